Source: an optimization exercise on an open RTL-to-GDS flow (aim: small area, a short achievable clock period and few clock cycles per item). Production flows keep margins and buffers that such runs may drop. Where RTL was checked, it was by simulation tests only, not by an equivalence proof against the original. Order is by start time. A run may have started before the one above it ended, and the first run may already hold edits. Not every run is shown, and edits may drop behaviour that the tests do not exercise. The RTL of runs 5, 6, 10, 14 and 16 to 21 was laid out without a check of its function. Power figures rest on the tool's default switching activity, not on a simulated workload.

### flow/design.v
module rs80_dec (
    input  wire        clk,
    input  wire        rst,           
    input  wire        in_valid,
    output wire        in_ready,
    input  wire [15:0] in_data,
    output wire        out_valid,
    input  wire        out_ready,
    output wire [15:0] out_data,
    output wire        out_last,
    output wire [1:0]  out_status,    
    output wire [6:0]  out_pos        
);
    localparam [1:0] ST_IN     = 2'd0,
                     ST_SEARCH = 2'd1,
                     ST_DECIDE = 2'd2,
                     ST_OUT    = 2'd3;
    localparam [1:0] STATUS_OK  = 2'd0,
                     STATUS_COR = 2'd1,
                     STATUS_UNC = 2'd2;
    function [15:0] gf_mul;
        input [15:0] a;
        input [15:0] b;
        reg   [15:0] p;
        reg   [15:0] x;
        integer      n;
        begin
            p = 16'd0;
            x = a;
            for (n = 0; n < 16; n = n + 1) begin
                if (b[n])
                    p = p ^ x;
                x = {x[14:0], 1'b0} ^ (x[15] ? 16'h100B : 16'h0000);
            end
            gf_mul = p;
        end
    endfunction
    localparam [15:0] A1 = 16'h0002;
    localparam [15:0] A2 = 16'h0004;
    localparam [15:0] A3 = 16'h0008;
    localparam [15:0] A4 = 16'h0010;
    localparam [15:0] A5 = 16'h0020;
    localparam [15:0] P0_1 = 16'hF392;
    localparam [15:0] P0_2 = 16'h4135;
    localparam [15:0] P0_3 = 16'h6B6F;
    localparam [15:0] P0_4 = 16'hBEA1;
    localparam [15:0] P0_5 = 16'hE78D;
    localparam [15:0] AI1 = 16'h8805;
    localparam [15:0] AI2 = 16'hCC07;
    localparam [15:0] AI3 = 16'hEE06;
    localparam [15:0] AI4 = 16'h7703;
    localparam [15:0] AI5 = 16'hB384;
    reg  [1:0]  state;
    reg  [6:0]  count;               
    reg  [15:0] buffer [0:79];       
    reg  [15:0] s0, s1, s2, s3, s4, s5;
    reg  [15:0] u1, u2, u3, u4, u5;  
    reg         found;
    reg  [6:0]  err_pos;
    reg  [1:0]  status;
    wire in_fire  = in_valid  && in_ready;
    wire out_fire = out_valid && out_ready;
    assign in_ready  = (state == ST_IN);
    assign out_valid = (state == ST_OUT);
    integer j;
    always @(posedge clk) begin
        if (in_fire || out_fire) begin
            for (j = 0; j < 79; j = j + 1)
                buffer[j] <= buffer[j + 1];
            buffer[79] <= in_data;
        end
    end
    always @(posedge clk) begin
        if (rst) begin
            state   <= ST_IN;
            count   <= 7'd0;
            found   <= 1'b0;
            err_pos <= 7'd0;
            status  <= STATUS_OK;
        end else begin
            case (state)
            ST_IN: begin
                if (in_fire) begin
                    if (count == 7'd0) begin
                        s0 <= in_data;
                        s1 <= in_data;
                        s2 <= in_data;
                        s3 <= in_data;
                        s4 <= in_data;
                        s5 <= in_data;
                    end else begin
                        s0 <= s0 ^ in_data;
                        s1 <= gf_mul(s1, A1) ^ in_data;
                        s2 <= gf_mul(s2, A2) ^ in_data;
                        s3 <= gf_mul(s3, A3) ^ in_data;
                        s4 <= gf_mul(s4, A4) ^ in_data;
                        s5 <= gf_mul(s5, A5) ^ in_data;
                    end
                    if (count == 7'd79) begin
                        state <= ST_SEARCH;
                        count <= 7'd0;
                    end else begin
                        count <= count + 7'd1;
                    end
                end
            end
            ST_SEARCH: begin
                if (count == 7'd0) begin
                    u1 <= gf_mul(s0, P0_1);
                    u2 <= gf_mul(s0, P0_2);
                    u3 <= gf_mul(s0, P0_3);
                    u4 <= gf_mul(s0, P0_4);
                    u5 <= gf_mul(s0, P0_5);
                    found   <= 1'b0;
                    err_pos <= 7'd0;
                    count   <= 7'd1;
                end else begin
                    if (!found && s0 != 16'd0 &&
                        u1 == s1 && u2 == s2 && u3 == s3 &&
                        u4 == s4 && u5 == s5) begin
                        found   <= 1'b1;
                        err_pos <= count - 7'd1;
                    end
                    u1 <= gf_mul(u1, AI1);
                    u2 <= gf_mul(u2, AI2);
                    u3 <= gf_mul(u3, AI3);
                    u4 <= gf_mul(u4, AI4);
                    u5 <= gf_mul(u5, AI5);
                    if (count == 7'd80) begin
                        state <= ST_DECIDE;
                    end
                    count <= count + 7'd1;
                end
            end
            ST_DECIDE: begin
                if (s0 == 16'd0 && s1 == 16'd0 && s2 == 16'd0 &&
                    s3 == 16'd0 && s4 == 16'd0 && s5 == 16'd0)
                    status <= STATUS_OK;
                else if (found)
                    status <= STATUS_COR;
                else
                    status <= STATUS_UNC;
                state <= ST_OUT;
                count <= 7'd0;
            end
            default: begin  
                if (out_fire) begin
                    if (count == 7'd79) begin
                        state <= ST_IN;
                        count <= 7'd0;
                    end else begin
                        count <= count + 7'd1;
                    end
                end
            end
            endcase
        end
    end
    wire [15:0] fix = (status == STATUS_COR && count == err_pos) ? s0 : 16'd0;
    assign out_data   = (status == STATUS_UNC) ? 16'd0 : (buffer[0] ^ fix);
    assign out_last   = (count == 7'd79);
    assign out_status = status;
    assign out_pos    = (status == STATUS_COR) ? err_pos : 7'd0;
endmodule
### flow/run.sh
#!/bin/bash
# synth_recipe.tcl (not shown) runs the flow's synth.tcl, then flattens the netlist and writes it again
# the make line also repeats each setting of config.mk as NAME=value (left out here)
make -C /OpenROAD-flow-scripts/flow DESIGN_CONFIG=/design/flow/config.mk WORK_HOME=/design/flow/orfs CLKGATE_MAP_FILE= SYNTH_SCRIPT=/design/flow/synth_recipe.tcl finish
### flow/config.mk
export PLATFORM = sky130hd
export DESIGN_NAME = rs80_dec
export DESIGN_NICKNAME = rs80_dec
export VERILOG_FILES = /design/flow/design.v
export SDC_FILE = /design/flow/constraint.sdc
export NUM_CORES = 4
export LEC_CHECK = 0
export CAP_MARGIN = 20
export CORE_MARGIN = 2
export CORE_UTILIZATION = 40
export SLEW_MARGIN = 20
### flow/constraint.sdc
create_clock -name core_clock -period 5.0 [get_ports {clk}]
set_input_delay 1.0000 -clock core_clock [delete_from_list [all_inputs] [get_ports {clk}]]
set_output_delay 1.0000 -clock core_clock [all_outputs]
set_load 0.01 [all_outputs]
==> run summary, run 1 <==
- The starting utilization of the core area is 40.3%.
- The cell area that synthesis handed to floorplanning was 53100 um^2.
- The share of the cycle needed by the critical path after routing is 83.5%.
- The highest clock rate is 240 MHz.
- During synthesis, Yosys emitted a total of 2 warnings.
- In this run the remaining antenna-violating nets after routing total 0.
- The clock period minus final worst setup slack is 4.17 ns.
- The endpoint type of the worst setup path is a primary output.
- After Yosys synthesis, and, or, nand and nor cells account for 3.20% of the synthesized area.
- The routed wirelength normalized by instance count is 22.0 um.
- The overall via count from detail_route is 23178.
- The die span in y is 368 um.
- Post-CTS repair changed the size of 0 cells.
- Synthesis handed over a netlist of 2739 instances.
- Yosys mapped a number of flops with a built-in enable equal to 1456.
- The number of buffers inserted by port buffering is 47.
- The count of inserted antenna diode cells is 0.
- The startpoint of the most critical hold path is buffer[75][5]$_DFFE_PP_.
- Summed over all cells, the static leakage comes to 18.7 nW.
- The headroom to the max-slew limit is 17.9%.
- The most frequent cell after synthesis is edfxtp_1.
- Setup repair after global routing left no endpoint under its margin.
- The number of slew-limit violations in the final report is 0.
- The clock share of power is 37.3%.
- Hold is met by 0.405 ns.
- The top-area cell type share of the netlist area is 82.4%.
- Summing all multi-input logic gate instances after layout gives 8400 um^2.
- By area the synthesized netlist is led by edfxtp_1 82%, xnor2_1 6.6%, xor2_1 2.7%.
- The floorplan has 133 rows.
- The worst hold-check path type is reg2reg.
- STA classifies the critical path startpoint as a flop.
- The number of hold buffers added after CTS is 0.
- The capturing instance or port of the critical path is out_data[15].
- Buffers added to address setup during post-CTS repair amount to 0.
- In the global route stage, overall resource usage came out at 15.5%.
- The initial antenna violation count came to 4.
- In the routed layout, each cell is associated on average with a via count of 4.87.
- The required time at the endpoint of the critical path is 4.00 ns.
- Wires add up to 105000 um.
- Summed over all failing endpoints, the final setup total negative slack is 0 ns.
- The number of H-tree levels is 4.
- Across the routed clock network, the largest skew measured is 0.0262 ns.
- The half-perimeter wire length after detailed placement is 67500 um.
- Dividing total power by cell area gives a power density of 473 nW/um^2.
- The part of the power in combinational logic is 12.4%.
- The slack of the worst reg-to-reg path is 1.29 ns.
- The distinct cell type count of the synthesized netlist is 54.
- The power dissipated by switching net loads is 6.93 mW.
- After synthesis, flip-flops and latches occupy 83.1% of the total area.
- Total power for the finished layout comes to 28.7 mW.
- The internal power summed over all cells is 21.8 mW.
- For this block, the initial DRC count from the detailed router was 2557.
- The biggest area consumer among synthesized cells is edfxtp_1.
- The residual DRC count is 0.
- The worst reg-to-reg path cell count is 10.
- For this run, the detailed router's first-pass iteration total came to 5.
- The switching fraction of total power is 24.1%.
- Setup slack closes at 0.827 ns.
- The type of the worst setup path is reg2out.
- The number of global-route vias before repair was 22762.
- The later-pin clock latency in the skew report is 0.76 ns.
- Across the VDD grid, the largest voltage drop is 0.000294 V.
- Tracing the worst setup path back leads to its startpoint at status[0]$_SDFFE_PP0P_.
- Of the post-synthesis cell area, the part taken by muxes is 0.0189%.
- The number of endpoints with negative hold slack in the final report is 0.
- Summing the areas of all fa, ha and maj instances in the mapped netlist gives 0.448% of the synthesized area.
- The largest net degree at the start of global routing is 201.
- In this run the mean area of a mapped cell was 19.4 um^2.
- By count the netlist is led by 1456 x edfxtp_1, 399 x xnor2_1, 189 x nand2_1.
- After synthesis, the largest family of logic cells by area is XOR/XNOR gates.
- The overall die area is 136000 um^2.
- The start of the worst register-to-register path is s0[14]$_DFFE_PP_.
- The number of fill cells is 11002.
- Of all nets on the critical path, the largest fanout is 16.
- The number of max-cap violations is 0.
- The post-placement worst setup slack is 1.34 ns.
- The share of cells above drive strength 1 is 9.28%.
- Routability-driven placement finished with a final weighted congestion of 0.934.
- The number of synthesized register bits is 1475.
- The endpoint of the lowest-slack register-to-register path is u3[8]$_DFFE_PP_.
- The run finished with no timing, DRC or antenna violations.
- Counting along the longest clock path gives a buffer depth of 3.
- The area share of xor/xnor cells in the synthesized design is 10.6%.
- The total area of sequential cells is 44100 um^2.
- After clock tree synthesis, the clock-pin slew on the worst setup and hold paths is 0.06 ns.
- The worst-margin pin slew is 1.23 ns.
- The data arrival time of the worst path is 3.17 ns.
- The area of the core region is 132000 um^2.
- The setup violation total in the final timing report is 0.
- The number of nets in the final layout is 2940.
- The number of clock buffers added by TritonCTS is 149.
- Relative to the synthesized area, the layout overhead comes to 14.3%.
- Global routing finished with a remaining overflow of 0.
- The count of boundary I/O pins is 48.
- Sequential cells account for 50.3% of the total power.
- The number of nets in the synthesized netlist is 2778.
- The x dimension of the die is 368 um.
- The first-pass GRT wire length is 154000 um.
- The clock drives 1475 sinks.
- The proportion of synthesized flip-flops having asynchronous set or reset is 0%.
- The CTS tree is built.
- In the synthesized netlist the dominant register cell turns out to be edfxtp_1.
- The share of the synthesized area in compound gates (AO/OA/AOI/OAI) is 1.53%.
- The clock tree root buffer cell is clkbuf_16.
## routing by layer
layer / routed length (um) / GRT usage [%] / up-vias
li1: - / - / 10391
met1: 50900 / 24.1 / 11953
met2: 44600 / 21.7 / 663
met3: 6830 / 3.58 / 171
met4: 2590 / 4.60 / 0
met5: 0 / 0 / -
## cell families (layout without fill, tap and decap cells)
family          after synthesis  after routing
xor+xnor                    596            596
fa+ha+maj                    19             19
buf+inv                     146            415
flops                      1475           1475
compound gates              135            135
simple gates                367            367
mux                           1              1
## stage by stage
step,instance area [um^2],utilization (%),std cells
4_1_cts,60600,46.0,4762
2_1_floorplan,53100,-,2739
6_report,60600,46.1,4763
3_5_place_dp,55900,42.5,4504
5_1_grt,60600,46.1,4763
3_3_place_gp,55900,42.5,4504
## cell type report
| cell class | count | area share [%] |
|---|---|---|
| Clock buffer | 180 | 6.41 |
| Clock inverter | 78 | 1.38 |
| Multi-Input combinational cell | 1118 | 13.8 |
| Inverter | 56 | 0.347 |
| Sequential cell | 1475 | 72.7 |
| Tap cell | 1755 | 3.62 |
| Timing Repair Buffer | 101 | 1.65 |
## worst max-delay path, stage by stage (launching register included)
cell and delay, ns:
dfxtp_1 0.39, nor2b_1 0.44, nand4_1 0.13, nor2_1 0.13, buf_4 0.26, nand2_1 0.20, xor2_1 0.21, nor2_1 0.11
clkdlybuf4s50_1 0.54
## flip-flops by register name, indices dropped and copies added (netlist names)
signal   flops
u2          16
s2          16
u1          16
buffer    1280
err_pos      7
u3          16
s0          16
s4          16
status       2
state        2
s1          16
found        1
u5          16
count        7
u4          16
s3          16
s5          16
## how the worst min path moves through the flow
| stage | cells past startpoint | end | slack (ns) |
|---|---|---|---|
| 4_1_cts | 0 | buffer[75][11]$_DFFE_PP_ | 0.40 |
| 5_1_grt | 0 | buffer[74][5]$_DFFE_PP_ | 0.41 |
| 6_report | 0 | buffer[74][5]$_DFFE_PP_ | 0.41 |
| 3_3_place_gp | 0 | buffer[45][4]$_DFFE_PP_ | 0.40 |
| 3_5_place_dp | 0 | buffer[12][2]$_DFFE_PP_ | 0.40 |
| 2_1_floorplan | 0 | buffer[0][0]$_DFFE_PP_ | 0.40 |
## power groups by stage
stage,clock [mW],combinational (mW),sequential [mW]
floorplan,0,2.40,14.7
global placement,0,3.53,14.7
detailed placement,0,3.49,14.7
CTS,11.1,3.53,14.4
global route,11.5,3.79,14.5
finish,10.7,3.57,14.4
## cell usage in the layout, fill, tap and decap left out, types with 4 or more instances in the layout
cell type / Yosys / layout
xnor2_2: 7 / 7
o21ai_1: 4 / 4
o221ai_1: 4 / 4
edfxtp_1: 1456 / 1456
a22oi_1: 8 / 8
inv_1: 55 / 55
xnor3_1: 10 / 10
a2111o_1: 4 / 4
dfxtp_1: 19 / 19
clkinvlp_4: 0 / 4
clkinv_1: 1 / 33
nor4_1: 29 / 29
nand2_1: 189 / 189
clkbuf_1: 53 / 29
nand4_1: 16 / 16
xor2_2: 6 / 6
o21ai_0: 66 / 66
nor2b_1: 24 / 23
clkbuf_16: 0 / 151
buf_12: 0 / 9
clkinv_8: 0 / 7
and2_1: 8 / 8
nand2b_1: 22 / 22
clkinv_2: 0 / 14
inv_6: 0 / 5
clkdlybuf4s50_1: 0 / 45
buf_4: 4 / 43
xor2_1: 165 / 165
nand3_1: 6 / 6
o2111ai_1: 6 / 6
o22ai_1: 4 / 4
a21oi_1: 24 / 24
bufinv_16: 0 / 12
ha_1: 19 / 19
nor2_1: 54 / 53
xnor2_1: 399 / 399
Testbench counts, summed over its fixed seeds: cycles 46,464, items 192.
==> run 2: changes to the inputs <==
==> flow/design.v (replaced) <==
module rs80_dec (
    input  wire        clk,
    input  wire        rst,           
    input  wire        in_valid,
    output wire        in_ready,
    input  wire [15:0] in_data,
    output wire        out_valid,
    input  wire        out_ready,
    output wire [15:0] out_data,
    output wire        out_last,
    output wire [1:0]  out_status,    
    output wire [6:0]  out_pos        
);
    localparam integer D  = 88;       
    localparam integer DL = 2;        
    localparam [6:0]   DM1 = D - 1;
    localparam [7:0]   DM1W = D - 1;
    localparam [1:0] STATUS_OK  = 2'd0,
                     STATUS_COR = 2'd1,
                     STATUS_UNC = 2'd2;
    function [15:0] gf_mul;
        input [15:0] a;
        input [15:0] b;
        reg   [15:0] p;
        reg   [15:0] x;
        integer      n;
        begin
            p = 16'd0;
            x = a;
            for (n = 0; n < 16; n = n + 1) begin
                if (b[n])
                    p = p ^ x;
                x = {x[14:0], 1'b0} ^ (x[15] ? 16'h100B : 16'h0000);
            end
            gf_mul = p;
        end
    endfunction
    function [15:0] gf_sq;
        input [15:0] a;
        reg   [15:0] p;
        reg   [15:0] x;
        integer      n;
        begin
            p = 16'd0;
            x = 16'h0001;
            for (n = 0; n < 16; n = n + 1) begin
                if (a[n])
                    p = p ^ x;
                x = {x[14:0], 1'b0} ^ (x[15] ? 16'h100B : 16'h0000);
                x = {x[14:0], 1'b0} ^ (x[15] ? 16'h100B : 16'h0000);
            end
            gf_sq = p;
        end
    endfunction
    localparam [15:0] A1 = 16'h0002;
    localparam [15:0] A2 = 16'h0004;
    localparam [15:0] A3 = 16'h0008;
    localparam [15:0] A4 = 16'h0010;
    localparam [15:0] A5 = 16'h0020;
    localparam [15:0] AM16 = 16'h922B;    
    integer i;
    reg  [15:0] d_r;
    reg         v_r;
    reg         in_rdy;
    wire        fire = in_valid & in_rdy;
    assign in_ready = in_rdy;
    always @(posedge clk)
        d_r <= in_data;
    reg  [15:0] drum [0:D-1];
    wire [15:0] tap = drum[D-1-DL];
    always @(posedge clk) begin
        drum[0] <= v_r ? d_r : drum[D-1];
        for (i = 1; i < D; i = i + 1)
            drum[i] <= drum[i-1];
    end
    reg  [6:0]  wd;         
    reg  [6:0]  rdd;        
    reg  [6:0]  cnt;        
    reg  [6:0]  in_cnt;     
    reg  [6:0]  acc_cnt;    
    reg  [6:0]  beat;       
    reg  [2:0]  du_st;      
    reg         cur_v;      
    reg  [1:0]  cur_st;
    reg  [6:0]  cur_pos;
    reg  [15:0] cur_e;
    reg  [15:0] o_data;
    reg         o_last;
    reg  [1:0]  o_st;
    reg  [6:0]  o_pos;
    reg         o_v;
    assign out_valid  = o_v;
    assign out_data   = o_data;
    assign out_last   = o_last;
    assign out_status = o_st;
    assign out_pos    = o_pos;
    wire rd = (rdd == DL) && (cnt != 7'd0) && cur_v && (!o_v || out_ready);
    wire last_beat = (beat == 7'd79);
    reg  [15:0] s0, s1, s2, s3, s4, s5;
    wire        first = (acc_cnt == 7'd0);
    wire [15:0] s0n = first ? d_r : (s0 ^ d_r);
    wire [15:0] s1n = first ? d_r : (gf_mul(s1, A1) ^ d_r);
    wire [15:0] s2n = first ? d_r : (gf_mul(s2, A2) ^ d_r);
    wire [15:0] s3n = first ? d_r : (gf_mul(s3, A3) ^ d_r);
    wire [15:0] s4n = first ? d_r : (gf_mul(s4, A4) ^ d_r);
    wire [15:0] s5n = first ? d_r : (gf_mul(s5, A5) ^ d_r);
    wire        snap = v_r && (acc_cnt == 7'd79);
    always @(posedge clk) begin
        if (v_r) begin
            s0 <= s0n; s1 <= s1n; s2 <= s2n;
            s3 <= s3n; s4 <= s4n; s5 <= s5n;
        end
    end
    reg  [15:0] t0, t1, t2, t3, t4, t5;    
    reg  [15:0] e;                         
    reg  [15:0] g;                         
    reg  [15:0] prod;
    reg         found;
    reg  [6:0]  m;
    reg         hk_ok;
    reg         allz;
    reg  [15:0] hit;
    reg  [3:0]  hj;
    integer     j;
    always @(*) begin
        hj = 4'd0;
        for (j = 0; j < 16; j = j + 1) begin
            hit[j] = (g == gf_mul(e, 16'h0001 << j));
            if (hit[j])
                hj = hj | j[3:0];
        end
    end
    wire any_hit = |hit;
    wire [1:0] res_st  = allz ? STATUS_OK :
                         ((e != 16'd0) && found && hk_ok) ? STATUS_COR : STATUS_UNC;
    wire [6:0] res_pos = (res_st == STATUS_COR) ? (7'd79 - m) : 7'd0;
    wire load_cur = (du_st == 3'd6) && (!cur_v || (rd && last_beat));
    always @(posedge clk) begin
        if (snap) begin
            t0 <= s0n; t1 <= s1n; t2 <= s2n;
            t3 <= s3n; t4 <= s4n; t5 <= s5n;
            e  <= s0n;
            g  <= s1n;
        end else begin
            t0 <= t1; t1 <= t2; t2 <= t3; t3 <= t4; t4 <= t5;
            g  <= gf_mul(g, AM16);
        end
        prod <= gf_mul(t0, t2);
        if (du_st == 3'd1) begin
            allz  <= ~|{t0, t1, t2, t3, t4, t5};
            found <= any_hit;
            m     <= {3'd0, hj};
            hk_ok <= 1'b1;
        end else if (du_st != 3'd0 && du_st != 3'd6) begin
            if (any_hit && !found) begin
                found <= 1'b1;
                m     <= {du_st - 3'd1, hj};
            end
            hk_ok <= hk_ok & (prod == gf_sq(t0));
        end
        if (load_cur) begin
            cur_st  <= res_st;
            cur_pos <= res_pos;
            cur_e   <= e;
        end
    end
    wire [6:0] cnt_n    = cnt + {6'd0, v_r} - {6'd0, rd};
    wire       empty_n  = (cnt_n == 7'd0) && !fire;
    wire [6:0] wd_dec   = (wd  == 7'd0) ? DM1 : (wd  - 7'd1);
    wire [6:0] rdd_dec  = (rdd == 7'd0) ? DM1 : (rdd - 7'd1);
    wire [6:0] wd_n     = empty_n ? 7'd1 : (v_r ? wd  : wd_dec);
    wire [6:0] rdd_n    = empty_n ? 7'd1 : (rd  ? rdd : rdd_dec);
    wire [6:0] in_cnt_n = fire ? ((in_cnt == 7'd79) ? 7'd0 : in_cnt + 7'd1) : in_cnt;
    wire [2:0] du_st_n  = snap ? 3'd1 :
                          (du_st != 3'd0 && du_st != 3'd6) ? du_st + 3'd1 :
                          load_cur ? 3'd0 : du_st;
    wire       align_ok = fire ? (wd_n == 7'd0) : (wd_n == 7'd1);
    wire       room_ok  = ({1'b0, cnt_n} + {7'd0, fire}) <= DM1W;
    wire       du_ok    = (in_cnt_n != 7'd79) || (du_st_n == 3'd0);
    always @(posedge clk) begin
        if (rst) begin
            in_rdy  <= 1'b1;
            v_r     <= 1'b0;
            wd      <= 7'd1;
            rdd     <= 7'd1;
            cnt     <= 7'd0;
            in_cnt  <= 7'd0;
            acc_cnt <= 7'd0;
            beat    <= 7'd0;
            du_st   <= 3'd0;
            cur_v   <= 1'b0;
            o_v     <= 1'b0;
        end else begin
            v_r     <= fire;
            in_rdy  <= align_ok && room_ok && du_ok;
            wd      <= wd_n;
            rdd     <= rdd_n;
            cnt     <= cnt_n;
            in_cnt  <= in_cnt_n;
            if (v_r)
                acc_cnt <= (acc_cnt == 7'd79) ? 7'd0 : acc_cnt + 7'd1;
            du_st   <= du_st_n;
            if (load_cur)
                cur_v <= 1'b1;
            else if (rd && last_beat)
                cur_v <= 1'b0;
            if (rd) begin
                beat <= last_beat ? 7'd0 : beat + 7'd1;
                o_v  <= 1'b1;
            end else if (out_ready) begin
                o_v  <= 1'b0;
            end
        end
    end
    wire [15:0] fix = (cur_st == STATUS_COR && beat == cur_pos) ? cur_e : 16'd0;
    always @(posedge clk) begin
        if (rd) begin
            o_data <= (cur_st == STATUS_UNC) ? 16'd0 : (tap ^ fix);
            o_last <= last_beat;
            o_st   <= cur_st;
            o_pos  <= cur_pos;
        end
    end
endmodule
==> run 2 against run 1 <==
  * Cell count rose by 29%
  * Power rose by 21%
  * Via count rose by 19%
  * Worst setup slack got worse by 0.076 ns
  * Global-route usage fell by 0.22 points
  * Maximum frequency fell by 1.8%
  * Critical endpoint is now m[3]$_SDFFCE_PP1P_
==> run summary, run 2 <==
- The number of buffers inserted by port buffering was 47 (unchanged).
- The register with the most flip-flops is drum (was buffer).
- The instance count along the most critical hold path is 0 (unchanged).
- The synthesis-to-layout area growth came to 15.5% (was 14.3%).
- The starting utilization of the core area is 40.4% (was 40.3%).
- The proportion of synthesized flip-flops having asynchronous set or reset came to 0% (unchanged).
- The data arrival time of the worst path was 4.71 ns (was 3.17 ns).
- The start of the worst register-to-register path is e[14]$_DFFE_PP_ (was s0[14]$_DFFE_PP_).
- The leakage power of the design was 23.8 nW (was 18.7 nW).
- The instance count after placement with tap cells included came to 5821 (was 4504).
- The distinct cell type count of the synthesized netlist is 80 (was 54).
- Most instantiated cells after synthesis: 1589 x dfxtp_1, 617 x xnor2_1, 590 x nand2_1 (was 1456 x edfxtp_1, 399 x xnor2_1, 189 x nand2_1).
- The slack of the worst reg-to-reg path came to 0.75 ns (was 1.29 ns).
- The post-CTS setup repair buffer count came to 0 (unchanged).
- The destination of the worst hold path is drum[52][12]$_DFF_P_ (was buffer[74][5]$_DFFE_PP_).
- The first-pass GRT wire length is 161000 um (was 154000 um).
- The sum of routed wire length over all layers was 104000 um (was 105000 um).
- The highest clock rate is 235 MHz (was 240 MHz).
- The number of flip-flops under the largest register name came to 1408 (was 1280).
- The number of nets in the synthesized netlist is 4192 (was 2778).
- The number of max-cap violations came to 0 (unchanged).
- The clock transition at the registers of the reported paths is 0.06 ns (about the same).
- The type of origin of the critical path is a flop (unchanged).
- The half-perimeter wire length after detailed placement is 64900 um (was 67500 um).
- The buffer levels on the longest clock path is 3 (unchanged).
- The initial antenna violation count is 2 (was 4).
- The number of hold buffers added after CTS is 0 (unchanged).
- The x dimension of the die is 369 um (was 368 um).
- The most common cell after layout, fill and taps aside is dfxtp_1 (was edfxtp_1).
- The residual DRC count is 0 (unchanged).
- The detailed-routing iteration count for the pre-antenna-repair pass is 7 (was 5).
- The biggest area consumer among synthesized cells is dfxtp_1 (was edfxtp_1).
- The synthesized area divided by synthesized cell count is 12.9 um^2 (was 19.4 um^2).
- The combined area of all synthesized cells is 53300 um^2 (was 53100 um^2).
- The die span in y is 369 um (was 368 um).
- The synthesized netlist cell count is 4141 (was 2739).
- The maximum resistive drop on vdd is 0.000528 V (was 0.000294 V).
- The final worst clock skew is 0.0561 ns (was 0.0262 ns).
- The headroom to the max-slew limit is 24.1% (was 17.9%).
- The number of synthesized flops with an enable pin is 185 (was 1456).
- The clock period minus final worst setup slack is 4.25 ns (was 4.17 ns).
- The type of the worst setup path is reg2reg (was reg2out).
- The share of the cycle needed by the critical path after routing is 85.0% (was 83.5%).
- The number of synthesized register bits was 1774 (was 1475).
- The overall via count from detail_route is 27671 (was 23178).
- Setup repair after global routing missed its margin: no (unchanged).
- The top-area cell type share of the netlist area is 59.7% (was 82.4%).
- The clock tree root buffer cell is clkbuf_16 (unchanged).
- The setup violation total in the final timing report was 0 (unchanged).
- The last weighted congestion value of the routability-driven placer came to 0.894 (was 0.934).
- The peak fanout along the critical path is 18 (was 16).
- The sum of negative setup slack is 0 ns (unchanged).
- The total global routing track utilization was 15.3% (was 15.5%).
- The area of the core region is 132000 um^2 (about the same).
- Synth top area cells: dfxtp_1 60%, edfxtp_1 10%, xnor2_1 10% (was edfxtp_1 82%, xnor2_1 6.6%, xor2_1 2.7%).
- The endpoint type of the worst setup path is a flop (was primary output).
- The worst hold-check path type is reg2reg (unchanged).
- The count of boundary I/O pins is 48 (unchanged).
- The remaining antenna violation count came to 0 (unchanged).
- The required time at the endpoint of the critical path is 5.46 ns (was 4.00 ns).
- The violation count after the first detailed-route iteration is 2124 (was 2557).
- The vias per cell is 4.51 (was 4.87).
- The total grt overflow came to 0 (unchanged).
- The power density normalized to cell area is 566 nW/um^2 (was 473 nW/um^2).
- The endpoint of the lowest-slack register-to-register path was m[3]$_SDFFCE_PP1P_ (was u3[8]$_DFFE_PP_).
- The share of cells above drive strength 1 is 9.65% (was 9.28%).
- The number of sinks handled by clock tree synthesis is 1774 (was 1475).
- The most frequent cell after synthesis was dfxtp_1 (was edfxtp_1).
- The worst reg-to-reg path cell count was 9 (was 10).
- The overall die area came to 136000 um^2 (about the same).
- The number of nets in the final layout is 4284 (was 2940).
- Status: timing/DRC/antenna clean (unchanged).
- Highest-count cells in the layout ignoring fill and taps: 1585 x dfxtp_1, 616 x xnor2_1, 590 x nand2_1 (was 1456 x edfxtp_1, 399 x xnor2_1, 189 x nand2_1).
- The startpoint of the most critical hold path is drum[51][12]$_DFF_P_ (was buffer[75][5]$_DFFE_PP_).
- The number of global-route vias before repair is 27326 (was 22762).
- The number of cells upsized or downsized after cts is 0 (unchanged).
- The number of endpoints with negative hold slack in the final report came to 0 (unchanged).
- The largest net degree at the start of global routing was 114 (was 201).
- The number of H-tree levels is 4 (unchanged).
- The routed wirelength normalized by instance count was 16.9 um (was 22.0 um).
- The later-pin clock latency in the skew report is 0.79 ns (was 0.76 ns).
- The number of slew-limit violations in the final report is 0 (unchanged).
- The CTS tree is built (unchanged).
- The number of warnings issued by yosys is 2 (unchanged).
- The worst-margin pin slew was 1.14 ns (was 1.23 ns).
- The dominant synthesized flop cell is dfxtp_1 (was edfxtp_1).
- The clock buffer count from CTS is 165 (was 149).
- The number of placement rows was 133 (unchanged).
- The post-route non-filler standard cell count was 6132 (was 4763).
- The share of synthesized area occupied by flip-flops and latches is 70.1% (was 83.1%).
[run 2: where the power goes]
group,leakage (nW),switching (mW),internal [mW]
Sequential,14.6,0.592,15.3
Combinational,6.39,3.20,2.93
Clock,2.83,5.38,7.40
Total,23.8,9.17,25.6
[run 2: kinds of logic (layout without fill, tap and decap cells)]
kind of cell | count (synthesis) | after routing | share of synthesized area [%]
compound gates | 176 | 176 | 2.17
xor+xnor | 887 | 887 | 16.1
fa+ha+maj | 31 | 31 | 0.742
buf+inv | 243 | 477 | 1.92
flops | 1774 | 1774 | 70.1
mux | 38 | 38 | 0.770
other cells | 0 | 2 | 0
simple gates | 992 | 992 | 8.16
[run 2: worst max-delay path by stage]
| stage | start | to | slack (ns) | cells after the start |
|---|---|---|---|---|
| final | e[14]$_DFFE_PP_ | m[3]$_SDFFCE_PP1P_ | 0.75 | 9 |
| after global placement | out_ready | rdd[0]$_SDFFE_PP1N_ | 0.72 | 16 |
| after global routing | e[14]$_DFFE_PP_ | m[0]$_SDFFCE_PP1P_ | 0.46 | 10 |
| after floorplan | v_r$_SDFF_PP0_ | e[0]$_DFFE_PP_ | 0.11 | 5 |
| after detailed placement | out_ready | rdd[5]$_SDFFE_PP0N_ | 0.73 | 15 |
| after CTS | e[14]$_DFFE_PP_ | m[0]$_SDFFCE_PP1P_ | 0.76 | 9 |
[run 2: area by class of cell]
cell class                 instances  area (um^2)
clock inverter                    69          891
inverter                          51          193
timing repair buffer             117         1020
antenna                            2         5.00
sequential                      1774        37400
fill                           11758        70300
multi-input combinational       2124        14900
clock buffer                     240         4910
tap                             1755         2200
[run 2: through the flow]
step / setup WS (ns) / hold WS [ns] / util, % / total power [mW] / cell area, um^2
floorplan: 0.111 / 0.310 / - / 20.9 / 53300
global placement: 0.722 / 0.311 / 42.3 / 22.3 / 55700
detailed placement: 0.732 / 0.312 / 42.3 / 22.2 / 55700
CTS: 0.757 / 0.264 / 46.7 / 35.2 / 61500
global route: 0.462 / 0.273 / 46.7 / 36.5 / 61500
finish: 0.751 / 0.270 / 46.7 / 34.8 / 61500
[run 2: critical path, cell delays in order, from the launching register on]
cell,delay [ns]
edfxtp_1,0.77
xnor2_1,0.71
xnor3_1,0.47
xnor2_1,0.16
nor4_1,0.39
o2111ai_1,0.24
o31ai_2,0.49
a2111oi_4,0.13
a211oi_4,0.34
or2_1,0.25
[run 2: routing by layer]
layer  up-vias  wire length (um)  GRT usage (%)
met3       186              7420           3.09
met2       796             43900           22.4
li1      13448                 -              -
met1     13241             49700           22.4
met4         0              2620           5.57
met5         -                 0              0
Testbench counts for the RTL of run 2, summed over its fixed seeds: cycles 16,064, items 192.
==> run 3: changes to the inputs <==
--- a/flow/config.mk
+++ b/flow/config.mk
@@ -7,2 +7,3 @@
 export LEC_CHECK = 0
+export ABC_CLOCK_PERIOD_IN_PS = 2600
 export CAP_MARGIN = 20
@@ -10,2 +11,3 @@
 export CORE_UTILIZATION = 40
+export SETUP_SLACK_MARGIN = 2.4
 export SLEW_MARGIN = 20
==> run 3 against run 2 <==
  * Still clean on timing, DRC and antenna
  * Cell count is 2.8% higher
  * Sequential power about the same
  * Critical path depth grew 5
  * Routed wire length grew 4.5%
  * Count of clock-buffer cells in the layout decreased by 12
  * Sequential cell count unchanged
  * Critical endpoint is now m[0]$_SDFFCE_PP1P_
  * Highest routed layer unchanged
==> run summary, run 3 <==
- The synthesis-to-layout area growth was 20.5% (was 15.5%).
- The number of slew-limit violations in the final report is 0 (unchanged).
- The overall via count from detail_route is 28540 (was 27671).
- The clock transition at the registers of the reported paths came to 0.06 ns (about the same).
- The peak fanout along the critical path came to 5 (was 18).
- The number of H-tree levels was 4 (unchanged).
- The area of the core region is 132000 um^2 (unchanged).
- The number of flip-flops under the largest register name is 1408 (unchanged).
- The internal power summed over all cells came to 25.8 mW (was 25.6 mW).
- The share of synthesized area occupied by flip-flops and latches was 70.1% (unchanged).
- The register with the most flip-flops is drum (unchanged).
- The top-area cell type share of the netlist area is 59.7% (unchanged).
- The number of nets in the synthesized netlist was 4192 (unchanged).
- The number of placement rows is 133 (unchanged).
- The most common cell after layout, fill and taps aside is dfxtp_1 (unchanged).
- The part of the power in registers is 45.0% (was 45.6%).
- The violation count after the first detailed-route iteration is 1914 (was 2124).
- The last weighted congestion value of the routability-driven placer is 0.903 (was 0.894).
- The half-perimeter wire length after detailed placement was 66100 um (was 64900 um).
- The starting utilization of the core area is 40.4% (unchanged).
- The type of the worst setup path is reg2reg (unchanged).
- The clock tree root buffer cell was clkbuf_16 (unchanged).
- The distinct cell type count of the synthesized netlist came to 80 (unchanged).
- Most instantiated cells after synthesis: 1589 x dfxtp_1, 617 x xnor2_1, 590 x nand2_1 (unchanged).
- The count of boundary I/O pins came to 48 (unchanged).
- The synthesized area divided by synthesized cell count is 12.9 um^2 (unchanged).
- The leakage power of the design is 25.1 nW (was 23.8 nW).
- The data arrival time of the worst path is 3.95 ns (was 4.71 ns).
- The area of the multi-input gates was 16100 um^2 (was 14900 um^2).
- The slack of the worst reg-to-reg path is 1.52 ns (was 0.75 ns).
- The number of synthesized register bits is 1774 (unchanged).
- The number of sinks handled by clock tree synthesis was 1774 (unchanged).
- The endpoint of the lowest-slack register-to-register path was m[0]$_SDFFCE_PP1P_ (was m[3]$_SDFFCE_PP1P_).
- The total grt overflow is 0 (unchanged).
- The sum of routed wire length over all layers is 108000 um (was 104000 um).
- The sum of negative setup slack was 0 ns (unchanged).
- The CTS tree is built (unchanged).
- The endpoint type of the worst setup path is a flop (unchanged).
- The remaining antenna violation count was 0 (unchanged).
- The detailed-routing iteration count for the pre-antenna-repair pass came to 6 (was 7).
- The maximum resistive drop on vdd is 0.000528 V (about the same).
- The highest clock rate is 288 MHz (was 235 MHz).
- The overall die area is 136000 um^2 (unchanged).
- The total global routing track utilization is 15.8% (was 15.3%).
- The later-pin clock latency in the skew report is 0.78 ns (was 0.79 ns).
- The headroom to the max-slew limit is 27.0% (was 24.1%).
- The utilization of the core after routing is 48.7% (was 46.7%).
- The worst hold-check path type is reg2reg (unchanged).
- The power density normalized to cell area is 550 nW/um^2 (was 566 nW/um^2).
- The biggest area consumer among synthesized cells is dfxtp_1 (unchanged).
- The buffer levels on the longest clock path is 3 (unchanged).
- The start of the worst register-to-register path was e[13]$_DFFE_PP_ (was e[14]$_DFFE_PP_).
- The startpoint of the most critical hold path was drum[65][7]$_DFF_P_ (was drum[51][12]$_DFF_P_).
- Setup repair after global routing missed its margin: yes (was no).
- The power dissipated by switching net loads is 9.45 mW (was 9.17 mW).
- The first-pass GRT wire length was 165000 um (was 161000 um).
- The setup violation total in the final timing report is 0 (unchanged).
- Status: timing/DRC/antenna clean (unchanged).
- The largest net degree at the start of global routing came to 96 (was 114).
- The share of the cycle needed by the critical path after routing came to 69.5% (was 85.0%).
- The residual DRC count was 0 (unchanged).
- The part of the power in combinational logic is 19.5% (was 17.6%).
- Synth top area cells: dfxtp_1 60%, edfxtp_1 10%, xnor2_1 10% (unchanged).
- The share of cells above drive strength 1 came to 16.1% (was 9.65%).
- The switching fraction of total power is 26.8% (was 26.4%).
- The proportion of synthesized flip-flops having asynchronous set or reset is 0% (unchanged).
- The dominant synthesized flop cell is dfxtp_1 (unchanged).
- The number of synthesized flops with an enable pin is 185 (unchanged).
- The number of endpoints with negative hold slack in the final report is 0 (unchanged).
- The type of origin of the critical path is a flop (unchanged).
- The number of hold buffers added after CTS is 0 (unchanged).
- The final worst clock skew is 0.0497 ns (was 0.0561 ns).
- The destination of the worst hold path is drum[66][7]$_DFF_P_ (was drum[52][12]$_DFF_P_).
- The number of max-cap violations is 0 (unchanged).
- The number of global-route vias before repair is 28029 (was 27326).
- The clock period minus final worst setup slack is 3.48 ns (was 4.25 ns).
- The number of fill cells is 11550 (was 11758).
- The required time at the endpoint of the critical path is 5.47 ns (was 5.46 ns).
- The final hold slack is 0.294 ns (was 0.270 ns).
- The number of buffers inserted by port buffering is 47 (unchanged).
- The worst reg-to-reg path cell count is 14 (was 9).
- The post-layout total power is 35.3 mW (was 34.8 mW).
- The vias per cell came to 4.53 (was 4.51).
- The combined area of all synthesized cells is 53300 um^2 (unchanged).
- The synthesized netlist cell count was 4141 (unchanged).
- The initial antenna violation count came to 1 (was 2).
- The clock buffer count from CTS was 165 (unchanged).
- The number of nets in the final layout is 4461 (was 4284).
- The die span in y is 369 um (unchanged).
- The total area of sequential cells was 37400 um^2 (about the same).
- The instance count along the most critical hold path was 0 (unchanged).
- The number of warnings issued by yosys is 2 (unchanged).
- The x dimension of the die was 369 um (unchanged).
- The routed wirelength normalized by instance count is 17.2 um (was 16.9 um).
- Highest-count cells in the layout ignoring fill and taps: 1570 x dfxtp_1, 589 x nand2_1, 580 x xnor2_1 (was 1585 x dfxtp_1, 616 x xnor2_1, 590 x nand2_1).
- The clock share of power was 35.5% (was 36.8%).
- The most frequent cell after synthesis is dfxtp_1 (unchanged).
- The worst-margin pin slew is 1.09 ns (was 1.14 ns).
run 3: metal layers:
metal / vias to the layer above / track usage, % / routed length (um)
met3: 237 / 3.74 / 7190
met5: - / 0 / 0
met1: 13682 / 22.0 / 50800
met4: 0 / 6.41 / 3560
li1: 13817 / - / -
met2: 804 / 23.6 / 46700
run 3: how the worst max path moves through the flow:
stage                        start                   to  slack, ns  cells past startpoint
5_1_grt        rdd[3]$_SDFFE_PP0N_    in_rdy$_SDFF_PP1_       1.35                     17
3_5_place_dp             out_ready  rdd[5]$_SDFFE_PP0N_       0.72                     16
4_1_cts            e[13]$_DFFE_PP_   m[0]$_SDFFCE_PP1P_       1.54                     12
2_1_floorplan            out_ready    in_rdy$_SDFF_PP1_       1.46                     16
3_3_place_gp             out_ready  rdd[5]$_SDFFE_PP0N_       0.75                     15
6_report           e[13]$_DFFE_PP_   m[0]$_SDFFCE_PP1P_       1.52                     14
run 3: layout make-up:
| class | count | share of cell area (%) |
|---|---|---|
| flip-flops and latches | 1774 | 58.3 |
| multi-input cells | 2126 | 25.1 |
| clock buffers | 228 | 7.35 |
| repair buffers | 292 | 4.09 |
| well taps | 1755 | 3.42 |
| clock inverters | 77 | 1.48 |
| inverters | 51 | 0.318 |
| diodes | 3 | 0.0117 |
run 3: worst max-delay path: stages, from the launching register on:
cell       delay, ns
edfxtp_1        0.49
buf_6           0.18
inv_6           0.05
ha_4            0.20
buf_4           0.15
buf_4           0.15
xnor2_1         0.13
nor4_1          0.32
o2111ai_1       0.23
nor3_1          0.29
a41o_1          0.18
a211oi_2        0.06
and3_4          0.19
a211oi_4        0.33
or2_4           0.22
run 3: what timing repair did:
item / 4_1_cts / 5_1_grt
endpoints found under the setup margin: 208 / 85
cloned: 3 / 1
gates resized for setup: 156 / 93
pin swaps: 49 / 78
setup buffers: 98 / 71
hold endpoints to repair: 0 / 0
run 3: cells by family after synthesis:
logic type / count (synthesis) / share of synthesized area (%)
xor+xnor: 887 / 16.1
flops: 1774 / 70.1
buf+inv: 243 / 1.92
fa+ha+maj: 31 / 0.742
compound gates: 176 / 2.17
simple gates: 992 / 8.16
mux: 38 / 0.770
run 3: metrics by stage:
stage / instances / area (um^2) / setup WS (ns)
final: 6306 / 64200 / 1.52
after global routing: 6303 / 64200 / 1.35
after CTS: 6231 / 63100 / 1.54
after detailed placement: 5825 / 55900 / 0.724
after global placement: 5825 / 55900 / 0.751
after floorplan: 4141 / 53500 / 1.46
run 3: power groups by stage:
stage	Clock (mW)	Sequential (mW)	Combinational, mW
after floorplan	0	15.8	5.14
after global placement	0	16.2	6.23
after detailed placement	0	16.2	6.21
after CTS	12.9	15.9	6.63
after global routing	13.5	15.9	7.48
final	12.5	15.9	6.90
==> run 4: changes to the inputs <==
--- a/flow/config.mk
+++ b/flow/config.mk
@@ -7,3 +7,2 @@
 export LEC_CHECK = 0
-export ABC_CLOCK_PERIOD_IN_PS = 2600
 export CAP_MARGIN = 20
==> run 4 against run 3 <==
  * Design area unchanged
  * Sequential share of layout area unchanged
  * Power unchanged
  * Sequential cell count stayed put
  * Non-clock buffer count stayed put
  * Register-to-register slack about the same
  * Clock skew did not move
  * Critical path type unchanged
  * Largest power group unchanged
==> run summary, run 4 <==
- Status: timing/DRC/antenna clean (unchanged).
- The post-route cell area is 64200 um^2 (unchanged).
- The share of the synthesized area in compound gates (AO/OA/AOI/OAI) is 2.17% (unchanged).
- The worst-margin pin slew is 1.09 ns (unchanged).
- The register with the most flip-flops is drum (unchanged).
- The x dimension of the die is 369 um (unchanged).
- The remaining antenna violation count was 0 (unchanged).
- The worst-path cell with the longest stage delay is edfxtp_1 (unchanged).
- The overall die area came to 136000 um^2 (unchanged).
- The startpoint of the most critical hold path is drum[65][7]$_DFF_P_ (unchanged).
- The violation count after the first detailed-route iteration is 1914 (unchanged).
- The post-synthesis adder-cell area fraction is 0.742% (unchanged).
- Highest-count cells in the layout ignoring fill and taps: 1570 x dfxtp_1, 589 x nand2_1, 580 x xnor2_1 (unchanged).
- The launch point of the critical path was e[13]$_DFFE_PP_ (unchanged).
- The number of synthesized register bits came to 1774 (unchanged).
- The instance count after placement with tap cells included is 5825 (unchanged).
- The buffer levels on the longest clock path is 3 (unchanged).
- The count of boundary I/O pins came to 48 (unchanged).
- The synthesized area divided by synthesized cell count came to 12.9 um^2 (unchanged).
- The number of warnings issued by yosys is 2 (unchanged).
- The residual DRC count came to 0 (unchanged).
- The total grt overflow is 0 (unchanged).
- The initial antenna violation count came to 1 (unchanged).
- The share of the cycle needed by the critical path after routing is 69.5% (unchanged).
- The multiplexer area fraction after synthesis is 0.770% (unchanged).
- The area of the core region is 132000 um^2 (unchanged).
- The cell repeated most along the worst path is buf_4 (unchanged).
- The combinational family with the most area after synthesis is XOR/XNOR gates (unchanged).
- The number of flip-flops under the largest register name came to 1408 (unchanged).
- The worst hold-check path type is reg2reg (unchanged).
- The number of nets in the final layout is 4461 (unchanged).
- The maximum resistive drop on vdd is 0.000528 V (unchanged).
- The final worst clock skew is 0.0497 ns (unchanged).
- The combined area of all synthesized cells was 53300 um^2 (unchanged).
- The type of origin of the critical path is a flop (unchanged).
- The overall via count from detail_route is 28540 (unchanged).
- The clock period minus final worst setup slack is 3.48 ns (unchanged).
- The number of endpoints with negative hold slack in the final report was 0 (unchanged).
- The setup violation total in the final timing report is 0 (unchanged).
- The first-pass GRT wire length is 165000 um (unchanged).
- The starting utilization of the core area came to 40.4% (unchanged).
- The number of fill cells is 11550 (unchanged).
- The biggest area consumer among synthesized cells is dfxtp_1 (unchanged).
- The power dissipated by switching net loads is 9.45 mW (unchanged).
- The detailed-routing iteration count for the pre-antenna-repair pass was 6 (unchanged).
- The routed wirelength normalized by instance count is 17.2 um (unchanged).
- The total global routing track utilization came to 15.8% (unchanged).
- The leakage power of the design is 25.1 nW (unchanged).
- The area share of xor/xnor cells in the synthesized design is 16.1% (unchanged).
- The distinct cell type count of the synthesized netlist is 80 (unchanged).
- The most frequent cell after synthesis is dfxtp_1 (unchanged).
- The utilization of the core after routing is 48.7% (unchanged).
- The power density normalized to cell area was 550 nW/um^2 (unchanged).
- The clock share of power is 35.5% (about the same).
- The stage delay of the slowest cell on the critical path is 0.49 ns (about the same).
- The number of synthesized flops with an enable pin was 185 (unchanged).
- The data arrival time of the worst path is 3.95 ns (about the same).
- The peak fanout along the critical path is 5 (unchanged).
- The proportion of synthesized flip-flops having asynchronous set or reset is 0% (unchanged).
- The clock buffer count from CTS came to 165 (unchanged).
- The number of buffers inserted by port buffering came to 47 (unchanged).
- The start of the worst register-to-register path is e[13]$_DFFE_PP_ (unchanged).
- The die span in y is 369 um (unchanged).
- The largest net degree at the start of global routing is 96 (unchanged).
- The share of cells above drive strength 1 is 16.1% (unchanged).
- The CTS tree is built (unchanged).
- The top-area cell type share of the netlist area is 59.7% (unchanged).
- The highest clock rate is 288 MHz (unchanged).
- The number of max-cap violations is 0 (unchanged).
- The vias per cell is 4.53 (unchanged).
- The number of sinks handled by clock tree synthesis came to 1774 (unchanged).
- The number of hold buffers added after CTS came to 0 (unchanged).
- The share of synthesized area occupied by flip-flops and latches is 70.1% (unchanged).
- The required time at the endpoint of the critical path is 5.47 ns (about the same).
- The number of global-route vias before repair is 28029 (unchanged).
- The most common cell after layout, fill and taps aside is dfxtp_1 (unchanged).
- The clock tree root buffer cell is clkbuf_16 (unchanged).
- Synth top area cells: dfxtp_1 60%, edfxtp_1 10%, xnor2_1 10% (unchanged).
- The half-perimeter wire length after detailed placement is 66100 um (unchanged).
- The placement-stage cell area came to 55900 um^2 (unchanged).
- The part of the power in combinational logic is 19.5% (about the same).
- The number of placement rows is 133 (unchanged).
- The last weighted congestion value of the routability-driven placer is 0.903 (unchanged).
- The endpoint type of the worst setup path was a flop (unchanged).
- The internal power summed over all cells is 25.8 mW (unchanged).
- The clock transition at the registers of the reported paths was 0.06 ns (about the same).
- The dominant synthesized flop cell is dfxtp_1 (unchanged).
- The switching fraction of total power came to 26.8% (unchanged).
- The later-pin clock latency in the skew report is 0.78 ns (about the same).
- The number of H-tree levels is 4 (unchanged).
- Cell-by-cell listing of the critical path: buf_6, inv_6, ha_4, buf_4, buf_4, xnor2_1, nor4_1, o2111ai_1, nor3_1, a41o_1, a211oi_2, and3_4, a211oi_4, or2_4 (unchanged).
- The type of the worst setup path is reg2reg (unchanged).
- The synthesis-to-layout area growth was 20.5% (unchanged).
- The part of the power in registers is 45.0% (about the same).
- The post-route non-filler standard cell count was 6306 (unchanged).
- The area share of and/or/nand/nor cells after synthesis is 8.16% (unchanged).
- The number of nets in the synthesized netlist is 4192 (unchanged).
- The sum of negative setup slack is 0 ns (unchanged).
- The number of slew-limit violations in the final report is 0 (unchanged).
- The headroom to the max-slew limit came to 27.0% (unchanged).
- The synthesized netlist cell count is 4141 (unchanged).
- Setup repair after global routing missed its margin: yes (unchanged).
- Most instantiated cells after synthesis: 1589 x dfxtp_1, 617 x xnor2_1, 590 x nand2_1 (unchanged).
- The sum of routed wire length over all layers was 108000 um (unchanged).
-- run 4: cell counts in the layout (fill, tap and decap cells not counted) --
No cell type changed its count.
-- run 4: what timing repair did --
action / CTS / global route
cloned: 3 / 1
setup endpoints to repair: 208 / 85
setup buffers: 98 / 71
resized for setup: 156 / 93
pin swaps: 49 / 78
-- run 4: routing by layer --
| layer | vias to the layer above | GRT usage [%] | part of all wire [%] |
|---|---|---|---|
| li1 | 13817 | - | - |
| met1 | 13682 | 22.0 | 47 |
| met2 | 804 | 23.6 | 43 |
| met3 | 237 | 3.74 | 6.6 |
| met4 | 0 | 6.41 | 3.3 |
| met5 | - | 0 | 0 |
-- run 4: path summary, 6_finish.rpt --
check	end	slack, ns	cells after the start
worst min-delay path	drum[66][7]$_DFF_P_	0.29	0
worst max-delay path	m[0]$_SDFFCE_PP1P_	1.52	14
worst max register to register	m[0]$_SDFFCE_PP1P_	1.52	14
worst min register to register	drum[66][7]$_DFF_P_	0.29	0
-- run 4: power groups by stage --
stage / Sequential (mW) / Clock [mW] / Combinational (mW)
3_3_place_gp: 16.2 / 0 / 6.23
3_5_place_dp: 16.2 / 0 / 6.21
5_1_grt: 15.9 / 13.5 / 7.48
6_report: 15.9 / 12.5 / 6.90
4_1_cts: 15.9 / 12.9 / 6.63
2_1_floorplan: 15.8 / 0 / 5.14
-- run 4: layout make-up --
type / count / area (um^2) / area share [%]
clock buffer: 228 / 4720 / 7.35
clock inverter: 77 / 948 / 1.48
tap: 1755 / 2200 / 3.42
antenna: 3 / 7.51 / 0.0117
inverter: 51 / 204 / 0.318
sequential: 1774 / 37400 / 58.3
multi-input combinational: 2126 / 16100 / 25.1
timing repair buffer: 292 / 2630 / 4.09
-- run 4: metrics by stage --
stage	setup WS, ns	hold slack (ns)	total power, mW
2_1_floorplan	1.46	0.310	20.9
6_report	1.52	0.294	35.3
5_1_grt	1.35	0.292	36.9
3_5_place_dp	0.724	0.312	22.4
3_3_place_gp	0.751	0.310	22.4
4_1_cts	1.54	0.292	35.4
-- run 4: cell families after synthesis --
family | Yosys count
AO/OA/AOI/OAI | 176
buffers and inverters | 243
multiplexers | 38
XOR/XNOR | 887
AND/OR/NAND/NOR | 992
adder cells (fa/ha/maj) | 31
flip-flops | 1774
-- run 4: critical path, delay by kind of cell (launching register included) --
kind                     cells  cell delay (ns)
AND/OR/NAND/NOR              4             1.02
AO/OA/AOI/OAI                4             0.80
buffers and inverters        4             0.53
flip-flops                   1             0.49
adder cells (fa/ha/maj)      1             0.20
XOR/XNOR                     1             0.13
==> run 5: changes to the inputs <==
--- a/flow/design.v
+++ b/flow/design.v
@@ -13,3 +13,3 @@
 );
-    localparam integer D  = 88;       
+    localparam integer D  = 87;       
     localparam integer DL = 2;        
@@ -82,6 +82,3 @@
     reg  [2:0]  du_st;      
-    reg         cur_v;      
-    reg  [1:0]  cur_st;
-    reg  [6:0]  cur_pos;
-    reg  [15:0] cur_e;
+    reg  [15:0] cur_e;      
     reg  [15:0] o_data;
@@ -96,3 +93,6 @@
     assign out_pos    = o_pos;
-    wire rd = (rdd == DL) && (cnt != 7'd0) && cur_v && (!o_v || out_ready);
+    wire b0 = (beat == 7'd0);
+    wire du_done = (du_st == 3'd6);
+    wire tap_ok = (rdd == DL) && (cnt != 7'd0) && (!b0 || du_done);
+    wire rd = tap_ok && (!o_v || out_ready);
     wire last_beat = (beat == 7'd79);
@@ -118,3 +118,3 @@
     reg         found;
-    reg  [6:0]  m;
+    reg  [6:0]  m;                         
     reg         hk_ok;
@@ -122,6 +122,6 @@
     reg  [15:0] hit;
-    reg  [3:0]  hj;
+    reg  [3:0]  hk;
     integer     j;
     always @(*) begin
-        hj = 4'd0;
+        hk = 4'd0;
         for (j = 0; j < 16; j = j + 1) begin
@@ -129,10 +129,10 @@
             if (hit[j])
-                hj = hj | j[3:0];
-        end
-    end
-    wire any_hit = |hit;
+                hk = hk | (4'd15 - j[3:0]);
+        end
+    end
+    wire       any_hit = |hit;
+    wire [2:0] ka      = 3'd5 - du_st;           
     wire [1:0] res_st  = allz ? STATUS_OK :
                          ((e != 16'd0) && found && hk_ok) ? STATUS_COR : STATUS_UNC;
-    wire [6:0] res_pos = (res_st == STATUS_COR) ? (7'd79 - m) : 7'd0;
-    wire load_cur = (du_st == 3'd6) && (!cur_v || (rd && last_beat));
+    wire [6:0] res_pos = (res_st == STATUS_COR) ? m : 7'd0;
     always @(posedge clk) begin
@@ -151,30 +151,36 @@
             found <= any_hit;
-            m     <= {3'd0, hj};
+            m     <= {ka & {3{any_hit}}, hk};
             hk_ok <= 1'b1;
-        end else if (du_st != 3'd0 && du_st != 3'd6) begin
-            if (any_hit && !found) begin
-                found <= 1'b1;
-                m     <= {du_st - 3'd1, hj};
-            end
+        end else if (du_busy) begin
+            found <= found | any_hit;
+            m     <= m | {ka & {3{any_hit}}, hk};
             hk_ok <= hk_ok & (prod == gf_sq(t0));
         end
-        if (load_cur) begin
-            cur_st  <= res_st;
-            cur_pos <= res_pos;
-            cur_e   <= e;
-        end
-    end
-    wire [6:0] cnt_n    = cnt + {6'd0, v_r} - {6'd0, rd};
-    wire       empty_n  = (cnt_n == 7'd0) && !fire;
+    end
+    wire       idle     = (cnt == 7'd0) && !v_r;      
+    wire [6:0] cv       = cnt + {6'd0, v_r};
+    wire [6:0] cvm      = cv - 7'd1;
+    wire [6:0] cnt_n    = rd ? cvm : cv;
     wire [6:0] wd_dec   = (wd  == 7'd0) ? DM1 : (wd  - 7'd1);
     wire [6:0] rdd_dec  = (rdd == 7'd0) ? DM1 : (rdd - 7'd1);
-    wire [6:0] wd_n     = empty_n ? 7'd1 : (v_r ? wd  : wd_dec);
-    wire [6:0] rdd_n    = empty_n ? 7'd1 : (rd  ? rdd : rdd_dec);
+    wire [6:0] wd_adv   = v_r ? wd : wd_dec;
+    wire       realign  = idle && !fire;
+    wire [6:0] wd_n     = realign ? 7'd1 : wd_adv;
+    wire [6:0] rdd_n    = realign ? 7'd1 : (rd ? rdd : rdd_dec);
     wire [6:0] in_cnt_n = fire ? ((in_cnt == 7'd79) ? 7'd0 : in_cnt + 7'd1) : in_cnt;
+    wire       du_busy  = (du_st != 3'd0) && (du_st != 3'd6);
     wire [2:0] du_st_n  = snap ? 3'd1 :
-                          (du_st != 3'd0 && du_st != 3'd6) ? du_st + 3'd1 :
-                          load_cur ? 3'd0 : du_st;
-    wire       align_ok = fire ? (wd_n == 7'd0) : (wd_n == 7'd1);
-    wire       room_ok  = ({1'b0, cnt_n} + {7'd0, fire}) <= DM1W;
-    wire       du_ok    = (in_cnt_n != 7'd79) || (du_st_n == 3'd0);
+                          du_busy ? du_st + 3'd1 :
+                          (rd && b0) ? 3'd0 : du_st;
+    wire       du_idle0 = !snap && (du_st == 3'd0);
+    wire       du_idle1 = !snap && ((du_st == 3'd0) || (du_done && b0));
+    wire       du_idle_n = rd ? du_idle1 : du_idle0;
+    wire       cv_le2   = (cv <= DM1 - 7'd1);
+    wire       cv_le1   = (cv <= DM1);
+    wire       rdy1 = (wd_adv == 7'd0) &&
+                      (rd ? cv_le1 : cv_le2) &&
+                      ((in_cnt != 7'd78) || du_idle_n);
+    wire       rdy0 = (idle || (wd_adv == 7'd1)) &&
+                      (rd || cv_le1) &&
+                      ((in_cnt != 7'd79) || du_idle_n);
     always @(posedge clk) begin
@@ -190,3 +196,2 @@
             du_st   <= 3'd0;
-            cur_v   <= 1'b0;
             o_v     <= 1'b0;
@@ -194,3 +199,3 @@
             v_r     <= fire;
-            in_rdy  <= align_ok && room_ok && du_ok;
+            in_rdy  <= fire ? rdy1 : rdy0;
             wd      <= wd_n;
@@ -202,6 +207,2 @@
             du_st   <= du_st_n;
-            if (load_cur)
-                cur_v <= 1'b1;
-            else if (rd && last_beat)
-                cur_v <= 1'b0;
             if (rd) begin
@@ -214,9 +215,14 @@
     end
-    wire [15:0] fix = (cur_st == STATUS_COR && beat == cur_pos) ? cur_e : 16'd0;
+    wire [1:0]  st_use = b0 ? res_st : o_st;
+    wire        fixhit = b0 ? (res_st == STATUS_COR && m == 7'd0) : (beat == o_pos);
+    wire [15:0] e_use  = b0 ? e : cur_e;
     always @(posedge clk) begin
         if (rd) begin
-            o_data <= (cur_st == STATUS_UNC) ? 16'd0 : (tap ^ fix);
+            o_data <= (st_use == STATUS_UNC) ? 16'd0 : (tap ^ (fixhit ? e_use : 16'd0));
             o_last <= last_beat;
-            o_st   <= cur_st;
-            o_pos  <= cur_pos;
+            if (b0) begin
+                o_st  <= res_st;
+                o_pos <= res_pos;
+                cur_e <= e;
+            end
         end
--- a/flow/config.mk
+++ b/flow/config.mk
@@ -10,3 +10,3 @@
 export CORE_UTILIZATION = 40
-export SETUP_SLACK_MARGIN = 2.4
+export SETUP_SLACK_MARGIN = 2.2
 export SLEW_MARGIN = 20
==> run 5 against run 4 <==
  * Via count shrank 0.77%
  * First-iteration DRC count is 15% higher
  * Still clean on timing, DRC and antenna
  * Largest power group unchanged
  * Clock power about the same
  * Register-to-register slack better by 0.28 ns
  * Clock skew down 0.028 ns
  * Design area decreased by 2.6%
==> run summary, run 5 <==
- The combined area of all synthesized cells is 52300 um^2 (was 53300 um^2).
- The number of placement rows is 132 (was 133).
- The post-synthesis adder-cell area fraction is 0.598% (was 0.742%).
- The part of the power in registers was 45.8% (was 45.0%).
- The post-layout total power is 33.4 mW (was 35.3 mW).
- The biggest area consumer among synthesized cells is dfxtp_1 (unchanged).
- The data arrival time of the worst path was 3.71 ns (was 3.95 ns).
- The total grt overflow came to 0 (unchanged).
- Setup repair after global routing missed its margin: yes (unchanged).
- The most frequent cell after synthesis is dfxtp_1 (unchanged).
- The headroom to the max-slew limit came to 22.5% (was 27.0%).
- The leakage power of the design is 24.4 nW (was 25.1 nW).
- The peak fanout along the critical path is 27 (was 5).
- The family of cells with the greatest summed delay on the critical path is flip-flops (was simple AND/OR/NAND/NOR gates).
- The number of buffers inserted by port buffering came to 47 (unchanged).
- The number of warnings issued by yosys is 2 (unchanged).
- The starting utilization of the core area was 40.4% (about the same).
- The register with the most flip-flops is drum (unchanged).
- The final worst slack is 1.81 ns (was 1.52 ns).
- The detailed-routing iteration count for the pre-antenna-repair pass came to 7 (was 6).
- The post-route non-filler standard cell count is 6212 (was 6306).
- Highest-count cells in the layout ignoring fill and taps: 1551 x dfxtp_1, 587 x nand2_1, 544 x xnor2_1 (was 1570 x dfxtp_1, 589 x nand2_1, 580 x xnor2_1).
- The clock share of power is 38.2% (was 35.5%).
- The worst-margin pin slew is 1.16 ns (was 1.09 ns).
- The later-pin clock latency in the skew report is 0.76 ns (was 0.78 ns).
- The synthesis-to-layout area growth is 19.4% (was 20.5%).
- The maximum resistive drop on vdd was 0.000445 V (was 0.000528 V).
- The overall die area is 134000 um^2 (was 136000 um^2).
- The required time at the endpoint of the critical path is 5.51 ns (was 5.47 ns).
- Most instantiated cells after synthesis: 1569 x dfxtp_1, 588 x nand2_1, 567 x xnor2_1 (was 1589 x dfxtp_1, 617 x xnor2_1, 590 x nand2_1).
- The remaining antenna violation count is 0 (unchanged).
- Status: timing/DRC/antenna clean (unchanged).
- The internal power summed over all cells came to 24.7 mW (was 25.8 mW).
- The vias per cell is 4.56 (was 4.53).
- The type of origin of the critical path was a flop (unchanged).
- The last weighted congestion value of the routability-driven placer is 0.914 (was 0.903).
- The residual DRC count is 0 (unchanged).
- The setup violation total in the final timing report came to 0 (unchanged).
- The half-perimeter wire length after detailed placement is 64300 um (was 66100 um).
- The overall via count from detail_route is 28320 (was 28540).
- The final hold slack is 0.308 ns (was 0.294 ns).
- The share of cells above drive strength 1 is 13.7% (was 16.1%).
- The top-area cell type share of the netlist area was 60.0% (was 59.7%).
- The number of nets in the synthesized netlist is 4178 (was 4192).
- The startpoint of the most critical hold path was drum[11][0]$_DFF_P_ (was drum[65][7]$_DFF_P_).
- The area share of xor/xnor cells in the synthesized design is 15.3% (was 16.1%).
- The synthesized area divided by synthesized cell count is 12.7 um^2 (was 12.9 um^2).
- The post-route cell area is 62500 um^2 (was 64200 um^2).
- The dominant synthesized flop cell was dfxtp_1 (unchanged).
- The total global routing track utilization is 15.7% (was 15.8%).
- The start of the worst register-to-register path is g[12]$_DFF_P_ (was e[13]$_DFFE_PP_).
- The stage delay of the slowest cell on the critical path is 0.92 ns (was 0.49 ns).
- The share of the synthesized area in compound gates (AO/OA/AOI/OAI) is 2.66% (was 2.17%).
- The buffer levels on the longest clock path is 3 (unchanged).
- The number of nets in the final layout is 4378 (was 4461).
- The CTS tree is built (unchanged).
- The placement-stage cell area is 54800 um^2 (was 55900 um^2).
- The utilization of the core after routing is 48.2% (was 48.7%).
- The worst-path cell with the longest stage delay is dfxtp_2 (was edfxtp_1).
- The area of the core region is 130000 um^2 (was 132000 um^2).
- The sum of negative setup slack is 0 ns (unchanged).
- The sum of routed wire length over all layers is 108000 um (about the same).
- The final worst clock skew is 0.0220 ns (was 0.0497 ns).
- The number of sinks handled by clock tree synthesis came to 1748 (was 1774).
- The proportion of synthesized flip-flops having asynchronous set or reset is 0% (unchanged).
- The switching fraction of total power is 25.8% (was 26.8%).
- The launch point of the critical path is g[12]$_DFF_P_ (was e[13]$_DFFE_PP_).
- The number of slew-limit violations in the final report is 0 (unchanged).
- The highest clock rate is 313 MHz (was 288 MHz).
- The endpoint type of the worst setup path is a flop (unchanged).
- The number of fill cells is 11294 (was 11550).
- The count of boundary I/O pins is 48 (unchanged).
- The count of inserted antenna diode cells is 0 (was 3).
- The clock tree root buffer cell is clkbuf_16 (unchanged).
- The die span in y came to 366 um (was 369 um).
- The routed wirelength normalized by instance count is 17.3 um (was 17.2 um).
- The violation count after the first detailed-route iteration is 2197 (was 1914).
- The area share of and/or/nand/nor cells after synthesis is 8.33% (was 8.16%).
- Cell-by-cell listing of the critical path: xor2_1, nor2_1, a311oi_1, a2111oi_2, nor4_4, nand3_2, or2_4, a22o_1 (was buf_6, inv_6, ha_4, buf_4, buf_4, xnor2_1, nor4_1, o2111ai_1, nor3_1, a41o_1, a211oi_2, and3_4, a211oi_4, or2_4).
- The clock transition at the registers of the reported paths is 0.06 ns (about the same).
- The synthesized netlist cell count was 4133 (was 4141).
- The worst hold-check path type is reg2reg (unchanged).
- The buffer and inverter count on the worst path was 0 (was 4).
- The share of synthesized area occupied by flip-flops and latches is 70.3% (was 70.1%).
- The number of hold buffers added after CTS is 0 (unchanged).
- The type of the worst setup path is reg2reg (unchanged).
- The power dissipated by switching net loads was 8.62 mW (was 9.45 mW).
- The first-pass GRT wire length was 164000 um (was 165000 um).
- The part of the power in combinational logic is 16.0% (was 19.5%).
- The number of synthesized flops with an enable pin is 179 (was 185).
- The most common cell after layout, fill and taps aside is dfxtp_1 (unchanged).
- The power density normalized to cell area came to 534 nW/um^2 (was 550 nW/um^2).
- Synth top area cells: dfxtp_1 60%, edfxtp_1 10%, xnor2_1 9.5% (was dfxtp_1 60%, edfxtp_1 10%, xnor2_1 10%).
- The number of flip-flops under the largest register name came to 1392 (was 1408).
- The largest net degree at the start of global routing is 87 (was 96).
- The x dimension of the die was 366 um (was 369 um).
- The number of global-route vias before repair came to 27713 (was 28029).
- The post-placement worst setup slack is 1.01 ns (was 0.724 ns).
- The number of synthesized register bits came to 1748 (was 1774).
- The number of max-cap violations is 0 (unchanged).
- The initial antenna violation count is 1 (unchanged).
- The share of the cycle needed by the critical path after routing was 63.9% (was 69.5%).
- The distinct cell type count of the synthesized netlist is 76 (was 80).
- The combinational family with the most area after synthesis is XOR/XNOR gates (unchanged).
- The number of H-tree levels is 4 (unchanged).
- The number of endpoints with negative hold slack in the final report came to 0 (unchanged).
- The instance count after placement with tap cells included is 5787 (was 5825).
- The clock buffer count from CTS is 163 (was 165).
- The clock period minus final worst setup slack was 3.19 ns (was 3.48 ns).
- The multiplexer area fraction after synthesis is 0.959% (was 0.770%).
## run 5: cell count changes in the layout (fill, tap and decap cells not counted), sizes merged, moves of 9 or more
| cell | before | now |
|---|---|---|
| clkdlybuf4s50 | 19 | 36 |
| clkinv | 53 | 36 |
| dlygate4sd2 | 28 | 10 |
| nor2 | 153 | 126 |
| o21ai | 47 | 61 |
| buf | 243 | 180 |
| and2 | 5 | 15 |
| xor2 | 215 | 250 |
| nand3 | 35 | 44 |
| xnor3 | 32 | 20 |
| xnor2 | 632 | 579 |
| or3 | 15 | 30 |
| clkbuf | 229 | 243 |
| dfxtp | 1589 | 1569 |
## run 5: worst reg2reg max path: cells and delay by family (launching register included)
kind	cells	cell delay, ns
AOI/OAI and AO/OA	3	0.82
DFF	1	0.92
and+or+nand+nor	4	0.91
xor gates and xnor gates	1	0.28
## run 5: layer usage
layer	track usage [%]	share of wire [%]
met1	22.3	47
met2	23.7	44
met3	3.08	5.8
met4	5.86	3.4
met5	0	0
## run 5: cells by family (layout without fill, tap and decap cells)
family / count (synthesis) / in the layout
DFF: 1748 / 1748
and+or+nand+nor: 992 / 992
xor gates and xnor gates: 854 / 855
buffers and inverters: 249 / 583
AOI/OAI and AO/OA: 218 / 220
muxes: 47 / 47
adders and majority gates: 25 / 25
## run 5: area by class of cell
class,count,area [um^2],area share (%)
Clock buffer,242,4960,7.93
Clock inverter,60,835,1.34
Inverter,53,214,0.342
Multi-Input combinational cell,2139,15400,24.7
Sequential cell,1748,36800,58.9
Tap cell,1742,2180,3.49
Timing Repair Buffer,228,2080,3.32
## run 5: what timing repair did
item / in CTS / in global routing
pin swaps: 27 / 31
endpoints found under the setup margin: 182 / 42
gates cloned: 0 / 4
setup buffers: 60 / 58
resized for setup: 108 / 55
## run 5: worst paths after layout
kind | to | slack (ns) | cells after the start
max reg2reg | m[5]$_DFFE_PP_ | 1.81 | 8
max | m[5]$_DFFE_PP_ | 1.81 | 8
min reg2reg | drum[12][0]$_DFF_P_ | 0.31 | 0
min | drum[12][0]$_DFF_P_ | 0.31 | 0
## run 5: power groups by stage
stage          clock network, mW  logic (mW)  registers, mW
6_report                    12.7        5.33           15.3
5_1_grt                     13.7        5.82           15.3
4_1_cts                     13.1        5.24           15.3
3_5_place_dp                   0        5.11           15.6
3_3_place_gp                   0        5.15           15.6
2_1_floorplan                  0        4.29           15.2
==> run 6: changes to the inputs <==
--- a/flow/config.mk
+++ b/flow/config.mk
@@ -10,3 +10,3 @@
 export CORE_UTILIZATION = 40
-export SETUP_SLACK_MARGIN = 2.2
+export SETUP_SLACK_MARGIN = 2.6
 export SLEW_MARGIN = 20
==> run 6 against run 5 <==
  * Cell count increased by 1.5%
  * Worst setup slack lost 0.041 ns
  * Critical endpoint is now m[4]$_DFFE_PP_
  * Via count rose by 2.2%
  * Sequential share of layout area shrank 1.4 points
  * Largest power group unchanged
  * Synthesized area did not move
  * Non-clock buffer count rose by 91
==> run summary, run 6 <==
- Status: timing/DRC/antenna clean (unchanged).
- The area of the core region is 130000 um^2 (unchanged).
- The synthesized netlist cell count is 4133 (unchanged).
- The number of buffers inserted by port buffering is 47 (unchanged).
- The number of hold buffers added after CTS is 0 (unchanged).
- Most instantiated cells after synthesis: 1569 x dfxtp_1, 588 x nand2_1, 567 x xnor2_1 (unchanged).
- The number of synthesized flops with an enable pin is 179 (unchanged).
- The peak fanout along the critical path is 4 (was 27).
- The most common cell after layout, fill and taps aside is dfxtp_1 (unchanged).
- The die span in y is 366 um (unchanged).
- The number of endpoints with negative hold slack in the final report was 0 (unchanged).
- The leakage power of the design is 25.1 nW (was 24.4 nW).
- The register with the most flip-flops is drum (unchanged).
- The final worst clock skew came to 0.0400 ns (was 0.0220 ns).
- The instance count after placement with tap cells included came to 5791 (was 5787).
- The dominant synthesized flop cell is dfxtp_1 (unchanged).
- The overall die area is 134000 um^2 (unchanged).
- The largest net degree at the start of global routing came to 130 (was 87).
- The starting utilization of the core area is 40.4% (unchanged).
- The overall via count from detail_route is 28954 (was 28320).
- The later-pin clock latency in the skew report is 0.78 ns (was 0.76 ns).
- The number of max-cap violations is 0 (unchanged).
- The last weighted congestion value of the routability-driven placer was 0.929 (was 0.914).
- The post-route non-filler standard cell count is 6305 (was 6212).
- The detailed-routing iteration count for the pre-antenna-repair pass is 5 (was 7).
- The number of placement rows was 132 (unchanged).
- The share of synthesized area occupied by flip-flops and latches came to 70.3% (unchanged).
- The count of boundary I/O pins came to 48 (unchanged).
- The buffer and inverter count on the worst path was 2 (was 0).
- The residual DRC count was 0 (unchanged).
- The sum of negative setup slack is 0 ns (unchanged).
- The utilization of the core after routing is 49.4% (was 48.2%).
- The number of warnings issued by yosys was 2 (unchanged).
- The clock tree root buffer cell is clkbuf_16 (unchanged).
- The type of origin of the critical path is a flop (unchanged).
- The share of cells above drive strength 1 is 18.5% (was 13.7%).
- The initial antenna violation count was 4 (was 1).
- The top-area cell type share of the netlist area is 60.0% (unchanged).
- The clock transition at the registers of the reported paths was 0.07 ns (was 0.06 ns).
- The remaining antenna violation count is 0 (unchanged).
- The total grt overflow is 0 (unchanged).
- Setup repair after global routing missed its margin: yes (unchanged).
- The vias per cell was 4.59 (was 4.56).
- The clock buffer count from CTS is 163 (unchanged).
- The violation count after the first detailed-route iteration is 2113 (was 2197).
- The data arrival time of the worst path came to 3.75 ns (was 3.71 ns).
- The stage delay of the slowest cell on the critical path is 0.48 ns (was 0.92 ns).
- The headroom to the max-slew limit is 25.4% (was 22.5%).
- Synth top area cells: dfxtp_1 60%, edfxtp_1 10%, xnor2_1 9.5% (unchanged).
- The distinct cell type count of the synthesized netlist is 76 (unchanged).
- The worst-margin pin slew is 1.12 ns (was 1.16 ns).
- The number of nets in the synthesized netlist was 4178 (unchanged).
- The number of slew-limit violations in the final report was 0 (unchanged).
- The family of cells with the greatest summed delay on the critical path is simple AND/OR/NAND/NOR gates (was flip-flops).
- The sum of routed wire length over all layers is 113000 um (was 108000 um).
- The routed wirelength normalized by instance count came to 17.9 um (was 17.3 um).
- The proportion of synthesized flip-flops having asynchronous set or reset was 0% (unchanged).
- The required time at the endpoint of the critical path is 5.52 ns (was 5.51 ns).
- The number of synthesized register bits is 1748 (unchanged).
- The number of nets in the final layout is 4470 (was 4378).
- The worst hold-check path type is reg2reg (unchanged).
- The clock period minus final worst setup slack is 3.23 ns (was 3.19 ns).
- The share of the cycle needed by the critical path after routing came to 64.7% (was 63.9%).
- The CTS tree is built (unchanged).
- The synthesized area divided by synthesized cell count was 12.7 um^2 (unchanged).
- The number of global-route vias before repair is 28320 (was 27713).
- Cell-by-cell listing of the critical path: buf_6, xor3_2, buf_12, xnor2_4, xnor2_2, a2111oi_4, and3_4, nor4_4, nand3_2, or2_4, a22o_1 (was xor2_1, nor2_1, a311oi_1, a2111oi_2, nor4_4, nand3_2, or2_4, a22o_1).
- The biggest area consumer among synthesized cells is dfxtp_1 (unchanged).
- The endpoint type of the worst setup path was a flop (unchanged).
- The synthesis-to-layout area growth is 22.5% (was 19.4%).
- The setup violation total in the final timing report is 0 (unchanged).
- The post-layout total power was 33.7 mW (was 33.4 mW).
- The first-pass GRT wire length is 171000 um (was 164000 um).
- The x dimension of the die is 366 um (unchanged).
- The highest clock rate came to 309 MHz (was 313 MHz).
- The power density normalized to cell area is 526 nW/um^2 (was 534 nW/um^2).
- The number of flip-flops under the largest register name is 1392 (unchanged).
- Highest-count cells in the layout ignoring fill and taps: 1535 x dfxtp_1, 578 x nand2_1, 512 x xnor2_1 (was 1551 x dfxtp_1, 587 x nand2_1, 544 x xnor2_1).
- The most frequent cell after synthesis is dfxtp_1 (unchanged).
- The type of the worst setup path is reg2reg (unchanged).
- The combined area of all synthesized cells was 52300 um^2 (unchanged).
- The total global routing track utilization is 16.5% (was 15.7%).
- The maximum resistive drop on vdd is 0.000530 V (was 0.000445 V).
- The buffer levels on the longest clock path is 3 (unchanged).
- The number of H-tree levels is 4 (unchanged).
- The number of sinks handled by clock tree synthesis is 1748 (unchanged).
- The worst-path cell with the longest stage delay is edfxtp_1 (was dfxtp_2).
- The half-perimeter wire length after detailed placement was 65500 um (was 64300 um).
- The final hold slack is 0.308 ns (about the same).
[run 6: kinds of logic (layout without fill, tap and decap cells)]
kind of cell / Yosys count / count (layout) / share of synthesized area [%]
xor gates and xnor gates: 854 / 854 / 15.3
other: 0 / 2 / 0
buffers and inverters: 249 / 673 / 1.89
muxes: 47 / 47 / 0.959
adders and majority gates: 25 / 25 / 0.598
AOI/OAI and AO/OA: 218 / 221 / 2.66
DFF: 1748 / 1748 / 70.3
and+or+nand+nor: 992 / 993 / 8.33
[run 6: cell type report]
| type | instances | area, um^2 |
|---|---|---|
| Fill cell | 11240 | 65500 |
| Sequential cell | 1748 | 36900 |
| Multi-Input combinational cell | 2140 | 16300 |
| Clock buffer | 227 | 4680 |
| Antenna cell | 2 | 5.00 |
| Clock inverter | 74 | 991 |
| Tap cell | 1742 | 2180 |
| Timing Repair Buffer | 319 | 2830 |
| Inverter | 53 | 228 |
[run 6: final timing paths]
path,from,to,slack (ns),cells after the start
hold reg to reg,drum[54][15]$_DFF_P_,drum[55][15]$_DFF_P_,0.31,0
setup reg to reg,e[12]$_DFFE_PP_,m[4]$_DFFE_PP_,1.77,11
setup / recovery,e[12]$_DFFE_PP_,m[4]$_DFFE_PP_,1.77,11
hold / removal,drum[54][15]$_DFF_P_,drum[55][15]$_DFF_P_,0.31,0
[run 6: repair_timing]
item,4_1_cts,5_1_grt
setup buffers,123,79
endpoints found under the hold margin,0,0
resized for setup,295,154
endpoints found under the setup margin,248,85
gates cloned,5,4
pin swaps,58,96
[run 6: metal layers]
layer | vias up | track usage, % | share of wire, %
met5 | - | 0 | 0
met4 | 0 | 7.38 | 4.1
met3 | 237 | 3.40 | 5.7
met2 | 761 | 24.8 | 44
met1 | 14036 | 22.9 | 47
li1 | 13920 | - | -
[run 6: stage by stage]
stage | worst slack [ns] | instance area, um^2
detailed placement | 1.10 | 54900
finish | 1.77 | 64100
global route | 1.69 | 64100
CTS | 1.80 | 62500
global placement | 0.959 | 54900
floorplan | 2.03 | 52600
[run 6: power breakdown]
part | switching (mW) | leakage (nW) | internal (mW)
combinational | 3.05 | 7.92 | 2.79
clock | 5.27 | 2.77 | 7.32
sequential | 0.507 | 14.4 | 14.8
total | 8.83 | 25.1 | 24.9
==> run 7: changes to the inputs <==
--- a/flow/design.v
+++ b/flow/design.v
@@ -13,3 +13,3 @@
 );
-    localparam integer D  = 87;       
+    localparam integer D  = 88;       
     localparam integer DL = 2;        
@@ -83,2 +83,3 @@
     reg  [15:0] cur_e;      
+    reg         fx;
     reg  [15:0] o_data;
@@ -94,3 +95,3 @@
     wire b0 = (beat == 7'd0);
-    wire du_done = (du_st == 3'd6);
+    wire du_done = (du_st == 3'd7);
     wire tap_ok = (rdd == DL) && (cnt != 7'd0) && (!b0 || du_done);
@@ -121,3 +122,5 @@
     reg         allz;
+    reg         enz;                       
     reg  [15:0] hit;
+    reg  [15:0] hit_r;
     reg  [3:0]  hk;
@@ -125,13 +128,13 @@
     always @(*) begin
+        for (j = 0; j < 16; j = j + 1)
+            hit[j] = (g == gf_mul(e, 16'h0001 << j));
         hk = 4'd0;
-        for (j = 0; j < 16; j = j + 1) begin
-            hit[j] = (g == gf_mul(e, 16'h0001 << j));
-            if (hit[j])
+        for (j = 0; j < 16; j = j + 1)
+            if (hit_r[j])
                 hk = hk | (4'd15 - j[3:0]);
-        end
-    end
-    wire       any_hit = |hit;
-    wire [2:0] ka      = 3'd5 - du_st;           
+    end
+    wire       any_hit = |hit_r;
+    wire [2:0] ka      = 3'd6 - du_st;           
     wire [1:0] res_st  = allz ? STATUS_OK :
-                         ((e != 16'd0) && found && hk_ok) ? STATUS_COR : STATUS_UNC;
+                         (enz && found && hk_ok) ? STATUS_COR : STATUS_UNC;
     wire [6:0] res_pos = (res_st == STATUS_COR) ? m : 7'd0;
@@ -147,13 +150,19 @@
         end
-        prod <= gf_mul(t0, t2);
+        hit_r <= hit;
+        prod  <= gf_mul(t0, t2);
+        if (snap) begin
+            found <= 1'b0;
+            m     <= 7'd0;
+            hk_ok <= 1'b1;
+        end
         if (du_st == 3'd1) begin
             allz  <= ~|{t0, t1, t2, t3, t4, t5};
-            found <= any_hit;
-            m     <= {ka & {3{any_hit}}, hk};
-            hk_ok <= 1'b1;
-        end else if (du_busy) begin
+            enz   <= |t0;
+        end
+        if (du_st >= 3'd2 && du_st <= 3'd6) begin
             found <= found | any_hit;
             m     <= m | {ka & {3{any_hit}}, hk};
+        end
+        if (du_st >= 3'd2 && du_st <= 3'd5)
             hk_ok <= hk_ok & (prod == gf_sq(t0));
-        end
     end
@@ -170,3 +179,3 @@
     wire [6:0] in_cnt_n = fire ? ((in_cnt == 7'd79) ? 7'd0 : in_cnt + 7'd1) : in_cnt;
-    wire       du_busy  = (du_st != 3'd0) && (du_st != 3'd6);
+    wire       du_busy  = (du_st != 3'd0) && (du_st != 3'd7);
     wire [2:0] du_st_n  = snap ? 3'd1 :
@@ -216,3 +225,3 @@
     wire [1:0]  st_use = b0 ? res_st : o_st;
-    wire        fixhit = b0 ? (res_st == STATUS_COR && m == 7'd0) : (beat == o_pos);
+    wire        fixhit = b0 ? (res_st == STATUS_COR && m == 7'd0) : fx;
     wire [15:0] e_use  = b0 ? e : cur_e;
@@ -222,2 +231,3 @@
             o_last <= last_beat;
+            fx <= b0 ? (res_st == STATUS_COR && m == 7'd1) : (beat + 7'd1 == o_pos);
             if (b0) begin
==> run 7 against run 6 <==
  * Still clean
  * First-iteration DRC count down 0.62%
  * Synthesized cell count down 0.29%
  * Critical path depth down 1
  * Die area up 0.86%
  * Hold slack worse by 0.012 ns
  * Global-route usage down 0.80 points
  * Core utilization down 0.80 points
  * Sequential cell count up 34
  * Maximum frequency up 24%
  * Worst setup slack better by 0.64 ns
  * Power down 2.9%
  * Register-to-register slack better by 0.64 ns
  * Largest cell class unchanged
==> run summary, run 7 <==
- The register with the most flip-flops is drum (unchanged).
- The number of placement rows is 133 (was 132).
- The CTS tree is built (unchanged).
- The count of boundary I/O pins came to 48 (unchanged).
- The total grt overflow is 0 (unchanged).
- The residual DRC count came to 0 (unchanged).
- The remaining antenna violation count is 0 (unchanged).
- The distinct cell type count of the synthesized netlist was 70 (was 76).
- The vias per cell is 4.54 (was 4.59).
- The buffer and inverter count on the worst path is 3 (was 2).
- The number of slew-limit violations in the final report is 0 (unchanged).
- The largest net degree at the start of global routing is 76 (was 130).
- The number of nets in the synthesized netlist was 4167 (was 4178).
- The synthesized netlist cell count is 4121 (was 4133).
- The violation count after the first detailed-route iteration was 2100 (was 2113).
- The endpoint type of the worst setup path is a flop (unchanged).
- The utilization of the core after routing came to 48.6% (was 49.4%).
- The clock period minus final worst setup slack is 2.60 ns (was 3.23 ns).
- The number of warnings issued by yosys is 2 (unchanged).
- The number of flip-flops under the largest register name came to 1408 (was 1392).
- Most instantiated cells after synthesis: 1600 x dfxtp_1, 576 x nand2_1, 545 x xnor2_1 (was 1569 x dfxtp_1, 588 x nand2_1, 567 x xnor2_1).
- The clock transition at the registers of the reported paths is 0.07 ns (about the same).
- The later-pin clock latency in the skew report is 0.78 ns (about the same).
- The share of synthesized area occupied by flip-flops and latches came to 71.0% (was 70.3%).
- The final worst slack is 2.40 ns (was 1.77 ns).
- The share of cells above drive strength 1 came to 16.8% (was 18.5%).
- The number of sinks handled by clock tree synthesis is 1782 (was 1748).
- The maximum resistive drop on vdd was 0.000479 V (was 0.000530 V).
- The worst-path cell with the longest stage delay was xor3_4 (was edfxtp_1).
- The clock buffer count from CTS came to 162 (was 163).
- The synthesis-to-layout area growth is 21.0% (was 22.5%).
- The highest clock rate is 385 MHz (was 309 MHz).
- The data arrival time of the worst path was 3.25 ns (was 3.75 ns).
- The die span in y was 367 um (was 366 um).
- The number of H-tree levels is 4 (unchanged).
- Synth top area cells: dfxtp_1 61%, edfxtp_1 10%, xnor2_1 9.0% (was dfxtp_1 60%, edfxtp_1 10%, xnor2_1 9.5%).
- The proportion of synthesized flip-flops having asynchronous set or reset is 0% (unchanged).
- The headroom to the max-slew limit is 33.4% (was 25.4%).
- The power density normalized to cell area is 513 nW/um^2 (was 526 nW/um^2).
- The overall die area came to 135000 um^2 (was 134000 um^2).
- The routed wirelength normalized by instance count is 16.9 um (was 17.9 um).
- The sum of routed wire length over all layers is 106000 um (was 113000 um).
- The number of global-route vias before repair came to 28099 (was 28320).
- The family of cells with the greatest summed delay on the critical path is XOR/XNOR gates (was simple AND/OR/NAND/NOR gates).
- The setup violation total in the final timing report is 0 (unchanged).
- The starting utilization of the core area is 40.2% (was 40.4%).
- The synthesized area divided by synthesized cell count is 12.8 um^2 (was 12.7 um^2).
- The worst-margin pin slew was 0.998 ns (was 1.12 ns).
- The most frequent cell after synthesis is dfxtp_1 (unchanged).
- The area of the core region is 131000 um^2 (was 130000 um^2).
- The sum of negative setup slack is 0 ns (unchanged).
- The required time at the endpoint of the critical path is 5.65 ns (was 5.52 ns).
- The clock tree root buffer cell is clkbuf_16 (unchanged).
- The dominant synthesized flop cell is dfxtp_1 (unchanged).
- The most common cell after layout, fill and taps aside was dfxtp_1 (unchanged).
- The combined area of all synthesized cells is 52800 um^2 (was 52300 um^2).
- The number of max-cap violations was 0 (unchanged).
- The final hold slack is 0.296 ns (was 0.308 ns).
- The first-pass GRT wire length is 165000 um (was 171000 um).
- The last weighted congestion value of the routability-driven placer is 0.830 (was 0.929).
- The biggest area consumer among synthesized cells is dfxtp_1 (unchanged).
- The number of synthesized register bits was 1782 (was 1748).
- The peak fanout along the critical path is 6 (was 4).
- The post-layout total power came to 32.7 mW (was 33.7 mW).
- The half-perimeter wire length after detailed placement is 61500 um (was 65500 um).
- The number of buffers inserted by port buffering came to 47 (unchanged).
- The final worst clock skew came to 0.0412 ns (was 0.0400 ns).
- Setup repair after global routing missed its margin: yes (unchanged).
- Status: timing/DRC/antenna clean (unchanged).
- The initial antenna violation count came to 4 (unchanged).
- The number of synthesized flops with an enable pin is 182 (was 179).
- The total global routing track utilization is 15.7% (was 16.5%).
- Cell-by-cell listing of the critical path: buf_6, xor3_4, buf_4, xnor2_4, buf_4, xnor2_1, xnor2_1, o21ai_0, o21ai_0, nor4_2 (was buf_6, xor3_2, buf_12, xnor2_4, xnor2_2, a2111oi_4, and3_4, nor4_4, nand3_2, or2_4, a22o_1).
- The top-area cell type share of the netlist area is 60.7% (was 60.0%).
- The post-placement worst setup slack is 1.38 ns (was 1.10 ns).
- Highest-count cells in the layout ignoring fill and taps: 1571 x dfxtp_1, 569 x nand2_1, 503 x xnor2_1 (was 1535 x dfxtp_1, 578 x nand2_1, 512 x xnor2_1).
- The leakage power of the design is 25.1 nW (about the same).
- The detailed-routing iteration count for the pre-antenna-repair pass is 5 (unchanged).
- The overall via count from detail_route is 28500 (was 28954).
- The x dimension of the die was 367 um (was 366 um).
- The number of nets in the final layout is 4434 (was 4470).
- The number of endpoints with negative hold slack in the final report is 0 (unchanged).
- The worst hold-check path type was reg2reg (unchanged).
- The buffer levels on the longest clock path is 3 (unchanged).
- The share of the cycle needed by the critical path after routing is 52.0% (was 64.7%).
- The stage delay of the slowest cell on the critical path is 0.61 ns (was 0.48 ns).
- The type of origin of the critical path is a flop (unchanged).
- The type of the worst setup path is reg2reg (unchanged).
## run 7: kinds of logic (layout without fill, tap and decap cells)
logic type,count (synthesis),after routing,synth area share [%]
other cells,0,1,0
simple gates,998,999,8.40
compound gates,190,190,2.24
buf+inv,238,637,1.82
mux,49,49,0.983
fa+ha+maj,26,26,0.616
xor+xnor,838,838,14.9
flops,1782,1782,71.0
## run 7: area by class of cell
class	count	area, um^2
fill	11340	67400
clock buffer	218	4600
timing repair inverter	2	17.5
multi-input combinational	2102	15600
timing repair buffer	292	2550
inverter	46	196
clock inverter	79	1100
antenna	1	2.50
sequential	1782	37600
tap	1755	2200
## run 7: worst reg2reg max path, stage by stage (launching register included)
cell and delay, ns:
edfxtp_1 0.47, buf_6 0.14, xor3_4 0.61, buf_4 0.21, xnor2_4 0.13, buf_4 0.16, xnor2_1 0.12, xnor2_1 0.15
o21ai_0 0.07, o21ai_0 0.12, nor4_2 0.30
## run 7: power breakdown
group	internal (mW)	switching (mW)	total [mW]
registers	15.0	0.355	15.4
clock network	7.40	5.33	12.7
logic	2.09	2.53	4.62
total	24.5	8.21	32.7
## run 7: timing repair
item	CTS	global route
hold buffers	0	0
resized for setup	240	131
pin swaps	44	84
cloned	4	0
setup buffers	124	68
setup endpoints to repair	311	70
## run 7: worst paths after layout
check / slack, ns / cells past startpoint / from / endpoint
min reg2reg: 0.30 / 0 / drum[71][7]$_DFF_P_ / drum[72][7]$_DFF_P_
min: 0.30 / 0 / drum[71][7]$_DFF_P_ / drum[72][7]$_DFF_P_
max reg2reg: 2.40 / 10 / e[15]$_DFFE_PP_ / hit_r[15]$_DFF_P_
max: 2.40 / 10 / e[15]$_DFFE_PP_ / hit_r[15]$_DFF_P_
## run 7: per-stage QoR
step / cells / instance area, um^2
finish: 6277 / 63900
global route: 6276 / 63900
CTS: 6208 / 62600
detailed placement: 5783 / 55300
global placement: 5783 / 55300
floorplan: 4121 / 53100
## run 7: routing by layer
layer	track usage, %	vias up	share of wire (%)
met5	0	-	0.011
met4	6.15	2	3.0
met3	3.35	209	5.4
met2	23.8	709	44
met1	21.9	13777	47
li1	-	13803	-
Testbench counts for the RTL of run 7, summed over its fixed seeds: cycles 16,064, items 192.
==> run 8: changes to the inputs <==
--- a/flow/config.mk
+++ b/flow/config.mk
@@ -9,3 +9,5 @@
 export CORE_MARGIN = 2
-export CORE_UTILIZATION = 40
+export CORE_UTILIZATION = 60
+export CTS_CLUSTER_DIAMETER = 100
+export CTS_CLUSTER_SIZE = 30
 export SETUP_SLACK_MARGIN = 2.6
==> run 8 against run 7 <==
  * Hold slack improved by 0.026 ns
  * Synthesized area is the same
  * Cell count shrank 12%
  * Critical path depth is 2 lower
  * Via count decreased by 0.64%
  * Sequential cell count stayed put
  * Die area is 33% lower
  * Sequential power hardly changed
  * Routed wire length down 0.45%
  * Design area down 6.2%
  * Non-clock buffer count up 15
  * Largest cell class unchanged
==> run summary, run 8 <==
- Status: timing/DRC/antenna clean (unchanged).
- The share of synthesized area occupied by flip-flops and latches is 71.0% (unchanged).
- The type of origin of the critical path is a flop (unchanged).
- The dominant synthesized flop cell is dfxtp_1 (unchanged).
- The vias per cell came to 5.15 (was 4.54).
- The number of synthesized register bits is 1782 (unchanged).
- The CTS tree is built (unchanged).
- The highest clock rate is 390 MHz (was 385 MHz).
- The sum of routed wire length over all layers is 106000 um (about the same).
- Highest-count cells in the layout ignoring fill and taps: 1568 x dfxtp_1, 566 x nand2_1, 492 x xnor2_1 (was 1571 x dfxtp_1, 569 x nand2_1, 503 x xnor2_1).
- The half-perimeter wire length after detailed placement was 62600 um (was 61500 um).
- The largest net degree at the start of global routing is 76 (unchanged).
- The headroom to the max-slew limit is 33.4% (about the same).
- The internal power summed over all cells is 19.8 mW (was 24.5 mW).
- The endpoint type of the worst setup path is a flop (unchanged).
- The buffer and inverter count on the worst path was 1 (was 3).
- The biggest area consumer among synthesized cells is dfxtp_1 (unchanged).
- Most instantiated cells after synthesis: 1600 x dfxtp_1, 576 x nand2_1, 545 x xnor2_1 (unchanged).
- The power density normalized to cell area is 448 nW/um^2 (was 513 nW/um^2).
- Setup repair after global routing missed its margin: yes (unchanged).
- The switching fraction of total power came to 26.1% (was 25.1%).
- Synth top area cells: dfxtp_1 61%, edfxtp_1 10%, xnor2_1 9.0% (unchanged).
- The overall via count from detail_route is 28319 (was 28500).
- The first-pass GRT wire length is 161000 um (was 165000 um).
- The sum of negative setup slack is 0 ns (unchanged).
- The top-area cell type share of the netlist area is 60.7% (unchanged).
- The maximum resistive drop on vdd is 0.000430 V (was 0.000479 V).
- The area of the core region is 87000 um^2 (was 131000 um^2).
- The worst-path cell with the longest stage delay is xnor3_2 (was xor3_4).
- The clock buffer count from CTS is 71 (was 162).
- The last weighted congestion value of the routability-driven placer is 0.857 (was 0.830).
- The number of max-cap violations came to 0 (unchanged).
- The power dissipated by switching net loads was 7.00 mW (was 8.21 mW).
- The family of cells with the greatest summed delay on the critical path is XOR/XNOR gates (unchanged).
- The placement-stage cell area is 54500 um^2 (was 55300 um^2).
- The number of slew-limit violations in the final report is 0 (unchanged).
- The post-route cell area is 59900 um^2 (was 63900 um^2).
- The count of boundary I/O pins is 48 (unchanged).
- The number of nets in the synthesized netlist came to 4167 (unchanged).
- The part of the power in combinational logic is 17.6% (was 14.1%).
- The share of cells above drive strength 1 came to 13.8% (was 16.8%).
- The violation count after the first detailed-route iteration is 2181 (was 2100).
- The type of the worst setup path is reg2reg (unchanged).
- The register with the most flip-flops is drum (unchanged).
- The synthesized netlist cell count is 4121 (unchanged).
- The stage delay of the slowest cell on the critical path came to 0.48 ns (was 0.61 ns).
- The most frequent cell after synthesis is dfxtp_1 (unchanged).
- The routed wirelength normalized by instance count is 19.2 um (was 16.9 um).
- The number of buffers inserted by port buffering is 47 (unchanged).
- The number of flip-flops under the largest register name is 1408 (unchanged).
- The distinct cell type count of the synthesized netlist is 70 (unchanged).
- The die span in y is 301 um (was 367 um).
- The remaining antenna violation count is 0 (unchanged).
- The post-route non-filler standard cell count is 5503 (was 6277).
- The number of H-tree levels is 3 (was 4).
- The overall die area is 90400 um^2 (was 135000 um^2).
- The buffer levels on the longest clock path came to 3 (unchanged).
- The final worst clock skew is 0.0357 ns (was 0.0412 ns).
- The total grt overflow is 0 (unchanged).
- Cell-by-cell listing of the critical path: buf_6, xor2_4, xnor3_2, nand2_1, xnor3_1, xnor2_2, xnor2_2, xnor3_1 (was buf_6, xor3_4, buf_4, xnor2_4, buf_4, xnor2_1, xnor2_1, o21ai_0, o21ai_0, nor4_2).
- The proportion of synthesized flip-flops having asynchronous set or reset is 0% (unchanged).
- The required time at the endpoint of the critical path is 5.54 ns (was 5.65 ns).
- The number of global-route vias before repair is 28167 (was 28099).
- The data arrival time of the worst path is 3.10 ns (was 3.25 ns).
- The setup violation total in the final timing report is 0 (unchanged).
- The total global routing track utilization is 23.0% (was 15.7%).
- The worst-margin pin slew is 0.998 ns (about the same).
- The detailed-routing iteration count for the pre-antenna-repair pass is 7 (was 5).
- The later-pin clock latency in the skew report came to 0.68 ns (was 0.78 ns).
- The number of placement rows is 108 (was 133).
- The share of the cycle needed by the critical path after routing is 51.3% (was 52.0%).
- The clock share of power is 25.3% (was 38.9%).
- The peak fanout along the critical path came to 8 (was 6).
- The synthesis-to-layout area growth is 13.4% (was 21.0%).
- The number of endpoints with negative hold slack in the final report is 0 (unchanged).
- The number of warnings issued by yosys came to 2 (unchanged).
- The final worst slack is 2.44 ns (was 2.40 ns).
- The x dimension of the die was 301 um (was 367 um).
- The post-placement worst setup slack is 1.24 ns (was 1.38 ns).
- The instance count after placement with tap cells included is 5178 (was 5783).
- The leakage power of the design is 23.6 nW (was 25.1 nW).
- The residual DRC count is 0 (unchanged).
- The number of nets in the final layout was 4363 (was 4434).
- The combined area of all synthesized cells is 52800 um^2 (unchanged).
- The number of sinks handled by clock tree synthesis came to 1782 (unchanged).
- The clock transition at the registers of the reported paths is 0.12 ns (was 0.07 ns).
- The initial antenna violation count is 6 (was 4).
- The worst hold-check path type was reg2reg (unchanged).
- The starting utilization of the core area is 60.7% (was 40.2%).
- The part of the power in registers was 57.0% (was 47.0%).
- The clock period minus final worst setup slack came to 2.56 ns (was 2.60 ns).
- The utilization of the core after routing is 68.8% (was 48.6%).
- The clock tree root buffer cell is clkbuf_16 (unchanged).
- The number of synthesized flops with an enable pin came to 182 (unchanged).
- The synthesized area divided by synthesized cell count was 12.8 um^2 (unchanged).
- The most common cell after layout, fill and taps aside is dfxtp_1 (unchanged).
==> run 8: metrics by stage <==
step | hold WS, ns | power [mW]
global placement | 0.310 | 20.1
detailed placement | 0.312 | 20.1
CTS | 0.324 | 26.9
floorplan | 0.310 | 19.2
finish | 0.322 | 26.8
global route | 0.335 | 28.0
==> run 8: cell families after synthesis <==
group	share of synthesized area, %
adder cells (fa/ha/maj)	0.616
buffers and inverters	1.82
AO/OA/AOI/OAI	2.24
XOR/XNOR	14.9
AND/OR/NAND/NOR	8.40
flip-flops	71.0
multiplexers	0.983
==> run 8: area by class of cell <==
cell class              instances  area [um^2]
diodes                          4         10.0
clock buffers                  90         1870
clock inverters                10          145
fillers                      6196        27100
inverters                      46          205
multi-input cells            2107        15800
flip-flops and latches       1782        37600
well taps                    1155         1450
repair buffers                307         2780
repair inverters                2         17.5
==> run 8: worst paths after layout <==
kind | start | to | slack, ns | depth (start not counted)
max | t0[13]$_DFF_P_ | prod[3]$_DFF_P_ | 2.44 | 8
min | drum[83][15]$_DFF_P_ | drum[84][15]$_DFF_P_ | 0.32 | 0
max reg2reg | t0[13]$_DFF_P_ | prod[3]$_DFF_P_ | 2.44 | 8
min reg2reg | drum[83][15]$_DFF_P_ | drum[84][15]$_DFF_P_ | 0.32 | 0
==> run 8: power groups by stage <==
| stage | logic [mW] | clock network, mW | registers, mW |
|---|---|---|---|
| 6_report | 4.73 | 6.80 | 15.3 |
| 3_3_place_gp | 4.43 | 0 | 15.6 |
| 4_1_cts | 4.59 | 6.99 | 15.3 |
| 2_1_floorplan | 3.67 | 0 | 15.5 |
| 5_1_grt | 5.13 | 7.48 | 15.4 |
| 3_5_place_dp | 4.52 | 0 | 15.6 |
==> run 8: repair_timing <==
action,4_1_cts,5_1_grt
cloned,5,5
pin swaps,54,93
setup endpoints to repair,299,138
hold buffers,0,0
setup buffers,134,77
gates resized for setup,217,155
==> run 8: metal layers <==
layer | track usage, % | up-vias | part of all wire [%]
li1 | - | 13563 | -
met1 | 32.0 | 13767 | 45
met2 | 36.7 | 777 | 46
met3 | 4.34 | 210 | 6.1
met4 | 7.32 | 2 | 3.0
met5 | 0 | - | 0.012
==> run 8: worst reg2reg max path: cells and delay by family, from the launching register on <==
kind,cells,cell delay [ns]
xor gates and xnor gates,6,1.77
DFF,1,0.44
and+or+nand+nor,1,0.08
buffers and inverters,1,0.14
==> run 9: changes to the inputs <==
--- a/flow/config.mk
+++ b/flow/config.mk
@@ -9,6 +9,6 @@
 export CORE_MARGIN = 2
-export CORE_UTILIZATION = 60
+export CORE_UTILIZATION = 70
 export CTS_CLUSTER_DIAMETER = 100
-export CTS_CLUSTER_SIZE = 30
-export SETUP_SLACK_MARGIN = 2.6
+export CTS_CLUSTER_SIZE = 24
+export SETUP_SLACK_MARGIN = 2.8
 export SLEW_MARGIN = 20
==> run 9 against run 8 <==
  * First-iteration DRC count up 83%
  * Combinational power up 11%
  * Hold slack worse by 0.039 ns
  * Clock skew is 0.021 ns higher
==> run summary, run 9 <==
- The required time at the endpoint of the critical path is 5.55 ns (was 5.54 ns).
- The share of cells above drive strength 1 is 20.4% (was 13.8%).
- The final worst slack is 1.84 ns (was 2.44 ns).
- The number of slew-limit violations in the final report came to 0 (unchanged).
- The worst-path cell with the longest stage delay is o21ai_0 (was xnor3_2).
- The number of hold buffers added after CTS is 0 (unchanged).
- The number of H-tree levels is 3 (unchanged).
- The power density normalized to cell area is 462 nW/um^2 (was 448 nW/um^2).
- The register with the most flip-flops is drum (unchanged).
- The x dimension of the die is 279 um (was 301 um).
- The wire length on met2 was 70300 um (was 48200 um).
- The first-pass GRT wire length is 201000 um (was 161000 um).
- The most common cell after layout, fill and taps aside is dfxtp_1 (unchanged).
- The clock transition at the registers of the reported paths came to 0.10 ns (was 0.12 ns).
- The number of synthesized flops with an enable pin was 182 (unchanged).
- The proportion of synthesized flip-flops having asynchronous set or reset is 0% (unchanged).
- The number of fill cells is 3442 (was 6196).
- The number of endpoints with negative hold slack in the final report came to 0 (unchanged).
- The synthesized netlist cell count is 4121 (unchanged).
- The data arrival time of the worst path is 3.71 ns (was 3.10 ns).
- The share of synthesized area occupied by flip-flops and latches is 71.0% (unchanged).
- The half-perimeter wire length after detailed placement is 71600 um (was 62600 um).
- The capturing instance or port of the critical path is prod[2]$_DFF_P_ (was prod[3]$_DFF_P_).
- The dominant synthesized flop cell is dfxtp_1 (unchanged).
- The clock period minus final worst setup slack was 3.16 ns (was 2.56 ns).
- The area of the multi-input gates is 16900 um^2 (was 15800 um^2).
- The CTS tree is built (unchanged).
- The clock tree root buffer cell is clkbuf_16 (unchanged).
- The number of sinks handled by clock tree synthesis is 1782 (unchanged).
- The endpoint type of the worst setup path is a flop (unchanged).
- The area of the core region was 74600 um^2 (was 87000 um^2).
- The synthesized area divided by synthesized cell count is 12.8 um^2 (unchanged).
- The later-pin clock latency in the skew report is 0.71 ns (was 0.68 ns).
- The stage delay of the slowest cell on the critical path came to 0.77 ns (was 0.48 ns).
- The total global routing track utilization is 34.8% (was 23.0%).
- The starting utilization of the core area came to 70.8% (was 60.7%).
- The setup violation total in the final timing report is 0 (unchanged).
- The clock buffer count from CTS came to 85 (was 71).
- The vias per cell came to 5.94 (was 5.15).
- The highest layer used for signal routing is met5 (unchanged).
- The residual DRC count came to 0 (unchanged).
- The routed wirelength normalized by instance count is 27.3 um (was 19.2 um).
- The remaining antenna violation count is 0 (unchanged).
- The wire length on met3 is 14400 um (was 6410 um).
- The post-placement worst setup slack was 1.59 ns (was 1.24 ns).
- The worst hold-check path type is reg2reg (unchanged).
- The total area of sequential cells is 37600 um^2 (about the same).
- The maximum resistive drop on vdd came to 0.000639 V (was 0.000430 V).
- The largest net degree at the start of global routing is 82 (was 76).
- The final hold slack is 0.283 ns (was 0.322 ns).
- The detailed-routing iteration count for the pre-antenna-repair pass is 8 (was 7).
- Status: timing/DRC/antenna clean (unchanged).
- The overall via count from detail_route came to 32126 (was 28319).
- The type of the worst setup path is reg2reg (unchanged).
- The biggest area consumer among synthesized cells is dfxtp_1 (unchanged).
- The number of flip-flops under the largest register name came to 1408 (unchanged).
- The distinct cell type count of the synthesized netlist is 70 (unchanged).
- The start of the worst register-to-register path was t0[11]$_DFF_P_ (was t0[13]$_DFF_P_).
- The share of the cycle needed by the critical path after routing is 63.3% (was 51.3%).
- The slack of the worst reg-to-reg path is 1.84 ns (was 2.44 ns).
- The peak fanout along the critical path was 6 (was 8).
- Setup repair after global routing missed its margin: yes (unchanged).
- The number of warnings issued by yosys was 2 (unchanged).
- Highest-count cells in the layout ignoring fill and taps: 1558 x dfxtp_1, 531 x nand2_1, 463 x xnor2_1 (was 1568 x dfxtp_1, 566 x nand2_1, 492 x xnor2_1).
- The launch point of the critical path is t0[11]$_DFF_P_ (was t0[13]$_DFF_P_).
- The sum of negative setup slack is 0 ns (unchanged).
- The top-area cell type share of the netlist area is 60.7% (unchanged).
- The headroom to the max-slew limit is 32.6% (was 33.4%).
- The buffer levels on the longest clock path is 3 (unchanged).
- The count of boundary I/O pins is 48 (unchanged).
- The number of nets in the final layout is 4458 (was 4363).
- The number of synthesized register bits came to 1782 (unchanged).
- The instance count after placement with tap cells included was 4987 (was 5178).
- The number of nets in the synthesized netlist is 4167 (unchanged).
- The initial antenna violation count is 11 (was 6).
- The post-route non-filler standard cell count is 5412 (was 5503).
- The last weighted congestion value of the routability-driven placer is 0.935 (was 0.857).
- The endpoint of the lowest-slack register-to-register path is prod[2]$_DFF_P_ (was prod[3]$_DFF_P_).
- The leakage power of the design is 24.6 nW (was 23.6 nW).
- Synth top area cells: dfxtp_1 61%, edfxtp_1 10%, xnor2_1 9.0% (unchanged).
- The violation count after the first detailed-route iteration is 3994 (was 2181).
- The die span in y is 279 um (was 301 um).
- The number of placement rows is 100 (was 108).
- The total grt overflow is 0 (unchanged).
- The number of global-route vias before repair is 32403 (was 28167).
- The number of buffers inserted by port buffering is 47 (unchanged).
- The highest clock rate is 316 MHz (was 390 MHz).
- The routed length on met1 is 51300 um (was 48000 um).
- The number of max-cap violations is 0 (unchanged).
- The combined area of all synthesized cells came to 52800 um^2 (unchanged).
- The synthesis-to-layout area growth came to 17.4% (was 13.4%).
- The type of origin of the critical path is a flop (unchanged).
- The sum of routed wire length over all layers is 148000 um (was 106000 um).
- The worst reg-to-reg path cell count is 7 (was 8).
- The final worst clock skew is 0.0563 ns (was 0.0357 ns).
- The worst-margin pin slew came to 1.00 ns (was 0.998 ns).
- The most frequent cell after synthesis is dfxtp_1 (unchanged).
- Cell-by-cell listing of the critical path: xnor3_2, xor2_4, buf_12, o21ai_0, xor2_1, a22oi_1, xnor2_1 (was buf_6, xor2_4, xnor3_2, nand2_1, xnor3_1, xnor2_2, xnor2_2, xnor3_1).
- Most instantiated cells after synthesis: 1600 x dfxtp_1, 576 x nand2_1, 545 x xnor2_1 (unchanged).
- The overall die area is 77600 um^2 (was 90400 um^2).
## run 9: changes by cell type in the layout (fill, tap and decap cells not counted), moves of 14 or more
cell / previous run / this run
a21oi_1: 45 / 26
a21oi_2: 7 / 27
buf_2: 8 / 26
buf_4: 201 / 249
buf_6: 36 / 64
clkbuf_16: 72 / 87
nand2_1: 566 / 531
nand2_2: 4 / 33
o21ai_0: 56 / 38
o21ai_1: 1 / 16
xnor2_1: 492 / 463
xnor2_2: 47 / 68
xor2_1: 233 / 219
## run 9: metal layers
| metal | vias to the layer above | global-route usage (%) |
|---|---|---|
| met3 | 792 | 6.74 |
| li1 | 13712 | - |
| met2 | 2153 | 58.8 |
| met5 | - | 0 |
| met4 | 12 | 19.4 |
| met1 | 15457 | 42.2 |
## run 9: critical path, delay by kind of cell (launching register included)
| kind | cells | cell delay (ns) |
|---|---|---|
| flops | 1 | 0.38 |
| xor+xnor | 4 | 1.10 |
| buf+inv | 1 | 0.17 |
| compound gates | 2 | 1.37 |
## run 9: repair_timing
item | 4_1_cts | 5_1_grt
pin swaps | 126 | 123
gates cloned | 7 | 0
resized for setup | 427 | 201
endpoints found under the setup margin | 385 | 215
endpoints found under the hold margin | 0 | 0
setup buffers | 208 | 92
## run 9: metrics by stage
step / util, % / total power, mW / cell area, um^2
after floorplan: - / 19.4 / 53900
after global placement: 73.3 / 20.3 / 54700
after detailed placement: 73.3 / 20.5 / 54700
after CTS: 80.8 / 28.2 / 60200
after global routing: 83.1 / 29.5 / 62000
final: 83.1 / 28.6 / 62000
## run 9: how the worst min path moves through the flow
stage | startpoint | end | slack [ns] | depth (start not counted)
floorplan | drum[9][0]$_DFF_P_ | drum[10][0]$_DFF_P_ | 0.31 | 0
global placement | drum[19][9]$_DFF_P_ | drum[20][9]$_DFF_P_ | 0.31 | 0
detailed placement | drum[0][13]$_DFF_P_ | drum[1][13]$_DFF_P_ | 0.31 | 0
CTS | drum[69][10]$_DFF_P_ | drum[70][10]$_DFF_P_ | 0.29 | 0
global route | drum[84][12]$_DFF_P_ | drum[85][12]$_DFF_P_ | 0.30 | 0
finish | drum[84][12]$_DFF_P_ | drum[85][12]$_DFF_P_ | 0.28 | 0
## run 9: final cells by class
cell class              count  area share [%]
inverters                  46           0.379
multi-input cells        2101            27.2
clock buffers             102            3.58
flip-flops and latches   1782            60.7
clock inverters            10           0.293
diodes                      6          0.0242
repair inverters            3          0.0545
well taps                 969            1.96
repair buffers            393            5.82
## run 9: power breakdown
group          internal (mW)  leakage, nW  switching (mW)  total (mW)
logic                   2.40         8.64            2.84        5.25
clock network           3.23         1.17            4.60        7.83
registers               15.0         14.8           0.515        15.5
## run 9: cells by family after synthesis
logic type,synth area share (%)
compound gates,2.24
flops,71.0
buf+inv,1.82
mux,0.983
xor+xnor,14.9
simple gates,8.40
fa+ha+maj,0.616
==> run 10: changes to the inputs <==
--- a/flow/design.v
+++ b/flow/design.v
@@ -52,2 +52,47 @@
             gf_sq = p;
+        end
+    endfunction
+    function automatic [6:0] clmul4;
+        input [3:0] a;
+        input [3:0] b;
+        integer n;
+        begin
+            clmul4 = 7'd0;
+            for (n = 0; n < 4; n = n + 1)
+                if (b[n])
+                    clmul4 = clmul4 ^ ({3'd0, a} << n);
+        end
+    endfunction
+    function automatic [14:0] clmul8;
+        input [7:0] a;
+        input [7:0] b;
+        reg   [6:0] z0, z1, z2;
+        begin
+            z0 = clmul4(a[3:0], b[3:0]);
+            z2 = clmul4(a[7:4], b[7:4]);
+            z1 = clmul4(a[3:0] ^ a[7:4], b[3:0] ^ b[7:4]) ^ z0 ^ z2;
+            clmul8 = {8'd0, z0} ^ ({8'd0, z1} << 4) ^ ({8'd0, z2} << 8);
+        end
+    endfunction
+    function automatic [30:0] clmul16;
+        input [15:0] a;
+        input [15:0] b;
+        reg   [14:0] z0, z1, z2;
+        begin
+            z0 = clmul8(a[7:0], b[7:0]);
+            z2 = clmul8(a[15:8], b[15:8]);
+            z1 = clmul8(a[7:0] ^ a[15:8], b[7:0] ^ b[15:8]) ^ z0 ^ z2;
+            clmul16 = {16'd0, z0} ^ ({16'd0, z1} << 8) ^ ({16'd0, z2} << 16);
+        end
+    endfunction
+    function [15:0] gf_red;
+        input [30:0] p;
+        reg   [30:0] q;
+        integer n;
+        begin
+            q = p;
+            for (n = 30; n >= 16; n = n - 1)
+                if (q[n])
+                    q = q ^ (31'h1100B << (n - 16));
+            gf_red = q[15:0];
         end
@@ -143,3 +188,3 @@
             t0 <= s0n; t1 <= s1n; t2 <= s2n;
-            t3 <= s3n; t4 <= s4n; t5 <= s5n;
+            t3 <= s3n; t4 <= s4n;
             e  <= s0n;
@@ -150,4 +195,5 @@
         end
+        t5    <= s5n;                  
         hit_r <= hit;
-        prod  <= gf_mul(t0, t2);
+        prod  <= gf_red(clmul16(t0, t2));
         if (snap) begin
--- a/flow/config.mk
+++ b/flow/config.mk
@@ -9,6 +9,6 @@
 export CORE_MARGIN = 2
-export CORE_UTILIZATION = 70
+export CORE_UTILIZATION = 60
 export CTS_CLUSTER_DIAMETER = 100
-export CTS_CLUSTER_SIZE = 24
-export SETUP_SLACK_MARGIN = 2.8
+export CTS_CLUSTER_SIZE = 30
+export SETUP_SLACK_MARGIN = 2.6
 export SLEW_MARGIN = 20
==> run 10 against run 9 <==
  * Combinational power grew to 3.0 times the previous value
  * Still clean on timing, DRC and antenna
  * Power up 34%
  * Global-route usage down 12 points
  * Count of clock-buffer cells in the layout fell by 14
  * Sequential cell count stayed put
==> run summary, run 10 <==
- The number of global-route vias before repair is 26834 (was 32403).
- The number of nets in the final layout came to 4160 (was 4458).
- The CTS tree is built (unchanged).
- The first-pass GRT wire length is 157000 um (was 201000 um).
- The buffer and inverter count on the worst path is 0 (was 1).
- The type of the worst setup path was reg2reg (unchanged).
- The number of placement rows came to 107 (was 100).
- The area of the multi-input gates is 15400 um^2 (was 16900 um^2).
- The number of fill cells is 5700 (was 3442).
- The type of origin of the critical path was a flop (unchanged).
- The share of synthesized area occupied by flip-flops and latches was 72.8% (was 71.0%).
- The half-perimeter wire length after detailed placement is 62100 um (was 71600 um).
- The endpoint of the lowest-slack register-to-register path is prod[1]$_DFF_P_ (was prod[2]$_DFF_P_).
- The data arrival time of the worst path is 3.37 ns (was 3.71 ns).
- The vias per cell was 5.07 (was 5.94).
- The post-route non-filler standard cell count is 5287 (was 5412).
- The worst hold-check path type was reg2reg (unchanged).
- The required time at the endpoint of the critical path is 5.55 ns (about the same).
- The peak fanout along the critical path is 7 (was 6).
- The area of the core region is 85000 um^2 (was 74600 um^2).
- The global routing met1 resource utilization is 33.8% (was 42.2%).
- The highest clock rate was 355 MHz (was 316 MHz).
- The die span in y is 296 um (was 279 um).
- The worst reg-to-reg path cell count is 8 (was 7).
- The global routing usage on met3 is 3.39% (was 6.74%).
- The later-pin clock latency in the skew report is 0.67 ns (was 0.71 ns).
- The proportion of synthesized flip-flops having asynchronous set or reset is 0% (unchanged).
- The sum of routed wire length over all layers was 103000 um (was 148000 um).
- The overall die area is 87900 um^2 (was 77600 um^2).
- The number of flip-flops under the largest register name came to 1408 (unchanged).
- The clock buffer count from CTS is 71 (was 85).
- The clock transition at the registers of the reported paths is 0.12 ns (was 0.10 ns).
- The total area of sequential cells is 37500 um^2 (was 37600 um^2).
- The start of the worst register-to-register path is t2[5]$_DFF_P_ (was t0[11]$_DFF_P_).
- The worst-margin pin slew is 1.09 ns (was 1.00 ns).
- The distinct cell type count of the synthesized netlist came to 62 (was 70).
- The number of synthesized register bits is 1782 (unchanged).
- The instance count after placement with tap cells included is 4962 (was 4987).
- The violation count after the first detailed-route iteration came to 1973 (was 3994).
- The share of cells above drive strength 1 is 16.1% (was 20.4%).
- The met2 usage in global routing came to 36.3% (was 58.8%).
- The sum of negative setup slack is 0 ns (unchanged).
- The detailed-routing iteration count for the pre-antenna-repair pass is 5 (was 8).
- The combined area of all synthesized cells was 51300 um^2 (was 52800 um^2).
- The biggest area consumer among synthesized cells is dfxtp_1 (unchanged).
- The synthesized netlist cell count is 3903 (was 4121).
- The total global routing track utilization came to 23.3% (was 34.8%).
- The number of endpoints with negative hold slack in the final report is 0 (unchanged).
- The dominant synthesized flop cell is dfxtp_1 (unchanged).
- The utilization of the core after routing is 70.1% (was 83.1%).
- The count of boundary I/O pins came to 48 (unchanged).
- The total grt overflow is 0 (unchanged).
- The largest net degree at the start of global routing came to 90 (was 82).
- The setup violation total in the final timing report was 0 (unchanged).
- Setup repair after global routing missed its margin: yes (unchanged).
- The clock period minus final worst setup slack is 2.81 ns (was 3.16 ns).
- The number of synthesized flops with an enable pin is 166 (was 182).
- The power density normalized to cell area is 645 nW/um^2 (was 462 nW/um^2).
- The clock tree root buffer cell is clkbuf_16 (unchanged).
- The top-area cell type share of the netlist area came to 63.1% (was 60.7%).
- Synth top area cells: dfxtp_1 63%, edfxtp_1 9.7%, xnor2_1 9.4% (was dfxtp_1 61%, edfxtp_1 10%, xnor2_1 9.0%).
- The busiest layer in global routing is met2 (unchanged).
- The endpoint type of the worst setup path was a flop (unchanged).
- The worst-path cell with the longest stage delay is xnor3_2 (was o21ai_0).
- The post-placement worst setup slack came to 1.32 ns (was 1.59 ns).
- The slack of the worst reg-to-reg path is 2.19 ns (was 1.84 ns).
- The routed wirelength normalized by instance count is 19.6 um (was 27.3 um).
- The initial antenna violation count is 3 (was 11).
- The number of warnings issued by yosys came to 2 (unchanged).
- The x dimension of the die came to 296 um (was 279 um).
- The headroom to the max-slew limit was 26.2% (was 32.6%).
- The number of buffers inserted by port buffering is 47 (unchanged).
- The overall via count from detail_route is 26799 (was 32126).
- The final worst clock skew is 0.0395 ns (was 0.0563 ns).
- The stage delay of the slowest cell on the critical path is 0.50 ns (was 0.77 ns).
- The most frequent cell after synthesis is dfxtp_1 (unchanged).
- The synthesis-to-layout area growth is 16.2% (was 17.4%).
- The number of H-tree levels is 3 (unchanged).
- The instance count along the most critical hold path is 0 (unchanged).
- The family of cells with the greatest summed delay on the critical path is XOR/XNOR gates (was compound AO/OA/AOI/OAI gates).
- The starting utilization of the core area was 60.3% (was 70.8%).
- The buffer levels on the longest clock path is 3 (unchanged).
- The number of nets in the synthesized netlist is 3947 (was 4167).
- Most instantiated cells after synthesis: 1616 x dfxtp_1, 552 x xnor2_1, 409 x nand2_1 (was 1600 x dfxtp_1, 576 x nand2_1, 545 x xnor2_1).
- The final worst slack came to 2.19 ns (was 1.84 ns).
- The number of slew-limit violations in the final report is 0 (unchanged).
- The most common cell after layout, fill and taps aside is dfxtp_1 (unchanged).
- Highest-count cells in the layout ignoring fill and taps: 1573 x dfxtp_1, 457 x xnor2_1, 400 x nand2_1 (was 1558 x dfxtp_1, 531 x nand2_1, 463 x xnor2_1).
- Counting stages on the worst path, the most repeated cell is xnor3_2.
- The destination of the worst hold path was drum[5][10]$_DFF_P_ (was drum[85][12]$_DFF_P_).
- The leakage power of the design came to 23.1 nW (was 24.6 nW).
- The last weighted congestion value of the routability-driven placer was 0.890 (was 0.935).
- The synthesized area divided by synthesized cell count was 13.1 um^2 (was 12.8 um^2).
- The share of the cycle needed by the critical path after routing came to 56.3% (was 63.3%).
- Status: timing/DRC/antenna clean (unchanged).
- The maximum resistive drop on vdd came to 0.00141 V (was 0.000639 V).
- The number of max-cap violations came to 0 (unchanged).
- The startpoint of the most critical hold path is drum[4][10]$_DFF_P_ (was drum[84][12]$_DFF_P_).
- The remaining antenna violation count was 0 (unchanged).
- Cell-by-cell listing of the critical path: nand2_1, xnor3_2, xnor2_2, xnor3_2, xor3_1, xnor3_2, xor2_2, xnor2_1 (was xnor3_2, xor2_4, buf_12, o21ai_0, xor2_1, a22oi_1, xnor2_1).
- The register with the most flip-flops is drum (unchanged).
- The residual DRC count is 0 (unchanged).
- The number of sinks handled by clock tree synthesis is 1782 (unchanged).
- The number of hold buffers added after CTS is 0 (unchanged).
run 10: cell types whose count changed after synthesis, moves of 12 or more:
cell | previous run | this run
dfxtp_1 | 1600 | 1616
xor2_1 | 249 | 232
nand2_1 | 576 | 409
nor2_1 | 124 | 175
o21ai_0 | 58 | 46
edfxtp_1 | 182 | 166
run 10: cell type report:
| class | count | share of cell area (%) |
|---|---|---|
| Sequential cell | 1782 | 62.9 |
| Clock buffer | 88 | 3.16 |
| Timing Repair Buffer | 307 | 5.11 |
| Multi-Input combinational cell | 1904 | 25.8 |
| Inverter | 50 | 0.361 |
| Antenna cell | 2 | 0.00840 |
| Tap cell | 1144 | 2.40 |
| Clock inverter | 10 | 0.288 |
run 10: cells by family (layout without fill, tap and decap cells):
| family | after synthesis | after routing | synth area share, % |
|---|---|---|---|
| buffers and inverters | 217 | 455 | 1.63 |
| xor gates and xnor gates | 814 | 814 | 14.7 |
| and+or+nand+nor | 872 | 872 | 7.75 |
| other | 0 | 2 | 0 |
| DFF | 1782 | 1782 | 72.8 |
| muxes | 35 | 35 | 0.724 |
| adders and majority gates | 24 | 24 | 0.585 |
| AOI/OAI and AO/OA | 159 | 159 | 1.83 |
run 10: routing by layer:
metal	wire (um)	share of wire (%)
met5	0	0
met4	3070	3.0
met3	5490	5.3
met2	46500	45
met1	48400	47
run 10: how the worst max path moves through the flow:
stage | depth (start not counted) | to | start
after floorplan | 9 | prod[1]$_DFF_P_ | t0[15]$_DFF_P_
after global placement | 8 | hit_r[13]$_DFF_P_ | e[15]$_DFFE_PP_
after detailed placement | 8 | hit_r[13]$_DFF_P_ | e[15]$_DFFE_PP_
after CTS | 9 | prod[1]$_DFF_P_ | t0[13]$_DFF_P_
after global routing | 9 | prod[1]$_DFF_P_ | t0[15]$_DFF_P_
final | 8 | prod[1]$_DFF_P_ | t2[5]$_DFF_P_
run 10: timing repair:
action                                  in CTS  in global routing
gates cloned                                 5                  2
setup buffers                              157                 61
pin swaps                                   68                 88
endpoints found under the setup margin     165                119
resized for setup                          303                192
hold endpoints to repair                     0                  0
run 10: worst reg2reg max path: cells and delay by family, from the launching register on:
kind             cells  cell delay (ns)
XOR/XNOR             7             2.17
flip-flops           1             0.44
AND/OR/NAND/NOR      1             0.09
run 10: per-stage QoR:
| step | power, mW | cell area, um^2 | hold WS, ns |
|---|---|---|---|
| CTS | 37.2 | 58000 | 0.323 |
| finish | 38.5 | 59600 | 0.314 |
| global route | 40.2 | 59600 | 0.330 |
| global placement | 28.2 | 53300 | 0.310 |
| detailed placement | 28.4 | 53300 | 0.312 |
| floorplan | 25.9 | 52000 | 0.310 |
run 10: where the power goes:
part	switching (mW)	internal (mW)	total, mW
Sequential	0.699	15.4	16.1
Clock	4.10	2.76	6.86
Combinational	7.28	8.18	15.5
Total	12.1	26.4	38.5
==> run 11: changes to the inputs <==
--- a/flow/design.v
+++ b/flow/design.v
@@ -123,4 +123,5 @@
     reg  [6:0]  cnt;        
-    reg  [6:0]  in_cnt;     
-    reg  [6:0]  acc_cnt;    
+    reg  [6:0]  ai;         
+    reg  [6:0]  wc;         
+    reg         run_ok;     
     reg  [6:0]  beat;       
@@ -145,15 +146,15 @@
     reg  [15:0] s0, s1, s2, s3, s4, s5;
-    wire        first = (acc_cnt == 7'd0);
-    wire [15:0] s0n = first ? d_r : (s0 ^ d_r);
-    wire [15:0] s1n = first ? d_r : (gf_mul(s1, A1) ^ d_r);
-    wire [15:0] s2n = first ? d_r : (gf_mul(s2, A2) ^ d_r);
-    wire [15:0] s3n = first ? d_r : (gf_mul(s3, A3) ^ d_r);
-    wire [15:0] s4n = first ? d_r : (gf_mul(s4, A4) ^ d_r);
-    wire [15:0] s5n = first ? d_r : (gf_mul(s5, A5) ^ d_r);
-    wire        snap = v_r && (acc_cnt == 7'd79);
-    always @(posedge clk) begin
-        if (v_r) begin
-            s0 <= s0n; s1 <= s1n; s2 <= s2n;
-            s3 <= s3n; s4 <= s4n; s5 <= s5n;
-        end
+    wire [15:0] x     = v_r ? d_r : drum[D-1];
+    wire        first = (ai == 7'd0);
+    wire        slot_ok = (ai < wc) || (v_r && (ai == wc));
+    wire [15:0] s0n = first ? x : (s0 ^ x);
+    wire [15:0] s1n = first ? x : (gf_mul(s1, A1) ^ x);
+    wire [15:0] s2n = first ? x : (gf_mul(s2, A2) ^ x);
+    wire [15:0] s3n = first ? x : (gf_mul(s3, A3) ^ x);
+    wire [15:0] s4n = first ? x : (gf_mul(s4, A4) ^ x);
+    wire [15:0] s5n = first ? x : (gf_mul(s5, A5) ^ x);
+    wire        snap = (ai == 7'd79) && run_ok && slot_ok && (du_st == 3'd0);
+    always @(posedge clk) begin
+        s0 <= s0n; s1 <= s1n; s2 <= s2n;
+        s3 <= s3n; s4 <= s4n; s5 <= s5n;
     end
@@ -162,3 +163,3 @@
     reg  [15:0] g;                         
-    reg  [15:0] prod;
+    reg  [30:0] prod;                      
     reg         found;
@@ -197,3 +198,3 @@
         hit_r <= hit;
-        prod  <= gf_red(clmul16(t0, t2));
+        prod  <= clmul16(t0, t2);
         if (snap) begin
@@ -212,3 +213,3 @@
         if (du_st >= 3'd2 && du_st <= 3'd5)
-            hk_ok <= hk_ok & (prod == gf_sq(t0));
+            hk_ok <= hk_ok & (gf_red(prod) == gf_sq(t0));
     end
@@ -224,3 +225,4 @@
     wire [6:0] rdd_n    = realign ? 7'd1 : (rd ? rdd : rdd_dec);
-    wire [6:0] in_cnt_n = fire ? ((in_cnt == 7'd79) ? 7'd0 : in_cnt + 7'd1) : in_cnt;
+    wire [6:0] ai_inc   = (ai == DM1) ? 7'd0 : ai + 7'd1;
+    wire [6:0] wc_inc   = wc + {6'd0, v_r};
     wire       du_busy  = (du_st != 3'd0) && (du_st != 3'd7);
@@ -229,13 +231,6 @@
                           (rd && b0) ? 3'd0 : du_st;
-    wire       du_idle0 = !snap && (du_st == 3'd0);
-    wire       du_idle1 = !snap && ((du_st == 3'd0) || (du_done && b0));
-    wire       du_idle_n = rd ? du_idle1 : du_idle0;
     wire       cv_le2   = (cv <= DM1 - 7'd1);
     wire       cv_le1   = (cv <= DM1);
-    wire       rdy1 = (wd_adv == 7'd0) &&
-                      (rd ? cv_le1 : cv_le2) &&
-                      ((in_cnt != 7'd78) || du_idle_n);
-    wire       rdy0 = (idle || (wd_adv == 7'd1)) &&
-                      (rd || cv_le1) &&
-                      ((in_cnt != 7'd79) || du_idle_n);
+    wire       rdy1 = (wd_adv == 7'd0) && (rd ? cv_le1 : cv_le2);
+    wire       rdy0 = (idle || (wd_adv == 7'd1)) && (rd || cv_le1);
     always @(posedge clk) begin
@@ -247,4 +242,5 @@
             cnt     <= 7'd0;
-            in_cnt  <= 7'd0;
-            acc_cnt <= 7'd0;
+            ai      <= DM1;
+            wc      <= 7'd0;
+            run_ok  <= 1'b0;
             beat    <= 7'd0;
@@ -258,5 +254,13 @@
             cnt     <= cnt_n;
-            in_cnt  <= in_cnt_n;
-            if (v_r)
-                acc_cnt <= (acc_cnt == 7'd79) ? 7'd0 : acc_cnt + 7'd1;
+            if (realign) begin
+                ai  <= DM1;
+                wc  <= 7'd0;
+            end else if (snap) begin
+                ai  <= 7'd0;
+                wc  <= wc_inc - 7'd80;
+            end else begin
+                ai  <= ai_inc;
+                wc  <= wc_inc;
+            end
+            run_ok <= (first || run_ok) && slot_ok;
             du_st   <= du_st_n;
--- a/flow/config.mk
+++ b/flow/config.mk
@@ -9,6 +9,6 @@
 export CORE_MARGIN = 2
-export CORE_UTILIZATION = 60
+export CORE_UTILIZATION = 50
 export CTS_CLUSTER_DIAMETER = 100
 export CTS_CLUSTER_SIZE = 30
-export SETUP_SLACK_MARGIN = 2.6
+export SETUP_SLACK_MARGIN = 2.8
 export SLEW_MARGIN = 20
==> run 11 against run 10 <==
  * Routed wire length is 5.0% lower
  * Design area is 0.58% lower
  * Hold slack better by 0.0031 ns
  * Synthesized cell count is 2.5% lower
  * Core utilization is 11 points lower
  * Sequential share of layout area is 1.2 points lower
  * First-iteration DRC count is 12% lower
  * Count of clock-buffer cells in the layout is 10 lower
  * Non-clock buffer count is 5 higher
  * Die area is 19% higher
  * Critical endpoint is now hit_r[15]$_DFF_P_
==> run summary, run 11 <==
- The sum of routed wire length over all layers was 98300 um (was 103000 um).
- The biggest area consumer among synthesized cells was dfxtp_1 (unchanged).
- The number of max-cap violations is 0 (unchanged).
- Cell-by-cell listing of the critical path: buf_12, xnor2_2, xor2_1, xnor2_2, buf_4, a2111oi_1, a31oi_1, nor4_1 (was nand2_1, xnor3_2, xnor2_2, xnor3_2, xor3_1, xnor3_2, xor2_2, xnor2_1).
- The detailed-routing iteration count for the pre-antenna-repair pass is 5 (unchanged).
- The most common cell after layout, fill and taps aside is dfxtp_1 (unchanged).
- The number of synthesized flops with an enable pin was 70 (was 166).
- The dominant synthesized flop cell is dfxtp_1 (unchanged).
- The worst-path cell with the longest stage delay is a2111oi_1 (was xnor3_2).
- The number of global-route vias before repair is 25000 (was 26834).
- The distinct cell type count of the synthesized netlist was 72 (was 62).
- The overall via count from detail_route is 25837 (was 26799).
- The remaining antenna violation count is 0 (unchanged).
- The total global routing track utilization is 18.8% (was 23.3%).
- The number of H-tree levels is 3 (unchanged).
- The vias per cell is 4.76 (was 5.07).
- The worst hold-check path type was reg2reg (unchanged).
- The routed wirelength normalized by instance count is 18.1 um (was 19.6 um).
- The x dimension of the die is 323 um (was 296 um).
- The startpoint of the most critical hold path is drum[82][14]$_DFF_P_ (was drum[4][10]$_DFF_P_).
- The peak fanout along the critical path is 5 (was 7).
- The count of inserted antenna diode cells is 0 (was 2).
- The number of warnings issued by yosys is 2 (unchanged).
- The number of slew-limit violations in the final report came to 0 (unchanged).
- The number of hold buffers added after CTS is 0 (unchanged).
- The share of synthesized area occupied by flip-flops and latches is 71.6% (was 72.8%).
- The number of buffers inserted by port buffering came to 47 (unchanged).
- The cell repeated most along the worst path is xnor2_2 (was xnor3_2).
- The first-pass GRT wire length is 149000 um (was 157000 um).
- The synthesized area divided by synthesized cell count is 13.3 um^2 (was 13.1 um^2).
- The synthesis-to-layout area growth is 16.6% (was 16.2%).
- The residual DRC count came to 0 (unchanged).
- The half-perimeter wire length after detailed placement was 59500 um (was 62100 um).
- The most frequent cell after synthesis is dfxtp_1 (unchanged).
- The area of the multi-input gates is 15500 um^2 (was 15400 um^2).
- The data arrival time of the worst path is 3.05 ns (was 3.37 ns).
- The stage delay of the slowest cell on the critical path is 0.46 ns (was 0.50 ns).
- The type of origin of the critical path is a flop (unchanged).
- The worst-margin pin slew is 0.698 ns (was 1.09 ns).
- Synth top area cells: dfxtp_1 67%, xnor2_1 10%, edfxtp_1 4.1% (was dfxtp_1 63%, edfxtp_1 9.7%, xnor2_1 9.4%).
- The share of the cycle needed by the critical path after routing is 49.4% (was 56.3%).
- Highest-count cells in the layout ignoring fill and taps: 1643 x dfxtp_1, 523 x xnor2_1, 220 x xor2_1 (was 1573 x dfxtp_1, 457 x xnor2_1, 400 x nand2_1).
- The required time at the endpoint of the critical path came to 5.58 ns (was 5.55 ns).
- The combined area of all synthesized cells is 50800 um^2 (was 51300 um^2).
- The start of the worst register-to-register path was e[9]$_DFFE_PP_ (was t2[5]$_DFF_P_).
- The number of synthesized register bits is 1782 (unchanged).
- The number of nets in the final layout was 4106 (was 4160).
- Setup repair after global routing missed its margin: yes (unchanged).
- The number of placement rows came to 116 (was 107).
- The later-pin clock latency in the skew report is 0.68 ns (was 0.67 ns).
- The post-route non-filler standard cell count is 5424 (was 5287).
- The final worst clock skew is 0.0379 ns (was 0.0395 ns).
- The number of endpoints with negative hold slack in the final report is 0 (unchanged).
- The clock transition at the registers of the reported paths is 0.11 ns (was 0.12 ns).
- The number of fill cells is 8102 (was 5700).
- The clock period minus final worst setup slack is 2.47 ns (was 2.81 ns).
- The sum of negative setup slack is 0 ns (unchanged).
- The proportion of synthesized flip-flops having asynchronous set or reset is 0% (unchanged).
- The number of nets in the synthesized netlist is 3861 (was 3947).
- The largest registers in the layout are drum (1408), prod (31).
- The clock buffer count from CTS was 71 (unchanged).
- The number of flip-flops under the largest register name is 1408 (unchanged).
- The share of cells above drive strength 1 is 19.1% (was 16.1%).
- The CTS tree was built (unchanged).
- The top-area cell type share of the netlist area came to 67.5% (was 63.1%).
- The number of sinks handled by clock tree synthesis is 1782 (unchanged).
- The area of the core region was 100000 um^2 (was 85000 um^2).
- Most instantiated cells after synthesis: 1712 x dfxtp_1, 600 x xnor2_1, 229 x xor2_1 (was 1616 x dfxtp_1, 552 x xnor2_1, 409 x nand2_1).
- The die span in y is 323 um (was 296 um).
- The register with the most flip-flops was drum (unchanged).
- The instance count along the most critical hold path is 0 (unchanged).
- The last weighted congestion value of the routability-driven placer is 0.829 (was 0.890).
- The endpoint of the lowest-slack register-to-register path is hit_r[15]$_DFF_P_ (was prod[1]$_DFF_P_).
- The highest clock rate came to 405 MHz (was 355 MHz).
- The clock tree root buffer cell is clkbuf_16 (unchanged).
- The type of the worst setup path is reg2reg (unchanged).
- The instance count after placement with tap cells included came to 5115 (was 4962).
- The synthesized netlist cell count is 3807 (was 3903).
- The destination of the worst hold path is drum[83][14]$_DFF_P_ (was drum[5][10]$_DFF_P_).
- The largest net degree at the start of global routing was 60 (was 90).
- The total grt overflow is 0 (unchanged).
- The buffer levels on the longest clock path is 3 (unchanged).
- Status: timing/DRC/antenna clean (unchanged).
- The count of boundary I/O pins is 48 (unchanged).
- The slack of the worst reg-to-reg path is 2.53 ns (was 2.19 ns).
- The violation count after the first detailed-route iteration was 1736 (was 1973).
- The starting utilization of the core area is 50.6% (was 60.3%).
- The total area of sequential cells was 36500 um^2 (was 37500 um^2).
- The headroom to the max-slew limit is 52.5% (was 26.2%).
- The initial antenna violation count is 2 (was 3).
- The setup violation total in the final timing report is 0 (unchanged).
- The worst reg-to-reg path cell count is 8 (unchanged).
- The endpoint type of the worst setup path is a flop (unchanged).
- The overall die area was 104000 um^2 (was 87900 um^2).
- The final hold slack came to 0.317 ns (was 0.314 ns).
## run 11: layer usage
layer	global-route usage, %	share of wire, %	vias to the layer above
met4	5.64	2.5	0
met5	0	0	-
met1	27.1	48	12553
li1	-	-	12561
met2	28.4	43	569
met3	3.88	6.1	154
## run 11: worst max path at each step
stage	startpoint	endpoint
after CTS	e[9]$_DFFE_PP_	hit_r[9]$_DFF_P_
after detailed placement	e[15]$_DFFE_PP_	hit_r[13]$_DFF_P_
after global placement	out_ready	beat[6]$_SDFFE_PP0N_
final	e[9]$_DFFE_PP_	hit_r[15]$_DFF_P_
after floorplan	e[13]$_DFFE_PP_	hit_r[9]$_DFF_P_
after global routing	e[9]$_DFFE_PP_	hit_r[15]$_DFF_P_
## run 11: cell type report
class / instances / share of cell area, %
clock buffer: 78 / 3.17
tap: 1357 / 2.87
multi-input combinational: 1808 / 26.1
inverter: 77 / 0.517
clock inverter: 10 / 0.260
timing repair buffer: 312 / 5.44
sequential: 1782 / 61.6
## run 11: critical path: cells and delay by family (launching register included)
kind	cells	cell delay (ns)
and+or+nand+nor	1	0.21
buffers and inverters	2	0.36
AOI/OAI and AO/OA	2	0.55
DFF	1	0.45
xor gates and xnor gates	3	0.82
## run 11: metrics by stage
stage          instance area [um^2]  worst slack (ns)  util, %
4_1_cts                       58000              2.57     57.8
5_1_grt                       59200              2.42     59.0
2_1_floorplan                 51100              2.63        -
3_5_place_dp                  52900              1.51     52.7
3_3_place_gp                  52900              1.59     52.7
6_report                      59200              2.53     59.0
## run 11: logic make-up after synthesis
logic type / after synthesis / synth area share [%]
flip-flops: 1782 / 71.6
XOR/XNOR: 858 / 15.5
AND/OR/NAND/NOR: 667 / 6.22
buffers and inverters: 220 / 1.79
AO/OA/AOI/OAI: 137 / 1.70
multiplexers: 109 / 2.35
adder cells (fa/ha/maj): 34 / 0.837
## run 11: timing repair
action                                  CTS  global route
resized for setup                       467           170
endpoints found under the setup margin  390           226
setup buffers                           144            57
cloned                                   18             2
pin swaps                                58            67
Testbench counts for the RTL of run 11, summed over its fixed seeds: cycles 16,064, items 192.
Power of run 11 is not shown: the default activity estimate is doubtful for this run.
==> run 12: changes to the inputs <==
--- a/flow/config.mk
+++ b/flow/config.mk
@@ -9,6 +9,6 @@
 export CORE_MARGIN = 2
-export CORE_UTILIZATION = 50
+export CORE_UTILIZATION = 60
 export CTS_CLUSTER_DIAMETER = 100
 export CTS_CLUSTER_SIZE = 30
-export SETUP_SLACK_MARGIN = 2.8
+export SETUP_SLACK_MARGIN = 2.6
 export SLEW_MARGIN = 20
==> run 12 against run 11 <==
  * Routed wire length down 0.63%
  * First-iteration DRC count up 17%
  * Design area down 2.6%
  * Synthesized area unchanged
  * Critical path type unchanged
==> run summary, run 12 <==
- Largest registers: drum (1408), prod (31) (unchanged).
- The synthesized area divided by synthesized cell count came to 13.3 um^2 (unchanged).
- The placement-stage cell area is 52500 um^2 (was 52900 um^2).
- The buffer levels on the longest clock path is 3 (unchanged).
- The total grt overflow is 0 (unchanged).
- The overall die area came to 87000 um^2 (was 104000 um^2).
- The clock buffer count from CTS is 70 (was 71).
- The headroom to the max-slew limit was 32.5% (was 52.5%).
- The synthesized netlist cell count is 3807 (unchanged).
- The required time at the endpoint of the critical path came to 5.56 ns (was 5.58 ns).
- The residual DRC count was 0 (unchanged).
- The number of nets in the synthesized netlist came to 3861 (unchanged).
- The post-synthesis adder-cell area fraction is 0.837% (unchanged).
- The worst-margin pin slew was 1.01 ns (was 0.698 ns).
- The share of the cycle needed by the critical path after routing is 50.1% (was 49.4%).
- The remaining antenna violation count came to 0 (unchanged).
- The number of fill cells came to 5836 (was 8102).
- The peak fanout along the critical path was 7 (was 5).
- The number of hold buffers added after CTS is 0 (unchanged).
- The synthesis-to-layout area growth came to 13.6% (was 16.6%).
- Highest-count cells in the layout ignoring fill and taps: 1667 x dfxtp_1, 552 x xnor2_1, 222 x xor2_1 (was 1643 x dfxtp_1, 523 x xnor2_1, 220 x xor2_1).
- The last weighted congestion value of the routability-driven placer is 0.873 (was 0.829).
- The starting utilization of the core area was 60.7% (was 50.6%).
- The sum of routed wire length over all layers is 97700 um (was 98300 um).
- The overall via count from detail_route is 26064 (was 25837).
- The final worst clock skew came to 0.0444 ns (was 0.0379 ns).
- The dominant synthesized flop cell is dfxtp_1 (unchanged).
- The proportion of synthesized flip-flops having asynchronous set or reset came to 0% (unchanged).
- The clock tree root buffer cell is clkbuf_16 (unchanged).
- Status: timing/DRC/antenna clean (unchanged).
- The area share of and/or/nand/nor cells after synthesis was 6.22% (unchanged).
- The share of the synthesized area in compound gates (AO/OA/AOI/OAI) is 1.70% (unchanged).
- The setup violation total in the final timing report is 0 (unchanged).
- The initial antenna violation count came to 1 (was 2).
- The area share of xor/xnor cells in the synthesized design came to 15.5% (unchanged).
- The post-route cell area is 57700 um^2 (was 59200 um^2).
- The highest clock rate is 399 MHz (was 405 MHz).
- The number of buffers inserted by port buffering is 47 (unchanged).
- The worst reg-to-reg path cell count is 7 (was 8).
- The number of synthesized register bits was 1782 (unchanged).
- The highest layer used for signal routing is met5 (was met4).
- The share of synthesized area occupied by flip-flops and latches is 71.6% (unchanged).
- The vias per cell came to 5.03 (was 4.76).
- The total global routing track utilization is 21.6% (was 18.8%).
- The biggest area consumer among synthesized cells is dfxtp_1 (unchanged).
- The sum of negative setup slack is 0 ns (unchanged).
- The x dimension of the die came to 295 um (was 323 um).
- The worst hold-check path type is reg2reg (unchanged).
- The multiplexer area fraction after synthesis was 2.35% (unchanged).
- The number of H-tree levels is 3 (unchanged).
- The later-pin clock latency in the skew report was 0.68 ns (about the same).
- The register with the most flip-flops is drum (unchanged).
- The area of the core region is 83700 um^2 (was 100000 um^2).
- The wire length on met3 is 6250 um (was 5990 um).
- The clock period minus final worst setup slack is 2.51 ns (was 2.47 ns).
- Setup repair after global routing missed its margin: yes (unchanged).
- The number of flip-flops under the largest register name came to 1408 (unchanged).
- Synth top area cells: dfxtp_1 67%, xnor2_1 10%, edfxtp_1 4.1% (unchanged).
- The half-perimeter wire length after detailed placement came to 60100 um (was 59500 um).
- The start of the worst register-to-register path is e[6]$_DFFE_PP_ (was e[9]$_DFFE_PP_).
- The number of endpoints with negative hold slack in the final report is 0 (unchanged).
- The number of sinks handled by clock tree synthesis is 1782 (unchanged).
- The number of slew-limit violations in the final report came to 0 (unchanged).
- The endpoint type of the worst setup path is a flop (unchanged).
- The first-pass GRT wire length came to 145000 um (was 149000 um).
- The type of origin of the critical path was a flop (unchanged).
- The CTS tree is built (unchanged).
- The clock transition at the registers of the reported paths was 0.11 ns (about the same).
- The number of nets in the final layout came to 4079 (was 4106).
- The type of the worst setup path is reg2reg (unchanged).
- The largest net degree at the start of global routing was 60 (unchanged).
- The most common cell after layout, fill and taps aside is dfxtp_1 (unchanged).
- The count of boundary I/O pins is 48 (unchanged).
- The most frequent cell after synthesis is dfxtp_1 (unchanged).
- The endpoint of the lowest-slack register-to-register path was hit_r[15]$_DFF_P_ (unchanged).
- Most instantiated cells after synthesis: 1712 x dfxtp_1, 600 x xnor2_1, 229 x xor2_1 (unchanged).
- The share of cells above drive strength 1 is 15.6% (was 19.1%).
- The violation count after the first detailed-route iteration is 2029 (was 1736).
- The combinational family with the most area after synthesis is XOR/XNOR gates (unchanged).
- The slack of the worst reg-to-reg path is 2.49 ns (was 2.53 ns).
- The number of max-cap violations is 0 (unchanged).
- The launch point of the critical path was e[6]$_DFFE_PP_ (was e[9]$_DFFE_PP_).
- The combined area of all synthesized cells is 50800 um^2 (unchanged).
- The routed length on met1 is 44600 um (was 47200 um).
- The number of placement rows is 106 (was 116).
- The detailed-routing iteration count for the pre-antenna-repair pass is 5 (unchanged).
- The die span in y is 295 um (was 323 um).
- The data arrival time of the worst path came to 3.06 ns (was 3.05 ns).
- The number of global-route vias before repair is 25332 (was 25000).
- The wire length on met2 is 44200 um (was 42700 um).
- The number of warnings issued by yosys came to 2 (unchanged).
- The number of synthesized flops with an enable pin is 70 (unchanged).
- The distinct cell type count of the synthesized netlist was 72 (unchanged).
- The routed wirelength normalized by instance count came to 18.9 um (was 18.1 um).
- The top-area cell type share of the netlist area is 67.5% (unchanged).
- The capturing instance or port of the critical path is hit_r[15]$_DFF_P_ (unchanged).
==> run 12: final cells by class <==
type                            count  area, um^2  share of cell area [%]
Antenna cell                        1        2.50                 0.00434
Clock buffer                       79        1820                    3.15
Clock inverter                     12         253                   0.438
Inverter                           77         293                   0.507
Multi-Input combinational cell   1806       14700                    25.4
Sequential cell                  1782       36500                    63.2
Tap cell                         1134        1420                    2.46
Timing Repair Buffer              288        2780                    4.81
==> run 12: worst min path at each step <==
stage,start,endpoint,slack [ns],cells after the start
2_1_floorplan,drum[9][0]$_DFF_P_,drum[10][0]$_DFF_P_,0.31,0
3_3_place_gp,drum[62][8]$_DFF_P_,drum[63][8]$_DFF_P_,0.31,0
3_5_place_dp,drum[17][8]$_DFF_P_,drum[18][8]$_DFF_P_,0.31,0
4_1_cts,drum[60][1]$_DFF_P_,drum[61][1]$_DFF_P_,0.31,0
5_1_grt,drum[60][1]$_DFF_P_,drum[61][1]$_DFF_P_,0.31,0
6_report,drum[8][3]$_DFF_P_,drum[9][3]$_DFF_P_,0.31,0
==> run 12: critical path, stage by stage (launching register included) <==
cell and delay (ns):
edfxtp_1 0.50, xor3_2 0.63, xnor2_4 0.33, buf_6 0.14, xnor2_1 0.07, nor4_2 0.30
o2111ai_1 0.15, nor4_1 0.28
==> run 12: repair_timing <==
action	CTS	global route
setup buffers	94	93
gates resized for setup	166	173
pin swaps	29	50
setup endpoints to repair	326	164
cloned	2	11
==> run 12: kinds of logic after synthesis <==
kind of cell | count (synthesis)
buf+inv | 220
compound gates | 137
fa+ha+maj | 34
simple gates | 667
mux | 109
flops | 1782
xor+xnor | 858
==> run 12: through the flow <==
| stage | hold slack (ns) | utilization (%) | instances | setup WS [ns] |
|---|---|---|---|---|
| floorplan | 0.310 | - | 3807 | 2.60 |
| global placement | 0.309 | 62.7 | 4887 | 1.26 |
| detailed placement | 0.312 | 62.7 | 4887 | 1.21 |
| CTS | 0.307 | 66.9 | 5074 | 2.42 |
| global route | 0.308 | 68.9 | 5178 | 2.46 |
| finish | 0.308 | 68.9 | 5179 | 2.49 |
==> run 12: per-layer routing <==
layer  track usage (%)  vias up
li1                  -    12512
met1              30.7    12585
met2              34.1      794
met3              3.47      171
met4              6.71        2
met5                 0        -
Power of run 12 is not shown: the default activity estimate is doubtful for this run.
==> run 13: changes to the inputs <==
--- a/flow/config.mk
+++ b/flow/config.mk
@@ -9,3 +9,3 @@
 export CORE_MARGIN = 2
-export CORE_UTILIZATION = 60
+export CORE_UTILIZATION = 66
 export CTS_CLUSTER_DIAMETER = 100
==> run 13 against run 12 <==
  * Critical path depth rose by 1
  * Via count rose by 2.5%
  * Critical path type unchanged
  * Sequential cell count did not move
  * Routed wire length rose by 14%
  * Still clean on timing, DRC and antenna
  * Clock skew fell by 0.019 ns
  * Critical endpoint is now hit_r[9]$_DFF_P_
  * Non-clock buffer count fell by 34
  * First-iteration DRC count rose by 6.9%
  * Core utilization rose by 6.5 points
  * Synthesized cell count did not move
  * Worst setup slack improved by 0.013 ns
==> run summary, run 13 <==
- The routed wirelength normalized by instance count was 22.0 um (was 18.9 um).
- The buffer levels on the longest clock path is 3 (unchanged).
- The number of endpoints with negative hold slack in the final report came to 0 (unchanged).
- Cell-by-cell listing of the critical path: buf_6, xnor3_2, xor2_4, buf_6, xor2_2, nand4_1, or4_4, nor3_2 (was xor3_2, xnor2_4, buf_6, xnor2_1, nor4_2, o2111ai_1, nor4_1).
- The first-pass GRT wire length is 162000 um (was 145000 um).
- The family of cells with the greatest summed delay on the critical path is XOR/XNOR gates (unchanged).
- The sum of negative setup slack is 0 ns (unchanged).
- The initial antenna violation count came to 2 (was 1).
- The remaining antenna violation count is 0 (unchanged).
- The headroom to the max-slew limit is 38.0% (was 32.5%).
- The destination of the worst hold path was drum[32][4]$_DFF_P_ (was drum[9][3]$_DFF_P_).
- The area of the core region was 76100 um^2 (was 83700 um^2).
- The number of placement rows was 101 (was 106).
- The share of cells above drive strength 1 was 14.8% (was 15.6%).
- The setup violation total in the final timing report was 0 (unchanged).
- The worst-margin pin slew is 0.921 ns (was 1.01 ns).
- The stage delay of the slowest cell on the critical path was 0.52 ns (was 0.63 ns).
- The number of nets in the synthesized netlist came to 3861 (unchanged).
- The cell repeated most along the worst path is buf_6.
- The number of sinks handled by clock tree synthesis was 1782 (unchanged).
- The number of slew-limit violations in the final report is 0 (unchanged).
- The sum of routed wire length over all layers is 111000 um (was 97700 um).
- Setup repair after global routing missed its margin: yes (unchanged).
- The most common cell after layout, fill and taps aside is dfxtp_1 (unchanged).
- The number of flip-flops under the largest register name is 1408 (unchanged).
- The endpoint of the lowest-slack register-to-register path is hit_r[9]$_DFF_P_ (was hit_r[15]$_DFF_P_).
- The proportion of synthesized flip-flops having asynchronous set or reset is 0% (unchanged).
- The die span in y is 281 um (was 295 um).
- The vias per cell is 5.29 (was 5.03).
- The final worst clock skew is 0.0252 ns (was 0.0444 ns).
- The top-area cell type share of the netlist area was 67.5% (unchanged).
- The start of the worst register-to-register path is e[12]$_DFFE_PP_ (was e[6]$_DFFE_PP_).
- Synth top area cells: dfxtp_1 67%, xnor2_1 10%, edfxtp_1 4.1% (unchanged).
- Highest-count cells in the layout ignoring fill and taps: 1667 x dfxtp_1, 551 x xnor2_1, 222 x xor2_1 (was 1667 x dfxtp_1, 552 x xnor2_1, 222 x xor2_1).
- The synthesized area divided by synthesized cell count is 13.3 um^2 (unchanged).
- The x dimension of the die came to 281 um (was 295 um).
- The CTS tree is built (unchanged).
- The number of buffers inserted by port buffering is 47 (unchanged).
- The total grt overflow is 0 (unchanged).
- Largest registers: drum (1408), prod (31) (unchanged).
- The register with the most flip-flops is drum (unchanged).
- The type of the worst setup path was reg2reg (unchanged).
- The violation count after the first detailed-route iteration was 2170 (was 2029).
- The clock tree root buffer cell is clkbuf_16 (unchanged).
- The clock period minus final worst setup slack is 2.49 ns (was 2.51 ns).
- The overall die area is 79200 um^2 (was 87000 um^2).
- The synthesis-to-layout area growth was 13.0% (was 13.6%).
- The share of the cycle needed by the critical path after routing is 49.9% (was 50.1%).
- The worst hold-check path type was reg2reg (unchanged).
- The distinct cell type count of the synthesized netlist is 72 (unchanged).
- The data arrival time of the worst path came to 3.10 ns (was 3.06 ns).
- The overall via count from detail_route is 26707 (was 26064).
- Status: timing/DRC/antenna clean (unchanged).
- The number of hold buffers added after CTS was 0 (unchanged).
- The worst-path cell with the longest stage delay is edfxtp_1 (was xor3_2).
- The number of H-tree levels came to 3 (unchanged).
- The slack of the worst reg-to-reg path was 2.51 ns (was 2.49 ns).
- The count of boundary I/O pins is 48 (unchanged).
- The required time at the endpoint of the critical path is 5.61 ns (was 5.56 ns).
- The placement-stage cell area is 52300 um^2 (was 52500 um^2).
- The synthesized netlist cell count came to 3807 (unchanged).
- The combined area of all synthesized cells is 50800 um^2 (unchanged).
- The number of nets in the final layout was 4049 (was 4079).
- The biggest area consumer among synthesized cells is dfxtp_1 (unchanged).
- The clock transition at the registers of the reported paths is 0.12 ns (was 0.11 ns).
- The most frequent cell after synthesis is dfxtp_1 (unchanged).
- The later-pin clock latency in the skew report is 0.69 ns (was 0.68 ns).
- The instance count along the most critical hold path is 0 (unchanged).
- The clock buffer count from CTS is 72 (was 70).
- The last weighted congestion value of the routability-driven placer is 0.880 (was 0.873).
- The post-route cell area is 57400 um^2 (was 57700 um^2).
- The share of synthesized area occupied by flip-flops and latches was 71.6% (unchanged).
- The peak fanout along the critical path is 3 (was 7).
- The half-perimeter wire length after detailed placement is 63100 um (was 60100 um).
- The residual DRC count is 0 (unchanged).
- The endpoint type of the worst setup path is a flop (unchanged).
- The number of warnings issued by yosys is 2 (unchanged).
- The number of global-route vias before repair is 26989 (was 25332).
- The number of synthesized register bits is 1782 (unchanged).
- The total global routing track utilization came to 27.0% (was 21.6%).
- The detailed-routing iteration count for the pre-antenna-repair pass is 5 (unchanged).
- The dominant synthesized flop cell is dfxtp_1 (unchanged).
- Most instantiated cells after synthesis: 1712 x dfxtp_1, 600 x xnor2_1, 229 x xor2_1 (unchanged).
- The highest clock rate is 401 MHz (was 399 MHz).
- The largest net degree at the start of global routing was 39 (was 60).
- The startpoint of the most critical hold path is drum[31][4]$_DFF_P_ (was drum[8][3]$_DFF_P_).
- The number of synthesized flops with an enable pin is 70 (unchanged).
- The type of origin of the critical path is a flop (unchanged).
- The number of max-cap violations was 0 (unchanged).
- The worst reg-to-reg path cell count came to 8 (was 7).
- The utilization of the core after routing is 75.5% (was 68.9%).
- The starting utilization of the core area is 66.8% (was 60.7%).
- The buffer and inverter count on the worst path is 2 (was 1).
## run 13: cell counts after synthesis
No cell type changed its count.
## run 13: per-stage QoR
stage               hold WS, ns  worst slack [ns]  std cells
floorplan                 0.310              2.60       3807
global placement          0.310              1.50       4777
detailed placement        0.312              1.46       4777
CTS                       0.319              2.55       4998
global route              0.313              2.46       5046
finish                    0.311              2.51       5047
## run 13: layout make-up
type                       instances  area [um^2]
antenna                            2         5.00
clock buffer                      77         1820
clock inverter                    17          320
fill                            4562        18600
inverter                          77          293
multi-input combinational       1808        14700
sequential                      1782        36500
tap                             1030         1290
timing repair buffer             254         2510
## run 13: cells by family (layout without fill, tap and decap cells)
kind of cell | after synthesis | count (layout) | synth area share [%]
muxes | 109 | 109 | 2.35
adders and majority gates | 34 | 34 | 0.837
AOI/OAI and AO/OA | 137 | 138 | 1.70
xor gates and xnor gates | 858 | 858 | 15.5
buffers and inverters | 220 | 425 | 1.79
other | 0 | 2 | 0
DFF | 1782 | 1782 | 71.6
and+or+nand+nor | 667 | 669 | 6.22
## run 13: routing by layer
layer  global-route usage [%]  wire length [um]  vias up
li1                         -                 -    12446
met2                     44.8             52700     1043
met5                        0                 0        -
met4                     10.0              4180        0
met1                     36.0             46500    12963
met3                     4.14              7890      255
## run 13: worst max path at each step
stage                     start                   to  cells after the start
6_report        e[12]$_DFFE_PP_     hit_r[9]$_DFF_P_                      8
3_5_place_dp          out_ready    in_rdy$_SDFF_PP1_                     11
4_1_cts        wc[5]$_SDFF_PP0_     wc[6]$_SDFF_PP0_                     11
5_1_grt         e[12]$_DFFE_PP_     hit_r[9]$_DFF_P_                      8
3_3_place_gp          out_ready    in_rdy$_SDFF_PP1_                     11
2_1_floorplan  wc[1]$_SDFF_PP0_  found$_SDFFCE_PN0P_                     10
## run 13: timing repair
action / CTS / global route
gates cloned: 11 / 4
pin swaps: 37 / 54
gates resized for setup: 196 / 154
setup endpoints to repair: 308 / 158
setup buffers: 116 / 43
Power of run 13 is not shown: the default activity estimate is doubtful for this run.
==> run 14: changes to the inputs <==
--- a/flow/design.v
+++ b/flow/design.v
@@ -13,6 +13,7 @@
 );
-    localparam integer D  = 88;       
-    localparam integer DL = 2;        
+    localparam integer D  = 86;       
+    localparam integer DL = 1;        
     localparam [6:0]   DM1 = D - 1;
     localparam [7:0]   DM1W = D - 1;
+    localparam [6:0]   D7 = D;
     localparam [1:0] STATUS_OK  = 2'd0,
@@ -111,8 +112,11 @@
     assign in_ready = in_rdy;
+    wire        hold;
     always @(posedge clk)
-        d_r <= in_data;
+        if (!hold)
+            d_r <= in_data;
     reg  [15:0] drum [0:D-1];
     wire [15:0] tap = drum[D-1-DL];
-    always @(posedge clk) begin
-        drum[0] <= v_r ? d_r : drum[D-1];
+    wire        we;                  
+    always @(posedge clk) begin
+        drum[0] <= we ? d_r : drum[D-1];
         for (i = 1; i < D; i = i + 1)
@@ -141,3 +145,3 @@
     wire b0 = (beat == 7'd0);
-    wire du_done = (du_st == 3'd7);
+    wire du_done = (du_st == 3'd6) || (du_st == 3'd7);
     wire tap_ok = (rdd == DL) && (cnt != 7'd0) && (!b0 || du_done);
@@ -146,5 +150,5 @@
     reg  [15:0] s0, s1, s2, s3, s4, s5;
-    wire [15:0] x     = v_r ? d_r : drum[D-1];
+    wire [15:0] x     = we ? d_r : drum[D-1];
     wire        first = (ai == 7'd0);
-    wire        slot_ok = (ai < wc) || (v_r && (ai == wc));
+    wire        slot_ok = (ai < wc) || (we && (ai == wc));
     wire [15:0] s0n = first ? x : (s0 ^ x);
@@ -183,5 +187,8 @@
     wire [2:0] ka      = 3'd6 - du_st;           
+    wire       last_b  = (du_st == 3'd6);
+    wire       res_found = found | (last_b & any_hit);
+    wire [6:0] res_m   = m | {3'd0, hk & {4{last_b}}};
     wire [1:0] res_st  = allz ? STATUS_OK :
-                         (enz && found && hk_ok) ? STATUS_COR : STATUS_UNC;
-    wire [6:0] res_pos = (res_st == STATUS_COR) ? m : 7'd0;
+                         (enz && res_found && hk_ok) ? STATUS_COR : STATUS_UNC;
+    wire [6:0] res_pos = (res_st == STATUS_COR) ? res_m : 7'd0;
     always @(posedge clk) begin
@@ -215,4 +222,6 @@
     end
+    assign     we       = v_r && (wd == 7'd0) && (cnt != D7);
+    assign     hold     = v_r && !we;
     wire       idle     = (cnt == 7'd0) && !v_r;      
-    wire [6:0] cv       = cnt + {6'd0, v_r};
+    wire [6:0] cv       = cnt + {6'd0, we};
     wire [6:0] cvm      = cv - 7'd1;
@@ -221,3 +230,3 @@
     wire [6:0] rdd_dec  = (rdd == 7'd0) ? DM1 : (rdd - 7'd1);
-    wire [6:0] wd_adv   = v_r ? wd : wd_dec;
+    wire [6:0] wd_adv   = we ? wd : wd_dec;
     wire       realign  = idle && !fire;
@@ -226,11 +235,12 @@
     wire [6:0] ai_inc   = (ai == DM1) ? 7'd0 : ai + 7'd1;
-    wire [6:0] wc_inc   = wc + {6'd0, v_r};
-    wire       du_busy  = (du_st != 3'd0) && (du_st != 3'd7);
+    wire [6:0] wc_inc   = wc + {6'd0, we};
+    wire       du_busy  = (du_st != 3'd0) && (du_st < 3'd6);
     wire [2:0] du_st_n  = snap ? 3'd1 :
                           du_busy ? du_st + 3'd1 :
-                          (rd && b0) ? 3'd0 : du_st;
-    wire       cv_le2   = (cv <= DM1 - 7'd1);
-    wire       cv_le1   = (cv <= DM1);
-    wire       rdy1 = (wd_adv == 7'd0) && (rd ? cv_le1 : cv_le2);
-    wire       rdy0 = (idle || (wd_adv == 7'd1)) && (rd || cv_le1);
+                          (rd && b0) ? 3'd0 :
+                          (du_st == 3'd6) ? 3'd7 : du_st;
+    wire       room_n   = rd || (cv != D7);           
+    wire       wr_next  = (wd_adv == 7'd0) && room_n;
+    wire       rdy1     = wr_next;                    
+    wire       rdy0     = !hold || wr_next;
     always @(posedge clk) begin
@@ -249,3 +259,3 @@
         end else begin
-            v_r     <= fire;
+            v_r     <= fire || hold;
             in_rdy  <= fire ? rdy1 : rdy0;
@@ -275,3 +285,3 @@
     wire [1:0]  st_use = b0 ? res_st : o_st;
-    wire        fixhit = b0 ? (res_st == STATUS_COR && m == 7'd0) : fx;
+    wire        fixhit = b0 ? (res_st == STATUS_COR && res_m == 7'd0) : fx;
     wire [15:0] e_use  = b0 ? e : cur_e;
@@ -281,3 +291,3 @@
             o_last <= last_beat;
-            fx <= b0 ? (res_st == STATUS_COR && m == 7'd1) : (beat + 7'd1 == o_pos);
+            fx <= b0 ? (res_st == STATUS_COR && res_m == 7'd1) : (beat + 7'd1 == o_pos);
             if (b0) begin
--- a/flow/config.mk
+++ b/flow/config.mk
@@ -9,3 +9,3 @@
 export CORE_MARGIN = 2
-export CORE_UTILIZATION = 66
+export CORE_UTILIZATION = 60
 export CTS_CLUSTER_DIAMETER = 100
==> run 14 against run 13 <==
  * Critical path depth grew 2
  * Worst setup slack worse by 0.23 ns
  * Synthesized area decreased by 0.47%
  * Die area rose by 9.3%
  * Synthesized cell count is 0.74% lower
  * Via count is 0.51% lower
  * Cell count grew 2.2%
  * Count of clock-buffer cells in the layout down 3
  * Sequential cell count is 32 lower
  * Clock skew grew 0.019 ns
  * Hold slack improved by 0.0011 ns
  * Register-to-register slack got worse by 0.23 ns
  * Largest cell class unchanged
==> run summary, run 14 <==
- Status: timing/DRC/antenna clean (unchanged).
- The synthesized area divided by synthesized cell count came to 13.4 um^2 (was 13.3 um^2).
- The number of placement rows was 106 (was 101).
- The sum of routed wire length over all layers came to 105000 um (was 111000 um).
- The slack of the worst reg-to-reg path is 2.28 ns (was 2.51 ns).
- The proportion of synthesized flip-flops having asynchronous set or reset is 0% (unchanged).
- The share of cells above drive strength 1 was 20.2% (was 14.8%).
- The stage delay of the slowest cell on the critical path is 0.35 ns (was 0.52 ns).
- The synthesized netlist cell count came to 3779 (was 3807).
- The final worst clock skew came to 0.0443 ns (was 0.0252 ns).
- The count of boundary I/O pins came to 48 (unchanged).
- The initial antenna violation count is 6 (was 2).
- The routed wirelength normalized by instance count was 20.4 um (was 22.0 um).
- The endpoint type of the worst setup path is a flop (unchanged).
- The distinct cell type count of the synthesized netlist is 70 (was 72).
- The most frequent cell after synthesis is dfxtp_1 (unchanged).
- The total grt overflow is 0 (unchanged).
- The number of endpoints with negative hold slack in the final report came to 0 (unchanged).
- The synthesis-to-layout area growth came to 18.4% (was 13.0%).
- The worst reg-to-reg path cell count is 10 (was 8).
- The number of synthesized register bits came to 1750 (was 1782).
- The half-perimeter wire length after detailed placement is 61600 um (was 63100 um).
- The required time at the endpoint of the critical path came to 5.54 ns (was 5.61 ns).
- The total global routing track utilization is 23.7% (was 27.0%).
- The CTS tree is built (unchanged).
- The type of origin of the critical path is a flop (unchanged).
- The worst-path cell with the longest stage delay is dfxtp_2 (was edfxtp_1).
- The residual DRC count is 0 (unchanged).
- The combined area of all synthesized cells is 50600 um^2 (was 50800 um^2).
- The number of synthesized flops with an enable pin is 86 (was 70).
- The start of the worst register-to-register path is wd[5]$_SDFF_PP0_ (was e[12]$_DFFE_PP_).
- The number of sinks handled by clock tree synthesis is 1750 (was 1782).
- The clock tree root buffer cell is clkbuf_16 (unchanged).
- The top-area cell type share of the netlist area came to 65.9% (was 67.5%).
- The remaining antenna violation count was 0 (unchanged).
- The vias per cell was 5.15 (was 5.29).
- The clock period minus final worst setup slack is 2.72 ns (was 2.49 ns).
- The number of nets in the synthesized netlist is 3835 (was 3861).
- The buffer levels on the longest clock path is 3 (unchanged).
- The headroom to the max-slew limit is 42.3% (was 38.0%).
- The overall die area is 86600 um^2 (was 79200 um^2).
- The die span in y is 294 um (was 281 um).
- The peak fanout along the critical path is 8 (was 3).
- The number of buffers inserted by port buffering came to 47 (unchanged).
- The total area of sequential cells is 36000 um^2 (was 36500 um^2).
- The area of the core region is 83600 um^2 (was 76100 um^2).
- The first-pass GRT wire length was 157000 um (was 162000 um).
- The later-pin clock latency in the skew report was 0.69 ns (about the same).
- The clock buffer count from CTS is 69 (was 72).
- The worst-margin pin slew is 0.866 ns (was 0.921 ns).
- The starting utilization of the core area is 60.5% (was 66.8%).
- The data arrival time of the worst path is 3.26 ns (was 3.10 ns).
- The register with the most flip-flops is drum (unchanged).
- The share of the cycle needed by the critical path after routing is 54.5% (was 49.9%).
- The worst hold-check path type is reg2reg (unchanged).
- The number of warnings issued by yosys is 2 (unchanged).
- The buffer and inverter count on the worst path is 4 (was 2).
- The area of the multi-input gates is 16400 um^2 (was 14700 um^2).
- Most instantiated cells after synthesis: 1664 x dfxtp_1, 486 x xnor2_1, 332 x xor2_1 (was 1712 x dfxtp_1, 600 x xnor2_1, 229 x xor2_1).
- The endpoint of the lowest-slack register-to-register path was t2[8]$_DFF_P_ (was hit_r[9]$_DFF_P_).
- The number of H-tree levels is 3 (unchanged).
- The type of the worst setup path was reg2reg (unchanged).
- The number of fill cells is 5506 (was 4562).
- The x dimension of the die is 294 um (was 281 um).
- The highest clock rate is 367 MHz (was 401 MHz).
- The largest net degree at the start of global routing is 98 (was 39).
- The violation count after the first detailed-route iteration is 1827 (was 2170).
- The destination of the worst hold path is drum[25][15]$_DFF_P_ (was drum[32][4]$_DFF_P_).
- The last weighted congestion value of the routability-driven placer came to 0.900 (was 0.880).
- The instance count along the most critical hold path is 0 (unchanged).
- The detailed-routing iteration count for the pre-antenna-repair pass is 5 (unchanged).
- Synth top area cells: dfxtp_1 66%, xnor2_1 8.4%, xor2_1 5.8% (was dfxtp_1 67%, xnor2_1 10%, edfxtp_1 4.1%).
- The family of cells with the greatest summed delay on the critical path is simple AND/OR/NAND/NOR gates (was XOR/XNOR gates).
- The number of slew-limit violations in the final report came to 0 (unchanged).
- Largest registers: drum (1376), prod (31) (was drum (1408), prod (31)).
- The number of flip-flops under the largest register name was 1376 (was 1408).
- Highest-count cells in the layout ignoring fill and taps: 1612 x dfxtp_1, 445 x xnor2_1, 260 x xor2_1 (was 1667 x dfxtp_1, 551 x xnor2_1, 222 x xor2_1).
- The number of nets in the final layout is 4115 (was 4049).
- The number of hold buffers added after CTS is 0 (unchanged).
- The overall via count from detail_route is 26571 (was 26707).
- The clock transition at the registers of the reported paths is 0.11 ns (was 0.12 ns).
- The share of synthesized area occupied by flip-flops and latches is 71.0% (was 71.6%).
- The biggest area consumer among synthesized cells is dfxtp_1 (unchanged).
- The dominant synthesized flop cell is dfxtp_1 (unchanged).
- Cell-by-cell listing of the critical path: nor4_4, and3b_2, o211ai_1, buf_4, o32a_4, nor2_4, buf_12, buf_6, buf_16, mux2_4 (was buf_6, xnor3_2, xor2_4, buf_6, xor2_2, nand4_1, or4_4, nor3_2).
- The setup violation total in the final timing report was 0 (unchanged).
- The number of max-cap violations is 0 (unchanged).
- Setup repair after global routing missed its margin: yes (unchanged).
- The number of global-route vias before repair was 26823 (was 26989).
- The sum of negative setup slack is 0 ns (unchanged).
- The startpoint of the most critical hold path is drum[24][15]$_DFF_P_ (was drum[31][4]$_DFF_P_).
- The most common cell after layout, fill and taps aside was dfxtp_1 (unchanged).
run 14: routing by layer:
metal / vias up / wire (um) / track usage, % / part of all wire, %
li1: 12556 / - / - / -
met1: 13030 / 46900 / 32.8 / 45
met2: 759 / 48600 / 38.2 / 46
met3: 220 / 6290 / 3.73 / 6.0
met4: 6 / 3180 / 7.93 / 3.0
met5: - / 33 / 0 / 0.031
run 14: stage by stage:
stage | instances | util (%) | cell area [um^2] | hold slack, ns | worst slack [ns]
after floorplan | 3779 | - | 50900 | 0.310 | 2.43
after global placement | 4799 | 62.6 | 52300 | 0.310 | 1.51
after detailed placement | 4799 | 62.6 | 52300 | 0.312 | 1.53
after CTS | 5071 | 69.0 | 57600 | 0.310 | 2.34
after global routing | 5155 | 71.7 | 59900 | 0.326 | 2.18
final | 5156 | 71.7 | 59900 | 0.312 | 2.28
run 14: worst max path at each step:
stage                           start           endpoint  slack (ns)  cells after the start
floorplan            wd[1]$_SDFF_PP0_  cnt[5]$_SDFF_PP0_        2.43                     15
global placement      e[15]$_DFFE_PP_   hit_r[7]$_DFF_P_        1.51                      8
detailed placement    e[13]$_DFFE_PP_   hit_r[7]$_DFF_P_        1.53                      7
CTS                  wd[5]$_SDFF_PP0_      t3[6]$_DFF_P_        2.34                     12
global route        cnt[5]$_SDFF_PP0_  cnt[6]$_SDFF_PP0_        2.18                     13
finish               wd[5]$_SDFF_PP0_      t2[8]$_DFF_P_        2.28                     10
run 14: cell families after synthesis:
| kind of cell | after synthesis | share of synthesized area, % |
|---|---|---|
| compound gates | 149 | 1.80 |
| buf+inv | 212 | 1.83 |
| fa+ha+maj | 36 | 0.891 |
| simple gates | 660 | 6.26 |
| xor+xnor | 844 | 15.2 |
| flops | 1750 | 71.0 |
| mux | 128 | 3.06 |
run 14: what timing repair did:
| item | 4_1_cts | 5_1_grt |
|---|---|---|
| setup buffers | 170 | 77 |
| setup endpoints to repair | 410 | 259 |
| resized for setup | 352 | 269 |
| pin swaps | 66 | 83 |
| cloned | 15 | 7 |
run 14: area by class of cell:
cell class / count / area share, %
Multi-Input combinational cell: 1818 / 27.4
Timing Repair Buffer: 349 / 6.52
Clock inverter: 13 / 0.351
Antenna cell: 1 / 0.00418
Clock buffer: 74 / 2.91
Sequential cell: 1750 / 60.1
Inverter: 71 / 0.462
Tap cell: 1080 / 2.26
Power of run 14 is not shown: the default activity estimate is doubtful for this run.
==> run 15: changes to the inputs <==
--- a/flow/design.v
+++ b/flow/design.v
@@ -118,3 +118,3 @@
     wire [15:0] tap = drum[D-1-DL];
-    wire        we;                  
+    reg         we;                  
     always @(posedge clk) begin
@@ -222,3 +222,2 @@
     end
-    assign     we       = v_r && (wd == 7'd0) && (cnt != D7);
     assign     hold     = v_r && !we;
@@ -249,2 +248,3 @@
             v_r     <= 1'b0;
+            we      <= 1'b0;
             wd      <= 7'd1;
@@ -260,2 +260,3 @@
             v_r     <= fire || hold;
+            we      <= (fire || hold) && wr_next;
             in_rdy  <= fire ? rdy1 : rdy0;
--- a/flow/config.mk
+++ b/flow/config.mk
@@ -9,3 +9,3 @@
 export CORE_MARGIN = 2
-export CORE_UTILIZATION = 60
+export CORE_UTILIZATION = 66
 export CTS_CLUSTER_DIAMETER = 100
==> run 15 against run 14 <==
  * Still clean on timing, DRC and antenna
  * Clock skew rose by 0.015 ns
  * First-iteration DRC count is 22% higher
  * Synthesized cell count rose by 4.2%
  * Non-clock buffer count is 154 lower
  * Routed wire length decreased by 0.82%
  * Hold slack lost 0.019 ns
  * Core utilization up 2.4 points
  * Worst setup slack improved by 0.21 ns
  * Die area down 9.4%
==> run summary, run 15 <==
- Status: timing/DRC/antenna clean (unchanged).
- The largest net degree at the start of global routing came to 98 (unchanged).
- The worst hold-check path type is reg2reg (unchanged).
- The top-area cell type share of the netlist area was 66.2% (was 65.9%).
- The number of endpoints with negative hold slack in the final report is 0 (unchanged).
- The synthesis-to-layout area growth is 11.4% (was 18.4%).
- The last weighted congestion value of the routability-driven placer came to 0.917 (was 0.900).
- The setup violation total in the final timing report is 0 (unchanged).
- The share of cells above drive strength 1 is 10.7% (was 20.2%).
- The overall die area is 78500 um^2 (was 86600 um^2).
- The clock period minus final worst setup slack is 2.52 ns (was 2.72 ns).
- The remaining antenna violation count came to 0 (unchanged).
- The number of global-route vias before repair was 27246 (was 26823).
- The first-pass GRT wire length is 157000 um (about the same).
- The number of sinks handled by clock tree synthesis is 1751 (was 1750).
- The overall via count from detail_route was 26671 (was 26571).
- The vias per cell is 5.26 (was 5.15).
- The worst-margin pin slew was 0.906 ns (was 0.866 ns).
- The synthesized netlist cell count is 3938 (was 3779).
- The number of synthesized register bits came to 1751 (was 1750).
- The count of inserted antenna diode cells is 0 (was 1).
- The sum of negative setup slack is 0 ns (unchanged).
- The total grt overflow came to 0 (unchanged).
- The number of H-tree levels is 3 (unchanged).
- The detailed-routing iteration count for the pre-antenna-repair pass is 6 (was 5).
- The combined area of all synthesized cells is 50300 um^2 (was 50600 um^2).
- The later-pin clock latency in the skew report is 0.68 ns (was 0.69 ns).
- The count of boundary I/O pins is 48 (unchanged).
- The initial antenna violation count was 0 (was 6).
- The x dimension of the die is 280 um (was 294 um).
- The starting utilization of the core area is 66.5% (was 60.5%).
- The clock transition at the registers of the reported paths was 0.10 ns (was 0.11 ns).
- The sum of routed wire length over all layers is 104000 um (was 105000 um).
- The half-perimeter wire length after detailed placement is 62300 um (was 61600 um).
- The number of slew-limit violations in the final report was 0 (unchanged).
- The type of origin of the critical path is a flop (unchanged).
- The synthesized area divided by synthesized cell count is 12.8 um^2 (was 13.4 um^2).
- The required time at the endpoint of the critical path was 5.55 ns (was 5.54 ns).
- The share of synthesized area occupied by flip-flops and latches came to 71.4% (was 71.0%).
- Setup repair after global routing missed its margin: yes (unchanged).
- The post-route cell area is 56000 um^2 (was 59900 um^2).
- Highest-count cells in the layout ignoring fill and taps: 1626 x dfxtp_1, 599 x xnor2_1, 451 x nand2_1 (was 1612 x dfxtp_1, 445 x xnor2_1, 260 x xor2_1).
- The most frequent cell after synthesis is dfxtp_1 (unchanged).
- The clock buffer count from CTS was 70 (was 69).
- The data arrival time of the worst path is 3.06 ns (was 3.26 ns).
- The headroom to the max-slew limit came to 39.4% (was 42.3%).
- The routed wirelength normalized by instance count is 20.5 um (was 20.4 um).
- The final worst clock skew is 0.0588 ns (was 0.0443 ns).
- The register with the most flip-flops is drum (unchanged).
- The total global routing track utilization was 26.1% (was 23.7%).
- Largest registers: drum (1376), prod (31) (unchanged).
- The dominant synthesized flop cell was dfxtp_1 (unchanged).
- The proportion of synthesized flip-flops having asynchronous set or reset came to 0% (unchanged).
- Most instantiated cells after synthesis: 1665 x dfxtp_1, 635 x xnor2_1, 454 x nand2_1 (was 1664 x dfxtp_1, 486 x xnor2_1, 332 x xor2_1).
- The CTS tree is built (unchanged).
- The number of synthesized flops with an enable pin was 86 (unchanged).
- The utilization of the core after routing is 74.0% (was 71.7%).
- The number of nets in the synthesized netlist is 3994 (was 3835).
- The number of nets in the final layout is 4127 (was 4115).
- The peak fanout along the critical path came to 3 (was 8).
- The buffer levels on the longest clock path was 3 (unchanged).
- The most common cell after layout, fill and taps aside is dfxtp_1 (unchanged).
- The number of placement rows is 101 (was 106).
- The number of warnings issued by yosys is 2 (unchanged).
- The clock tree root buffer cell is clkbuf_16 (unchanged).
- The area of the core region came to 75700 um^2 (was 83600 um^2).
- The residual DRC count is 0 (unchanged).
- The endpoint type of the worst setup path was a flop (unchanged).
- The share of the cycle needed by the critical path after routing came to 50.3% (was 54.5%).
- The number of flip-flops under the largest register name is 1376 (unchanged).
- The biggest area consumer among synthesized cells is dfxtp_1 (unchanged).
- The type of the worst setup path is reg2reg (unchanged).
- The placement-stage cell area is 51700 um^2 (was 52300 um^2).
- The number of max-cap violations is 0 (unchanged).
- The die span in y is 280 um (was 294 um).
- Synth top area cells: dfxtp_1 66%, xnor2_1 11%, edfxtp_1 5.1% (was dfxtp_1 66%, xnor2_1 8.4%, xor2_1 5.8%).
- The distinct cell type count of the synthesized netlist came to 63 (was 70).
- The highest clock rate is 397 MHz (was 367 MHz).
- The number of buffers inserted by port buffering was 47 (unchanged).
- The violation count after the first detailed-route iteration came to 2228 (was 1827).
run 15: changes by cell type in the layout (fill, tap and decap cells not counted), moves of 16 or more:
| cell | previous run | this run |
|---|---|---|
| buf_4 | 162 | 118 |
| mux2i_4 | 16 | 0 |
| mux2i_1 | 18 | 37 |
| xor2_1 | 260 | 201 |
| xnor2_1 | 445 | 599 |
| buf_12 | 42 | 10 |
| nor2_1 | 138 | 161 |
| nand2_1 | 221 | 451 |
| buf_6 | 67 | 8 |
| xor2_2 | 40 | 9 |
| mux2_4 | 92 | 0 |
| xor2_4 | 36 | 14 |
run 15: worst max-delay path, cell delays in order (launching register included):
cell      delay (ns)
edfxtp_1        0.49
buf_4           0.22
xnor2_2         0.42
xor2_1          0.31
xnor2_1         0.17
xnor2_1         0.18
nor4_1          0.22
nand4_1         0.15
nor4_1          0.27
run 15: cell families after synthesis:
group / count (synthesis) / synth area share [%]
AO/OA/AOI/OAI: 122 / 1.44
AND/OR/NAND/NOR: 901 / 7.93
XOR/XNOR: 876 / 15.9
multiplexers: 38 / 0.758
adder cells (fa/ha/maj): 36 / 0.895
buffers and inverters: 214 / 1.72
flip-flops: 1751 / 71.4
run 15: routing by layer:
layer  part of all wire [%]  GRT usage, %  up-vias
met4                    3.5          8.97        0
met3                    6.6          4.33      248
met1                     43          35.0    12874
met5                      0             0        -
li1                       -             -    12604
met2                     47          43.4      945
run 15: timing repair:
item	CTS	global route
hold buffers	0	0
pin swaps	22	17
setup buffers	79	31
endpoints found under the setup margin	208	186
gates resized for setup	160	106
gates cloned	6	5
run 15: stage by stage:
step	setup slack [ns]	hold slack (ns)	instances
6_report	2.48	0.293	5068
4_1_cts	2.50	0.292	5032
5_1_grt	2.43	0.295	5068
3_5_place_dp	1.69	0.312	4856
3_3_place_gp	1.78	0.309	4856
2_1_floorplan	2.58	0.310	3938
run 15: path summary, 6_finish.rpt:
path                        from                   to  slack (ns)  depth (start not counted)
min reg2reg  drum[78][3]$_DFF_P_  drum[79][3]$_DFF_P_        0.29                          0
min          drum[78][3]$_DFF_P_  drum[79][3]$_DFF_P_        0.29                          0
max reg2reg      e[10]$_DFFE_PP_    hit_r[15]$_DFF_P_        2.48                          8
max              e[10]$_DFFE_PP_    hit_r[15]$_DFF_P_        2.48                          8
run 15: area by class of cell:
type | instances | area (um^2)
sequential | 1751 | 36000
fill | 4686 | 19700
multi-input combinational | 1974 | 14500
timing repair buffer | 195 | 1900
clock buffer | 74 | 1780
tap | 978 | 1220
clock inverter | 17 | 339
inverter | 78 | 322
timing repair inverter | 1 | 8.76
Testbench counts for the RTL of run 15, summed over its fixed seeds: cycles 16,056, items 192.
Power of run 15 is not shown: the default activity estimate is doubtful for this run.
==> run 16: changes to the inputs <==
--- a/flow/design.v
+++ b/flow/design.v
@@ -144,7 +144,10 @@
     assign out_pos    = o_pos;
-    wire b0 = (beat == 7'd0);
+    reg  b0;                
+    reg  lastb;             
+    reg  rdl;               
+    reg  cnz;               
     wire du_done = (du_st == 3'd6) || (du_st == 3'd7);
-    wire tap_ok = (rdd == DL) && (cnt != 7'd0) && (!b0 || du_done);
+    wire tap_ok = rdl && cnz && (!b0 || du_done);
     wire rd = tap_ok && (!o_v || out_ready);
-    wire last_beat = (beat == 7'd79);
+    wire last_beat = lastb;
     reg  [15:0] s0, s1, s2, s3, s4, s5;
@@ -173,4 +176,6 @@
     reg         enz;                       
-    reg  [15:0] hit;
-    reg  [15:0] hit_r;
+    reg  [15:0] hlo, hhi;                  
+    reg  [15:0] hlo_r, hhi_r;
+    reg  [15:0] exj;
+    wire [15:0] hit_r = hlo_r & hhi_r;
     reg  [3:0]  hk;
@@ -179,3 +184,7 @@
         for (j = 0; j < 16; j = j + 1)
-            hit[j] = (g == gf_mul(e, 16'h0001 << j));
+        begin
+            exj    = gf_mul(e, 16'h0001 << j);
+            hlo[j] = (g[7:0]  == exj[7:0]);
+            hhi[j] = (g[15:8] == exj[15:8]);
+        end
         hk = 4'd0;
@@ -204,3 +213,4 @@
         t5    <= s5n;                  
-        hit_r <= hit;
+        hlo_r <= hlo;
+        hhi_r <= hhi;
         prod  <= clmul16(t0, t2);
@@ -212,5 +222,7 @@
         if (du_st == 3'd1) begin
-            allz  <= ~|{t0, t1, t2, t3, t4, t5};
+            allz  <= ~|{t0, t1, t2};           
             enz   <= |t0;
         end
+        if (du_st == 3'd2)
+            allz  <= allz & ~|{t2, t3, t4};    
         if (du_st >= 3'd2 && du_st <= 3'd6) begin
@@ -256,2 +268,6 @@
             beat    <= 7'd0;
+            b0      <= 1'b1;
+            lastb   <= 1'b0;
+            rdl     <= 1'b1;      
+            cnz     <= 1'b0;
             du_st   <= 3'd0;
@@ -277,3 +293,7 @@
             du_st   <= du_st_n;
+            rdl     <= realign || (rd ? rdl : (rdd == DL + 1));
+            cnz     <= rd ? (cv != 7'd1) : (cv != 7'd0);
             if (rd) begin
+                b0    <= lastb;
+                lastb <= (beat == 7'd78);
                 beat <= last_beat ? 7'd0 : beat + 7'd1;
--- a/flow/config.mk
+++ b/flow/config.mk
@@ -12,3 +12,3 @@
 export CTS_CLUSTER_SIZE = 30
-export SETUP_SLACK_MARGIN = 2.6
+export SETUP_SLACK_MARGIN = 2.8
 export SLEW_MARGIN = 20
==> run 16 against run 15 <==
  * Maximum frequency decreased by 3.9%
  * Count of clock-buffer cells in the layout increased by 3
  * Register-to-register slack got worse by 0.10 ns
  * Synthesized cell count decreased by 4.4%
  * Global-route usage decreased by 0.53 points
  * Design area increased by 3.0%
  * Still clean
  * Cell count decreased by 2.1%
  * Core utilization increased by 2.1 points
  * Sequential share of layout area decreased by 1.1 points
  * Critical path depth unchanged
  * Clock skew decreased by 0.018 ns
  * Sequential cell count increased by 20
==> run summary, run 16 <==
- Status: timing/DRC/antenna clean (unchanged).
- The CTS tree is built (unchanged).
- The number of buffers inserted by port buffering is 47 (unchanged).
- The later-pin clock latency in the skew report is 0.69 ns (was 0.68 ns).
- The number of flip-flops under the largest register name is 1376 (unchanged).
- The total grt overflow was 0 (unchanged).
- The final worst clock skew came to 0.0411 ns (was 0.0588 ns).
- The utilization of the core after routing is 76.1% (was 74.0%).
- The register with the most flip-flops was drum (unchanged).
- The type of the worst setup path was reg2reg (unchanged).
- The clock transition at the registers of the reported paths was 0.11 ns (was 0.10 ns).
- The buffer levels on the longest clock path is 3 (unchanged).
- The number of sinks handled by clock tree synthesis is 1771 (was 1751).
- The top-area cell type share of the netlist area is 66.8% (was 66.2%).
- The count of boundary I/O pins is 48 (unchanged).
- The clock tree root buffer cell is clkbuf_16 (unchanged).
- The count of inserted antenna diode cells is 0 (unchanged).
- The biggest area consumer among synthesized cells is dfxtp_1 (unchanged).
- The number of placement rows is 101 (unchanged).
- The overall via count from detail_route was 26211 (was 26671).
- The residual DRC count came to 0 (unchanged).
- The most common cell after layout, fill and taps aside is dfxtp_1 (unchanged).
- The combined area of all synthesized cells is 50500 um^2 (was 50300 um^2).
- The worst reg-to-reg path cell count came to 8 (unchanged).
- The sum of routed wire length over all layers is 101000 um (was 104000 um).
- The worst-margin pin slew is 1.05 ns (was 0.906 ns).
- Most instantiated cells after synthesis: 1685 x dfxtp_1, 579 x xnor2_1, 235 x xor2_1 (was 1665 x dfxtp_1, 635 x xnor2_1, 454 x nand2_1).
- The setup violation total in the final timing report was 0 (unchanged).
- The startpoint of the most critical hold path is drum[57][13]$_DFF_P_ (was drum[78][3]$_DFF_P_).
- The highest clock rate came to 382 MHz (was 397 MHz).
- The clock buffer count from CTS was 70 (unchanged).
- The dominant synthesized flop cell is dfxtp_1 (unchanged).
- The x dimension of the die is 281 um (was 280 um).
- The number of hold buffers added after CTS was 0 (unchanged).
- The proportion of synthesized flip-flops having asynchronous set or reset is 0% (unchanged).
- The first-pass GRT wire length is 155000 um (was 157000 um).
- The initial antenna violation count is 1 (was 0).
- The required time at the endpoint of the critical path is 5.52 ns (was 5.55 ns).
- Highest-count cells in the layout ignoring fill and taps: 1640 x dfxtp_1, 528 x xnor2_1, 215 x xor2_1 (was 1626 x dfxtp_1, 599 x xnor2_1, 451 x nand2_1).
- The number of synthesized register bits was 1771 (was 1751).
- Largest registers: drum (1376), prod (31) (unchanged).
- The synthesized netlist cell count was 3763 (was 3938).
- The headroom to the max-slew limit is 29.1% (was 39.4%).
- The number of warnings issued by yosys is 2 (unchanged).
- The endpoint type of the worst setup path is a flop (unchanged).
- The peak fanout along the critical path is 16 (was 3).
- The synthesized area divided by synthesized cell count is 13.4 um^2 (was 12.8 um^2).
- The number of endpoints with negative hold slack in the final report is 0 (unchanged).
- Setup repair after global routing missed its margin: yes (unchanged).
- The number of slew-limit violations in the final report was 0 (unchanged).
- The die span in y is 281 um (was 280 um).
- The share of the cycle needed by the critical path after routing was 52.4% (was 50.3%).
- The clock period minus final worst setup slack is 2.62 ns (was 2.52 ns).
- The endpoint of the lowest-slack register-to-register path was o_data[11]$_SDFFCE_PN0P_ (was hit_r[15]$_DFF_P_).
- The last weighted congestion value of the routability-driven placer is 0.870 (was 0.917).
- The start of the worst register-to-register path is hhi_r[0]$_DFF_P_ (was e[10]$_DFFE_PP_).
- The share of cells above drive strength 1 is 16.8% (was 10.7%).
- The synthesis-to-layout area growth is 14.3% (was 11.4%).
- The worst hold-check path type is reg2reg (unchanged).
- The starting utilization of the core area is 66.6% (was 66.5%).
- The number of H-tree levels is 3 (unchanged).
- The data arrival time of the worst path came to 3.14 ns (was 3.06 ns).
- The remaining antenna violation count was 0 (unchanged).
- The number of synthesized flops with an enable pin is 86 (unchanged).
- The number of max-cap violations came to 0 (unchanged).
- Synth top area cells: dfxtp_1 67%, xnor2_1 10%, edfxtp_1 5.1% (was dfxtp_1 66%, xnor2_1 11%, edfxtp_1 5.1%).
- The area of the core region is 75800 um^2 (was 75700 um^2).
- The distinct cell type count of the synthesized netlist is 65 (was 63).
- The destination of the worst hold path is drum[58][13]$_DFF_P_ (was drum[79][3]$_DFF_P_).
- The instance count along the most critical hold path is 0 (unchanged).
- The largest net degree at the start of global routing came to 98 (unchanged).
- The violation count after the first detailed-route iteration is 2080 (was 2228).
- The overall die area was 78800 um^2 (was 78500 um^2).
- The slack of the worst reg-to-reg path is 2.38 ns (was 2.48 ns).
- The share of synthesized area occupied by flip-flops and latches is 71.9% (was 71.4%).
- The sum of negative setup slack is 0 ns (unchanged).
- The detailed-routing iteration count for the pre-antenna-repair pass is 5 (was 6).
- The vias per cell came to 5.28 (was 5.26).
- The routed wirelength normalized by instance count is 20.4 um (was 20.5 um).
- The total global routing track utilization is 25.6% (was 26.1%).
- The half-perimeter wire length after detailed placement is 60400 um (was 62300 um).
- The most frequent cell after synthesis is dfxtp_1 (unchanged).
- The number of nets in the final layout is 4024 (was 4127).
- The number of nets in the synthesized netlist is 3818 (was 3994).
- The type of origin of the critical path is a flop (unchanged).
- The number of global-route vias before repair is 26714 (was 27246).
run 16: logic make-up after synthesis:
logic type      count (synthesis)  synth area share [%]
compound gates                150                  1.88
buf+inv                       208                  1.68
fa+ha+maj                      35                 0.867
simple gates                  629                  5.81
xor+xnor                      836                  15.0
mux                           134                  2.90
flops                        1771                  71.9
run 16: worst max-delay path by stage:
stage / from / end / slack, ns / cells after the start
3_3_place_gp: out_ready / o_data[5]$_SDFFCE_PN0P_ / 1.77 / 5
3_5_place_dp: out_ready / o_data[3]$_SDFFCE_PN0P_ / 1.71 / 5
4_1_cts: hlo_r[8]$_DFF_P_ / o_data[11]$_SDFFCE_PN0P_ / 2.40 / 8
6_report: hhi_r[0]$_DFF_P_ / o_data[11]$_SDFFCE_PN0P_ / 2.38 / 8
5_1_grt: hhi_r[0]$_DFF_P_ / o_data[11]$_SDFFCE_PN0P_ / 2.30 / 8
2_1_floorplan: wc[1]$_SDFF_PP0_ / t0[14]$_DFF_P_ / 2.67 / 11
run 16: worst max-delay path, stage by stage (launching register included):
cell       delay [ns]
dfxtp_1          0.36
a222oi_1         0.30
nand4_1          0.31
o32a_1           0.41
a2111oi_4        0.33
a21oi_2          0.09
buf_6            0.17
or3_1            0.32
a21oi_2          0.16
run 16: timing repair:
| action | in CTS | in global routing |
|---|---|---|
| cloned | 17 | 2 |
| pin swaps | 49 | 41 |
| setup endpoints to repair | 348 | 273 |
| endpoints found under the hold margin | 0 | 0 |
| gates resized for setup | 352 | 157 |
| setup buffers | 100 | 76 |
run 16: through the flow:
stage                     setup WS, ns  std cells  hold slack, ns  cell area [um^2]
final                             2.38       4964           0.313             57700
after detailed placement          1.71       4680           0.312             52000
after global routing              2.30       4964           0.314             57700
after CTS                         2.40       4886           0.311             56300
after global placement            1.77       4679           0.310             52000
after floorplan                   2.67       3763           0.310             50700
run 16: area by class of cell:
type                            count  area [um^2]
Inverter                           67          260
Timing Repair Buffer              270         2680
Sequential cell                  1771        36400
Clock buffer                       77         1800
Multi-Input combinational cell   1789        15100
Tap cell                          978         1220
Clock inverter                     12          268
Fill cell                        4494        18100
run 16: layer usage:
layer / track usage, % / up-vias / routed length [um] / part of all wire, %
met5: 0 / - / 0 / 0
met4: 8.67 / 0 / 3400 / 3.3
met3: 3.21 / 199 / 5200 / 5.1
met2: 43.5 / 776 / 49800 / 49
met1: 34.2 / 12845 / 43000 / 42
li1: - / 12391 / - / -
Power of run 16 is not shown: the default activity estimate is doubtful for this run.
==> run 17: changes to the inputs <==
--- a/flow/config.mk
+++ b/flow/config.mk
@@ -11,4 +11,4 @@
 export CTS_CLUSTER_DIAMETER = 100
-export CTS_CLUSTER_SIZE = 30
-export SETUP_SLACK_MARGIN = 2.8
+export CTS_CLUSTER_SIZE = 28
+export SETUP_SLACK_MARGIN = 2.6
 export SLEW_MARGIN = 20
==> run 17 against run 16 <==
  * Routed wire length is 0.54% higher
  * Critical path depth unchanged
  * Maximum frequency up 1.2%
  * Synthesized area unchanged
  * Die area unchanged
  * Still clean on timing, DRC and antenna
  * Synthesized cell count is the same
  * First-iteration DRC count decreased by 12%
  * Worst setup slack better by 0.032 ns
  * Hold slack got worse by 0.0073 ns
  * Register-to-register slack gained 0.03 ns
  * Design area is 2.1% lower
  * Cell count decreased by 1.3%
==> run summary, run 17 <==
- Status: timing/DRC/antenna clean (unchanged).
- The first-pass GRT wire length is 156000 um (was 155000 um).
- Highest-count cells in the layout ignoring fill and taps: 1645 x dfxtp_1, 550 x xnor2_1, 228 x xor2_1 (was 1640 x dfxtp_1, 528 x xnor2_1, 215 x xor2_1).
- The setup violation total in the final timing report was 0 (unchanged).
- The largest net degree at the start of global routing is 64 (was 98).
- The number of nets in the final layout is 3958 (was 4024).
- The combined area of all synthesized cells was 50500 um^2 (unchanged).
- The worst hold-check path type was reg2reg (unchanged).
- The share of synthesized area occupied by flip-flops and latches is 71.9% (unchanged).
- The CTS tree is built (unchanged).
- The start of the worst register-to-register path is hlo_r[8]$_DFF_P_ (was hhi_r[0]$_DFF_P_).
- The buffer levels on the longest clock path was 3 (unchanged).
- The endpoint type of the worst setup path is a flop (unchanged).
- The slack of the worst reg-to-reg path was 2.41 ns (was 2.38 ns).
- The residual DRC count is 0 (unchanged).
- The total global routing track utilization is 26.0% (was 25.6%).
- The most frequent cell after synthesis is dfxtp_1 (unchanged).
- The endpoint of the lowest-slack register-to-register path is o_data[2]$_SDFFCE_PN0P_ (was o_data[11]$_SDFFCE_PN0P_).
- The last weighted congestion value of the routability-driven placer is 0.897 (was 0.870).
- The number of sinks handled by clock tree synthesis came to 1771 (unchanged).
- The final worst clock skew is 0.0431 ns (was 0.0411 ns).
- The share of the cycle needed by the critical path after routing is 51.7% (was 52.4%).
- The top-area cell type share of the netlist area came to 66.8% (unchanged).
- The startpoint of the most critical hold path was drum[46][11]$_DFF_P_ (was drum[57][13]$_DFF_P_).
- The instance count along the most critical hold path was 0 (unchanged).
- Setup repair after global routing missed its margin: yes (unchanged).
- The number of fill cells is 4592 (was 4494).
- The biggest area consumer among synthesized cells is dfxtp_1 (unchanged).
- The initial antenna violation count is 0 (was 1).
- The number of warnings issued by yosys was 2 (unchanged).
- The vias per cell is 5.26 (was 5.28).
- The x dimension of the die was 281 um (unchanged).
- The detailed-routing iteration count for the pre-antenna-repair pass is 5 (unchanged).
- The clock buffer count from CTS was 74 (was 70).
- Largest registers: drum (1376), prod (31) (unchanged).
- The number of buffers inserted by port buffering is 47 (unchanged).
- The remaining antenna violation count was 0 (unchanged).
- The type of origin of the critical path is a flop (unchanged).
- The headroom to the max-slew limit came to 33.1% (was 29.1%).
- The worst reg-to-reg path cell count is 8 (unchanged).
- The sum of negative setup slack is 0 ns (unchanged).
- The area of the core region was 75800 um^2 (unchanged).
- The number of max-cap violations is 0 (unchanged).
- The most common cell after layout, fill and taps aside was dfxtp_1 (unchanged).
- The number of synthesized flops with an enable pin is 86 (unchanged).
- The proportion of synthesized flip-flops having asynchronous set or reset is 0% (unchanged).
- The number of synthesized register bits is 1771 (unchanged).
- The number of nets in the synthesized netlist is 3818 (unchanged).
- The sum of routed wire length over all layers is 102000 um (was 101000 um).
- The number of placement rows is 101 (unchanged).
- The synthesized netlist cell count came to 3763 (unchanged).
- The destination of the worst hold path is drum[47][11]$_DFF_P_ (was drum[58][13]$_DFF_P_).
- The count of boundary I/O pins is 48 (unchanged).
- The overall via count from detail_route is 25765 (was 26211).
- The number of global-route vias before repair is 26722 (was 26714).
- The required time at the endpoint of the critical path is 5.53 ns (was 5.52 ns).
- The utilization of the core after routing is 74.5% (was 76.1%).
- The data arrival time of the worst path is 3.11 ns (was 3.14 ns).
- The number of flip-flops under the largest register name is 1376 (unchanged).
- The violation count after the first detailed-route iteration is 1825 (was 2080).
- The synthesized area divided by synthesized cell count is 13.4 um^2 (unchanged).
- The number of endpoints with negative hold slack in the final report is 0 (unchanged).
- The share of cells above drive strength 1 is 13.4% (was 16.8%).
- The overall die area was 78800 um^2 (unchanged).
- The type of the worst setup path is reg2reg (unchanged).
- The register with the most flip-flops is drum (unchanged).
- The distinct cell type count of the synthesized netlist is 65 (unchanged).
- The number of slew-limit violations in the final report came to 0 (unchanged).
- The worst-margin pin slew is 1.00 ns (was 1.05 ns).
- The die span in y is 281 um (unchanged).
- The synthesis-to-layout area growth is 11.9% (was 14.3%).
- The routed wirelength normalized by instance count is 20.8 um (was 20.4 um).
- Most instantiated cells after synthesis: 1685 x dfxtp_1, 579 x xnor2_1, 235 x xor2_1 (unchanged).
- The count of inserted antenna diode cells is 0 (unchanged).
- The highest clock rate is 387 MHz (was 382 MHz).
- The later-pin clock latency in the skew report is 0.68 ns (was 0.69 ns).
- The clock period minus final worst setup slack came to 2.59 ns (was 2.62 ns).
- The peak fanout along the critical path is 8 (was 16).
- The clock transition at the registers of the reported paths came to 0.11 ns (about the same).
- The dominant synthesized flop cell is dfxtp_1 (unchanged).
- The clock tree root buffer cell is clkbuf_16 (unchanged).
- The starting utilization of the core area came to 66.6% (unchanged).
- The total grt overflow is 0 (unchanged).
- Synth top area cells: dfxtp_1 67%, xnor2_1 10%, edfxtp_1 5.1% (unchanged).
- The half-perimeter wire length after detailed placement is 60300 um (was 60400 um).
- The number of H-tree levels was 3 (unchanged).
## run 17: how the worst max path moves through the flow
stage                startpoint                  endpoint  slack [ns]  cells after the start
6_report       hlo_r[8]$_DFF_P_   o_data[2]$_SDFFCE_PN0P_        2.41                      8
3_3_place_gp          out_ready     du_st[2]$_SDFFE_PP0P_        1.48                      8
3_5_place_dp          out_ready    o_pos[3]$_SDFFCE_PN0P_        1.45                      6
2_1_floorplan  wc[1]$_SDFF_PP0_            t0[14]$_DFF_P_        2.57                     11
4_1_cts        wc[1]$_SDFF_PP0_             t3[2]$_DFF_P_        2.42                     12
5_1_grt        hlo_r[8]$_DFF_P_  o_data[14]$_SDFFCE_PN0P_        2.35                      8
## run 17: per-stage QoR
stage | setup slack (ns) | instance area [um^2] | hold slack, ns | cells
after floorplan | 2.57 | 50500 | 0.310 | 3763
after global placement | 1.48 | 51900 | 0.310 | 4677
after detailed placement | 1.45 | 51900 | 0.312 | 4677
after CTS | 2.42 | 55600 | 0.317 | 4852
after global routing | 2.35 | 56500 | 0.321 | 4899
final | 2.41 | 56500 | 0.306 | 4899
## run 17: worst max-delay path, cell delays in order, from the launching register on
cell and delay (ns):
dfxtp_2 0.35, a222oi_1 0.33, nand4_1 0.25, o32a_1 0.43
a2111oi_4 0.36, a21oi_4 0.10, buf_6 0.17, or3_4 0.33
a21oi_2 0.15
## run 17: metal layers
metal / share of wire (%) / GRT usage, %
met1: 42 / 34.2
met2: 49 / 44.7
met3: 5.1 / 3.03
met4: 3.5 / 8.94
met5: 0 / 0
## run 17: cells by family after synthesis
family	synth area share [%]
xor+xnor	15.0
buf+inv	1.68
mux	2.90
fa+ha+maj	0.867
flops	71.9
simple gates	5.81
compound gates	1.88
## run 17: cell type report
class                           count  area [um^2]  area share (%)
Multi-Input combinational cell   1785        14400            25.4
Timing Repair Buffer              204         2120            3.75
Clock buffer                       82         1910            3.38
Inverter                           67          259           0.458
Clock inverter                     12          248           0.438
Tap cell                          978         1220            2.16
Sequential cell                  1771        36400            64.4
## run 17: what timing repair did
item / CTS / global route
pin swaps: 33 / 22
setup buffers: 66 / 44
resized for setup: 217 / 121
hold buffers: 0 / 0
setup endpoints to repair: 285 / 158
cloned: 15 / 3
Power of run 17 is not shown: the default activity estimate is doubtful for this run.
==> run 18: changes to the inputs <==
--- a/flow/design.v
+++ b/flow/design.v
@@ -154,4 +154,6 @@
     wire [15:0] x     = we ? d_r : drum[D-1];
-    wire        first = (ai == 7'd0);
-    wire        slot_ok = (ai < wc) || (we && (ai == wc));
+    reg         first;               
+    reg         a79;                 
+    reg         ai_lt, ai_eq;        
+    wire        slot_ok = ai_lt || (we && ai_eq);
     wire [15:0] s0n = first ? x : (s0 ^ x);
@@ -162,3 +164,3 @@
     wire [15:0] s5n = first ? x : (gf_mul(s5, A5) ^ x);
-    wire        snap = (ai == 7'd79) && run_ok && slot_ok && (du_st == 3'd0);
+    wire        snap = a79 && run_ok && slot_ok && (du_st == 3'd0);
     always @(posedge clk) begin
@@ -247,2 +249,4 @@
     wire [6:0] wc_inc   = wc + {6'd0, we};
+    wire [6:0] ai_n     = realign ? DM1  : snap ? 7'd0 : ai_inc;
+    wire [6:0] wc_n     = realign ? 7'd0 : snap ? (wc_inc - 7'd80) : wc_inc;
     wire       du_busy  = (du_st != 3'd0) && (du_st < 3'd6);
@@ -266,2 +270,6 @@
             wc      <= 7'd0;
+            first   <= 1'b0;
+            a79     <= 1'b0;
+            ai_lt   <= 1'b0;
+            ai_eq   <= 1'b0;
             run_ok  <= 1'b0;
@@ -281,12 +289,8 @@
             cnt     <= cnt_n;
-            if (realign) begin
-                ai  <= DM1;
-                wc  <= 7'd0;
-            end else if (snap) begin
-                ai  <= 7'd0;
-                wc  <= wc_inc - 7'd80;
-            end else begin
-                ai  <= ai_inc;
-                wc  <= wc_inc;
-            end
+            ai      <= ai_n;
+            wc      <= wc_n;
+            first   <= (ai_n == 7'd0);
+            a79     <= (ai_n == 7'd79);
+            ai_lt   <= (ai_n < wc_n);
+            ai_eq   <= (ai_n == wc_n);
             run_ok <= (first || run_ok) && slot_ok;
==> run 18 against run 17 <==
  * Design area up 0.77%
  * Sequential cell count up 4
  * Non-clock buffer count up 6
==> run summary, run 18 <==
- The clock buffer count from CTS is 75 (was 74).
- The routed wirelength normalized by instance count is 20.3 um (was 20.8 um).
- The highest clock rate was 382 MHz (was 387 MHz).
- The share of synthesized area occupied by flip-flops and latches is 71.6% (was 71.9%).
- The total grt overflow is 0 (unchanged).
- The combined area of all synthesized cells was 50800 um^2 (was 50500 um^2).
- The count of inserted antenna diode cells was 0 (unchanged).
- The endpoint type of the worst setup path is a flop (unchanged).
- Highest-count cells in the layout ignoring fill and taps: 1662 x dfxtp_1, 552 x xnor2_1, 367 x nand2_1 (was 1645 x dfxtp_1, 550 x xnor2_1, 228 x xor2_1).
- The overall die area is 79300 um^2 (was 78800 um^2).
- The first-pass GRT wire length is 160000 um (was 156000 um).
- The overall via count from detail_route was 26850 (was 25765).
- The distinct cell type count of the synthesized netlist is 74 (was 65).
- The initial antenna violation count is 1 (was 0).
- The number of flip-flops under the largest register name is 1376 (unchanged).
- The last weighted congestion value of the routability-driven placer is 0.894 (was 0.897).
- The required time at the endpoint of the critical path is 5.42 ns (was 5.53 ns).
- The placement-stage cell area is 52500 um^2 (was 51900 um^2).
- The later-pin clock latency in the skew report is 0.69 ns (was 0.68 ns).
- The detailed-routing iteration count for the pre-antenna-repair pass is 6 (was 5).
- The number of nets in the synthesized netlist was 3982 (was 3818).
- The total global routing track utilization came to 26.3% (was 26.0%).
- The share of the cycle needed by the critical path after routing was 52.4% (was 51.7%).
- The number of buffers inserted by port buffering was 47 (unchanged).
- The number of placement rows is 101 (unchanged).
- The number of synthesized flops with an enable pin was 86 (unchanged).
- The top-area cell type share of the netlist area came to 66.5% (was 66.8%).
- The residual DRC count is 0 (unchanged).
- The family of cells with the greatest summed delay on the critical path is simple AND/OR/NAND/NOR gates (was compound AO/OA/AOI/OAI gates).
- The number of sinks handled by clock tree synthesis came to 1775 (was 1771).
- The clock period minus final worst setup slack came to 2.62 ns (was 2.59 ns).
- The most common cell after layout, fill and taps aside is dfxtp_1 (unchanged).
- The worst-path cell with the longest stage delay is or4_1 (was o32a_1).
- The worst-margin pin slew is 1.12 ns (was 1.00 ns).
- The synthesis-to-layout area growth was 12.0% (was 11.9%).
- The number of global-route vias before repair is 27574 (was 26722).
- The CTS tree is built (unchanged).
- The buffer levels on the longest clock path is 3 (unchanged).
- The worst hold-check path type is reg2reg (unchanged).
- The sum of routed wire length over all layers is 104000 um (was 102000 um).
- The share of cells above drive strength 1 came to 11.9% (was 13.4%).
- The proportion of synthesized flip-flops having asynchronous set or reset was 0% (unchanged).
- Cell-by-cell listing of the critical path: or4_1, or3_4, nor3_4, buf_6, o2111ai_4, a21boi_2, xnor2_1, nor2_1 (was a222oi_1, nand4_1, o32a_1, a2111oi_4, a21oi_4, buf_6, or3_4, a21oi_2).
- The startpoint of the most critical hold path is drum[61][12]$_DFF_P_ (was drum[46][11]$_DFF_P_).
- The starting utilization of the core area was 66.8% (was 66.6%).
- The slack of the worst reg-to-reg path came to 2.38 ns (was 2.41 ns).
- The biggest area consumer among synthesized cells is dfxtp_1 (unchanged).
- Largest registers: drum (1376), prod (31) (unchanged).
- The post-route non-filler standard cell count is 5124 (was 4899).
- The count of boundary I/O pins is 48 (unchanged).
- Setup repair after global routing missed its margin: yes (unchanged).
- The data arrival time of the worst path is 3.03 ns (was 3.11 ns).
- The final worst clock skew is 0.0415 ns (was 0.0431 ns).
- The vias per cell is 5.24 (was 5.26).
- The stage delay of the slowest cell on the critical path came to 0.55 ns (was 0.43 ns).
- The peak fanout along the critical path is 8 (unchanged).
- The number of nets in the final layout is 4127 (was 3958).
- The number of fill cells is 4599 (was 4592).
- The type of the worst setup path is reg2reg (unchanged).
- The half-perimeter wire length after detailed placement was 61000 um (was 60300 um).
- The violation count after the first detailed-route iteration is 2199 (was 1825).
- The type of origin of the critical path is a flop (unchanged).
- The utilization of the core after routing is 74.9% (was 74.5%).
- The number of warnings issued by yosys was 2 (unchanged).
- The number of H-tree levels is 3 (unchanged).
- The number of max-cap violations is 0 (unchanged).
- The synthesized netlist cell count came to 3930 (was 3763).
- The destination of the worst hold path is drum[62][12]$_DFF_P_ (was drum[47][11]$_DFF_P_).
- The instance count along the most critical hold path is 0 (unchanged).
- The dominant synthesized flop cell is dfxtp_1 (unchanged).
- The die span in y came to 282 um (was 281 um).
- The clock transition at the registers of the reported paths is 0.11 ns (about the same).
- The worst reg-to-reg path cell count is 8 (unchanged).
- The most frequent cell after synthesis is dfxtp_1 (unchanged).
- Synth top area cells: dfxtp_1 67%, xnor2_1 10%, edfxtp_1 5.1% (unchanged).
- Most instantiated cells after synthesis: 1689 x dfxtp_1, 593 x xnor2_1, 368 x nand2_1 (was 1685 x dfxtp_1, 579 x xnor2_1, 235 x xor2_1).
- The start of the worst register-to-register path is m[6]$_SDFFCE_PN0P_ (was hlo_r[8]$_DFF_P_).
- The number of synthesized register bits came to 1775 (was 1771).
- Status: timing/DRC/antenna clean (unchanged).
- The number of slew-limit violations in the final report is 0 (unchanged).
- The area of the core region was 76100 um^2 (was 75800 um^2).
- The setup violation total in the final timing report is 0 (unchanged).
- The headroom to the max-slew limit is 24.0% (was 33.1%).
- The clock tree root buffer cell is clkbuf_16 (unchanged).
- The endpoint of the lowest-slack register-to-register path is o_data[2]$_SDFFCE_PN0P_ (unchanged).
- The largest net degree at the start of global routing is 98 (was 64).
- The synthesized area divided by synthesized cell count came to 12.9 um^2 (was 13.4 um^2).
- The x dimension of the die came to 282 um (was 281 um).
- The number of endpoints with negative hold slack in the final report came to 0 (unchanged).
- The remaining antenna violation count is 0 (unchanged).
- The instance count after placement with tap cells included is 4905 (was 4677).
- The register with the most flip-flops is drum (unchanged).
- The buffer and inverter count on the worst path is 1 (unchanged).
- The sum of negative setup slack is 0 ns (unchanged).
- The post-route cell area is 57000 um^2 (was 56500 um^2).
==> run 18: cell types whose count changed after synthesis, moves of 19 or more <==
cell / before / now
clkbuf_1: 76 / 95
mux2_2: 99 / 22
nor2_1: 148 / 212
nor2b_1: 12 / 70
buf_2: 38 / 10
nand2_1: 214 / 368
==> run 18: cells by family (layout without fill, tap and decap cells) <==
logic type                 Yosys count  after routing  synth area share, %
muxes                               46             46                0.960
AOI/OAI and AO/OA                  132            134                 1.68
adders and majority gates           32             32                0.788
DFF                               1775           1775                 71.6
buffers and inverters              194            355                 1.50
xor gates and xnor gates           854            854                 15.5
and+or+nand+nor                    897            898                 8.04
==> run 18: stage by stage <==
stage | setup slack, ns | hold slack [ns]
4_1_cts | 2.42 | 0.309
3_5_place_dp | 1.65 | 0.312
3_3_place_gp | 1.68 | 0.310
2_1_floorplan | 2.59 | 0.310
6_report | 2.38 | 0.311
5_1_grt | 2.27 | 0.316
==> run 18: final cells by class <==
| class | instances | area (um^2) | share of cell area [%] |
|---|---|---|---|
| inverters | 48 | 214 | 0.376 |
| well taps | 1030 | 1290 | 2.26 |
| repair inverters | 1 | 8.76 | 0.0154 |
| clock inverters | 13 | 267 | 0.468 |
| flip-flops and latches | 1775 | 36400 | 64.0 |
| multi-input cells | 1964 | 15000 | 26.3 |
| repair buffers | 210 | 1840 | 3.23 |
| clock buffers | 83 | 1920 | 3.37 |
==> run 18: worst max-delay path by stage <==
stage | startpoint | endpoint | slack [ns] | cells after the start
final | m[6]$_SDFFCE_PN0P_ | o_data[2]$_SDFFCE_PN0P_ | 2.38 | 8
after global routing | m[6]$_SDFFCE_PN0P_ | o_data[5]$_SDFFCE_PN0P_ | 2.27 | 9
after CTS | m[3]$_SDFFCE_PN0P_ | o_data[12]$_SDFFCE_PN0P_ | 2.42 | 8
after detailed placement | e[14]$_DFFE_PP_ | hlo_r[13]$_DFF_P_ | 1.65 | 7
after global placement | out_ready | rdd[5]$_SDFFE_PP0N_ | 1.68 | 8
after floorplan | e[11]$_DFFE_PP_ | hlo_r[15]$_DFF_P_ | 2.59 | 8
==> run 18: timing repair <==
item | in CTS | in global routing
gates resized for setup | 211 | 109
setup endpoints to repair | 269 | 86
hold buffers | 0 | 0
cloned | 5 | 0
setup buffers | 75 | 41
pin swaps | 48 | 49
==> run 18: routing by layer <==
layer	track usage [%]	routed length (um)	part of all wire, %	up-vias
li1	-	-	-	12645
met1	34.7	44100	42	13103
met2	44.6	50300	48	849
met3	3.99	6040	5.8	251
met4	9.11	3680	3.5	2
met5	0	8	0.0077	-
Power of run 18 is not shown: the default activity estimate is doubtful for this run.
==> run 19: changes to the inputs <==
--- a/flow/config.mk
+++ b/flow/config.mk
@@ -11,3 +11,3 @@
 export CTS_CLUSTER_DIAMETER = 100
-export CTS_CLUSTER_SIZE = 28
+export CTS_CLUSTER_SIZE = 30
 export SETUP_SLACK_MARGIN = 2.6
==> run 19 against run 18 <==
  * Still clean on timing, DRC and antenna
  * Synthesized cell count is the same
  * Worst setup slack improved by 0.029 ns
  * First-iteration DRC count increased by 7.1%
  * Synthesized area did not move
  * Cell count is essentially flat
  * Core utilization down 0.13 points
  * Routed wire length down 1.2%
  * Design area is 0.18% lower
  * Register-to-register slack better by 0.03 ns
  * Critical endpoint is now o_data[3]$_SDFFCE_PN0P_
  * Largest cell class unchanged
  * Highest routed layer unchanged
==> run summary, run 19 <==
- The launch point of the critical path is m[3]$_SDFFCE_PN0P_ (was m[6]$_SDFFCE_PN0P_).
- Most instantiated cells after synthesis: 1689 x dfxtp_1, 593 x xnor2_1, 368 x nand2_1 (unchanged).
- The clock period minus final worst setup slack is 2.59 ns (was 2.62 ns).
- The count of boundary I/O pins is 48 (unchanged).
- The synthesis-to-layout area growth was 11.8% (was 12.0%).
- The largest net degree at the start of global routing was 98 (unchanged).
- The synthesized area divided by synthesized cell count is 12.9 um^2 (unchanged).
- The CTS tree is built (unchanged).
- The setup violation total in the final timing report is 0 (unchanged).
- The number of placement rows is 101 (unchanged).
- The number of synthesized flops with an enable pin is 86 (unchanged).
- The clock buffer count from CTS was 70 (was 75).
- The dominant synthesized flop cell is dfxtp_1 (unchanged).
- The instance count along the most critical hold path was 0 (unchanged).
- The number of nets in the synthesized netlist is 3982 (unchanged).
- The number of nets in the final layout came to 4124 (was 4127).
- The count of inserted antenna diode cells is 0 (unchanged).
- The overall via count from detail_route is 26737 (was 26850).
- The peak fanout along the critical path is 8 (unchanged).
- The top-area cell type share of the netlist area is 66.5% (unchanged).
- The violation count after the first detailed-route iteration is 2356 (was 2199).
- The area of the multi-input gates came to 15000 um^2 (about the same).
- The startpoint of the most critical hold path is drum[74][2]$_DFF_P_ (was drum[61][12]$_DFF_P_).
- The worst-margin pin slew was 1.19 ns (was 1.12 ns).
- The number of max-cap violations is 0 (unchanged).
- The utilization of the core after routing is 74.7% (was 74.9%).
- Highest-count cells in the layout ignoring fill and taps: 1656 x dfxtp_1, 553 x xnor2_1, 366 x nand2_1 (was 1662 x dfxtp_1, 552 x xnor2_1, 367 x nand2_1).
- The highest layer used for signal routing was met5 (unchanged).
- The endpoint of the lowest-slack register-to-register path is o_data[3]$_SDFFCE_PN0P_ (was o_data[2]$_SDFFCE_PN0P_).
- The number of synthesized register bits is 1775 (unchanged).
- The number of hold buffers added after CTS is 0 (unchanged).
- The wire length on met3 is 5710 um (was 6040 um).
- The synthesized netlist cell count is 3930 (unchanged).
- The type of origin of the critical path is a flop (unchanged).
- The vias per cell is 5.22 (was 5.24).
- The share of cells above drive strength 1 is 12.0% (was 11.9%).
- The total grt overflow is 0 (unchanged).
- The initial antenna violation count is 1 (unchanged).
- The buffer levels on the longest clock path is 3 (unchanged).
- The final worst slack is 2.41 ns (was 2.38 ns).
- The worst reg-to-reg path cell count came to 8 (unchanged).
- The highest clock rate is 386 MHz (was 382 MHz).
- The residual DRC count is 0 (unchanged).
- The distinct cell type count of the synthesized netlist is 74 (unchanged).
- The post-placement worst setup slack was 1.65 ns (unchanged).
- The biggest area consumer among synthesized cells is dfxtp_1 (unchanged).
- The total global routing track utilization is 26.1% (was 26.3%).
- The half-perimeter wire length after detailed placement is 61000 um (unchanged).
- The destination of the worst hold path was drum[75][2]$_DFF_P_ (was drum[62][12]$_DFF_P_).
- The most frequent cell after synthesis is dfxtp_1 (unchanged).
- The data arrival time of the worst path is 3.02 ns (was 3.03 ns).
- The number of buffers inserted by port buffering is 47 (unchanged).
- The overall die area came to 79300 um^2 (unchanged).
- The number of slew-limit violations in the final report came to 0 (unchanged).
- The later-pin clock latency in the skew report is 0.68 ns (was 0.69 ns).
- The number of fill cells is 4617 (was 4599).
- The total area of sequential cells came to 36400 um^2 (about the same).
- The last weighted congestion value of the routability-driven placer is 0.894 (unchanged).
- The remaining antenna violation count is 0 (unchanged).
- The number of endpoints with negative hold slack in the final report came to 0 (unchanged).
- The wire length on met2 is 49200 um (was 50300 um).
- The area of the core region is 76100 um^2 (unchanged).
- The clock tree root buffer cell is clkbuf_16 (unchanged).
- The proportion of synthesized flip-flops having asynchronous set or reset is 0% (unchanged).
- The start of the worst register-to-register path is m[3]$_SDFFCE_PN0P_ (was m[6]$_SDFFCE_PN0P_).
- Setup repair after global routing missed its margin: yes (unchanged).
- The most common cell after layout, fill and taps aside was dfxtp_1 (unchanged).
- The type of the worst setup path is reg2reg (unchanged).
- Synth top area cells: dfxtp_1 67%, xnor2_1 10%, edfxtp_1 5.1% (unchanged).
- The share of the cycle needed by the critical path after routing is 51.8% (was 52.4%).
- The clock transition at the registers of the reported paths is 0.11 ns (about the same).
- The number of warnings issued by yosys is 2 (unchanged).
- The headroom to the max-slew limit is 18.9% (was 24.0%).
- The required time at the endpoint of the critical path is 5.43 ns (was 5.42 ns).
- The final hold slack is 0.299 ns (was 0.311 ns).
- The die span in y is 282 um (unchanged).
- The first-pass GRT wire length is 159000 um (was 160000 um).
- The x dimension of the die is 282 um (unchanged).
- The routed wirelength normalized by instance count is 20.1 um (was 20.3 um).
- The slack of the worst reg-to-reg path is 2.41 ns (was 2.38 ns).
- The number of H-tree levels is 3 (unchanged).
- The share of synthesized area occupied by flip-flops and latches is 71.6% (unchanged).
- The number of sinks handled by clock tree synthesis is 1775 (unchanged).
- The combined area of all synthesized cells is 50800 um^2 (unchanged).
- The number of global-route vias before repair was 27628 (was 27574).
- The sum of negative setup slack is 0 ns (unchanged).
- The sum of routed wire length over all layers is 103000 um (was 104000 um).
- The starting utilization of the core area is 66.8% (unchanged).
- The number of flip-flops under the largest register name is 1376 (unchanged).
- The routed length on met1 is 44200 um (was 44100 um).
- The worst hold-check path type is reg2reg (unchanged).
- The register with the most flip-flops is drum (unchanged).
- The endpoint type of the worst setup path is a flop (unchanged).
- Status: timing/DRC/antenna clean (unchanged).
- The final worst clock skew is 0.0518 ns (was 0.0415 ns).
- The detailed-routing iteration count for the pre-antenna-repair pass is 5 (was 6).
- Largest registers: drum (1376), prod (31) (unchanged).
## run 19: cell counts after synthesis
No cell type changed its count.
## run 19: timing repair
item / 4_1_cts / 5_1_grt
endpoints found under the setup margin: 270 / 99
cloned: 5 / 1
gates resized for setup: 213 / 109
setup buffers: 69 / 48
pin swaps: 50 / 42
## run 19: how the worst max path moves through the flow
stage,end,cells past startpoint
after floorplan,hlo_r[15]$_DFF_P_,8
after global placement,rdd[5]$_SDFFE_PP0N_,8
after detailed placement,hlo_r[13]$_DFF_P_,7
after CTS,o_data[4]$_SDFFCE_PN0P_,8
after global routing,o_data[7]$_SDFFCE_PN0P_,8
final,o_data[3]$_SDFFCE_PN0P_,8
## run 19: worst max-delay path, stage by stage, from the launching register on
cell       delay (ns)
edfxtp_1         0.42
or4_1            0.52
or3_4            0.36
nor3_4           0.20
buf_6            0.15
o2111ai_4        0.25
a21boi_2         0.24
xnor2_1          0.16
nor2_1           0.06
## run 19: cell type report
| type | instances | share of cell area (%) |
|---|---|---|
| Clock buffer | 79 | 3.18 |
| Clock inverter | 13 | 0.401 |
| Inverter | 48 | 0.381 |
| Multi-Input combinational cell | 1964 | 26.5 |
| Sequential cell | 1775 | 64.1 |
| Tap cell | 1030 | 2.27 |
| Timing Repair Buffer | 212 | 3.20 |
| Timing Repair inverter | 1 | 0.0154 |
## run 19: logic make-up (layout without fill, tap and decap cells)
family | Yosys count | after routing | synth area share [%]
AOI/OAI and AO/OA | 132 | 134 | 1.68
xor gates and xnor gates | 854 | 854 | 15.5
adders and majority gates | 32 | 32 | 0.788
buffers and inverters | 194 | 353 | 1.50
DFF | 1775 | 1775 | 71.6
muxes | 46 | 46 | 0.960
and+or+nand+nor | 897 | 898 | 8.04
## run 19: through the flow
stage / instances / instance area, um^2
after global placement: 4905 / 52400
after detailed placement: 4905 / 52500
final: 5122 / 56900
after CTS: 5071 / 55900
after floorplan: 3930 / 50900
after global routing: 5122 / 56900
## run 19: per-layer routing
layer,vias to the layer above,track usage (%)
met2,875,43.8
met3,241,3.75
met1,12972,34.6
met5,-,0
met4,2,9.62
li1,12647,-
Power of run 19 is not shown: the default activity estimate is doubtful for this run.
==> run 20: changes to the inputs <==
--- a/flow/design.v
+++ b/flow/design.v
@@ -13,3 +13,3 @@
 );
-    localparam integer D  = 86;       
+    localparam integer D  = 87;       
     localparam integer DL = 1;        
@@ -148,3 +148,3 @@
     reg  cnz;               
-    wire du_done = (du_st == 3'd6) || (du_st == 3'd7);
+    wire du_done = (du_st == 3'd7);
     wire tap_ok = rdl && cnz && (!b0 || du_done);
@@ -198,5 +198,4 @@
     wire [2:0] ka      = 3'd6 - du_st;           
-    wire       last_b  = (du_st == 3'd6);
-    wire       res_found = found | (last_b & any_hit);
-    wire [6:0] res_m   = m | {3'd0, hk & {4{last_b}}};
+    wire       res_found = found;
+    wire [6:0] res_m   = m;
     wire [1:0] res_st  = allz ? STATUS_OK :
@@ -251,7 +250,6 @@
     wire [6:0] wc_n     = realign ? 7'd0 : snap ? (wc_inc - 7'd80) : wc_inc;
-    wire       du_busy  = (du_st != 3'd0) && (du_st < 3'd6);
+    wire       du_busy  = (du_st != 3'd0) && (du_st != 3'd7);
     wire [2:0] du_st_n  = snap ? 3'd1 :
                           du_busy ? du_st + 3'd1 :
-                          (rd && b0) ? 3'd0 :
-                          (du_st == 3'd6) ? 3'd7 : du_st;
+                          (rd && b0) ? 3'd0 : du_st;
     wire       room_n   = rd || (cv != D7);           
==> run 20 against run 19 <==
  * Highest routed layer is now met4
  * Non-clock buffer count rose by 18
  * Synthesized area increased by 0.33%
  * Via count barely moved
  * Register-to-register slack worse by 0.03 ns
  * Largest cell class unchanged
  * Count of clock-buffer cells in the layout increased by 1
  * Sequential cell count increased by 16
  * Routed wire length fell by 0.89%
  * Maximum frequency is 1.2% lower
  * Design area fell by 0.13%
  * Cell count up 0.76%
==> run summary, run 20 <==
- The CTS tree is built (unchanged).
- The share of the synthesized area in compound gates (AO/OA/AOI/OAI) was 1.98% (was 1.68%).
- The buffer levels on the longest clock path is 3 (unchanged).
- The count of boundary I/O pins is 48 (unchanged).
- The number of placement rows came to 101 (unchanged).
- The part of the power in registers is 45.2%.
- The type of origin of the critical path was a flop (unchanged).
- The post-placement worst setup slack is 1.41 ns (was 1.65 ns).
- The highest layer used for signal routing is met4 (was met5).
- The biggest area consumer among synthesized cells is dfxtp_1 (unchanged).
- The capturing instance or port of the critical path is ai_lt$_SDFF_PP0_ (was o_data[3]$_SDFFCE_PN0P_).
- The number of synthesized flops with an enable pin came to 86 (unchanged).
- The start of the worst register-to-register path is du_st[0]$_SDFFE_PP0P_ (was m[3]$_SDFFCE_PN0P_).
- The setup violation total in the final timing report is 0 (unchanged).
- The highest clock rate is 381 MHz (was 386 MHz).
- The overall via count from detail_route came to 26763 (was 26737).
- The combined area of all synthesized cells came to 51000 um^2 (was 50800 um^2).
- The number of fill cells was 4623 (was 4617).
- The final worst clock skew came to 0.0395 ns (was 0.0518 ns).
- The register with the most flip-flops is drum (unchanged).
- The number of H-tree levels was 3 (unchanged).
- The number of hold buffers added after CTS is 0 (unchanged).
- The clock buffer count from CTS was 71 (was 70).
- The number of slew-limit violations in the final report was 0 (unchanged).
- The dominant synthesized flop cell is dfxtp_1 (unchanged).
- The endpoint of the lowest-slack register-to-register path is ai_lt$_SDFF_PP0_ (was o_data[3]$_SDFFCE_PN0P_).
- The number of endpoints with negative hold slack in the final report is 0 (unchanged).
- The overall die area came to 79500 um^2 (was 79300 um^2).
- The area share of and/or/nand/nor cells after synthesis is 7.84% (was 8.04%).
- The largest net degree at the start of global routing is 96 (was 98).
- The launch point of the critical path was du_st[0]$_SDFFE_PP0P_ (was m[3]$_SDFFCE_PN0P_).
- The sum of negative setup slack came to 0 ns (unchanged).
- The half-perimeter wire length after detailed placement came to 61100 um (was 61000 um).
- The instance count along the most critical hold path is 0 (unchanged).
- The headroom to the max-slew limit came to 17.6% (was 18.9%).
- The top-area cell type share of the netlist area is 66.9% (was 66.5%).
- The later-pin clock latency in the skew report came to 0.69 ns (was 0.68 ns).
- The clock share of power is 17.4%.
- The vias per cell is 5.19 (was 5.22).
- The worst hold-check path type is reg2reg (unchanged).
- The part of the power in combinational logic is 37.4%.
- The distinct cell type count of the synthesized netlist is 65 (was 74).
- Most instantiated cells after synthesis: 1705 x dfxtp_1, 599 x xnor2_1, 375 x nand2_1 (was 1689 x dfxtp_1, 593 x xnor2_1, 368 x nand2_1).
- The number of synthesized register bits was 1791 (was 1775).
- The clock period minus final worst setup slack is 2.62 ns (was 2.59 ns).
- The synthesized area divided by synthesized cell count came to 12.9 um^2 (about the same).
- The post-route non-filler standard cell count is 5161 (was 5122).
- For this design the total switching power over the nets is 13.8 mW.
- The number of flip-flops under the largest register name is 1392 (was 1376).
- The area of the core region is 76200 um^2 (was 76100 um^2).
- The wire length on met2 is 48700 um (was 49200 um).
- The data arrival time of the worst path is 3.20 ns (was 3.02 ns).
- The number of max-cap violations is 0 (unchanged).
- The clock transition at the registers of the reported paths is 0.11 ns (about the same).
- The area share of xor/xnor cells in the synthesized design is 14.9% (was 15.5%).
- The endpoint type of the worst setup path is a flop (unchanged).
- The synthesized netlist cell count was 3964 (was 3930).
- Status: timing/DRC/antenna clean (unchanged).
- The routed wirelength normalized by instance count is 19.8 um (was 20.1 um).
- The leakage power of the design is 22.3 nW.
- The residual DRC count is 0 (unchanged).
- The final hold slack is 0.307 ns (was 0.299 ns).
- The share of the cycle needed by the critical path after routing is 52.4% (was 51.8%).
- The post-route cell area was 56800 um^2 (was 56900 um^2).
- The required time at the endpoint of the critical path is 5.58 ns (was 5.43 ns).
- The initial antenna violation count is 1 (unchanged).
- The worst-margin pin slew is 1.21 ns (was 1.19 ns).
- The post-synthesis adder-cell area fraction is 0.908% (was 0.788%).
- The starting utilization of the core area is 66.9% (was 66.8%).
- The most frequent cell after synthesis was dfxtp_1 (unchanged).
- The remaining antenna violation count is 0 (unchanged).
- The instance count after placement with tap cells included came to 4928 (was 4905).
- Total power for the finished layout comes to 40.4 mW.
- Largest registers: drum (1392), prod (31) (was drum (1376), prod (31)).
- The synthesis-to-layout area growth is 11.3% (was 11.8%).
- The most common cell after layout, fill and taps aside is dfxtp_1 (unchanged).
- The number of buffers inserted by port buffering is 47 (unchanged).
- The share of synthesized area occupied by flip-flops and latches came to 72.0% (was 71.6%).
- The detailed-routing iteration count for the pre-antenna-repair pass is 6 (was 5).
- The multiplexer area fraction after synthesis came to 0.753% (was 0.960%).
- The peak fanout along the critical path is 7 (was 8).
- The clock tree root buffer cell was clkbuf_16 (unchanged).
- The number of sinks handled by clock tree synthesis is 1791 (was 1775).
- The first-pass GRT wire length came to 156000 um (was 159000 um).
- The total global routing track utilization is 25.5% (was 26.1%).
- The proportion of synthesized flip-flops having asynchronous set or reset was 0% (unchanged).
- The count of inserted antenna diode cells is 0 (unchanged).
- The placement-stage cell area is 52500 um^2 (about the same).
- The routed length on met1 came to 43900 um (was 44200 um).
- The combinational family with the most area after synthesis was XOR/XNOR gates (unchanged).
- Synth top area cells: dfxtp_1 67%, xnor2_1 10%, edfxtp_1 5.1% (unchanged).
- The worst reg-to-reg path cell count was 15 (was 8).
- The type of the worst setup path is reg2reg (unchanged).
- The wire length on met3 is 6180 um (was 5710 um).
- The sum of routed wire length over all layers is 102000 um (was 103000 um).
- Setup repair after global routing missed its margin: yes (unchanged).
- The final worst slack is 2.38 ns (was 2.41 ns).
- The last weighted congestion value of the routability-driven placer came to 0.892 (was 0.894).
- The slack of the worst reg-to-reg path is 2.38 ns (was 2.41 ns).
- The number of nets in the final layout is 4169 (was 4124).
- The number of global-route vias before repair was 27117 (was 27628).
- Highest-count cells in the layout ignoring fill and taps: 1670 x dfxtp_1, 562 x xnor2_1, 374 x nand2_1 (was 1656 x dfxtp_1, 553 x xnor2_1, 366 x nand2_1).
- IR analysis of the VDD net gives a maximum drop of 0.000842 V.
- The internal portion of the total power is 26.6 mW.
- The utilization of the core after routing is 74.5% (was 74.7%).
- The total grt overflow is 0 (unchanged).
- The share of cells above drive strength 1 is 10.8% (was 12.0%).
- The x dimension of the die came to 282 um (about the same).
- The power density normalized to cell area is 712 nW/um^2.
- Net switching is 34.1% of the power.
- The die span in y is 282 um (about the same).
- The violation count after the first detailed-route iteration was 2019 (was 2356).
- The number of warnings issued by yosys is 2 (unchanged).
- The number of nets in the synthesized netlist is 4021 (was 3982).
run 20: changes by cell type in the layout (fill, tap and decap cells not counted), moves of 15 or more:
cell | before | now
mux2_2 | 22 | 3
mux2i_1 | 8 | 24
or3_1 | 7 | 23
a21boi_2 | 15 | 0
o21ai_0 | 20 | 41
xor2_1 | 217 | 201
run 20: cell families after synthesis:
family	after synthesis
simple gates	884
buf+inv	216
mux	38
flops	1791
xor+xnor	834
compound gates	164
fa+ha+maj	37
run 20: what timing repair did:
action                     in CTS  in global routing
setup buffers                  77                 57
pin swaps                      19                 31
gates resized for setup       145                117
cloned                          5                  1
setup endpoints to repair     225                101
run 20: area by class of cell:
cell class	instances	area [um^2]	share of cell area [%]
repair buffers	230	2050	3.61
clock inverters	12	255	0.450
flip-flops and latches	1791	36800	64.8
multi-input cells	1958	14300	25.2
clock buffers	80	1850	3.26
well taps	1030	1290	2.27
inverters	60	229	0.403
run 20: how the worst min path moves through the flow:
stage                          from              endpoint
3_3_place_gp   drum[30][13]$_DFF_P_  drum[31][13]$_DFF_P_
5_1_grt         drum[36][0]$_DFF_P_   drum[37][0]$_DFF_P_
3_5_place_dp   drum[12][13]$_DFF_P_  drum[13][13]$_DFF_P_
6_report       drum[56][13]$_DFF_P_  drum[57][13]$_DFF_P_
2_1_floorplan    drum[9][0]$_DFF_P_   drum[10][0]$_DFF_P_
4_1_cts         drum[47][8]$_DFF_P_   drum[48][8]$_DFF_P_
run 20: per-layer routing:
| layer | vias up | GRT usage (%) |
|---|---|---|
| met2 | 842 | 42.6 |
| li1 | 12756 | - |
| met5 | - | 0 |
| met3 | 214 | 3.74 |
| met1 | 12951 | 34.2 |
| met4 | 0 | 9.10 |
run 20: power by group through the flow:
stage	Clock, mW	Sequential (mW)	Combinational, mW
2_1_floorplan	0	17.5	11.9
3_3_place_gp	0	18.3	14.0
3_5_place_dp	0	18.4	14.3
4_1_cts	7.15	18.2	14.9
5_1_grt	7.59	18.5	16.3
6_report	7.03	18.3	15.1
run 20: critical path, stage by stage, from the launching register on:
cell      delay (ns)
dfxtp_4         0.37
inv_2           0.06
ha_1            0.14
nor2b_4         0.19
nand4b_1        0.14
buf_4           0.17
o31ai_4         0.09
o21ai_2         0.09
ha_1            0.29
nor2b_1         0.13
o21a_1          0.16
o21a_1          0.17
o21a_1          0.17
o21ai_1         0.12
nand2b_1        0.08
a211oi_2        0.17
==> run 21: changes to the inputs <==
--- a/flow/design.v
+++ b/flow/design.v
@@ -13,3 +13,3 @@
 );
-    localparam integer D  = 87;       
+    localparam integer D  = 86;       
     localparam integer DL = 1;        
@@ -148,3 +148,3 @@
     reg  cnz;               
-    wire du_done = (du_st == 3'd7);
+    wire du_done = (du_st == 3'd6) || (du_st == 3'd7);
     wire tap_ok = rdl && cnz && (!b0 || du_done);
@@ -198,4 +198,5 @@
     wire [2:0] ka      = 3'd6 - du_st;           
-    wire       res_found = found;
-    wire [6:0] res_m   = m;
+    wire       last_b  = (du_st == 3'd6);
+    wire       res_found = found | (last_b & any_hit);
+    wire [6:0] res_m   = m | {3'd0, hk & {4{last_b}}};
     wire [1:0] res_st  = allz ? STATUS_OK :
@@ -248,8 +249,11 @@
     wire [6:0] wc_inc   = wc + {6'd0, we};
-    wire [6:0] ai_n     = realign ? DM1  : snap ? 7'd0 : ai_inc;
-    wire [6:0] wc_n     = realign ? 7'd0 : snap ? (wc_inc - 7'd80) : wc_inc;
-    wire       du_busy  = (du_st != 3'd0) && (du_st != 3'd7);
+    wire [6:0] ai_k     = snap ? 7'd0 : ai_inc;           
+    wire [6:0] wc_k     = snap ? (wc_inc - 7'd80) : wc_inc;
+    wire [6:0] ai_n     = realign ? DM1  : ai_k;
+    wire [6:0] wc_n     = realign ? 7'd0 : wc_k;
+    wire       du_busy  = (du_st != 3'd0) && (du_st < 3'd6);
     wire [2:0] du_st_n  = snap ? 3'd1 :
                           du_busy ? du_st + 3'd1 :
-                          (rd && b0) ? 3'd0 : du_st;
+                          (rd && b0) ? 3'd0 :
+                          (du_st == 3'd6) ? 3'd7 : du_st;
     wire       room_n   = rd || (cv != D7);           
@@ -289,6 +293,6 @@
             wc      <= wc_n;
-            first   <= (ai_n == 7'd0);
-            a79     <= (ai_n == 7'd79);
-            ai_lt   <= (ai_n < wc_n);
-            ai_eq   <= (ai_n == wc_n);
+            first   <= !realign && (ai_k == 7'd0);
+            a79     <= !realign && (ai_k == 7'd79);
+            ai_lt   <= !realign && (ai_k < wc_k);
+            ai_eq   <= !realign && (ai_k == wc_k);
             run_ok <= (first || run_ok) && slot_ok;
==> run 21 against run 20 <==
  * Core utilization increased by 0.66 points
  * Worst setup slack improved by 0.081 ns
  * Critical endpoint is now o_data[5]$_SDFFCE_PN0P_
  * Still clean
  * Largest cell class unchanged
  * Synthesized area is 0.12% lower
==> run summary, run 21 <==
- The synthesized netlist cell count is 3937 (was 3964).
- Highest-count cells in the layout ignoring fill and taps: 1651 x dfxtp_1, 552 x xnor2_1, 367 x nand2_1 (was 1670 x dfxtp_1, 562 x xnor2_1, 374 x nand2_1).
- Largest registers: drum (1376), prod (31) (was drum (1392), prod (31)).
- The clock buffer count from CTS is 70 (was 71).
- The detailed-routing iteration count for the pre-antenna-repair pass is 8 (was 6).
- The sum of negative setup slack is 0 ns (unchanged).
- The post-placement worst setup slack is 1.54 ns (was 1.41 ns).
- The count of boundary I/O pins is 48 (unchanged).
- The x dimension of the die was 282 um (about the same).
- The global routing met1 resource utilization is 33.0% (was 34.2%).
- The endpoint of the lowest-slack register-to-register path is o_data[5]$_SDFFCE_PN0P_ (was ai_lt$_SDFF_PP0_).
- The type of origin of the critical path is a flop (unchanged).
- The clock period minus final worst setup slack is 2.54 ns (was 2.62 ns).
- The number of sinks handled by clock tree synthesis is 1775 (was 1791).
- The setup violation total in the final timing report is 0 (unchanged).
- The number of warnings issued by yosys is 2 (unchanged).
- The peak fanout along the critical path is 4 (was 7).
- The clock transition at the registers of the reported paths is 0.11 ns (about the same).
- The number of nets in the synthesized netlist is 3989 (was 4021).
- Synth top area cells: dfxtp_1 66%, xnor2_1 10%, edfxtp_1 5.1% (was dfxtp_1 67%, xnor2_1 10%, edfxtp_1 5.1%).
- The last weighted congestion value of the routability-driven placer is 0.892 (about the same).
- The die span in y is 282 um (about the same).
- The residual DRC count came to 0 (unchanged).
- The number of buffers inserted by port buffering is 47 (unchanged).
- The later-pin clock latency in the skew report is 0.68 ns (was 0.69 ns).
- The highest clock rate came to 394 MHz (was 381 MHz).
- The number of H-tree levels is 3 (unchanged).
- The dominant synthesized flop cell is dfxtp_1 (unchanged).
- The synthesis-to-layout area growth is 12.4% (was 11.3%).
- The half-perimeter wire length after detailed placement came to 58900 um (was 61100 um).
- The overall via count from detail_route was 26618 (was 26763).
- The number of nets in the final layout is 4163 (was 4169).
- The met2 usage in global routing is 41.3% (was 42.6%).
- The proportion of synthesized flip-flops having asynchronous set or reset is 0% (unchanged).
- The violation count after the first detailed-route iteration came to 2046 (was 2019).
- The instance count along the most critical hold path was 0 (unchanged).
- The most common cell after layout, fill and taps aside is dfxtp_1 (unchanged).
- The stage delay of the slowest cell on the critical path is 0.53 ns (was 0.37 ns).
- The number of logic stages on the critical path including buffering was 8 (was 15).
- The number of hold buffers added after CTS is 0 (unchanged).
- The synthesized area divided by synthesized cell count is 12.9 um^2 (about the same).
- The number of global-route vias before repair is 27002 (was 27117).
- The required time at the endpoint of the critical path is 5.41 ns (was 5.58 ns).
- The total global routing track utilization is 24.6% (was 25.5%).
- The number of slew-limit violations in the final report is 0 (unchanged).
- The destination of the worst hold path is drum[67][6]$_DFF_P_ (was drum[57][13]$_DFF_P_).
- The share of cells above drive strength 1 is 12.8% (was 10.8%).
- The sum of routed wire length over all layers was 98700 um (was 102000 um).
- The number of fill cells is 4656 (was 4623).
- The top-area cell type share of the netlist area is 66.4% (was 66.9%).
- The buffer levels on the longest clock path is 3 (unchanged).
- The number of synthesized register bits is 1775 (was 1791).
- The remaining antenna violation count is 0 (unchanged).
- Status: timing/DRC/antenna clean (unchanged).
- The worst-margin pin slew was 1.15 ns (was 1.21 ns).
- The clock tree root buffer cell is clkbuf_16 (unchanged).
- The initial antenna violation count came to 0 (was 1).
- The worst reg-to-reg path cell count was 8 (was 15).
- The routed wirelength normalized by instance count came to 19.1 um (was 19.8 um).
- The type of the worst setup path is reg2reg (unchanged).
- The number of max-cap violations came to 0 (unchanged).
- The headroom to the max-slew limit came to 21.6% (was 17.6%).
- The slack of the worst reg-to-reg path was 2.46 ns (was 2.38 ns).
- The endpoint type of the worst setup path was a flop (unchanged).
- The final worst slack is 2.46 ns (was 2.38 ns).
- The number of synthesized flops with an enable pin is 86 (unchanged).
- The first-pass GRT wire length is 151000 um (was 156000 um).
- The placement-stage cell area is 52500 um^2 (about the same).
- The global routing usage on met3 was 2.80% (was 3.74%).
- The distinct cell type count of the synthesized netlist is 69 (was 65).
- The family of cells with the greatest summed delay on the critical path is simple AND/OR/NAND/NOR gates (was compound AO/OA/AOI/OAI gates).
- The most frequent cell after synthesis was dfxtp_1 (unchanged).
- The final worst clock skew is 0.0440 ns (was 0.0395 ns).
- The data arrival time of the worst path is 2.95 ns (was 3.20 ns).
- The share of synthesized area occupied by flip-flops and latches is 71.4% (was 72.0%).
- The starting utilization of the core area is 66.9% (about the same).
- The number of flip-flops under the largest register name was 1376 (was 1392).
- The busiest layer in global routing is met2 (unchanged).
- The vias per cell is 5.16 (was 5.19).
- The total grt overflow is 0 (unchanged).
- The share of the cycle needed by the critical path after routing was 50.8% (was 52.4%).
- Cell-by-cell listing of the critical path: or4_1, or3_4, nor3_4, o2111ai_4, buf_12, a21boi_2, xnor2_1, nor2_1 (was inv_2, ha_1, nor2b_4, nand4b_1, buf_4, o31ai_4, o21ai_2, ha_1, nor2b_1, o21a_1, o21a_1, o21a_1, o21ai_1, nand2b_1, a211oi_2).
- The CTS tree is built (unchanged).
- The area of the core region is 76200 um^2 (unchanged).
- The overall die area came to 79400 um^2 (was 79500 um^2).
- The worst hold-check path type is reg2reg (unchanged).
- The post-route cell area is 57300 um^2 (was 56800 um^2).
- The largest net degree at the start of global routing is 94 (was 96).
- The register with the most flip-flops was drum (unchanged).
- The worst-path cell with the longest stage delay is or4_1 (was dfxtp_4).
- The biggest area consumer among synthesized cells is dfxtp_1 (unchanged).
- The number of endpoints with negative hold slack in the final report is 0 (unchanged).
- Setup repair after global routing missed its margin: yes (unchanged).
- Most instantiated cells after synthesis: 1689 x dfxtp_1, 579 x xnor2_1, 369 x nand2_1 (was 1705 x dfxtp_1, 599 x xnor2_1, 375 x nand2_1).
- The combined area of all synthesized cells was 50900 um^2 (was 51000 um^2).
- The number of placement rows is 101 (unchanged).
- The startpoint of the most critical hold path is drum[66][6]$_DFF_P_ (was drum[56][13]$_DFF_P_).
- The start of the worst register-to-register path was m[5]$_SDFFCE_PN0P_ (was du_st[0]$_SDFFE_PP0P_).
- The buffer and inverter count on the worst path is 1 (was 2).
[run 21: cell count changes after synthesis, moves of 16 or more]
| cell | previous run | this run |
|---|---|---|
| o21ai_0 | 48 | 26 |
| mux2_2 | 3 | 20 |
| xnor2_1 | 599 | 579 |
| or3_1 | 24 | 7 |
| nor3_1 | 44 | 60 |
| dfxtp_1 | 1705 | 1689 |
| nor2_1 | 199 | 223 |
| clkbuf_1 | 109 | 87 |
[run 21: final cells by class]
cell class / count / area, um^2 / area share, %
timing repair inverter: 2 / 17.5 / 0.0306
clock inverter: 12 / 259 / 0.452
antenna: 1 / 2.50 / 0.00437
tap: 1030 / 1290 / 2.25
sequential: 1775 / 36500 / 63.7
clock buffer: 78 / 1790 / 3.13
multi-input combinational: 1964 / 15000 / 26.2
timing repair buffer: 251 / 2250 / 3.92
inverter: 47 / 196 / 0.343
[run 21: how the worst max path moves through the flow]
stage                     slack, ns             startpoint                        to
final                          2.46     m[5]$_SDFFCE_PN0P_   o_data[5]$_SDFFCE_PN0P_
after global routing           2.37     m[3]$_SDFFCE_PN0P_  o_data[12]$_SDFFCE_PN0P_
after CTS                      2.44  du_st[1]$_SDFFE_PP0P_          ai_lt$_SDFF_PP0_
after detailed placement       1.54              out_ready       rdd[5]$_SDFFE_PP0N_
after global placement         1.52              out_ready       rdd[5]$_SDFFE_PP0N_
after floorplan                2.52              out_ready       rdd[5]$_SDFFE_PP0N_
[run 21: cell families after synthesis]
family                     count (synthesis)  share of synthesized area (%)
DFF                                     1775                           71.4
xor gates and xnor gates                 840                           15.4
adders and majority gates                 32                          0.786
and+or+nand+nor                          900                           8.01
buffers and inverters                    201                           1.65
muxes                                     40                          0.835
AOI/OAI and AO/OA                        149                           1.90
[run 21: timing repair]
action                                  in CTS  in global routing
setup buffers                               71                 96
endpoints found under the setup margin     270                 65
gates resized for setup                    185                112
gates cloned                                 7                  1
pin swaps                                   27                 49
[run 21: per-layer routing]
layer	routed length (um)	share of wire (%)	vias up
met5	0	0	-
met4	3350	3.4	0
met1	42700	43	12847
met3	5110	5.2	220
met2	47500	48	821
li1	-	-	12730
[run 21: worst register-to-register path: cells and delay by family, from the launching register on]
kind	cells	cell delay, ns
AO/OA/AOI/OAI	2	0.33
XOR/XNOR	1	0.15
buffers and inverters	1	0.18
flip-flops	1	0.43
AND/OR/NAND/NOR	4	1.19
[run 21: through the flow]
| step | utilization (%) | hold slack (ns) | instances |
|---|---|---|---|
| floorplan | - | 0.310 | 3937 |
| global placement | 68.8 | 0.310 | 4894 |
| detailed placement | 68.8 | 0.312 | 4894 |
| CTS | 73.3 | 0.318 | 5062 |
| global route | 75.2 | 0.325 | 5159 |
| finish | 75.2 | 0.318 | 5160 |
Power of run 21 is not shown: the default activity estimate is doubtful for this run.

afterwards: timing with drivers on the ports:
The results above use ideal ports. As a check the final layouts listed here were re-extracted and re-timed, cells and wires unchanged. Step 1 sets driving cells, clkbuf_16 on the clock port and buf_2 on the other inputs (assumed; they add their load-dependent delay and slew). Step 2 adds t to the input delays and takes it off the output delays; t is the mean of the earliest and latest rising clock arrival at the registers after step 1. Input paths then give back, and output paths get back, about the clock's delay inside the block. a / b / c = no drivers / after step 1 / after step 2; a / b = the first two.
run | t, ns | setup slack, ns | worst hold slack (ns) | worst data-port slew with drivers (ns)
run 1 | 0.819 | 0.827 / 0.752 / 1.288 | 0.405 / 0.405 / 0.405 | 0.03
run 2 | 0.830 | 0.751 / 0.751 / 0.732 | 0.270 / 0.270 / 0.270 | 0.03
run 3 | 0.826 | 1.524 / 1.524 / 1.052 | 0.294 / 0.294 / 0.294 | 0.03
run 4 | 0.826 | 1.524 / 1.524 / 1.052 | 0.294 / 0.294 / 0.294 | 0.03
run 5 | 0.827 | 1.807 / 1.807 / 1.807 | 0.308 / 0.308 / 0.308 | 0.04
run 6 | 0.831 | 1.766 / 1.766 / 1.766 | 0.308 / 0.308 / 0.308 | 0.04
run 7 | 0.827 | 2.402 / 2.401 / 1.944 | 0.296 / 0.296 / 0.296 | 0.04
run 8 | 0.724 | 2.437 / 2.437 / 1.917 | 0.322 / 0.322 / 0.322 | 0.06
run 9 | 0.752 | 1.837 / 1.837 / 1.837 | 0.283 / 0.283 / 0.283 | 0.05
run 10 | 0.719 | 2.187 / 2.187 / 1.974 | 0.314 / 0.314 / 0.314 | 0.04
run 11 | 0.726 | 2.531 / 2.531 / 2.174 | 0.317 / 0.317 / 0.317 | 0.05
run 12 | 0.726 | 2.494 / 2.494 / 2.034 | 0.308 / 0.308 / 0.308 | 0.04
run 13 | 0.743 | 2.506 / 2.506 / 2.002 | 0.311 / 0.311 / 0.311 | 0.05
run 14 | 0.734 | 2.275 / 2.275 / 1.975 | 0.312 / 0.312 / 0.312 | 0.13
run 15 | 0.725 | 2.484 / 2.484 / 2.073 | 0.293 / 0.293 / 0.293 | 0.04
run 16 | 0.744 | 2.381 / 2.381 / 2.204 | 0.313 / 0.313 / 0.313 | 0.04
run 17 | 0.734 | 2.413 / 2.413 / 2.156 | 0.306 / 0.306 / 0.306 | 0.04
run 18 | 0.732 | 2.381 / 2.381 / 1.986 | 0.311 / 0.311 / 0.311 | 0.04
run 19 | 0.718 | 2.411 / 2.411 / 1.979 | 0.299 / 0.299 / 0.299 | 0.05
run 20 | 0.732 | 2.379 / 2.379 / 1.687 | 0.307 / 0.307 / 0.307 | 0.05
run 21 | 0.732 | 2.459 / 2.459 / 1.998 | 0.318 / 0.318 / 0.318 | 0.05
After both steps setup and hold are still met in every run listed. The setup slack of run 20, which loses most, moves by 0.000 ns with the drivers and by -0.692 ns with both steps.
